This is an optimization exercise on Yosys and OpenROAD, whose aim is small area, a short achievable clock period and few clock cycles per item, not a production implementation.
RTL that was checked went through simulation tests only; none was proved equivalent to the original.
Runs are listed by start time; runs that overlapped did not see each other's results, and the first one shown may already differ from the original design.
Some runs may be left out. An edit can pass the tests and still lose a function that they never use.
The RTL of run 4 was laid out without a check of its function.

File: design/flow/design.v
module fz_policer_bank (
    input  wire        clk,
    input  wire        rst_n,
    input  wire        cmd_valid,
    output wire        cmd_ready,
    input  wire [1:0]  cmd_op,
    input  wire [1:0]  cmd_idx,
    input  wire [31:0] cmd_time,
    input  wire [13:0] cmd_len,
    input  wire [1:0]  cmd_color,
    input  wire        cmd_aware,
    input  wire [1:0]  cmd_tokens,
    input  wire        cmd_en,
    input  wire        cmd_mode,
    input  wire [15:0] cmd_cir,
    input  wire [15:0] cmd_xir,
    input  wire [15:0] cmd_cbs,
    input  wire [15:0] cmd_xbs,
    input  wire [7:0]  cmd_len_adj,
    output reg         rsp_valid,
    output reg  [1:0]  rsp_op,
    output reg  [1:0]  rsp_color,
    output reg  [1:0]  rsp_status,
    output reg  [47:0] rsp_tc,
    output reg  [47:0] rsp_tx,
    output reg  [31:0] rsp_last
);
    localparam N = 4;
    localparam [1:0] OP_POLICE = 2'd0;
    localparam [1:0] OP_SET    = 2'd1;
    localparam [1:0] OP_READ   = 2'd2;
    localparam [1:0] GREEN  = 2'd0;
    localparam [1:0] YELLOW = 2'd1;
    localparam [1:0] RED    = 2'd2;
    localparam [1:0] ST_OK           = 2'd0;
    localparam [1:0] ST_BAD_PAYLOAD  = 2'd1;
    localparam [1:0] ST_OUT_OF_RANGE = 2'd2;
    localparam [29:0] UNIT = 30'd1000000000;
    reg [N-1:0]    en_q;
    reg [N-1:0]    mode_q;
    reg [N*16-1:0] cir_q;
    reg [N*16-1:0] xir_q;
    reg [N*16-1:0] cbs_q;
    reg [N*16-1:0] xbs_q;
    reg [N*8-1:0]  adj_q;
    reg [N*48-1:0] tc_q;
    reg [N*48-1:0] tx_q;
    reg [N*32-1:0] last_q;
    assign cmd_ready = 1'b1;
    wire accept = cmd_valid & cmd_ready;
    wire        s_en   = en_q[cmd_idx];
    wire        s_mode = mode_q[cmd_idx];
    wire [15:0] s_cir  = cir_q[cmd_idx*16 +: 16];
    wire [15:0] s_xir  = xir_q[cmd_idx*16 +: 16];
    wire [15:0] s_cbs  = cbs_q[cmd_idx*16 +: 16];
    wire [15:0] s_xbs  = xbs_q[cmd_idx*16 +: 16];
    wire [7:0]  s_adj  = adj_q[cmd_idx*8 +: 8];
    wire [47:0] s_tc   = tc_q[cmd_idx*48 +: 48];
    wire [47:0] s_tx   = tx_q[cmd_idx*48 +: 48];
    wire [31:0] s_last = last_q[cmd_idx*32 +: 32];
    wire [31:0]  d_raw = cmd_time - s_last;
    wire [30:0]  d     = d_raw[31] ? 31'd0 : d_raw[30:0];
    wire [53:0]  add_c = s_cir * 7'd125 * d;
    wire [53:0]  add_x = s_xir * 7'd125 * d;
    wire [54:0]  sum_c = {7'd0, s_tc} + {1'b0, add_c};
    wire [54:0]  sum_x = {7'd0, s_tx} + {1'b0, add_x};
    wire [45:0]  cap_c = s_cbs * UNIT;
    wire [45:0]  cap_x = s_xbs * UNIT;
    wire [47:0]  tc_r  = (sum_c > {9'd0, cap_c}) ? {2'd0, cap_c} : sum_c[47:0];
    wire [47:0]  tx_r  = (sum_x > {9'd0, cap_x}) ? {2'd0, cap_x} : sum_x[47:0];
    wire signed [15:0] b_signed = $signed({2'b00, cmd_len}) + 16'sd4 + $signed({{8{s_adj[7]}}, s_adj});
    wire [14:0] b_len  = (b_signed < 16'sd1) ? 15'd1 : b_signed[14:0];
    wire [47:0] b_units = b_len * UNIT;
    wire [1:0] in_col = cmd_aware ? cmd_color : GREEN;
    reg  [1:0]  pol_col;
    reg  [47:0] pol_tc;
    reg  [47:0] pol_tx;
    always @(*) begin
        pol_tc  = tc_r;
        pol_tx  = tx_r;
        pol_col = RED;
        if (s_mode == 1'b0) begin
            if (in_col >= RED || tx_r < b_units) begin
                pol_col = RED;
            end else begin
                pol_tx = tx_r - b_units;
                if (in_col == YELLOW || tc_r < b_units) begin
                    pol_col = YELLOW;
                end else begin
                    pol_tc  = tc_r - b_units;
                    pol_col = GREEN;
                end
            end
        end else begin
            if (in_col == GREEN && tc_r >= b_units) begin
                pol_tc  = tc_r - b_units;
                pol_col = GREEN;
            end else if (in_col < RED && tx_r >= b_units) begin
                pol_tx  = tx_r - b_units;
                pol_col = YELLOW;
            end else begin
                pol_col = RED;
            end
        end
    end
    wire signed [7:0] adj_s = cmd_len_adj;
    wire set_oor = (cmd_tokens == 2'd3);
    wire set_bad = (cmd_cbs < 16'd64) || (cmd_xbs < 16'd64) ||
                   (cmd_mode == 1'b0 && cmd_xir < cmd_cir) ||
                   (adj_s < -8'sd64) || (adj_s > 8'sd63);
    wire [1:0] set_status = set_oor ? ST_OUT_OF_RANGE :
                            set_bad ? ST_BAD_PAYLOAD  : ST_OK;
    wire [45:0] new_cap_c = cmd_cbs * UNIT;
    wire [45:0] new_cap_x = cmd_xbs * UNIT;
    reg [47:0] set_tc;
    reg [47:0] set_tx;
    always @(*) begin
        case (cmd_tokens)
            2'd1: begin
                set_tc = {2'd0, new_cap_c};
                set_tx = {2'd0, new_cap_x};
            end
            2'd2: begin
                set_tc = 48'd0;
                set_tx = 48'd0;
            end
            default: begin
                set_tc = (tc_r > {2'd0, new_cap_c}) ? {2'd0, new_cap_c} : tc_r;
                set_tx = (tx_r > {2'd0, new_cap_x}) ? {2'd0, new_cap_x} : tx_r;
            end
        endcase
    end
    wire do_police = accept && cmd_op == OP_POLICE && s_en;
    wire do_set    = accept && cmd_op == OP_SET && set_status == ST_OK;
    integer i;
    always @(posedge clk) begin
        if (!rst_n) begin
            en_q   <= {N{1'b0}};
            mode_q <= {N{1'b0}};
            cir_q  <= {N*16{1'b0}};
            xir_q  <= {N*16{1'b0}};
            cbs_q  <= {N*16{1'b0}};
            xbs_q  <= {N*16{1'b0}};
            adj_q  <= {N*8{1'b0}};
            tc_q   <= {N*48{1'b0}};
            tx_q   <= {N*48{1'b0}};
            last_q <= {N*32{1'b0}};
        end else begin
            for (i = 0; i < N; i = i + 1) begin
                if (cmd_idx == i) begin
                    if (do_police) begin
                        tc_q[i*48 +: 48]   <= pol_tc;
                        tx_q[i*48 +: 48]   <= pol_tx;
                        last_q[i*32 +: 32] <= cmd_time;
                    end
                    if (do_set) begin
                        en_q[i]            <= cmd_en;
                        mode_q[i]          <= cmd_mode;
                        cir_q[i*16 +: 16]  <= cmd_cir;
                        xir_q[i*16 +: 16]  <= cmd_xir;
                        cbs_q[i*16 +: 16]  <= cmd_cbs;
                        xbs_q[i*16 +: 16]  <= cmd_xbs;
                        adj_q[i*8 +: 8]    <= cmd_len_adj;
                        tc_q[i*48 +: 48]   <= set_tc;
                        tx_q[i*48 +: 48]   <= set_tx;
                        last_q[i*32 +: 32] <= cmd_time;
                    end
                end
            end
        end
    end
    always @(posedge clk) begin
        if (!rst_n) begin
            rsp_valid  <= 1'b0;
            rsp_op     <= 2'd0;
            rsp_color  <= 2'd0;
            rsp_status <= 2'd0;
            rsp_tc     <= 48'd0;
            rsp_tx     <= 48'd0;
            rsp_last   <= 32'd0;
        end else begin
            rsp_valid <= accept;
            if (accept) begin
                rsp_op     <= cmd_op;
                rsp_color  <= s_en ? pol_col : in_col;
                rsp_status <= (cmd_op == OP_SET) ? set_status : ST_OK;
                rsp_tc     <= s_tc;
                rsp_tx     <= s_tx;
                rsp_last   <= s_last;
            end
        end
    end
endmodule
File: design/flow/run.sh
#!/bin/bash
# synth_recipe.tcl (not shown) runs the flow's synth.tcl, then flattens the netlist and writes it again
# the make line also repeats each setting of config.mk as NAME=value (left out here)
make -C /OpenROAD-flow-scripts/flow DESIGN_CONFIG=/design/flow/config.mk WORK_HOME=/design/flow/orfs CLKGATE_MAP_FILE= SYNTH_SCRIPT=/design/flow/synth_recipe.tcl finish
File: design/flow/config.mk
export PLATFORM = sky130hd
export DESIGN_NAME = fz_policer_bank
export DESIGN_NICKNAME = fz_policer_bank
export VERILOG_FILES = /design/flow/design.v
export SDC_FILE = /design/flow/constraint.sdc
export NUM_CORES = 4
export LEC_CHECK = 0
export CAP_MARGIN = 20
export CORE_MARGIN = 2
export CORE_UTILIZATION = 40
export PLACE_DENSITY = 0.6
export SLEW_MARGIN = 20
File: design/flow/constraint.sdc
create_clock -name core_clock -period 26.0 [get_ports {clk}]
set_input_delay 5.2000 -clock core_clock [delete_from_list [all_inputs] [get_ports {clk}]]
set_output_delay 5.2000 -clock core_clock [all_outputs]
set_load 0.01 [all_outputs]
==> flow_summary.json, run 1 <==
{
  "crit_family": "compound AO/OA/AOI/OAI gates",
  "place_area_um2": 143000,
  "r2r-start": "xir_q[48]$_SDFFE_PN0P_",
  "synthArstFlopShare_pct": 0,
  "syn_inst": 15176,
  "fin_worst_skew_ns": 0.165,
  "dp.cells": 19583,
  "fin_area_um2": 147000,
  "dieArea_um2": 339000,
  "r2r_slack_ns": 5.23,
  "synth_area_leaders": "fa_1 (31%), dfxtp_1 (14%), ha_1 (14%)",
  "area_growth_pct": 10.2,
  "cts_tree": "built",
  "final_max_slew_viol_count": 0,
  "ys.flop_type": "dfxtp_1",
  "synth_edf_count": 0,
  "grt_first_pass_wirelength_um": 717000,
  "grtUsageTotal_pct": 28.4,
  "cts_buffers": 103,
  "yosysMostFrequentCell": "inv_1",
  "synth_area_um2": 134000,
  "dpl.hpwl_um": 393000,
  "hold_viol_final": 0,
  "critical-path-slowest-cell": "o31ai_2",
  "synth_seq_cells": 943,
  "rsz0062_at_grt": "yes",
  "critPathKind": "input pin to flop",
  "ant_nets": 0,
  "dr.pass1.iters": 5,
  "gp_congestion": 1.01,
  "root_buffer": "clkbuf_16",
  "min_to": "cir_q[36]$_SDFFE_PN0P_",
  "nets": 18967,
  "r2r_end": "tc_q[88]$_SDFFE_PN0P_",
  "path_max_fanout": 51,
  "path_clk_slew_ns": 0.06,
  "io_pins": 268,
  "start_util_pct": 40.2,
  "cp.required_ns": 26.70,
  "synth.avg_cell_area_um2": 8.82,
  "drc": 0,
  "io_buffers": 266,
  "antenna_found_initial": 33,
  "via_per_inst": 5.45,
  "fin_crit_ns": 25.15,
  "startpoint_type": "input pin",
  "status": "finished clean",
  "yosysSeqAreaShare_pct": 14.1,
  "post-route-period-util_pct": 96.7,
  "layout.cells.non_filler": 19802,
  "max_stage_delay_ns": 0.89,
  "path_buf_inv": 15,
  "clk_path_buf_depth": 3,
  "grt_overflow_total": 0,
  "finalSetupViolCount": 0,
  "die_w_um": 582,
  "die_h_um": 582,
  "vias": 107860,
  "num_rows": 212,
  "grt_pass1_vias": 109020,
  "synth_commonest_cells": "inv_1 (2871), nand2_1 (2351), fa_1 (2072), ha_1 (1452), a21oi_1 (1047)",
  "drtIter0Drc": 9926,
  "fmaxAchievable_mhz": 39.8,
  "htree_num_levels": 3,
  "tightest_slew_ns": 1.29,
  "grt_max_degree": 224,
  "path_common_cell": "fa_1",
  "crit_path_end_kind": "flop",
  "clkSinkCount": 943,
  "hp-class": "flop to flop",
  "synth_warnings": 1,
  "arrival_ns": 25.85,
  "drv_cap": 0,
  "tns_ns": 0,
  "ys_types": 122,
  "drive_gt1_share_pct": 7.31,
  "slew_headroom_pct": 13.3,
  "yosysTopAreaCellShare_pct": 31.0,
  "clk_latency_ns": 0.85,
  "holdPathStages": 2,
  "reg2reg_depth": 78,
  "hold_path.startpoint": "cir_q[36]$_SDFFE_PN0P_",
  "yosysTopAreaCell": "fa_1",
  "routedWlPerCell_um": 24.4,
  "core_um2": 333000,
  "routed_wl_um": 483000
}
[layout by cell type (no fill, tap or decap), types with 232 or more instances in the layout]
| master | netlist | final |
|---|---|---|
| inv_1 | 2871 | 2871 |
| xnor2_1 | 261 | 233 |
| fa_1 | 2072 | 2072 |
| a21oi_1 | 1047 | 1042 |
| dfxtp_1 | 943 | 943 |
| nand2_1 | 2351 | 2347 |
| o21ai_0 | 474 | 469 |
| clkdlybuf4s50_1 | 0 | 262 |
| buf_4 | 8 | 438 |
| nand3_1 | 233 | 232 |
| ha_1 | 1452 | 1452 |
| nor2_1 | 713 | 676 |
[metrics by stage]
stage	hold WS [ns]	utilization, %	setup slack [ns]
floorplan	0.429	-	0.282
global placement	0.439	43.0	-0.249
detailed placement	0.443	43.1	-0.434
CTS	0.451	44.1	0.190
global route	0.466	44.2	-0.0425
finish	0.450	44.2	0.852
[cell type report]
cell class                      instances  area, um2
Clock inverter                         54        761
Sequential cell                       943      18900
Antenna cell                           16       40.0
Timing Repair Buffer                  722       6330
Multi-Input combinational cell      10669     102000
Tap cell                             4387       5490
Fill cell                           32805     186000
Clock buffer                          139       2880
Inverter                             2872      10800
[tightest hold or removal path, cell delays in order (launching register included)]
cell and delay (ns):
dfxtp_1 0.30, nand2_1 0.05, a21oi_1 0.05
[cell families (layout without fill, tap and decap cells)]
kind of cell	Yosys count	count (layout)	synth area share, %
simple gates	3998	3998	12.8
buf+inv	3564	3787	10.1
fa+ha+maj	3531	3531	44.6
compound gates	2341	2341	10.9
flops	943	943	14.1
xor+xnor	418	418	2.74
mux	380	380	4.75
other cells	1	17	0.00280
[sequential cells by signal, indices dropped and copies added (netlist names)]
signal,flops
rsp_tx,48
xir_q,64
rsp_valid,1
cbs_q,64
adj_q,32
en_q,4
rsp_color,2
rsp_status,2
rsp_op,2
tc_q,192
rsp_tc,48
last_q,128
tx_q,192
mode_q,4
cir_q,64
rsp_last,32
xbs_q,64
[routing by layer]
| metal | wire [um] | global-route usage (%) | up-vias |
|---|---|---|---|
| li1 | - | - | 48543 |
| met1 | 195000 | 36.9 | 53912 |
| met2 | 215000 | 44.4 | 4383 |
| met3 | 42800 | 5.88 | 1004 |
| met4 | 30700 | 15.0 | 18 |
| met5 | 115 | 0 | - |
[worst max path at each step]
stage	from	endpoint	cells past startpoint
2_1_floorplan	cmd_idx[0]	tx_q[111]$_SDFFE_PN0P_	85
3_3_place_gp	cmd_idx[0]	tx_q[59]$_SDFFE_PN0P_	83
3_5_place_dp	cmd_idx[0]	tx_q[107]$_SDFFE_PN0P_	81
4_1_cts	cmd_idx[0]	tx_q[107]$_SDFFE_PN0P_	81
5_1_grt	cmd_idx[0]	tx_q[109]$_SDFFE_PN0P_	79
6_report	cmd_idx[0]	tc_q[88]$_SDFFE_PN0P_	82
[what timing repair did]
item | 4_1_cts | 5_1_grt
endpoints found under the setup margin | 0 | 354
hold buffers | 0 | 0
gates resized for setup | 0 | 40
setup buffers | 0 | 10
Testbench counts, summed over its fixed seeds: cycles 24,040, items 24,032.
Power of run 1 is not shown: the default activity estimate is doubtful for this run.
==> run 2, diff against run 1 <==
==> design/flow/design.v (replaced) <==
module fz_policer_bank (
    input  wire        clk,
    input  wire        rst_n,
    input  wire        cmd_valid,
    output wire        cmd_ready,
    input  wire [1:0]  cmd_op,
    input  wire [1:0]  cmd_idx,
    input  wire [31:0] cmd_time,
    input  wire [13:0] cmd_len,
    input  wire [1:0]  cmd_color,
    input  wire        cmd_aware,
    input  wire [1:0]  cmd_tokens,
    input  wire        cmd_en,
    input  wire        cmd_mode,
    input  wire [15:0] cmd_cir,
    input  wire [15:0] cmd_xir,
    input  wire [15:0] cmd_cbs,
    input  wire [15:0] cmd_xbs,
    input  wire [7:0]  cmd_len_adj,
    output reg         rsp_valid,
    output reg  [1:0]  rsp_op,
    output reg  [1:0]  rsp_color,
    output reg  [1:0]  rsp_status,
    output wire [47:0] rsp_tc,
    output wire [47:0] rsp_tx,
    output reg  [31:0] rsp_last
);
    localparam [1:0] GREEN  = 2'd0;
    localparam [1:0] YELLOW = 2'd1;
    localparam [1:0] RED    = 2'd2;
    assign cmd_ready = 1'b1;
    function [29:0] mul15625;
        input [15:0] x;
        mul15625 = ({14'd0, x} << 14) - ({14'd0, x} << 10) + ({14'd0, x} << 8) +
                   ({14'd0, x} << 3) + {14'd0, x};
    endfunction
    function [45:0] mul125;
        input [38:0] x;
        mul125 = ({7'd0, x} << 7) - ({7'd0, x} << 2) + {7'd0, x};
    endfunction
    reg        v1;
    reg [1:0]  op1, idx1, in1, tok1;
    reg [31:0] t1;
    reg [13:0] len1;
    reg        en1, mode1;
    reg [15:0] cir1, xir1, cbs1, xbs1;
    reg [7:0]  adj1;
    always @(posedge clk) begin
        v1   <= rst_n & cmd_valid;
        op1  <= cmd_op;
        idx1 <= cmd_idx;
        t1   <= cmd_time;
        len1 <= cmd_len;
        in1  <= cmd_aware ? cmd_color : GREEN;
        tok1 <= cmd_tokens;
        en1  <= cmd_en;
        mode1 <= cmd_mode;
        cir1 <= cmd_cir;
        xir1 <= cmd_xir;
        cbs1 <= cmd_cbs;
        xbs1 <= cmd_xbs;
        adj1 <= cmd_len_adj;
    end
    reg [3:0]  cfg_v;
    reg [3:0]  en_q, mode_q;
    reg [15:0] cir_q [0:3];
    reg [15:0] xir_q [0:3];
    reg [15:0] cbs_q [0:3];
    reg [15:0] xbs_q [0:3];
    reg [7:0]  adj_q [0:3];
    reg [31:0] last_q [0:3];
    wire        s_v    = cfg_v[idx1];
    wire        s_en   = en_q[idx1] & s_v;
    wire        s_mode = mode_q[idx1];
    wire [15:0] s_cir  = cir_q[idx1];
    wire [15:0] s_xir  = xir_q[idx1];
    wire [15:0] s_cbs  = cbs_q[idx1] & {16{s_v}};
    wire [15:0] s_xbs  = xbs_q[idx1] & {16{s_v}};
    wire [7:0]  s_adj  = adj_q[idx1];
    wire [31:0] s_last = last_q[idx1] & {32{s_v}};
    wire is_pol = (op1 == 2'd0);
    wire is_set = (op1 == 2'd1);
    wire is_rd  = op1[1];
    wire [31:0] d_raw = t1 - s_last;
    wire [30:0] d     = d_raw[31] ? 31'd0 : d_raw[30:0];
    wire set_oor = (tok1 == 2'd3);
    wire set_bad = (cbs1 < 16'd64) || (xbs1 < 16'd64) ||
                   (!mode1 && xir1 < cir1) || (adj1[7] != adj1[6]);
    wire [1:0] set_status = set_oor ? 2'd2 : set_bad ? 2'd1 : 2'd0;
    wire set_ok = is_set & ~set_oor & ~set_bad;
    wire pol_en = is_pol & s_en;
    wire signed [15:0] b_signed = $signed({2'b00, len1}) + 16'sd4 + $signed({{8{s_adj[7]}}, s_adj});
    wire [14:0] b_len = (b_signed < 16'sd1) ? 15'd1 : b_signed[14:0];
    wire [15:0] bc_keep = (s_cbs < cbs1) ? s_cbs : cbs1;
    wire [15:0] bx_keep = (s_xbs < xbs1) ? s_xbs : xbs1;
    integer i;
    always @(posedge clk) begin
        for (i = 0; i < 4; i = i + 1) begin
            if (v1 && idx1 == i && (set_ok || pol_en))
                last_q[i] <= t1;
            if (v1 && idx1 == i && set_ok) begin
                en_q[i]   <= en1;
                mode_q[i] <= mode1;
                cir_q[i]  <= cir1;
                xir_q[i]  <= xir1;
                cbs_q[i]  <= cbs1;
                xbs_q[i]  <= xbs1;
                adj_q[i]  <= adj1;
            end
        end
        if (!rst_n)
            cfg_v <= 4'd0;
        else if (v1 && set_ok)
            cfg_v[idx1] <= 1'b1;
    end
    reg        v2, set2, rd2, we2, pol2, force2, mode2;
    reg [1:0]  op2, idx2, in2, st2;
    reg [15:0] rc2, rx2, bc2, bx2;
    reg [30:0] d2;
    reg [14:0] bl2;
    always @(posedge clk) begin
        v2    <= rst_n & v1;
        op2   <= op1;
        idx2  <= idx1;
        in2   <= in1;
        st2   <= is_set ? set_status : 2'd0;
        set2  <= is_set;
        rd2   <= is_rd;
        we2   <= set_ok | pol_en;
        pol2  <= pol_en;
        force2 <= is_set & (tok1 == 2'd1);
        mode2 <= is_rd ? s_last[31] : s_mode;
        rc2   <= is_rd ? 16'd1 : s_cir;
        rx2   <= s_xir;
        d2    <= is_rd ? s_last[30:0] : d;
        bc2   <= !is_set ? s_cbs : (tok1 == 2'd0) ? bc_keep : (tok1 == 2'd1) ? cbs1 : 16'd0;
        bx2   <= !is_set ? s_xbs : (tok1 == 2'd0) ? bx_keep : (tok1 == 2'd1) ? xbs1 : 16'd0;
        bl2   <= b_len;
    end
    wire [46:0] pc = rc2 * d2;
    wire [46:0] px = rx2 * d2;
    reg        v3, set3, rd3, we3, pol3, mode3;
    reg [1:0]  op3, idx3, in3, st3;
    reg [39:0] ac3, ax3;
    reg [29:0] cc3, cx3;
    reg [27:0] bb3;
    always @(posedge clk) begin
        v3    <= rst_n & v2;
        op3   <= op2;
        idx3  <= idx2;
        in3   <= in2;
        st3   <= st2;
        set3  <= set2;
        rd3   <= rd2;
        we3   <= we2;
        pol3  <= pol2;
        mode3 <= mode2;
        ac3   <= {force2 | (|pc[46:39]), pc[38:0]};
        ax3   <= {force2 | (|px[46:39]), px[38:0]};
        cc3   <= mul15625(bc2);
        cx3   <= mul15625(bx2);
        bb3   <= mul15625({1'b0, bl2});
    end
    reg [3:0]  tok_v;
    reg [38:0] tc_q [0:3];
    reg [38:0] tx_q [0:3];
    wire [38:0] s_tc = tc_q[idx3];
    wire [38:0] s_tx = tx_q[idx3];
    wire [38:0] cap_c = {cc3, 9'd0};
    wire [38:0] cap_x = {cx3, 9'd0};
    wire [38:0] b     = {bb3[27:0], 9'd0};
    wire [40:0] sum_c  = {2'd0, s_tc} + {1'b0, ac3};
    wire [40:0] sum_x  = {2'd0, s_tx} + {1'b0, ax3};
    wire [41:0] ovf_c  = {3'd0, s_tc} + {2'd0, ac3} + {3'b111, ~cap_c};
    wire [41:0] ovf_x  = {3'd0, s_tx} + {2'd0, ax3} + {3'b111, ~cap_x};
    wire [41:0] dif_c  = {3'd0, s_tc} + {2'd0, ac3} + {3'b111, ~b} + 42'd1;
    wire [41:0] dif_x  = {3'd0, s_tx} + {2'd0, ax3} + {3'b111, ~b} + 42'd1;
    wire        sat_c  = ~ovf_c[41];
    wire        sat_x  = ~ovf_x[41];
    wire [39:0] cmb_c  = {1'b0, cap_c} - {1'b0, b};
    wire [39:0] cmb_x  = {1'b0, cap_x} - {1'b0, b};
    wire        ge_c   = sat_c ? ~cmb_c[39] : ~dif_c[41];
    wire        ge_x   = sat_x ? ~cmb_x[39] : ~dif_x[41];
    wire [38:0] r_c    = sat_c ? cap_c : sum_c[38:0];
    wire [38:0] r_x    = sat_x ? cap_x : sum_x[38:0];
    wire [38:0] rb_c   = sat_c ? cmb_c[38:0] : dif_c[38:0];
    wire [38:0] rb_x   = sat_x ? cmb_x[38:0] : dif_x[38:0];
    reg [1:0] col;
    reg       deb_c, deb_x;
    always @(*) begin
        deb_c = 1'b0;
        deb_x = 1'b0;
        col   = RED;
        if (!mode3) begin
            if (in3 == RED || in3 == 2'd3 || !ge_x) begin
                col = RED;
            end else begin
                deb_x = 1'b1;
                if (in3 == YELLOW || !ge_c) begin
                    col = YELLOW;
                end else begin
                    deb_c = 1'b1;
                    col   = GREEN;
                end
            end
        end else begin
            if (in3 == GREEN && ge_c) begin
                deb_c = 1'b1;
                col   = GREEN;
            end else if ((in3 == GREEN || in3 == YELLOW) && ge_x) begin
                deb_x = 1'b1;
                col   = YELLOW;
            end else begin
                col = RED;
            end
        end
        if (!pol3) begin
            deb_c = 1'b0;
            deb_x = 1'b0;
        end
    end
    wire [38:0] n_tc = deb_c ? rb_c : r_c;
    wire [38:0] n_tx = deb_x ? rb_x : r_x;
    always @(posedge clk) begin
        for (i = 0; i < 4; i = i + 1) begin
            if (v3 && we3 && idx3 == i) begin
                tc_q[i] <= n_tc;
                tx_q[i] <= n_tx;
            end
        end
        if (!rst_n)
            tok_v <= 4'd0;
        else if (v3 && we3)
            tok_v[idx3] <= 1'b1;
    end
    wire [38:0] rd_tc = s_tc & {39{tok_v[idx3]}};
    wire [38:0] rd_tx = s_tx & {39{tok_v[idx3]}};
    reg  [45:0] rsp_tc_q, rsp_tx_q;
    always @(posedge clk) begin
        rsp_valid  <= rst_n & v3;
        rsp_op     <= op3;
        rsp_color  <= pol3 ? col : in3;
        rsp_status <= st3;
        rsp_tc_q   <= mul125(rd_tc);
        rsp_tx_q   <= mul125(rd_tx);
        rsp_last   <= {mode3, ac3[30:0]};
    end
    assign rsp_tc = {2'd0, rsp_tc_q};
    assign rsp_tx = {2'd0, rsp_tx_q};
endmodule
==> run 2 against run 1 <==
  * Maximum frequency rose to 2.6 times the previous value
  * First-iteration DRC count down 49%
  * Synthesized area down 24%
  * Final cell count down 33%
  * Flip-flop and latch count up 364
  * Sequential share of layout area up 17 points
  * Hold slack worse by 0.12 ns
  * Non-clock buffer count down 360
  * Final area down 23%
  * Clock skew down 0.084 ns
  * Critical path depth down 53
==> flow_summary.json, run 2 <==
{
  "path_max_fanout": 55,
  "antenna_found_initial": 18,
  "yosysTopAreaCellShare_pct": 21.8,
  "htree_num_levels": 4,
  "arrival_ns": 10.12,
  "synth_commonest_cells": "inv_1 (1519), fa_1 (961), ha_1 (906), nand2_1 (896), edfxtp_1 (736)",
  "grt_max_degree": 75,
  "synth_edf_count": 736,
  "clkSinkCount": 1307,
  "r2r_slack_ns": 16.46,
  "grt_first_pass_wirelength_um": 436000,
  "nets": 11677,
  "dr.pass1.iters": 5,
  "fin_worst_skew_ns": 0.0806,
  "area_growth_pct": 11.6,
  "ys.flop_type": "edfxtp_1",
  "finalSetupViolCount": 0,
  "yosysSeqAreaShare_pct": 33.1,
  "drc": 0,
  "slew_headroom_pct": 27.7,
  "core_um2": 252000,
  "postCtsHoldBufs": 0,
  "cts_buffers": 152,
  "yosysTopAreaCell": "edfxtp_1",
  "cts_setup_buffers": 0,
  "fin_area_um2": 113000,
  "num_rows": 184,
  "max_stage_delay_ns": 0.82,
  "synth.avg_cell_area_um2": 10.7,
  "cts_tree": "built",
  "hp-class": "flop to flop",
  "startpoint_type": "flop",
  "cp.required_ns": 26.57,
  "gp_congestion": 0.934,
  "status": "finished clean",
  "mostFrequentLayoutCell": "inv_1",
  "grtUsageTotal_pct": 22.1,
  "drv_cap": 0,
  "crit_path_end_kind": "flop",
  "tightest_slew_ns": 1.07,
  "layout_common_cells": "inv_1 (1519), fa_1 (961), ha_1 (906)",
  "vias": 70130,
  "synthArstFlopShare_pct": 0,
  "place_area_um2": 108000,
  "cts_resized": 0,
  "clk_latency_ns": 0.85,
  "dpl.hpwl_um": 214000,
  "rsz0062_at_grt": "no",
  "routed_wl_um": 283000,
  "tns_ns": 0,
  "top_regs": "tc_q: 156 flops, tx_q: 156 flops, last_q: 128 flops",
  "die_h_um": 507,
  "fmaxAchievable_mhz": 105,
  "yosysMostFrequentCell": "inv_1",
  "path_clk_slew_ns": 0.06,
  "ys_types": 107,
  "critical-path-slowest-cell": "buf_4",
  "drtIter0Drc": 5048,
  "root_buffer": "clkbuf_16",
  "start_util_pct": 40.3,
  "layout.cells.non_filler": 13170,
  "synth_area_um2": 101000,
  "fin_crit_ns": 9.54,
  "syn_inst": 9482,
  "synth_seq_cells": 1307,
  "grt_pass1_vias": 73408,
  "die_w_um": 507,
  "routedWlPerCell_um": 21.5,
  "post-route-period-util_pct": 36.7,
  "critPathKind": "flop to flop",
  "io_buffers": 262,
  "final_max_slew_viol_count": 0,
  "drive_gt1_share_pct": 6.93,
  "hold_viol_final": 0,
  "clk_path_buf_depth": 3,
  "ant_nets": 0,
  "synth_warnings": 9,
  "dp.cells": 12872,
  "dieArea_um2": 257000,
  "grt_overflow_total": 0,
  "io_pins": 268,
  "via_per_inst": 5.32,
  "synth_area_leaders": "edfxtp_1 (22%), fa_1 (19%), dfxtp_1 (11%)"
}
## run 2: changes by cell type in the layout (fill, tap and decap cells not counted), moves of 386 or more
cell	before	now
edfxtp_1	0	736
nand2_1	2347	896
and2_1	70	541
ha_1	1452	906
dfxtp_1	943	557
fa_1	2072	961
nor2_1	676	281
a21oi_1	1042	416
inv_1	2871	1519
## run 2: kinds of logic after synthesis
family / share of synthesized area (%)
AND/OR/NAND/NOR: 10.9
adder cells (fa/ha/maj): 30.2
buffers and inverters: 6.94
AO/OA/AOI/OAI: 9.26
flip-flops: 33.1
XOR/XNOR: 3.84
multiplexers: 5.78
other: 0.00741
## run 2: routing by layer
metal	part of all wire (%)	global-route usage (%)	vias up
li1	-	-	32132
met1	45	30.2	35265
met2	45	35.1	2239
met3	6.1	3.29	488
met4	4.0	8.76	6
met5	0.015	0	-
## run 2: worst paths after layout
kind	depth (start not counted)	from	endpoint
worst min register to register	0	op3[1]$_DFF_P_	rsp_op[1]$_DFF_P_
worst max-delay path	29	idx3[0]$_DFF_P_	tc_q[0][21]$_DFFE_PP_
worst max register to register	29	idx3[0]$_DFF_P_	tc_q[0][21]$_DFFE_PP_
worst min-delay path	0	op3[1]$_DFF_P_	rsp_op[1]$_DFF_P_
## run 2: cell type report
type	instances	area, um2
fillers	23382	139000
flip-flops and latches	1307	33600
inverters	1521	5710
diodes	12	30.0
repair buffers	362	3370
clock inverters	82	1020
well taps	3348	4190
multi-input cells	6334	60900
clock buffers	204	4340
## run 2: worst max-delay path: cells and delay by family (launching register included)
kind	cells	cell delay [ns]
AO/OA/AOI/OAI	10	2.26
XOR/XNOR	1	0.32
adder cells (fa/ha/maj)	3	0.93
buffers and inverters	3	1.67
flip-flops	1	0.78
multiplexers	3	1.10
AND/OR/NAND/NOR	9	2.12
## run 2: stage by stage
step	worst slack, ns	utilization, %	hold slack (ns)
after floorplan	17.67	-	0.310
after global placement	16.83	42.8	0.313
final	16.46	45.0	0.325
after global routing	15.96	44.9	0.329
after CTS	16.65	44.9	0.326
after detailed placement	16.65	42.8	0.312
Testbench counts for the RTL of run 2, summed over its fixed seeds: cycles 24,064, items 24,032.
Power of run 2 is not shown: the default activity estimate is doubtful for this run.
==> run 3, diff against run 2 <==
==> design/flow/flow/run.sh (new file) <==
#!/bin/bash
# Standard synthesis and layout, with timing repair aimed at a tighter setup slack
# (the design's clock and constraints are unchanged).
set -euo pipefail
bash standard.sh synth > synth.log 2>&1
bash standard.sh SETUP_SLACK_MARGIN=19.5 finish > layout.log 2>&1
==> design/flow/standard.sh (new file) <==
#!/bin/bash
# synth_recipe.tcl (not shown) runs the flow's synth.tcl, then flattens the netlist and writes it again
# the make line also repeats each setting of config.mk as NAME=value (left out here)
make -C /OpenROAD-flow-scripts/flow DESIGN_CONFIG=/design/flow/config.mk WORK_HOME=/design/flow/orfs CLKGATE_MAP_FILE= SYNTH_SCRIPT=/design/flow/synth_recipe.tcl "${@:-finish}"
removed: design/flow/run.sh
==> run 3 against run 2 <==
  * Clock skew down 0.0097 ns
  * Maximum frequency up 32%
  * Still clean on timing, DRC and antenna
  * Critical path depth down 2
==> flow_summary.json, run 3 <==
{
  "num_rows": 184,
  "drive_gt1_share_pct": 15.6,
  "synthArstFlopShare_pct": 0,
  "fmaxAchievable_mhz": 138,
  "yosysTopAreaCell": "edfxtp_1",
  "synth_seq_cells": 1307,
  "synth_warnings": 9,
  "path_clk_slew_ns": 0.06,
  "gp_congestion": 0.932,
  "tightest_slew_ns": 1.02,
  "antenna_found_initial": 24,
  "crit_path_end_kind": "flop",
  "crit_family": "adder cells",
  "dr.pass1.iters": 6,
  "io_pins": 268,
  "yosysSeqAreaShare_pct": 33.1,
  "ant_nets": 0,
  "path_common_cell": "fa_1",
  "dieArea_um2": 257000,
  "mostFrequentLayoutCell": "inv_1",
  "status": "finished clean",
  "cp.required_ns": 26.66,
  "grt_first_pass_wirelength_um": 448000,
  "die_h_um": 507,
  "htree_num_levels": 4,
  "ff_latch_area_um2": 33700,
  "rsz0062_at_grt": "yes",
  "hp-class": "flop to flop",
  "multiInputGateArea_um2": 64100,
  "top_regs": "tc_q: 156 flops, tx_q: 156 flops, last_q: 128 flops",
  "cts_buffers": 150,
  "cts_tree": "built",
  "max_stage_delay_ns": 0.54,
  "grt_max_degree": 61,
  "finalSetupViolCount": 0,
  "vias": 72831,
  "clk_latency_ns": 0.86,
  "path_buf_inv": 7,
  "die_w_um": 507,
  "synth_area_leaders": "edfxtp_1 (22%), fa_1 (19%), dfxtp_1 (11%)",
  "postCtsHoldBufs": 0,
  "fin_crit_ns": 7.23,
  "arrival_ns": 7.89,
  "syn_inst": 9482,
  "critPathKind": "flop to flop",
  "drtIter0Drc": 5914,
  "via_per_inst": 5.41,
  "synth_commonest_cells": "inv_1 (1519), fa_1 (961), ha_1 (906), nand2_1 (896), edfxtp_1 (736)",
  "final_max_slew_viol_count": 0,
  "drv_cap": 0,
  "tns_ns": 0,
  "synth_edf_count": 736,
  "core_um2": 252000,
  "clk_path_buf_depth": 3,
  "root_buffer": "clkbuf_16",
  "hold_viol_final": 0,
  "yosysTopAreaCellShare_pct": 21.8,
  "startpoint_type": "flop",
  "clkSinkCount": 1307,
  "routed_wl_um": 303000,
  "start_util_pct": 40.3,
  "dpl.hpwl_um": 204000,
  "fill_cells": 22689,
  "ys.flop_type": "edfxtp_1",
  "fin_worst_skew_ns": 0.0710,
  "nets": 11965,
  "yosysMostFrequentCell": "inv_1",
  "layout_common_cells": "inv_1 (1501), fa_1 (931), nand2_1 (882)",
  "io_buffers": 262,
  "grt_overflow_total": 0,
  "grt_pass1_vias": 74394,
  "synth_area_um2": 101000,
  "drc": 0,
  "ys_types": 107,
  "slew_headroom_pct": 32.2,
  "area_growth_pct": 18.7,
  "critical-path-slowest-cell": "fa_1",
  "path_max_fanout": 8,
  "post-route-period-util_pct": 27.8,
  "synth.avg_cell_area_um2": 10.7,
  "routedWlPerCell_um": 22.5,
  "grtUsageTotal_pct": 22.8
}
-- run 3: area by class of cell --
type	instances	area share [%]
Antenna cell	11	0.0229
Clock buffer	187	3.37
Clock inverter	94	0.855
Inverter	1521	4.75
Multi-Input combinational cell	6336	53.3
Sequential cell	1307	28.0
Tap cell	3348	3.48
Timing Repair Buffer	650	6.16
-- run 3: logic make-up (layout without fill, tap and decap cells) --
logic type	after synthesis	count (layout)	share of synthesized area, %
multiplexers	332	334	5.78
AND/OR/NAND/NOR	2253	2253	10.9
AO/OA/AOI/OAI	1435	1435	9.26
other	2	16	0.00741
XOR/XNOR	442	442	3.84
buffers and inverters	1844	2452	6.94
adder cells (fa/ha/maj)	1867	1867	30.2
flip-flops	1307	1307	33.1
-- run 3: what timing repair did --
item | CTS | global route
gates resized for setup | 1046 | 415
cloned | 28 | 21
setup buffers | 146 | 98
pin swaps | 114 | 191
setup endpoints to repair | 533 | 366
endpoints found under the hold margin | 0 | 0
-- run 3: routing by layer --
metal | up-vias | global-route usage (%) | routed length (um)
met5 | - | 0 | 83
met4 | 14 | 7.98 | 11500
met3 | 569 | 4.01 | 24500
met2 | 2758 | 36.2 | 136000
met1 | 36765 | 31.5 | 131000
li1 | 32725 | - | -
-- run 3: through the flow --
stage | hold WS [ns] | setup slack [ns] | cells | util [%] | cell area (um2)
finish | 0.323 | 18.77 | 13454 | 47.8 | 120000
global route | 0.327 | 18.61 | 13444 | 47.8 | 120000
CTS | 0.313 | 18.90 | 13324 | 46.5 | 117000
detailed placement | 0.312 | 16.54 | 12869 | 42.8 | 108000
global placement | 0.312 | 16.68 | 12869 | 42.8 | 108000
floorplan | 0.310 | 19.38 | 9485 | - | 102000
-- run 3: path summary, 6_finish.rpt --
check,start,end,slack [ns],cells after the start
setup / recovery,rx2[6]$_DFF_P_,ax3[39]$_DFF_P_,18.77,27
hold reg to reg,in2[1]$_DFF_P_,in3[1]$_DFF_P_,0.32,0
hold / removal,in2[1]$_DFF_P_,in3[1]$_DFF_P_,0.32,0
setup reg to reg,rx2[6]$_DFF_P_,ax3[39]$_DFF_P_,18.77,27
Power of run 3 is not shown: the default activity estimate is doubtful for this run.
==> run 4, diff against run 3 <==
--- a/design/flow/design.v
+++ b/design/flow/design.v
@@ -113,7 +113,9 @@
         else if (v1 && set_ok)
             cfg_v[idx1] <= 1'b1;
     end
-    reg        v2, set2, rd2, we2, pol2, force2, mode2;
+    wire [15:0] pb_c = s_cbs;
+    wire [15:0] pb_x = s_xbs;
+    reg        v2, set2, rd2, we2, pol2, force2, mode2, cge2, xge2;
     reg [1:0]  op2, idx2, in2, st2;
     reg [15:0] rc2, rx2, bc2, bx2;
     reg [30:0] d2;
@@ -136,14 +138,22 @@
         bc2   <= !is_set ? s_cbs : (tok1 == 2'd0) ? bc_keep : (tok1 == 2'd1) ? cbs1 : 16'd0;
         bx2   <= !is_set ? s_xbs : (tok1 == 2'd0) ? bx_keep : (tok1 == 2'd1) ? xbs1 : 16'd0;
         bl2   <= b_len;
+        cge2  <= (pb_c >= {1'b0, b_len});
+        xge2  <= (pb_x >= {1'b0, b_len});
     end
     wire [46:0] pc = rc2 * d2;
     wire [46:0] px = rx2 * d2;
-    reg        v3, set3, rd3, we3, pol3, mode3;
+    reg        v3, set3, rd3, we3, pol3, mode3, cge3, xge3;
     reg [1:0]  op3, idx3, in3, st3;
     reg [39:0] ac3, ax3;
     reg [29:0] cc3, cx3;
     reg [27:0] bb3;
+    reg [3:0]  tok_v;
+    reg [38:0] tc_q [0:3];
+    reg [38:0] tx_q [0:3];
+    reg [38:0] tc3, tx3;
+    wire [38:0] n_tc, n_tx;
+    wire fwd = v3 & we3 & (idx3 == idx2);
     always @(posedge clk) begin
         v3    <= rst_n & v2;
         op3   <= op2;
@@ -155,36 +165,50 @@
         we3   <= we2;
         pol3  <= pol2;
         mode3 <= mode2;
+        cge3  <= cge2;
+        xge3  <= xge2;
         ac3   <= {force2 | (|pc[46:39]), pc[38:0]};
         ax3   <= {force2 | (|px[46:39]), px[38:0]};
         cc3   <= mul15625(bc2);
         cx3   <= mul15625(bx2);
         bb3   <= mul15625({1'b0, bl2});
-    end
-    reg [3:0]  tok_v;
-    reg [38:0] tc_q [0:3];
-    reg [38:0] tx_q [0:3];
-    wire [38:0] s_tc = tc_q[idx3];
-    wire [38:0] s_tx = tx_q[idx3];
+        tc3   <= fwd ? n_tc : (tc_q[idx2] & {39{tok_v[idx2]}});
+        tx3   <= fwd ? n_tx : (tx_q[idx2] & {39{tok_v[idx2]}});
+    end
     wire [38:0] cap_c = {cc3, 9'd0};
     wire [38:0] cap_x = {cx3, 9'd0};
     wire [38:0] b     = {bb3[27:0], 9'd0};
-    wire [40:0] sum_c  = {2'd0, s_tc} + {1'b0, ac3};
-    wire [40:0] sum_x  = {2'd0, s_tx} + {1'b0, ax3};
-    wire [41:0] ovf_c  = {3'd0, s_tc} + {2'd0, ac3} + {3'b111, ~cap_c};
-    wire [41:0] ovf_x  = {3'd0, s_tx} + {2'd0, ax3} + {3'b111, ~cap_x};
-    wire [41:0] dif_c  = {3'd0, s_tc} + {2'd0, ac3} + {3'b111, ~b} + 42'd1;
-    wire [41:0] dif_x  = {3'd0, s_tx} + {2'd0, ax3} + {3'b111, ~b} + 42'd1;
-    wire        sat_c  = ~ovf_c[41];
-    wire        sat_x  = ~ovf_x[41];
-    wire [39:0] cmb_c  = {1'b0, cap_c} - {1'b0, b};
-    wire [39:0] cmb_x  = {1'b0, cap_x} - {1'b0, b};
-    wire        ge_c   = sat_c ? ~cmb_c[39] : ~dif_c[41];
-    wire        ge_x   = sat_x ? ~cmb_x[39] : ~dif_x[41];
-    wire [38:0] r_c    = sat_c ? cap_c : sum_c[38:0];
-    wire [38:0] r_x    = sat_x ? cap_x : sum_x[38:0];
-    wire [38:0] rb_c   = sat_c ? cmb_c[38:0] : dif_c[38:0];
-    wire [38:0] rb_x   = sat_x ? cmb_x[38:0] : dif_x[38:0];
+    wire [40:0] tc41 = {2'd0, tc3};
+    wire [40:0] tx41 = {2'd0, tx3};
+    wire [40:0] ac41 = {1'b0, ac3};
+    wire [40:0] ax41 = {1'b0, ax3};
+    wire [40:0] ncc  = ~{2'd0, cap_c};
+    wire [40:0] ncx  = ~{2'd0, cap_x};
+    wire [40:0] nb   = ~{2'd0, b};
+    wire [40:0] os_c = tc41 ^ ac41 ^ ncc;
+    wire [40:0] oc_c = (tc41 & ac41) | (tc41 & ncc) | (ac41 & ncc);
+    wire [40:0] os_x = tx41 ^ ax41 ^ ncx;
+    wire [40:0] oc_x = (tx41 & ax41) | (tx41 & ncx) | (ax41 & ncx);
+    wire [41:0] ov_c = {1'b0, os_c} + {oc_c, 1'b0};
+    wire [41:0] ov_x = {1'b0, os_x} + {oc_x, 1'b0};
+    wire        sat_c = ov_c[41];
+    wire        sat_x = ov_x[41];
+    wire [40:0] ds_c = tc41 ^ ac41 ^ nb;
+    wire [40:0] dc_c = (tc41 & ac41) | (tc41 & nb) | (ac41 & nb);
+    wire [40:0] ds_x = tx41 ^ ax41 ^ nb;
+    wire [40:0] dc_x = (tx41 & ax41) | (tx41 & nb) | (ax41 & nb);
+    wire [41:0] df_c = {1'b0, ds_c} + {dc_c, 1'b0} + 42'd1;
+    wire [41:0] df_x = {1'b0, ds_x} + {dc_x, 1'b0} + 42'd1;
+    wire [38:0] sum_c = tc3 + ac3[38:0];
+    wire [38:0] sum_x = tx3 + ax3[38:0];
+    wire [38:0] cmb_c = {cc3 - {2'd0, bb3}, 9'd0};
+    wire [38:0] cmb_x = {cx3 - {2'd0, bb3}, 9'd0};
+    wire        ge_c  = sat_c ? cge3 : df_c[41];
+    wire        ge_x  = sat_x ? xge3 : df_x[41];
+    wire [38:0] r_c   = sat_c ? cap_c : sum_c;
+    wire [38:0] r_x   = sat_x ? cap_x : sum_x;
+    wire [38:0] rb_c  = sat_c ? cmb_c : df_c[38:0];
+    wire [38:0] rb_x  = sat_x ? cmb_x : df_x[38:0];
     reg [1:0] col;
     reg       deb_c, deb_x;
     always @(*) begin
@@ -219,8 +243,8 @@
             deb_x = 1'b0;
         end
     end
-    wire [38:0] n_tc = deb_c ? rb_c : r_c;
-    wire [38:0] n_tx = deb_x ? rb_x : r_x;
+    assign n_tc = deb_c ? rb_c : r_c;
+    assign n_tx = deb_x ? rb_x : r_x;
     always @(posedge clk) begin
         for (i = 0; i < 4; i = i + 1) begin
             if (v3 && we3 && idx3 == i) begin
@@ -233,16 +257,14 @@
         else if (v3 && we3)
             tok_v[idx3] <= 1'b1;
     end
-    wire [38:0] rd_tc = s_tc & {39{tok_v[idx3]}};
-    wire [38:0] rd_tx = s_tx & {39{tok_v[idx3]}};
     reg  [45:0] rsp_tc_q, rsp_tx_q;
     always @(posedge clk) begin
         rsp_valid  <= rst_n & v3;
         rsp_op     <= op3;
         rsp_color  <= pol3 ? col : in3;
         rsp_status <= st3;
-        rsp_tc_q   <= mul125(rd_tc);
-        rsp_tx_q   <= mul125(rd_tx);
+        rsp_tc_q   <= mul125(tc3);
+        rsp_tx_q   <= mul125(tx3);
         rsp_last   <= {mode3, ac3[30:0]};
     end
     assign rsp_tc = {2'd0, rsp_tc_q};
==> design/flow/run.sh (new file) <==
#!/bin/bash
# synth_recipe.tcl (not shown) runs the flow's synth.tcl, then flattens the netlist and writes it again
# the make line also repeats each setting of config.mk as NAME=value (left out here)
make -C /OpenROAD-flow-scripts/flow DESIGN_CONFIG=/design/flow/config.mk WORK_HOME=/design/flow/orfs CLKGATE_MAP_FILE= SYNTH_SCRIPT=/design/flow/synth_recipe.tcl finish
removed: design/flow/flow/run.sh
removed: design/flow/standard.sh
==> run 4 against run 3 <==
  * Still clean
  * Utilization shrank 3.1 points
  * Global-route usage grew 0.25 points
  * Synthesized cell count grew 10%
  * Setup slack lost 0.61 ns
  * Final area grew 0.75%
  * Die area grew 7.5%
  * Synthesized area grew 7.6%
  * Critical path type unchanged
  * Largest cell class unchanged
  * Highest routed layer unchanged
==> flow_summary.json, run 4 <==
{
  "syn_inst": 10432,
  "area_growth_pct": 11.1,
  "synth.avg_cell_area_um2": 10.5,
  "num_rows": 191,
  "yosysTopAreaCell": "edfxtp_1",
  "crit_path_end_kind": "flop",
  "top_regs": "tc_q: 156 flops, tx_q: 156 flops, last_q: 128 flops",
  "grt_pass1_vias": 78949,
  "clkSinkCount": 1389,
  "slew_headroom_pct": 26.5,
  "fin_worst_skew_ns": 0.0855,
  "cp.required_ns": 26.74,
  "core_um2": 271000,
  "tightest_slew_ns": 1.10,
  "path_clk_slew_ns": 0.06,
  "routed_wl_um": 321000,
  "gp_congestion": 0.956,
  "synth_warnings": 9,
  "drtIter0Drc": 5744,
  "dpl.hpwl_um": 249000,
  "yosysSeqAreaShare_pct": 32.3,
  "grt_overflow_total": 0,
  "grt_first_pass_wirelength_um": 488000,
  "io_buffers": 262,
  "cts_buffers": 159,
  "dieArea_um2": 277000,
  "fmaxAchievable_mhz": 127,
  "drive_gt1_share_pct": 5.83,
  "dp.cells": 14012,
  "status": "finished clean",
  "routedWlPerCell_um": 22.4,
  "ys.flop_type": "edfxtp_1",
  "rsz0062_at_grt": "no",
  "yosysTopAreaCellShare_pct": 20.3,
  "synthArstFlopShare_pct": 0,
  "start_util_pct": 40.2,
  "drv_cap": 0,
  "grt_max_degree": 74,
  "startpoint_type": "flop",
  "die_h_um": 526,
  "clk_latency_ns": 0.89,
  "drc": 0,
  "holdPathStages": 0,
  "synth_commonest_cells": "inv_1 (1795), fa_1 (1077), ha_1 (975), nand2_1 (917), edfxtp_1 (736)",
  "synth_area_leaders": "edfxtp_1 (20%), fa_1 (20%), dfxtp_1 (12%)",
  "synth_area_um2": 109000,
  "via_per_inst": 5.33,
  "yosysMostFrequentCell": "inv_1",
  "hold_viol_final": 0,
  "final_max_slew_viol_count": 0,
  "fin_ws_ns": 18.16,
  "ys_types": 96,
  "reg2reg_depth": 23,
  "cts_resized": 0,
  "htree_num_levels": 4,
  "dpl_worst_slack_ns": 18.18,
  "finalSetupViolCount": 0,
  "critPathKind": "flop to flop",
  "fin_crit_ns": 7.84,
  "ant_nets": 0,
  "nets": 12787,
  "mostFrequentLayoutCell": "inv_1",
  "synth_seq_cells": 1389,
  "path_max_fanout": 17,
  "dr.pass1.iters": 5,
  "vias": 76287,
  "post-route-period-util_pct": 30.2,
  "layout_common_cells": "inv_1 (1795), fa_1 (1077), ha_1 (975)",
  "antenna_found_initial": 13,
  "io_pins": 268,
  "layout.cells.non_filler": 14309,
  "cts_setup_buffers": 0,
  "cts_tree": "built",
  "postCtsHoldBufs": 0,
  "synth_edf_count": 736,
  "hp-class": "flop to flop",
  "arrival_ns": 8.58,
  "clk_path_buf_depth": 4,
  "root_buffer": "clkbuf_16",
  "tns_ns": 0,
  "die_w_um": 526,
  "worst_hold_slack_ns": 0.327,
  "grtUsageTotal_pct": 23.1
}
-- run 4: changes by cell type in the layout (fill, tap and decap cells not counted), moves of 81 or more --
cell,before,now
inv_1,1501,1795
o21ai_0,212,312
buf_4,210,103
clkdlybuf4s50_1,131,262
dfxtp_1,492,636
buf_2,99,0
a21oi_1,363,538
fa_1,931,1077
ha_1,837,975
buf_12,82,1
-- run 4: stage by stage --
stage	cell area, um2	util (%)
3_5_place_dp	116000	42.7
6_report	121000	44.7
3_3_place_gp	116000	42.7
2_1_floorplan	109000	-
5_1_grt	121000	44.7
4_1_cts	121000	44.7
-- run 4: layout make-up --
cell class                 count  area (um2)
antenna                        5        12.5
timing repair buffer         366        3420
clock buffer                 213        4560
inverter                    1797        6750
clock inverter                79         936
tap                         3570        4470
multi-input combinational   6890       65800
sequential                  1389       35200
fill                       25352      150000
-- run 4: final timing paths --
path	end	startpoint	slack (ns)
min reg2reg	op3[1]$_DFF_P_	op2[1]$_DFF_P_	0.33
max	ax3[39]$_DFF_P_	d2[10]$_DFF_P_	18.16
min	op3[1]$_DFF_P_	op2[1]$_DFF_P_	0.33
max reg2reg	ax3[39]$_DFF_P_	d2[10]$_DFF_P_	18.16
-- run 4: critical path, stage by stage, from the launching register on --
cell and delay [ns]:
dfxtp_1 0.88, buf_4 0.38, nand2_1 0.11, fa_1 0.52
fa_1 0.59, fa_1 0.45, fa_1 0.54, inv_1 0.05
fa_1 0.48, inv_1 0.05, fa_1 0.47, inv_1 0.04
ha_1 0.35, and2_1 0.23, a31oi_1 0.13, o41ai_1 0.77
o21ai_0 0.29, a31oi_1 0.39, a31oi_1 0.24, o21ai_0 0.26
nand2_1 0.08, o22ai_1 0.18, o211a_1 0.17, nand4_1 0.10
-- run 4: logic make-up (layout without fill, tap and decap cells) --
logic type	after synthesis	count (layout)	synth area share (%)
AOI/OAI and AO/OA	1824	1824	10.9
muxes	233	233	4.28
other	2	10	0.00689
buffers and inverters	2156	2455	7.49
xor gates and xnor gates	478	478	3.85
adders and majority gates	2052	2052	31.0
and+or+nand+nor	2298	2298	10.3
DFF	1389	1389	32.3
-- run 4: layer usage --
layer  wire length [um]  vias up  GRT usage, %
li1                   -    35046             -
met1             144000    38365          32.2
met2             145000     2465          36.7
met3              20900      409          3.53
met4              11400        2          7.79
met5                 13        -             0
Power of run 4 is not shown: the default activity estimate is doubtful for this run.
==> run 5, diff against run 4 <==
--- a/design/flow/design.v
+++ b/design/flow/design.v
@@ -113,9 +113,7 @@
         else if (v1 && set_ok)
             cfg_v[idx1] <= 1'b1;
     end
-    wire [15:0] pb_c = s_cbs;
-    wire [15:0] pb_x = s_xbs;
-    reg        v2, set2, rd2, we2, pol2, force2, mode2, cge2, xge2;
+    reg        v2, set2, rd2, we2, pol2, force2, mode2;
     reg [1:0]  op2, idx2, in2, st2;
     reg [15:0] rc2, rx2, bc2, bx2;
     reg [30:0] d2;
@@ -138,14 +136,12 @@
         bc2   <= !is_set ? s_cbs : (tok1 == 2'd0) ? bc_keep : (tok1 == 2'd1) ? cbs1 : 16'd0;
         bx2   <= !is_set ? s_xbs : (tok1 == 2'd0) ? bx_keep : (tok1 == 2'd1) ? xbs1 : 16'd0;
         bl2   <= b_len;
-        cge2  <= (pb_c >= {1'b0, b_len});
-        xge2  <= (pb_x >= {1'b0, b_len});
     end
     wire [46:0] pc = rc2 * d2;
     wire [46:0] px = rx2 * d2;
-    reg        v3, set3, rd3, we3, pol3, mode3, cge3, xge3;
+    reg        v3, set3, rd3, we3, pol3, mode3, cge3, xge3, force3;
     reg [1:0]  op3, idx3, in3, st3;
-    reg [39:0] ac3, ax3;
+    reg [46:0] ac3, ax3;
     reg [29:0] cc3, cx3;
     reg [27:0] bb3;
     reg [3:0]  tok_v;
@@ -165,10 +161,11 @@
         we3   <= we2;
         pol3  <= pol2;
         mode3 <= mode2;
-        cge3  <= cge2;
-        xge3  <= xge2;
-        ac3   <= {force2 | (|pc[46:39]), pc[38:0]};
-        ax3   <= {force2 | (|px[46:39]), px[38:0]};
+        cge3  <= (bc2 >= {1'b0, bl2});
+        xge3  <= (bx2 >= {1'b0, bl2});
+        force3 <= force2;
+        ac3   <= pc;
+        ax3   <= px;
         cc3   <= mul15625(bc2);
         cx3   <= mul15625(bx2);
         bb3   <= mul15625({1'b0, bl2});
@@ -180,8 +177,10 @@
     wire [38:0] b     = {bb3[27:0], 9'd0};
     wire [40:0] tc41 = {2'd0, tc3};
     wire [40:0] tx41 = {2'd0, tx3};
-    wire [40:0] ac41 = {1'b0, ac3};
-    wire [40:0] ax41 = {1'b0, ax3};
+    wire [40:0] ac41 = {2'b0, ac3[38:0]};
+    wire [40:0] ax41 = {2'b0, ax3[38:0]};
+    wire        big_c = force3 | (|ac3[46:39]);
+    wire        big_x = force3 | (|ax3[46:39]);
     wire [40:0] ncc  = ~{2'd0, cap_c};
     wire [40:0] ncx  = ~{2'd0, cap_x};
     wire [40:0] nb   = ~{2'd0, b};
@@ -191,8 +190,8 @@
     wire [40:0] oc_x = (tx41 & ax41) | (tx41 & ncx) | (ax41 & ncx);
     wire [41:0] ov_c = {1'b0, os_c} + {oc_c, 1'b0};
     wire [41:0] ov_x = {1'b0, os_x} + {oc_x, 1'b0};
-    wire        sat_c = ov_c[41];
-    wire        sat_x = ov_x[41];
+    wire        sat_c = big_c | ov_c[41];
+    wire        sat_x = big_x | ov_x[41];
     wire [40:0] ds_c = tc41 ^ ac41 ^ nb;
     wire [40:0] dc_c = (tc41 & ac41) | (tc41 & nb) | (ac41 & nb);
     wire [40:0] ds_x = tx41 ^ ax41 ^ nb;
==> design/flow/flow/run.sh (new file) <==
#!/bin/bash
# Standard synthesis and layout, with timing repair aimed at a tighter setup slack
# (the design's clock and constraints are unchanged).
set -euo pipefail
bash standard.sh synth > synth.log 2>&1
bash standard.sh SETUP_SLACK_MARGIN=19.5 finish > layout.log 2>&1
==> design/flow/standard.sh (new file) <==
#!/bin/bash
# synth_recipe.tcl (not shown) runs the flow's synth.tcl, then flattens the netlist and writes it again
# the make line also repeats each setting of config.mk as NAME=value (left out here)
make -C /OpenROAD-flow-scripts/flow DESIGN_CONFIG=/design/flow/config.mk WORK_HOME=/design/flow/orfs CLKGATE_MAP_FILE= SYNTH_SCRIPT=/design/flow/synth_recipe.tcl "${@:-finish}"
removed: design/flow/run.sh
==> run 5 against run 4 <==
  * First-iteration DRC count up 4.8%
  * Utilization rose by 1.2 points
  * Synthesized area is 0.13% higher
  * Clock skew fell by 0.0071 ns
  * Count of clock-buffer cells in the layout is 10 higher
  * Final cell count up 1.0%
  * Setup slack gained 1.3 ns
  * Final area rose by 2.7%
  * Critical path depth is the same
  * Routed wire length grew 4.4%
  * Flip-flop and latch count grew 13
==> flow_summary.json, run 5 <==
{
  "cp.required_ns": 26.78,
  "fill_cells": 25006,
  "antenna_found_initial": 14,
  "fin_ws_ns": 19.46,
  "synthArstFlopShare_pct": 0,
  "ys_types": 99,
  "vias": 77947,
  "root_buffer": "clkbuf_16",
  "finalSetupViolCount": 0,
  "path_max_fanout": 6,
  "core_um2": 271000,
  "synth_edf_count": 736,
  "dr.pass1.iters": 6,
  "cts_tree": "built",
  "clk_latency_ns": 0.87,
  "dieArea_um2": 277000,
  "post-route-period-util_pct": 25.2,
  "grt_pass1_vias": 79331,
  "grtUsageTotal_pct": 23.2,
  "layout.cells.non_filler": 14456,
  "gp_congestion": 0.949,
  "synthMuxAreaShare_pct": 4.26,
  "synth_comb_area_leader": "adder cells",
  "fmaxAchievable_mhz": 153,
  "yosysMostFrequentCell": "inv_1",
  "synth_area_leaders": "edfxtp_1 (20%), fa_1 (20%), dfxtp_1 (12%)",
  "yosysTopAreaCell": "edfxtp_1",
  "ant_nets": 0,
  "routedWlPerCell_um": 23.2,
  "status": "finished clean",
  "synth_warnings": 9,
  "startpoint_type": "flop",
  "area_growth_pct": 13.9,
  "synthXorXnorAreaFrac_pct": 3.78,
  "drive_gt1_share_pct": 10.2,
  "dpl.hpwl_um": 249000,
  "synth_area_um2": 109000,
  "tns_ns": 0,
  "io_pins": 268,
  "syn_inst": 10439,
  "final_max_slew_viol_count": 0,
  "fin_crit_ns": 6.54,
  "crit_path_end_kind": "flop",
  "layout_common_cells": "inv_1 (1792), fa_1 (1063), ha_1 (948)",
  "tightest_slew_ns": 1.13,
  "nets": 12932,
  "clk_path_buf_depth": 4,
  "dp.cells": 14029,
  "postCtsHoldBufs": 0,
  "drc": 0,
  "synth_compound_area_share_pct": 10.8,
  "hold_viol_final": 0,
  "mostFrequentLayoutCell": "inv_1",
  "synth_seq_cells": 1402,
  "start_util_pct": 40.3,
  "cts_buffers": 168,
  "hp-class": "flop to flop",
  "die_w_um": 526,
  "top_regs": "tc_q: 156 flops, tx_q: 156 flops, last_q: 128 flops",
  "ys.flop_type": "edfxtp_1",
  "r2r_slack_ns": 19.46,
  "arrival_ns": 7.32,
  "dpl_worst_slack_ns": 18.10,
  "die_h_um": 526,
  "rsz0062_at_grt": "yes",
  "io_buffers": 262,
  "synth.avg_cell_area_um2": 10.5,
  "drtIter0Drc": 6022,
  "grt_overflow_total": 0,
  "yosysTopAreaCellShare_pct": 20.2,
  "via_per_inst": 5.39,
  "drv_cap": 0,
  "synth-simple-area-share_pct": 10.3,
  "synth_adder_area_share_pct": 30.9,
  "routed_wl_um": 335000,
  "grt_first_pass_wirelength_um": 490000,
  "slew_headroom_pct": 24.3,
  "path_clk_slew_ns": 0.06,
  "yosysSeqAreaShare_pct": 32.4,
  "synth_commonest_cells": "inv_1 (1797), fa_1 (1077), ha_1 (975), nand2_1 (935), edfxtp_1 (736)",
  "htree_num_levels": 4,
  "fin_worst_skew_ns": 0.0784,
  "critPathKind": "flop to flop",
  "grt_max_degree": 60,
  "clkSinkCount": 1402,
  "num_rows": 191
}
run 5: worst paths after layout:
check / from / to / depth (start not counted)
hold reg to reg: we2$_DFF_P_ / we3$_DFF_P_ / 0
setup reg to reg: d2[7]$_DFF_P_ / ac3[46]$_DFF_P_ / 23
hold / removal: we2$_DFF_P_ / we3$_DFF_P_ / 0
setup / recovery: d2[7]$_DFF_P_ / ac3[46]$_DFF_P_ / 23
run 5: stage by stage:
stage / hold WS (ns) / utilization [%] / instance area (um2)
after CTS: 0.325 / 45.0 / 122000
after detailed placement: 0.312 / 42.7 / 116000
final: 0.317 / 45.9 / 124000
after floorplan: 0.310 / - / 109000
after global routing: 0.338 / 45.9 / 124000
after global placement: 0.311 / 42.7 / 116000
run 5: cells by family (layout without fill, tap and decap cells):
family,after synthesis,count (layout)
XOR/XNOR,471,471
flip-flops,1402,1402
AO/OA/AOI/OAI,1798,1798
buffers and inverters,2154,2591
multiplexers,232,232
AND/OR/NAND/NOR,2328,2328
adder cells (fa/ha/maj),2052,2052
other,2,12
run 5: worst max-delay path, stage by stage, from the launching register on:
cell	delay, ns
dfxtp_4	0.38
clkbuf_16	0.17
and2_1	0.15
fa_1	0.53
inv_1	0.06
fa_2	0.58
fa_1	0.44
fa_1	0.55
inv_1	0.05
fa_1	0.50
fa_1	0.46
ha_4	0.33
nand2_1	0.07
nor3_2	0.23
a221oi_4	0.13
a31oi_2	0.20
buf_6	0.15
a2111oi_4	0.07
or3_4	0.41
o311ai_4	0.27
a21oi_2	0.11
nor4b_2	0.27
o41a_1	0.20
xnor2_1	0.12
run 5: layout make-up:
cell class	instances	area, um2	area share, %
Multi-Input combinational cell	6886	66400	53.4
Sequential cell	1402	35700	28.7
Inverter	1797	6750	5.42
Timing Repair Buffer	493	5570	4.48
Clock buffer	223	4660	3.74
Tap cell	3570	4470	3.59
Clock inverter	78	870	0.699
Antenna cell	7	17.5	0.0141
run 5: routing by layer:
layer	vias up	GRT usage (%)	part of all wire [%]	routed length, um
met5	-	0	0.0039	13
met2	2660	37.4	46	153000
li1	35520	-	-	-
met3	512	2.99	6.4	21400
met1	39253	32.0	44	148000
met4	2	8.00	3.9	12900
run 5: what timing repair did:
item | CTS | global route
setup buffers | 16 | 70
cloned | 4 | 29
endpoints found under the setup margin | 176 | 134
hold endpoints to repair | 0 | 0
pin swaps | 14 | 58
resized for setup | 766 | 261
Testbench counts for the RTL of run 5, summed over its fixed seeds: cycles 24,064, items 24,032.
Power of run 5 is not shown: the default activity estimate is doubtful for this run.
==> run 6, diff against run 5 <==
==> design/flow/run.sh (new file) <==
#!/bin/bash
# synth_recipe.tcl (not shown) runs the flow's synth.tcl, then flattens the netlist and writes it again
# the make line also repeats each setting of config.mk as NAME=value (left out here)
make -C /OpenROAD-flow-scripts/flow DESIGN_CONFIG=/design/flow/config.mk WORK_HOME=/design/flow/orfs CLKGATE_MAP_FILE= SYNTH_SCRIPT=/design/flow/synth_recipe.tcl finish
removed: design/flow/flow/run.sh
removed: design/flow/standard.sh
==> run 6 against run 5 <==
  * Maximum frequency is 17% lower
  * Synthesized cell count unchanged
  * Non-clock buffer count shrank 118
  * Global-route usage decreased by 0.32 points
  * Utilization down 1.1 points
  * Via count is 1.2% lower
  * Critical endpoint unchanged
  * Highest routed layer unchanged
==> flow_summary.json, run 6 <==
{
  "status": "finished clean",
  "fin_worst_skew_ns": 0.0682,
  "r2r_end": "ac3[46]$_DFF_P_",
  "synth_area_um2": 109000,
  "yosysTopAreaCell": "edfxtp_1",
  "dp.cells": 14030,
  "dieArea_um2": 277000,
  "vias": 77008,
  "drive_gt1_share_pct": 6.07,
  "cts_tree": "built",
  "die_w_um": 526,
  "top_regs": "tc_q: 156 flops, tx_q: 156 flops, last_q: 128 flops",
  "critPathKind": "flop to flop",
  "dr.pass1.iters": 7,
  "hp-class": "flop to flop",
  "cts_resized": 0,
  "cts_buffers": 168,
  "arrival_ns": 8.63,
  "path_clk_slew_ns": 0.06,
  "area_growth_pct": 11.2,
  "antenna_found_initial": 17,
  "holdPathStages": 0,
  "synth_area_leaders": "edfxtp_1 (20%), fa_1 (20%), dfxtp_1 (12%)",
  "ant_nets": 0,
  "die_h_um": 526,
  "dpl.hpwl_um": 248000,
  "layout_common_cells": "inv_1 (1797), fa_1 (1077), ha_1 (975)",
  "hold_path.startpoint": "st2[0]$_SDFF_PP0_",
  "routedWlPerCell_um": 22.2,
  "grt_max_degree": 69,
  "nets": 12814,
  "io_pins": 268,
  "htree_num_levels": 4,
  "synth_seq_cells": 1402,
  "grt_overflow_total": 0,
  "finalSetupViolCount": 0,
  "yosysMostFrequentCell": "inv_1",
  "num_rows": 191,
  "r2r-start": "d2[8]$_DFF_P_",
  "drv_cap": 0,
  "reg2reg_depth": 24,
  "cts_setup_buffers": 0,
  "startpoint_type": "flop",
  "min_to": "st3[0]$_DFF_P_",
  "start_util_pct": 40.3,
  "final_max_slew_viol_count": 0,
  "root_buffer": "clkbuf_16",
  "routed_wl_um": 318000,
  "slew_headroom_pct": 34.5,
  "gp_congestion": 0.954,
  "cp.required_ns": 26.78,
  "crit_path_end_kind": "flop",
  "fill_cells": 25321,
  "synth_warnings": 9,
  "drtIter0Drc": 5826,
  "tightest_slew_ns": 0.974,
  "synth.avg_cell_area_um2": 10.5,
  "io_buffers": 262,
  "ys_types": 99,
  "yosysSeqAreaShare_pct": 32.4,
  "syn_inst": 10439,
  "path_max_fanout": 19,
  "fmaxAchievable_mhz": 127,
  "grtUsageTotal_pct": 22.8,
  "fin_crit_ns": 7.85,
  "layout.cells.non_filler": 14341,
  "synth_edf_count": 736,
  "via_per_inst": 5.37,
  "clk_latency_ns": 0.87,
  "post-route-period-util_pct": 30.2,
  "fin_ws_ns": 18.15,
  "tns_ns": 0,
  "yosysTopAreaCellShare_pct": 20.2,
  "clkSinkCount": 1402,
  "dpl_worst_slack_ns": 18.17,
  "ys.flop_type": "edfxtp_1",
  "r2r_slack_ns": 18.15,
  "mostFrequentLayoutCell": "inv_1",
  "clk_path_buf_depth": 4,
  "drc": 0,
  "grt_first_pass_wirelength_um": 485000,
  "synth_commonest_cells": "inv_1 (1797), fa_1 (1077), ha_1 (975), nand2_1 (935), edfxtp_1 (736)",
  "synthArstFlopShare_pct": 0,
  "grt_pass1_vias": 79958,
  "hold_viol_final": 0,
  "postCtsHoldBufs": 0,
  "rsz0062_at_grt": "no",
  "core_um2": 271000
}
run 6: metrics by stage:
stage / util (%) / hold slack [ns] / instance area [um2]
floorplan: - / 0.310 / 109000
global placement: 42.7 / 0.311 / 116000
detailed placement: 42.7 / 0.314 / 116000
CTS: 44.8 / 0.326 / 121000
global route: 44.8 / 0.326 / 121000
finish: 44.8 / 0.325 / 121000
run 6: worst max-delay path by stage:
stage | start | end | slack (ns) | cells past startpoint
5_1_grt | d2[8]$_DFF_P_ | ac3[46]$_DFF_P_ | 17.58 | 24
6_report | d2[8]$_DFF_P_ | ac3[46]$_DFF_P_ | 18.15 | 24
3_3_place_gp | d2[8]$_DFF_P_ | ac3[46]$_DFF_P_ | 18.20 | 24
2_1_floorplan | cir1[1]$_DFF_P_ | adj_q[2][0]$_DFFE_PP_ | 18.17 | 11
4_1_cts | d2[8]$_DFF_P_ | ac3[46]$_DFF_P_ | 18.14 | 24
3_5_place_dp | d2[8]$_DFF_P_ | ac3[46]$_DFF_P_ | 18.17 | 24
run 6: kinds of logic (layout without fill, tap and decap cells):
logic type / after synthesis / after routing / synth area share, %
fa+ha+maj: 2052 / 2052 / 30.9
xor+xnor: 471 / 471 / 3.78
compound gates: 1798 / 1798 / 10.8
mux: 232 / 232 / 4.26
other cells: 2 / 13 / 0.00688
simple gates: 2328 / 2328 / 10.3
flops: 1402 / 1402 / 32.4
buf+inv: 2154 / 2475 / 7.49
run 6: routing by layer:
layer,vias up,wire (um),track usage (%)
li1,35224,-,-
met1,38876,142000,31.6
met2,2414,145000,37.1
met3,492,18300,2.70
met4,2,12100,7.93
met5,-,13,0
run 6: cell type report:
type | count | area (um2) | share of cell area (%)
Antenna cell | 8 | 20.0 | 0.0165
Clock buffer | 232 | 4810 | 3.96
Clock inverter | 71 | 699 | 0.576
Inverter | 1797 | 6750 | 5.55
Multi-Input combinational cell | 6886 | 65700 | 54.1
Sequential cell | 1402 | 35500 | 29.2
Tap cell | 3570 | 4470 | 3.68
Timing Repair Buffer | 375 | 3510 | 2.89
run 6: critical path, stage by stage (launching register included):
cell	delay, ns
dfxtp_1	0.69
buf_4	0.36
and2_1	0.18
fa_1	0.41
inv_1	0.07
fa_1	0.43
fa_1	0.52
inv_1	0.06
fa_1	0.44
fa_1	0.52
inv_1	0.05
fa_1	0.48
inv_1	0.04
ha_1	0.39
a21oi_1	0.12
o21ai_0	0.24
o21ai_0	0.12
a31oi_1	0.37
a2111oi_0	0.21
or3_1	0.50
o311ai_1	0.58
a21oi_1	0.20
nor4b_1	0.44
o41a_1	0.22
xnor2_1	0.12
Power of run 6 is not shown: the default activity estimate is doubtful for this run.
==> run 7, diff against run 6 <==
==> design/flow/flow/run.sh (new file) <==
#!/bin/bash
# Standard synthesis and layout, with timing repair aimed at a tighter setup slack
# (the design's clock and constraints are unchanged).
set -euo pipefail
bash standard.sh synth > synth.log 2>&1
bash standard.sh SETUP_SLACK_MARGIN=19.5 finish > layout.log 2>&1
==> design/flow/standard.sh (new file) <==
#!/bin/bash
# synth_recipe.tcl (not shown) runs the flow's synth.tcl, then flattens the netlist and writes it again
# the make line also repeats each setting of config.mk as NAME=value (left out here)
make -C /OpenROAD-flow-scripts/flow DESIGN_CONFIG=/design/flow/config.mk WORK_HOME=/design/flow/orfs CLKGATE_MAP_FILE= SYNTH_SCRIPT=/design/flow/synth_recipe.tcl "${@:-finish}"
--- a/design/flow/config.mk
+++ b/design/flow/config.mk
@@ -7,6 +7,6 @@
 export LEC_CHECK = 0
 export CAP_MARGIN = 20
 export CORE_MARGIN = 2
-export CORE_UTILIZATION = 40
-export PLACE_DENSITY = 0.6
+export CORE_UTILIZATION = 60
+export PLACE_DENSITY = 0.72
 export SLEW_MARGIN = 20
removed: design/flow/run.sh
==> run 7 against run 6 <==
  * Global-route usage increased by 10 points
  * Utilization increased by 23 points
  * Clock skew decreased by 0.0083 ns
  * Via count increased by 2.7%
  * Hold slack improved by 0.00072 ns
  * Routed wire length decreased by 1.6%
  * Maximum frequency increased by 20%
  * Critical path type unchanged
  * Largest cell class unchanged
  * Highest routed layer unchanged
==> flow_summary.json, run 7 <==
{
  "fin_worst_skew_ns": 0.0599,
  "grt_max_degree": 79,
  "top_regs": "tc_q: 156 flops, tx_q: 156 flops, last_q: 128 flops",
  "antenna_found_initial": 12,
  "synth_warnings": 9,
  "holdPathStages": 0,
  "synth_area_leaders": "edfxtp_1 (20%), fa_1 (20%), dfxtp_1 (12%)",
  "status": "finished clean",
  "grt_overflow_total": 0,
  "gp_congestion": 0.998,
  "tns_ns": 0,
  "nets": 12877,
  "ys.flop_type": "edfxtp_1",
  "crit_path_end_kind": "flop",
  "fin_crit_ns": 6.53,
  "critPathKind": "flop to flop",
  "rsz0062_at_grt": "yes",
  "cts_tree": "built",
  "vias": 79073,
  "synthArstFlopShare_pct": 0,
  "io_pins": 268,
  "clk_path_buf_depth": 3,
  "hold_viol_final": 0,
  "startpoint_type": "flop",
  "hp-class": "flop to flop",
  "clk_latency_ns": 0.88,
  "drc": 0,
  "start_util_pct": 60.4,
  "dieArea_um2": 185000,
  "syn_inst": 10439,
  "final_max_slew_viol_count": 0,
  "yosysSeqAreaShare_pct": 32.4,
  "r2r_slack_ns": 19.47,
  "root_buffer": "clkbuf_16",
  "cp.required_ns": 26.78,
  "path_common_cell": "fa_1",
  "min_to": "st3[1]$_DFF_P_",
  "r2r_end": "ac3[46]$_DFF_P_",
  "die_h_um": 431,
  "path_clk_slew_ns": 0.06,
  "path_buf_inv": 5,
  "drtIter0Drc": 6796,
  "grt_pass1_vias": 80353,
  "post-route-period-util_pct": 25.1,
  "via_per_inst": 5.99,
  "arrival_ns": 7.30,
  "tightest_slew_ns": 1.14,
  "grt_first_pass_wirelength_um": 467000,
  "io_buffers": 262,
  "htree_num_levels": 4,
  "crit_family": "adder cells",
  "synth_edf_count": 736,
  "drv_cap": 0,
  "fmaxAchievable_mhz": 153,
  "path_max_fanout": 7,
  "routedWlPerCell_um": 23.7,
  "finalSetupViolCount": 0,
  "postCtsHoldBufs": 0,
  "synth.avg_cell_area_um2": 10.5,
  "routed_wl_um": 313000,
  "synth_area_um2": 109000,
  "yosysTopAreaCell": "edfxtp_1",
  "ys_types": 99,
  "layout_common_cells": "inv_1 (1795), fa_1 (1077), ha_1 (951)",
  "grtUsageTotal_pct": 33.0,
  "ant_nets": 0,
  "worstPathCellList": "buf_4 -> clkbuf_16 -> nand2_1 -> fa_1 -> inv_1 -> fa_1 -> fa_1 -> fa_1 -> fa_1 -> inv_1 -> fa_1 -> inv_1 -> ha_2 -> and3_2 -> nand3_2 -> nor2_1 -> a2111oi_2 -> or3_4 -> o311ai_4 -> a21oi_4 -> nor4b_4 -> o41a_1 -> xnor2_1",
  "dr.pass1.iters": 6,
  "area_growth_pct": 11.6,
  "die_w_um": 431,
  "num_rows": 156,
  "mostFrequentLayoutCell": "inv_1",
  "core_um2": 181000,
  "reg2reg_depth": 23,
  "yosysTopAreaCellShare_pct": 20.2,
  "critical-path-slowest-cell": "fa_1",
  "slew_headroom_pct": 24.0,
  "dpl.hpwl_um": 232000,
  "yosysMostFrequentCell": "inv_1",
  "drive_gt1_share_pct": 9.20,
  "clkSinkCount": 1402,
  "synth_commonest_cells": "inv_1 (1797), fa_1 (1077), ha_1 (975), nand2_1 (935), edfxtp_1 (736)",
  "synth_seq_cells": 1402,
  "cts_buffers": 146,
  "hold_path.startpoint": "st2[1]$_SDFF_PN0_",
  "r2r-start": "rc2[7]$_SDFF_PP0_",
  "max_stage_delay_ns": 0.59
}
==> run 7: cell types whose count changed in the layout (fill, tap and decap cells not counted), moves of 25 or more <==
cell	delta
clkdlybuf4s50_1	-131
buf_2	+94
dfxtp_1	-62
buf_6	+50
buf_12	+44
dfxtp_2	+37
dfxtp_4	+25
==> run 7: repair_timing <==
item                       in CTS  in global routing
cloned                          1                 25
setup endpoints to repair     187                115
setup buffers                  11                 54
gates resized for setup       679                237
pin swaps                       7                 50
==> run 7: per-layer routing <==
metal | vias to the layer above | GRT usage, % | share of wire (%)
li1 | 35361 | - | -
met1 | 39312 | 43.6 | 40
met2 | 3607 | 53.9 | 46
met4 | 21 | 14.3 | 5.0
met5 | - | 0 | 0.061
met3 | 772 | 5.37 | 8.5
==> run 7: logic make-up (layout without fill, tap and decap cells) <==
family	count (synthesis)	count (layout)	synth area share, %
compound gates	1798	1798	10.8
xor+xnor	471	471	3.78
fa+ha+maj	2052	2052	30.9
buf+inv	2154	2530	7.49
flops	1402	1402	32.4
mux	232	232	4.26
other cells	2	11	0.00688
simple gates	2328	2329	10.3
==> run 7: worst max-delay path by stage <==
stage                     cells past startpoint              end              start
after detailed placement                     25  ac3[46]$_DFF_P_      d2[6]$_DFF_P_
after global routing                         24  ac3[46]$_DFF_P_  rc2[4]$_SDFF_PP0_
after global placement                       25  ac3[46]$_DFF_P_      d2[5]$_DFF_P_
final                                        23  ac3[46]$_DFF_P_  rc2[7]$_SDFF_PP0_
after floorplan                              26  ac3[46]$_DFF_P_      d2[7]$_DFF_P_
after CTS                                    23  ac3[46]$_DFF_P_     d2[20]$_DFF_P_
==> run 7: cell type report <==
cell class / instances / area (um2)
repair buffers: 459 / 4840
clock inverters: 78 / 1190
inverters: 1797 / 6750
well taps: 2370 / 2970
fillers: 13632 / 58900
diodes: 6 / 15.0
clock buffers: 196 / 4130
multi-input cells: 6887 / 66300
flip-flops and latches: 1402 / 35600
==> run 7: stage by stage <==
| step | std cells | hold slack [ns] | setup WS, ns | utilization [%] | cell area [um2] |
|---|---|---|---|---|---|
| CTS | 13110 | 0.328 | 19.35 | 66.3 | 120000 |
| floorplan | 10442 | 0.310 | 19.53 | - | 109000 |
| finish | 13195 | 0.326 | 19.47 | 67.4 | 122000 |
| global placement | 12824 | 0.312 | 18.58 | 63.3 | 114000 |
| global route | 13191 | 0.330 | 19.29 | 67.4 | 122000 |
| detailed placement | 12824 | 0.312 | 18.38 | 63.3 | 114000 |
Power of run 7 is not shown: the default activity estimate is doubtful for this run.
==> run 8, diff against run 7 <==
--- a/design/flow/config.mk
+++ b/design/flow/config.mk
@@ -10,3 +10,4 @@
 export CORE_UTILIZATION = 60
 export PLACE_DENSITY = 0.72
 export SLEW_MARGIN = 20
+export TNS_END_PERCENT = 5
==> run 8 against run 7 <==
  * Still clean on timing, DRC and antenna
  * Count of clock-buffer cells in the layout grew 2
  * Flip-flop and latch count unchanged
  * Die area unchanged
  * Critical path depth fell by 22
  * Sequential share of layout area is essentially flat
  * Maximum frequency shrank 1.9%
  * Hold slack improved by 0.00088 ns
  * Final cell count fell by 0.18%
  * Utilization is 0.21 points lower
  * Setup slack worse by 0.12 ns
  * Synthesized area stayed put
  * Global-route usage increased by 0.38 points
  * Critical path type is now flop to primary output
==> flow_summary.json, run 8 <==
{
  "nets": 12856,
  "routedWlPerCell_um": 23.9,
  "critPathKind": "flop to primary output",
  "clk_path_buf_depth": 3,
  "die_h_um": 431,
  "finalSetupViolCount": 0,
  "fmaxAchievable_mhz": 150,
  "core_um2": 181000,
  "dpl.hpwl_um": 235000,
  "final_max_slew_viol_count": 0,
  "arrival_ns": 1.45,
  "ant_nets": 0,
  "hold_viol_final": 0,
  "grtUsageTotal_pct": 33.3,
  "fin_ws_ns": 19.35,
  "fin_area_um2": 121000,
  "ys_types": 99,
  "syn_inst": 10439,
  "worstPathCellList": "dlygate4sd2_1",
  "grt_max_degree": 82,
  "cts_tree": "built",
  "crit_path_end_kind": "primary output",
  "synthArstFlopShare_pct": 0,
  "place_area_um2": 114000,
  "hp-class": "flop to flop",
  "fill_cells": 13812,
  "fin_worst_skew_ns": 0.0541,
  "path_max_fanout": 1,
  "grt_first_pass_wirelength_um": 470000,
  "mostFrequentLayoutCell": "inv_1",
  "top_regs": "tc_q: 156 flops, tx_q: 156 flops, last_q: 128 flops",
  "io_buffers": 262,
  "cts_buffers": 146,
  "gp_congestion": 1.02,
  "synth_commonest_cells": "inv_1 (1797), fa_1 (1077), ha_1 (975), nand2_1 (935), edfxtp_1 (736)",
  "area_growth_pct": 11.2,
  "post-route-period-util_pct": 25.6,
  "critical-path-slowest-cell": "dfxtp_1",
  "synth_seq_cells": 1402,
  "crit_family": "flip-flops",
  "ys.flop_type": "edfxtp_1",
  "rsz0062_at_grt": "yes",
  "yosysTopAreaCell": "edfxtp_1",
  "drive_gt1_share_pct": 7.25,
  "yosysMostFrequentCell": "inv_1",
  "io_pins": 268,
  "startpoint_type": "flop",
  "vias": 78561,
  "fin_crit_ns": 6.65,
  "drtIter0Drc": 6903,
  "tns_ns": 0,
  "path_buf_inv": 1,
  "cp.required_ns": 20.80,
  "drv_cap": 0,
  "via_per_inst": 5.96,
  "synth_edf_count": 736,
  "routed_wl_um": 315000,
  "layout_common_cells": "inv_1 (1798), fa_1 (1071), ha_1 (952)",
  "max_stage_delay_ns": 0.34,
  "die_w_um": 431,
  "status": "finished clean",
  "synth_warnings": 9,
  "clkSinkCount": 1402,
  "grt_overflow_total": 0,
  "antenna_found_initial": 11,
  "synth.avg_cell_area_um2": 10.5,
  "synth_area_leaders": "edfxtp_1 (20%), fa_1 (20%), dfxtp_1 (12%)",
  "dpl_worst_slack_ns": 18.42,
  "num_rows": 156,
  "slew_headroom_pct": 23.7,
  "yosysSeqAreaShare_pct": 32.4,
  "dieArea_um2": 185000,
  "start_util_pct": 60.4,
  "htree_num_levels": 4,
  "root_buffer": "clkbuf_16",
  "synth_area_um2": 109000,
  "postCtsHoldBufs": 0,
  "grt_pass1_vias": 79239,
  "dr.pass1.iters": 6,
  "path_clk_slew_ns": 0.06,
  "yosysTopAreaCellShare_pct": 20.2,
  "clk_latency_ns": 0.85,
  "tightest_slew_ns": 1.13,
  "drc": 0
}
[run 8: cell types whose count changed in the layout (fill, tap and decap cells not counted), moves of 6 or more]
| cell | previous run | this run |
|---|---|---|
| dlygate4sd2_1 | 0 | 131 |
| buf_2 | 94 | 0 |
| dfxtp_1 | 591 | 636 |
| dfxtp_2 | 46 | 4 |
| buf_6 | 50 | 9 |
| bufinv_16 | 16 | 8 |
| buf_4 | 104 | 98 |
| clkbuf_16 | 175 | 169 |
| clkinv_1 | 6 | 12 |
| clkinv_2 | 24 | 18 |
| clkinv_4 | 1 | 7 |
| fa_1 | 1077 | 1071 |
| fa_2 | 0 | 6 |
[run 8: worst paths after layout]
check,start,endpoint,slack [ns],depth (start not counted)
worst max-delay path,rsp_last[16]$_DFF_P_,rsp_last[16],19.35,1
worst min-delay path,pol2$_DFF_P_,pol3$_DFF_P_,0.33,0
worst max register to register,rc2[5]$_SDFF_PP0_,ac3[46]$_DFF_P_,19.39,24
worst min register to register,pol2$_DFF_P_,pol3$_DFF_P_,0.33,0
[run 8: stage by stage]
step,cells,utilization [%],hold slack [ns]
4_1_cts,13109,66.3,0.328
2_1_floorplan,10442,-,0.310
3_5_place_dp,12820,63.2,0.312
6_report,13171,67.2,0.327
5_1_grt,13167,67.2,0.337
3_3_place_gp,12820,63.2,0.310
[run 8: layout make-up]
| class | instances | area (um2) | area share (%) |
|---|---|---|---|
| diodes | 4 | 10.0 | 0.00824 |
| clock buffers | 198 | 4130 | 3.40 |
| clock inverters | 75 | 907 | 0.747 |
| inverters | 1797 | 6750 | 5.55 |
| multi-input cells | 6886 | 66300 | 54.6 |
| flip-flops and latches | 1402 | 35500 | 29.3 |
| well taps | 2370 | 2970 | 2.44 |
| repair buffers | 439 | 4830 | 3.98 |
[run 8: logic make-up (layout without fill, tap and decap cells)]
logic type / count (synthesis) / in the layout / synth area share [%]
AND/OR/NAND/NOR: 2328 / 2328 / 10.3
other: 2 / 9 / 0.00688
multiplexers: 232 / 232 / 4.26
buffers and inverters: 2154 / 2509 / 7.49
flip-flops: 1402 / 1402 / 32.4
AO/OA/AOI/OAI: 1798 / 1798 / 10.8
adder cells (fa/ha/maj): 2052 / 2052 / 30.9
XOR/XNOR: 471 / 471 / 3.78
[run 8: worst register-to-register path: cells and delay by family, from the launching register on]
family / cells / cell delay [ns]
AOI/OAI and AO/OA: 7 / 1.22
xor gates and xnor gates: 1 / 0.07
adders and majority gates: 7 / 3.29
buffers and inverters: 5 / 0.44
DFF: 1 / 0.37
and+or+nand+nor: 4 / 1.11
[run 8: routing by layer]
layer	up-vias	global-route usage [%]	wire [um]
met5	-	0	75
met4	10	14.7	16500
met3	702	5.41	25800
met2	3446	53.0	144000
met1	39060	45.4	129000
li1	35343	-	-
[run 8: timing repair]
item	4_1_cts	5_1_grt
cloned	3	18
resized for setup	251	164
setup buffers	13	39
setup endpoints to repair	195	248
pin swaps	5	33
Power of run 8 is not shown: the default activity estimate is doubtful for this run.
==> run 9, diff against run 8 <==
--- a/design/flow/design.v
+++ b/design/flow/design.v
@@ -34,6 +34,36 @@
         mul15625 = ({14'd0, x} << 14) - ({14'd0, x} << 10) + ({14'd0, x} << 8) +
                    ({14'd0, x} << 3) + {14'd0, x};
     endfunction
+    function [26:0] booth_enc;
+        input [15:0] y;
+        reg [18:0] ye;
+        integer k;
+        begin
+            ye = {2'b00, y, 1'b0};
+            for (k = 0; k < 9; k = k + 1) begin
+                booth_enc[3*k]   = ye[2*k+1] ^ ye[2*k];
+                booth_enc[3*k+1] = (ye[2*k+2] & ~ye[2*k+1] & ~ye[2*k]) | (~ye[2*k+2] & ye[2*k+1] & ye[2*k]);
+                booth_enc[3*k+2] = ye[2*k+2];
+            end
+        end
+    endfunction
+    localparam [46:0] BOOTH_K = 47'd0 - (47'd1 << 32) - (47'd1 << 34) - (47'd1 << 36) - (47'd1 << 38) -
+                                (47'd1 << 40) - (47'd1 << 42) - (47'd1 << 44) - (47'd1 << 46);
+    function [46:0] booth_mul;
+        input [26:0] e;
+        input [30:0] x;
+        reg [31:0] m;
+        reg [46:0] acc;
+        integer k;
+        begin
+            acc = BOOTH_K;
+            for (k = 0; k < 9; k = k + 1) begin
+                m = ({32{e[3*k]}} & {1'b0, x}) | ({32{e[3*k+1]}} & {x, 1'b0});
+                acc = acc + ({14'd0, ~e[3*k+2], m ^ {32{e[3*k+2]}}} << (2*k)) + ({46'd0, e[3*k+2]} << (2*k));
+            end
+            booth_mul = acc;
+        end
+    endfunction
     function [45:0] mul125;
         input [38:0] x;
         mul125 = ({7'd0, x} << 7) - ({7'd0, x} << 2) + {7'd0, x};
@@ -67,7 +97,7 @@
     reg [15:0] xir_q [0:3];
     reg [15:0] cbs_q [0:3];
     reg [15:0] xbs_q [0:3];
-    reg [7:0]  adj_q [0:3];
+    reg [6:0]  adj_q [0:3];    
     reg [31:0] last_q [0:3];
     wire        s_v    = cfg_v[idx1];
     wire        s_en   = en_q[idx1] & s_v;
@@ -76,7 +106,7 @@
     wire [15:0] s_xir  = xir_q[idx1];
     wire [15:0] s_cbs  = cbs_q[idx1] & {16{s_v}};
     wire [15:0] s_xbs  = xbs_q[idx1] & {16{s_v}};
-    wire [7:0]  s_adj  = adj_q[idx1];
+    wire [6:0]  s_adj  = adj_q[idx1];
     wire [31:0] s_last = last_q[idx1] & {32{s_v}};
     wire is_pol = (op1 == 2'd0);
     wire is_set = (op1 == 2'd1);
@@ -89,7 +119,7 @@
     wire [1:0] set_status = set_oor ? 2'd2 : set_bad ? 2'd1 : 2'd0;
     wire set_ok = is_set & ~set_oor & ~set_bad;
     wire pol_en = is_pol & s_en;
-    wire signed [15:0] b_signed = $signed({2'b00, len1}) + 16'sd4 + $signed({{8{s_adj[7]}}, s_adj});
+    wire signed [15:0] b_signed = $signed({2'b00, len1}) + 16'sd4 + $signed({{9{s_adj[6]}}, s_adj});
     wire [14:0] b_len = (b_signed < 16'sd1) ? 15'd1 : b_signed[14:0];
     wire [15:0] bc_keep = (s_cbs < cbs1) ? s_cbs : cbs1;
     wire [15:0] bx_keep = (s_xbs < xbs1) ? s_xbs : xbs1;
@@ -105,7 +135,7 @@
                 xir_q[i]  <= xir1;
                 cbs_q[i]  <= cbs1;
                 xbs_q[i]  <= xbs1;
-                adj_q[i]  <= adj1;
+                adj_q[i]  <= adj1[6:0];
             end
         end
         if (!rst_n)
@@ -115,7 +145,8 @@
     end
     reg        v2, set2, rd2, we2, pol2, force2, mode2;
     reg [1:0]  op2, idx2, in2, st2;
-    reg [15:0] rc2, rx2, bc2, bx2;
+    reg [26:0] rc2, rx2;    
+    reg [15:0] bc2, bx2;
     reg [30:0] d2;
     reg [14:0] bl2;
     always @(posedge clk) begin
@@ -130,15 +161,15 @@
         pol2  <= pol_en;
         force2 <= is_set & (tok1 == 2'd1);
         mode2 <= is_rd ? s_last[31] : s_mode;
-        rc2   <= is_rd ? 16'd1 : s_cir;
-        rx2   <= s_xir;
+        rc2   <= booth_enc(is_rd ? 16'd1 : s_cir);
+        rx2   <= booth_enc(s_xir);
         d2    <= is_rd ? s_last[30:0] : d;
         bc2   <= !is_set ? s_cbs : (tok1 == 2'd0) ? bc_keep : (tok1 == 2'd1) ? cbs1 : 16'd0;
         bx2   <= !is_set ? s_xbs : (tok1 == 2'd0) ? bx_keep : (tok1 == 2'd1) ? xbs1 : 16'd0;
         bl2   <= b_len;
     end
-    wire [46:0] pc = rc2 * d2;
-    wire [46:0] px = rx2 * d2;
+    wire [46:0] pc = booth_mul(rc2, d2);
+    wire [46:0] px = booth_mul(rx2, d2);
     reg        v3, set3, rd3, we3, pol3, mode3, cge3, xge3, force3;
     reg [1:0]  op3, idx3, in3, st3;
     reg [46:0] ac3, ax3;
@@ -242,8 +273,8 @@
             deb_x = 1'b0;
         end
     end
-    assign n_tc = deb_c ? rb_c : r_c;
-    assign n_tx = deb_x ? rb_x : r_x;
+    assign n_tc = {deb_c ? rb_c[38:9] : r_c[38:9], sat_c ? 9'd0 : sum_c[8:0]};
+    assign n_tx = {deb_x ? rb_x[38:9] : r_x[38:9], sat_x ? 9'd0 : sum_x[8:0]};
     always @(posedge clk) begin
         for (i = 0; i < 4; i = i + 1) begin
             if (v3 && we3 && idx3 == i) begin
--- a/design/flow/config.mk
+++ b/design/flow/config.mk
@@ -10,4 +10,3 @@
 export CORE_UTILIZATION = 60
 export PLACE_DENSITY = 0.72
 export SLEW_MARGIN = 20
-export TNS_END_PERCENT = 5
==> run 9 against run 8 <==
  * Highest routed layer unchanged
  * Utilization shrank 0.15 points
  * Still clean
  * Hold slack got worse by 0.0063 ns
  * Synthesized area shrank 5.0%
  * Sequential share of layout area increased by 1.9 points
  * First-iteration DRC count up 3.4%
  * Global-route usage rose by 1.0 points
  * Via count fell by 4.2%
  * Die area decreased by 4.9%
==> flow_summary.json, run 9 <==
{
  "path_max_fanout": 1,
  "grtUsageTotal_pct": 34.3,
  "cts_tree": "built",
  "fin_crit_ns": 6.50,
  "rsz0062_at_grt": "yes",
  "r2r_slack_ns": 19.65,
  "cts_buffers": 151,
  "hold_viol_final": 0,
  "core_um2": 172000,
  "drive_gt1_share_pct": 9.81,
  "syn_inst": 9598,
  "finalSetupViolCount": 0,
  "fill_cells": 13222,
  "clk_latency_ns": 0.84,
  "gp_congestion": 1.03,
  "grt_pass1_vias": 75215,
  "crit_path_end_kind": "primary output",
  "synth-simple-area-share_pct": 6.59,
  "dr.pass1.iters": 6,
  "clkSinkCount": 1414,
  "arrival_ns": 1.30,
  "yosysTopAreaCellShare_pct": 21.2,
  "synth_warnings": 9,
  "yosysTopAreaCell": "edfxtp_1",
  "status": "finished clean",
  "startpoint_type": "flop",
  "ff_latch_area_um2": 35800,
  "final_max_slew_viol_count": 0,
  "drtIter0Drc": 7141,
  "start_util_pct": 60.4,
  "synth_comb_area_leader": "adder cells",
  "mostFrequentLayoutCell": "inv_1",
  "synth_commonest_cells": "inv_1 (1225), ha_1 (999), edfxtp_1 (732), xnor2_1 (693), fa_1 (683)",
  "dpl.hpwl_um": 227000,
  "synthArstFlopShare_pct": 0,
  "synth_compound_area_share_pct": 14.5,
  "r2r-start": "tc3[33]$_DFF_P_",
  "hp-class": "flop to flop",
  "htree_num_levels": 4,
  "max_stage_delay_ns": 0.36,
  "antenna_found_initial": 8,
  "synthMuxAreaShare_pct": 4.97,
  "vias": 75265,
  "clk_path_buf_depth": 3,
  "routed_wl_um": 305000,
  "synth_area_leaders": "edfxtp_1 (21%), fa_1 (13%), dfxtp_1 (13%)",
  "path_clk_slew_ns": 0.06,
  "synth.avg_cell_area_um2": 10.8,
  "drv_cap": 0,
  "synth_edf_count": 732,
  "drc": 0,
  "ys_types": 109,
  "yosysMostFrequentCell": "inv_1",
  "top_regs": "tc_q: 156 flops, tx_q: 156 flops, last_q: 128 flops",
  "startpoint": "rsp_tc_q[33]$_DFF_P_",
  "layout_common_cells": "inv_1 (1223), ha_1 (997), edfxtp_1 (732)",
  "worstPathCellList": "buf_6",
  "io_pins": 268,
  "nets": 11542,
  "path_buf_inv": 1,
  "die_h_um": 420,
  "postCtsHoldBufs": 0,
  "grt_max_degree": 90,
  "synth_adder_area_share_pct": 25.2,
  "tightest_slew_ns": 1.03,
  "cp.required_ns": 20.80,
  "slew_headroom_pct": 31.0,
  "synthXorXnorAreaFrac_pct": 8.25,
  "ys.flop_type": "edfxtp_1",
  "ant_nets": 0,
  "root_buffer": "clkbuf_16",
  "dieArea_um2": 176000,
  "tns_ns": 0,
  "num_rows": 152,
  "critical-path-slowest-cell": "dfxtp_4",
  "routedWlPerCell_um": 25.1,
  "io_buffers": 262,
  "multiInputGateArea_um2": 61900,
  "synth_area_um2": 104000,
  "reg2reg_depth": 17,
  "r2r_end": "tc_q[1][26]$_DFFE_PP_",
  "cp.depth": 1,
  "fin_worst_skew_ns": 0.0557,
  "grt_first_pass_wirelength_um": 457000,
  "critPathKind": "flop to primary output",
  "grt_overflow_total": 0,
  "yosysSeqAreaShare_pct": 34.3,
  "die_w_um": 420,
  "synth_seq_cells": 1414,
  "area_growth_pct": 11.0,
  "worstSetupEndpoint": "rsp_tc[33]",
  "post-route-period-util_pct": 25.0,
  "fmaxAchievable_mhz": 154,
  "via_per_inst": 6.18,
  "crit_family": "flip-flops"
}
-- run 9: how the worst min path moves through the flow --
stage | start | to | cells past startpoint
after detailed placement | op3[1]$_DFF_P_ | rsp_op[1]$_DFF_P_ | 0
after global placement | in2[1]$_DFF_P_ | in3[1]$_DFF_P_ | 0
after CTS | op3[1]$_DFF_P_ | rsp_op[1]$_DFF_P_ | 0
final | op3[1]$_DFF_P_ | rsp_op[1]$_DFF_P_ | 0
after global routing | op3[1]$_DFF_P_ | rsp_op[1]$_DFF_P_ | 0
after floorplan | force2$_DFF_P_ | force3$_DFF_P_ | 0
-- run 9: area by class of cell --
class                   instances  share of cell area [%]
diodes                          5                  0.0109
clock inverters                81                   0.956
inverters                    1232                    4.04
repair buffers                422                    3.83
well taps                    2310                    2.51
multi-input cells            6507                    53.8
clock buffers                 201                    3.70
flip-flops and latches       1414                    31.1
-- run 9: logic make-up after synthesis --
family                   Yosys count
buffers and inverters           1680
AO/OA/AOI/OAI                   2170
XOR/XNOR                         977
adder cells (fa/ha/maj)         1682
multiplexers                     282
flip-flops                      1414
other                              2
AND/OR/NAND/NOR                 1391
-- run 9: through the flow --
| stage | instance area, um2 | utilization (%) | instances | setup WS (ns) | hold slack, ns |
|---|---|---|---|---|---|
| CTS | 114000 | 66.6 | 12153 | 19.44 | 0.322 |
| floorplan | 104000 | - | 9601 | 19.60 | 0.310 |
| detailed placement | 109000 | 63.3 | 11858 | 18.09 | 0.313 |
| finish | 115000 | 67.0 | 12172 | 19.50 | 0.320 |
| global placement | 109000 | 63.3 | 11858 | 18.16 | 0.313 |
| global route | 115000 | 67.0 | 12167 | 19.44 | 0.330 |
-- run 9: per-layer routing --
metal	share of wire [%]	global-route usage (%)	wire length, um
met1	41	45.6	124000
met4	5.4	16.3	16300
met2	46	54.4	139000
met3	8.2	6.45	25000
met5	0.011	0	34
-- run 9: repair_timing --
item | in CTS | in global routing
gates resized for setup | 738 | 157
setup buffers | 10 | 10
setup endpoints to repair | 160 | 122
pin swaps | 2 | 11
cloned | 3 | 4
Testbench counts for the RTL of run 9, summed over its fixed seeds: cycles 24,064, items 24,032.
Power of run 9 is not shown: the default activity estimate is doubtful for this run.
==> run 10, diff against run 9 <==
==> design/flow/flow/run.sh (replaced) <==
#!/bin/bash
# Standard synthesis and layout, with timing repair aimed at a tighter setup slack
# and the smallest buffer on each port (the design's clock and constraints are
# unchanged).
set -euo pipefail
bash standard.sh synth > synth.log 2>&1
bash standard.sh SETUP_SLACK_MARGIN=19.5 BUFFER_PORTS_ARGS="-buffer_cell sky130_fd_sc_hd__buf_1" finish > layout.log 2>&1
==> run 10 against run 9 <==
  * Critical endpoint is now rsp_op[0]
  * Global-route usage grew 0.34 points
  * Highest routed layer unchanged
  * Via count grew 0.71%
  * Die area is the same
==> flow_summary.json, run 10 <==
{
  "clk_path_buf_depth": 3,
  "start_util_pct": 60.4,
  "core_um2": 172000,
  "drv_cap": 0,
  "hold_path.startpoint": "pol2$_DFF_P_",
  "drtIter0Drc": 7277,
  "synth_area_leaders": "edfxtp_1 (21%), fa_1 (13%), dfxtp_1 (13%)",
  "r2r_slack_ns": 19.56,
  "fin_crit_ns": 6.51,
  "tns_ns": 0,
  "yosysTopAreaCellShare_pct": 21.2,
  "grt_first_pass_wirelength_um": 461000,
  "yosysTopAreaCell": "edfxtp_1",
  "dpl.hpwl_um": 227000,
  "tightest_slew_ns": 1.05,
  "hp-class": "flop to flop",
  "fin_ws_ns": 19.49,
  "status": "finished clean",
  "cts_buffers": 152,
  "fmaxAchievable_mhz": 154,
  "fin_util_pct": 66.6,
  "via_per_inst": 6.21,
  "ys.flop_type": "edfxtp_1",
  "worst_hold_slack_ns": 0.321,
  "synth.avg_cell_area_um2": 10.8,
  "synth_compound_area_share_pct": 14.5,
  "gp_congestion": 1.01,
  "arrival_ns": 1.31,
  "nets": 11568,
  "max_stage_delay_ns": 0.36,
  "drive_gt1_share_pct": 9.91,
  "area_growth_pct": 10.2,
  "r2r-start": "tc3[30]$_DFF_P_",
  "antenna_found_initial": 13,
  "dr.pass1.iters": 7,
  "min_to": "pol3$_DFF_P_",
  "r2r_end": "tc3[34]$_DFF_P_",
  "critical-path-slowest-cell": "dfxtp_2",
  "htree_num_levels": 4,
  "yosysMostFrequentCell": "inv_1",
  "synth-simple-area-share_pct": 6.59,
  "grtUsageMet3_pct": 5.77,
  "synth_adder_area_share_pct": 25.2,
  "io_buffers": 262,
  "routedWlPerCell_um": 25.3,
  "cts_tree": "built",
  "synthXorXnorAreaFrac_pct": 8.25,
  "drc": 0,
  "hold_viol_final": 0,
  "die_h_um": 420,
  "root_buffer": "clkbuf_16",
  "path_clk_slew_ns": 0.07,
  "dieArea_um2": 176000,
  "holdPathStages": 0,
  "synth_edf_count": 732,
  "startpoint_type": "flop",
  "clk_latency_ns": 0.86,
  "synth_area_um2": 104000,
  "slew_headroom_pct": 29.3,
  "reg2reg_depth": 15,
  "worstPathCellList": "buf_6",
  "path_buf_inv": 1,
  "startpoint": "rsp_op[0]$_DFF_P_",
  "synthArstFlopShare_pct": 0,
  "grt_overflow_total": 0,
  "synth_comb_area_leader": "adder cells",
  "synthMuxAreaShare_pct": 4.97,
  "num_rows": 152,
  "ys_types": 109,
  "routed_wl_um": 309000,
  "post-route-period-util_pct": 25.0,
  "fin_worst_skew_ns": 0.0446,
  "io_pins": 268,
  "grt_use_met1_pct": 46.6,
  "synth_warnings": 9,
  "layout_common_cells": "inv_1 (1223), ha_1 (996), edfxtp_1 (732)",
  "synth_commonest_cells": "inv_1 (1225), ha_1 (999), edfxtp_1 (732), xnor2_1 (693), fa_1 (683)",
  "grt.busiest_layer": "met2",
  "grtUsageTotal_pct": 34.7,
  "ant_nets": 0,
  "rsz0062_at_grt": "yes",
  "dpl_worst_slack_ns": 18.41,
  "clkSinkCount": 1414,
  "critPathKind": "flop to primary output",
  "cp.required_ns": 20.80,
  "vias": 75800,
  "yosysSeqAreaShare_pct": 34.3,
  "path_max_fanout": 1,
  "final_max_slew_viol_count": 0,
  "mostFrequentLayoutCell": "inv_1",
  "grt_max_degree": 87,
  "finalSetupViolCount": 0,
  "synth_seq_cells": 1414,
  "top_regs": "tc_q: 156 flops, tx_q: 156 flops, last_q: 128 flops",
  "syn_inst": 9598,
  "crit_path_end_kind": "primary output",
  "met2_usage_pct": 55.6,
  "die_w_um": 420,
  "grt_pass1_vias": 75609,
  "crit_family": "flip-flops"
}
-- run 10: cell counts after synthesis --
Identical to the previous run, type by type.
-- run 10: what timing repair did --
action                     in CTS  in global routing
setup endpoints to repair     159                 87
pin swaps                       1                  7
gates resized for setup       317                139
hold buffers                    0                  0
setup buffers                  17                 20
gates cloned                    1                 10
-- run 10: cell families (layout without fill, tap and decap cells) --
family                     count (synthesis)  after routing
xor gates and xnor gates                 977            977
muxes                                    282            283
adders and majority gates               1682           1682
AOI/OAI and AO/OA                       2170           2170
buffers and inverters                   1680           1964
DFF                                     1414           1414
other                                      2             15
and+or+nand+nor                         1391           1391
-- run 10: how the worst max path moves through the flow --
stage	end	slack, ns	cells past startpoint
5_1_grt	ax3[46]$_DFF_P_	19.30	20
3_3_place_gp	ac3[43]$_DFF_P_	18.48	22
3_5_place_dp	ac3[43]$_DFF_P_	18.41	22
6_report	rsp_op[0]	19.49	1
2_1_floorplan	tc_q[1][0]$_DFFE_PP_	19.60	2
4_1_cts	rsp_op[0]	19.44	1
-- run 10: per-layer routing --
metal / vias up / share of wire [%]
met2: 3516 / 47
met3: 732 / 8.0
met1: 37473 / 41
met5: - / 0.0042
li1: 34077 / -
met4: 2 / 4.6
-- run 10: stage by stage --
step,area [um2],instances
global placement,107000,11862
finish,114000,12206
global route,114000,12196
floorplan,104000,9601
detailed placement,107000,11862
CTS,113000,12166
-- run 10: final cells by class --
| cell class | count | area (um2) |
|---|---|---|
| fill | 13083 | 57400 |
| multi-input combinational | 6508 | 62000 |
| clock buffer | 207 | 4310 |
| timing repair buffer | 446 | 3610 |
| antenna | 10 | 25.0 |
| sequential | 1414 | 35800 |
| tap | 2310 | 2890 |
| clock inverter | 79 | 1010 |
| inverter | 1232 | 4640 |
Power of run 10 is not shown: the default activity estimate is doubtful for this run.
==> run 11, diff against run 10 <==
--- a/design/flow/config.mk
+++ b/design/flow/config.mk
@@ -7,6 +7,6 @@
 export LEC_CHECK = 0
 export CAP_MARGIN = 20
 export CORE_MARGIN = 2
-export CORE_UTILIZATION = 60
-export PLACE_DENSITY = 0.72
+export CORE_UTILIZATION = 70
+export PLACE_DENSITY = 0.8
 export SLEW_MARGIN = 20
==> run 11 against run 10 <==
  * Count of clock-buffer cells in the layout shrank 1
  * Utilization up 10 points
  * Sequential share of layout area grew 0.21 points
  * Final cell count is 3.4% lower
  * Clock skew rose by 0.037 ns
  * Synthesized cell count did not move
  * Die area is 14% lower
  * Setup slack improved by 0.029 ns
  * Global-route usage is 6.5 points higher
  * Via count rose by 3.3%
  * Maximum frequency is 0.45% higher
  * Synthesized area unchanged
  * Largest cell class unchanged
==> flow_summary.json, run 11 <==
{
  "max_stage_delay_ns": 0.32,
  "mostFrequentLayoutCell": "inv_1",
  "grtUsageTotal_pct": 41.2,
  "ant_nets": 0,
  "nets": 11549,
  "critPathKind": "flop to primary output",
  "vias": 78303,
  "arrival_ns": 1.28,
  "crit_family": "flip-flops",
  "htree_num_levels": 4,
  "worst_hold_slack_ns": 0.329,
  "ys.flop_type": "edfxtp_1",
  "grt_first_pass_wirelength_um": 473000,
  "path_clk_slew_ns": 0.06,
  "startpoint_type": "flop",
  "yosysSeqAreaShare_pct": 34.3,
  "clk_latency_ns": 0.84,
  "rsz0062_at_grt": "yes",
  "clk_path_buf_depth": 3,
  "drv_cap": 0,
  "dieArea_um2": 151000,
  "worstPathCellList": "buf_6",
  "synth.avg_cell_area_um2": 10.8,
  "r2r-start": "d2[6]$_DFF_P_",
  "fill_cells": 9345,
  "ys_types": 109,
  "via_per_inst": 6.64,
  "final_max_slew_viol_count": 0,
  "die_w_um": 389,
  "top_regs": "tc_q: 156 flops, tx_q: 156 flops, last_q: 128 flops",
  "start_util_pct": 70.3,
  "clkSinkCount": 1414,
  "startpoint": "rsp_last[24]$_DFF_P_",
  "synth_area_um2": 104000,
  "layout_common_cells": "inv_1 (1223), ha_1 (995), edfxtp_1 (732)",
  "yosysTopAreaCell": "edfxtp_1",
  "cts_buffers": 146,
  "dr.pass1.iters": 9,
  "routedWlPerCell_um": 27.0,
  "yosysTopAreaCellShare_pct": 21.2,
  "cp.required_ns": 20.80,
  "drive_gt1_share_pct": 8.48,
  "path_max_fanout": 1,
  "synth_warnings": 9,
  "dpl.hpwl_um": 222000,
  "syn_inst": 9598,
  "root_buffer": "clkbuf_16",
  "fmaxAchievable_mhz": 154,
  "cp.depth": 1,
  "grt_max_degree": 91,
  "gp_congestion": 1.02,
  "antenna_found_initial": 11,
  "yosysMostFrequentCell": "inv_1",
  "routed_wl_um": 319000,
  "crit_path_end_kind": "primary output",
  "path_buf_inv": 1,
  "grt_pass1_vias": 79212,
  "tns_ns": 0,
  "synth_area_leaders": "edfxtp_1 (21%), fa_1 (13%), dfxtp_1 (13%)",
  "fin_crit_ns": 6.48,
  "cts_tree": "built",
  "fin_worst_skew_ns": 0.0815,
  "postCtsHoldBufs": 0,
  "r2r_end": "ax3[46]$_DFF_P_",
  "synthArstFlopShare_pct": 0,
  "core_um2": 147000,
  "grt_overflow_total": 0,
  "num_rows": 141,
  "r2r_slack_ns": 19.64,
  "synth_seq_cells": 1414,
  "die_h_um": 389,
  "slew_headroom_pct": 22.0,
  "hold_viol_final": 0,
  "reg2reg_depth": 20,
  "critical-path-slowest-cell": "dfxtp_2",
  "hp-class": "flop to flop",
  "finalSetupViolCount": 0,
  "area_growth_pct": 9.29,
  "drtIter0Drc": 9158,
  "io_pins": 268,
  "drc": 0,
  "synth_edf_count": 732,
  "io_buffers": 262,
  "status": "finished clean",
  "synth_commonest_cells": "inv_1 (1225), ha_1 (999), edfxtp_1 (732), xnor2_1 (693), fa_1 (683)",
  "post-route-period-util_pct": 24.9,
  "worstSetupEndpoint": "rsp_last[24]",
  "tightest_slew_ns": 1.17
}
[run 11: timing repair]
item	in CTS	in global routing
pin swaps	3	15
endpoints found under the hold margin	0	0
cloned	2	9
setup buffers	29	16
setup endpoints to repair	63	49
resized for setup	161	136
[run 11: worst min-delay path by stage]
stage / startpoint / end / slack [ns] / cells after the start
3_3_place_gp: op3[0]$_DFF_P_ / rsp_op[0]$_DFF_P_ / 0.31 / 0
2_1_floorplan: force2$_DFF_P_ / force3$_DFF_P_ / 0.31 / 0
6_report: in2[1]$_DFF_P_ / in3[1]$_DFF_P_ / 0.33 / 0
3_5_place_dp: we2$_DFF_P_ / we3$_DFF_P_ / 0.31 / 0
4_1_cts: we2$_DFF_P_ / we3$_DFF_P_ / 0.33 / 0
5_1_grt: op2[0]$_DFF_P_ / op3[0]$_DFF_P_ / 0.33 / 0
[run 11: cells by family after synthesis]
logic type / share of synthesized area (%)
AND/OR/NAND/NOR: 6.59
buffers and inverters: 6.16
other: 0.00724
flip-flops: 34.3
XOR/XNOR: 8.25
AO/OA/AOI/OAI: 14.5
multiplexers: 4.97
adder cells (fa/ha/maj): 25.2
[run 11: through the flow]
step                      std cells  setup WS (ns)  util, %  cell area [um2]
after floorplan                9601          19.60        -           104000
after global placement        11460          18.62     72.1           106000
after detailed placement      11461          18.44     72.2           106000
after CTS                     11763          19.50     76.3           113000
after global routing          11789          19.46     76.9           113000
final                         11790          19.52     76.9           113000
[run 11: final cells by class]
type | instances | area [um2] | area share [%]
Clock buffer | 206 | 4220 | 3.72
Multi-Input combinational cell | 6507 | 62000 | 54.7
Clock inverter | 65 | 925 | 0.816
Timing Repair Buffer | 434 | 3400 | 3.00
Inverter | 1232 | 4640 | 4.10
Sequential cell | 1414 | 35800 | 31.6
Antenna cell | 2 | 5.00 | 0.00441
Tap cell | 1930 | 2410 | 2.13
[run 11: layer usage]
metal	global-route usage (%)	part of all wire, %	vias up
li1	-	-	34046
met1	52.3	37	37898
met2	65.7	45	5042
met3	8.42	10	1307
met4	24.6	7.5	10
met5	0	0.032	-
Power of run 11 is not shown: the default activity estimate is doubtful for this run.
==> run 12, diff against run 11 <==
--- a/design/flow/design.v
+++ b/design/flow/design.v
@@ -64,12 +64,18 @@
             booth_mul = acc;
         end
     endfunction
+    function [38:0] pick4;
+        input [3:0]  sel;
+        input [38:0] w0, w1, w2, w3;
+        pick4 = (w0 & {39{sel[0]}}) | (w1 & {39{sel[1]}}) | (w2 & {39{sel[2]}}) | (w3 & {39{sel[3]}});
+    endfunction
     function [45:0] mul125;
         input [38:0] x;
         mul125 = ({7'd0, x} << 7) - ({7'd0, x} << 2) + {7'd0, x};
     endfunction
     reg        v1;
-    reg [1:0]  op1, idx1, in1, tok1;
+    reg [1:0]  op1, in1, tok1;
+    reg [3:0]  sel1;     
     reg [31:0] t1;
     reg [13:0] len1;
     reg        en1, mode1;
@@ -78,7 +84,7 @@
     always @(posedge clk) begin
         v1   <= rst_n & cmd_valid;
         op1  <= cmd_op;
-        idx1 <= cmd_idx;
+        sel1 <= 4'b0001 << cmd_idx;
         t1   <= cmd_time;
         len1 <= cmd_len;
         in1  <= cmd_aware ? cmd_color : GREEN;
@@ -99,15 +105,15 @@
     reg [15:0] xbs_q [0:3];
     reg [6:0]  adj_q [0:3];    
     reg [31:0] last_q [0:3];
-    wire        s_v    = cfg_v[idx1];
-    wire        s_en   = en_q[idx1] & s_v;
-    wire        s_mode = mode_q[idx1];
-    wire [15:0] s_cir  = cir_q[idx1];
-    wire [15:0] s_xir  = xir_q[idx1];
-    wire [15:0] s_cbs  = cbs_q[idx1] & {16{s_v}};
-    wire [15:0] s_xbs  = xbs_q[idx1] & {16{s_v}};
-    wire [6:0]  s_adj  = adj_q[idx1];
-    wire [31:0] s_last = last_q[idx1] & {32{s_v}};
+    wire [3:0]  rsel1  = sel1 & cfg_v;
+    wire        s_en   = |(en_q & rsel1);
+    wire        s_mode = |(mode_q & rsel1);
+    wire [15:0] s_cir  = pick4(rsel1, cir_q[0], cir_q[1], cir_q[2], cir_q[3]);
+    wire [15:0] s_xir  = pick4(rsel1, xir_q[0], xir_q[1], xir_q[2], xir_q[3]);
+    wire [15:0] s_cbs  = pick4(rsel1, cbs_q[0], cbs_q[1], cbs_q[2], cbs_q[3]);
+    wire [15:0] s_xbs  = pick4(rsel1, xbs_q[0], xbs_q[1], xbs_q[2], xbs_q[3]);
+    wire [6:0]  s_adj  = pick4(rsel1, adj_q[0], adj_q[1], adj_q[2], adj_q[3]);
+    wire [31:0] s_last = pick4(rsel1, last_q[0], last_q[1], last_q[2], last_q[3]);
     wire is_pol = (op1 == 2'd0);
     wire is_set = (op1 == 2'd1);
     wire is_rd  = op1[1];
@@ -126,9 +132,9 @@
     integer i;
     always @(posedge clk) begin
         for (i = 0; i < 4; i = i + 1) begin
-            if (v1 && idx1 == i && (set_ok || pol_en))
+            if (v1 && sel1[i] && (set_ok || pol_en))
                 last_q[i] <= t1;
-            if (v1 && idx1 == i && set_ok) begin
+            if (v1 && sel1[i] && set_ok) begin
                 en_q[i]   <= en1;
                 mode_q[i] <= mode1;
                 cir_q[i]  <= cir1;
@@ -141,10 +147,11 @@
         if (!rst_n)
             cfg_v <= 4'd0;
         else if (v1 && set_ok)
-            cfg_v[idx1] <= 1'b1;
+            cfg_v <= cfg_v | sel1;
     end
     reg        v2, set2, rd2, we2, pol2, force2, mode2;
-    reg [1:0]  op2, idx2, in2, st2;
+    reg [1:0]  op2, in2, st2;
+    reg [3:0]  sel2;
     reg [26:0] rc2, rx2;    
     reg [15:0] bc2, bx2;
     reg [30:0] d2;
@@ -152,7 +159,7 @@
     always @(posedge clk) begin
         v2    <= rst_n & v1;
         op2   <= op1;
-        idx2  <= idx1;
+        sel2  <= sel1;
         in2   <= in1;
         st2   <= is_set ? set_status : 2'd0;
         set2  <= is_set;
@@ -170,8 +177,9 @@
     end
     wire [46:0] pc = booth_mul(rc2, d2);
     wire [46:0] px = booth_mul(rx2, d2);
-    reg        v3, set3, rd3, we3, pol3, mode3, cge3, xge3, force3;
-    reg [1:0]  op3, idx3, in3, st3;
+    reg        v3, set3, rd3, we3, pol3, mode3, force3;
+    reg [1:0]  op3, in3, st3;
+    reg [3:0]  sel3;
     reg [46:0] ac3, ax3;
     reg [29:0] cc3, cx3;
     reg [27:0] bb3;
@@ -180,11 +188,12 @@
     reg [38:0] tx_q [0:3];
     reg [38:0] tc3, tx3;
     wire [38:0] n_tc, n_tx;
-    wire fwd = v3 & we3 & (idx3 == idx2);
+    wire fwd = v3 & we3 & (|(sel3 & sel2));
+    wire [3:0] rsel2 = sel2 & tok_v;
     always @(posedge clk) begin
         v3    <= rst_n & v2;
         op3   <= op2;
-        idx3  <= idx2;
+        sel3  <= sel2;
         in3   <= in2;
         st3   <= st2;
         set3  <= set2;
@@ -192,16 +201,14 @@
         we3   <= we2;
         pol3  <= pol2;
         mode3 <= mode2;
-        cge3  <= (bc2 >= {1'b0, bl2});
-        xge3  <= (bx2 >= {1'b0, bl2});
         force3 <= force2;
         ac3   <= pc;
         ax3   <= px;
         cc3   <= mul15625(bc2);
         cx3   <= mul15625(bx2);
         bb3   <= mul15625({1'b0, bl2});
-        tc3   <= fwd ? n_tc : (tc_q[idx2] & {39{tok_v[idx2]}});
-        tx3   <= fwd ? n_tx : (tx_q[idx2] & {39{tok_v[idx2]}});
+        tc3   <= fwd ? n_tc : pick4(rsel2, tc_q[0], tc_q[1], tc_q[2], tc_q[3]);
+        tx3   <= fwd ? n_tx : pick4(rsel2, tx_q[0], tx_q[1], tx_q[2], tx_q[3]);
     end
     wire [38:0] cap_c = {cc3, 9'd0};
     wire [38:0] cap_x = {cx3, 9'd0};
@@ -231,8 +238,12 @@
     wire [41:0] df_x = {1'b0, ds_x} + {dc_x, 1'b0} + 42'd1;
     wire [38:0] sum_c = tc3 + ac3[38:0];
     wire [38:0] sum_x = tx3 + ax3[38:0];
-    wire [38:0] cmb_c = {cc3 - {2'd0, bb3}, 9'd0};
-    wire [38:0] cmb_x = {cx3 - {2'd0, bb3}, 9'd0};
+    wire [30:0] cmd_c = {1'b0, cc3} - {3'd0, bb3};
+    wire [30:0] cmd_x = {1'b0, cx3} - {3'd0, bb3};
+    wire [38:0] cmb_c = {cmd_c[29:0], 9'd0};
+    wire [38:0] cmb_x = {cmd_x[29:0], 9'd0};
+    wire        cge3  = ~cmd_c[30];
+    wire        xge3  = ~cmd_x[30];
     wire        ge_c  = sat_c ? cge3 : df_c[41];
     wire        ge_x  = sat_x ? xge3 : df_x[41];
     wire [38:0] r_c   = sat_c ? cap_c : sum_c;
@@ -277,7 +288,7 @@
     assign n_tx = {deb_x ? rb_x[38:9] : r_x[38:9], sat_x ? 9'd0 : sum_x[8:0]};
     always @(posedge clk) begin
         for (i = 0; i < 4; i = i + 1) begin
-            if (v3 && we3 && idx3 == i) begin
+            if (v3 && we3 && sel3[i]) begin
                 tc_q[i] <= n_tc;
                 tx_q[i] <= n_tx;
             end
@@ -285,7 +296,7 @@
         if (!rst_n)
             tok_v <= 4'd0;
         else if (v3 && we3)
-            tok_v[idx3] <= 1'b1;
+            tok_v <= tok_v | sel3;
     end
     reg  [45:0] rsp_tc_q, rsp_tx_q;
     always @(posedge clk) begin
--- a/design/flow/config.mk
+++ b/design/flow/config.mk
@@ -7,6 +7,6 @@
 export LEC_CHECK = 0
 export CAP_MARGIN = 20
 export CORE_MARGIN = 2
-export CORE_UTILIZATION = 70
-export PLACE_DENSITY = 0.8
+export CORE_UTILIZATION = 60
+export PLACE_DENSITY = 0.72
 export SLEW_MARGIN = 20
==> run 12 against run 11 <==
  * Sequential share of layout area rose by 0.42 points
  * Still clean on timing, DRC and antenna
  * Synthesized area is 2.3% lower
  * Hold slack worse by 0.021 ns
  * Die area increased by 14%
==> flow_summary.json, run 12 <==
{
  "status": "finished clean",
  "cts_tree": "built",
  "clkSinkCount": 1418,
  "hp-class": "flop to flop",
  "yosysTopAreaCellShare_pct": 21.7,
  "crit_path_end_kind": "primary output",
  "synth_edf_count": 732,
  "ff_latch_area_um2": 35900,
  "ant_nets": 0,
  "max_stage_delay_ns": 0.36,
  "grt_overflow_total": 0,
  "grt_first_pass_wirelength_um": 443000,
  "path_buf_inv": 1,
  "rsz0062_at_grt": "yes",
  "drv_cap": 0,
  "synth_comb_area_leader": "adder cells",
  "area_growth_pct": 10.7,
  "ys.flop_type": "edfxtp_1",
  "yosysSeqAreaShare_pct": 35.3,
  "synth_area_um2": 101000,
  "routed_wl_um": 299000,
  "multiInputGateArea_um2": 59500,
  "finalSetupViolCount": 0,
  "arrival_ns": 1.33,
  "routedWlPerCell_um": 24.4,
  "fmaxAchievable_mhz": 153,
  "synth_seq_cells": 1418,
  "grt_pass1_vias": 75065,
  "clk_path_buf_depth": 3,
  "synth-simple-area-share_pct": 6.88,
  "tns_ns": 0,
  "die_h_um": 415,
  "path_clk_slew_ns": 0.07,
  "r2r_end": "ax3[45]$_DFF_P_",
  "post-route-period-util_pct": 25.1,
  "core_um2": 167000,
  "grtUsageTotal_pct": 33.5,
  "synthArstFlopShare_pct": 0,
  "worstPathCellList": "buf_6",
  "synth_compound_area_share_pct": 16.3,
  "ys_types": 93,
  "synth_area_leaders": "edfxtp_1 (22%), dfxtp_1 (14%), fa_1 (13%)",
  "postCtsHoldBufs": 0,
  "synth_commonest_cells": "inv_1 (1280), ha_1 (970), a22oi_1 (737), edfxtp_1 (732), xnor2_1 (725)",
  "fin_worst_skew_ns": 0.0435,
  "crit_family": "flip-flops",
  "drc": 0,
  "cp.required_ns": 20.80,
  "io_pins": 268,
  "min_to": "st3[1]$_DFF_P_",
  "fill_cells": 12888,
  "startpoint_type": "flop",
  "yosysMostFrequentCell": "inv_1",
  "syn_inst": 9732,
  "nets": 11656,
  "synth.avg_cell_area_um2": 10.4,
  "path_max_fanout": 1,
  "hold_viol_final": 0,
  "dpl.hpwl_um": 212000,
  "dr.pass1.iters": 7,
  "htree_num_levels": 4,
  "drtIter0Drc": 7346,
  "synthXorXnorAreaFrac_pct": 8.42,
  "gp_congestion": 0.978,
  "fin_crit_ns": 6.53,
  "drive_gt1_share_pct": 8.00,
  "antenna_found_initial": 22,
  "r2r-start": "d2[26]$_DFF_P_",
  "critPathKind": "flop to primary output",
  "vias": 76121,
  "mostFrequentLayoutCell": "inv_1",
  "top_regs": "tc_q: 156 flops, tx_q: 156 flops, last_q: 128 flops",
  "io_buffers": 262,
  "holdPathStages": 0,
  "tightest_slew_ns": 1.12,
  "die_w_um": 415,
  "start_util_pct": 60.5,
  "hold_path.startpoint": "st2[1]$_SDFF_PN0_",
  "synthMuxAreaShare_pct": 1.04,
  "layout_common_cells": "inv_1 (1279), ha_1 (962), edfxtp_1 (732)",
  "final_max_slew_viol_count": 0,
  "dieArea_um2": 172000,
  "root_buffer": "clkbuf_16",
  "via_per_inst": 6.23,
  "synth_warnings": 9,
  "reg2reg_depth": 21,
  "critical-path-slowest-cell": "dfxtp_4",
  "yosysTopAreaCell": "edfxtp_1",
  "clk_latency_ns": 0.86,
  "r2r_slack_ns": 19.62,
  "slew_headroom_pct": 25.2,
  "cts_buffers": 152,
  "num_rows": 150,
  "synth_adder_area_share_pct": 25.5,
  "grt_max_degree": 74
}
## run 12: cell types whose count changed after synthesis, sizes merged, moves of 27 or more
cell,change
nor2,+103
a21o,-35
o21ai,-68
nor3,+27
inv,+55
ha,-29
xnor2,+32
and2,-33
a22oi,+219
nand3,+34
o21a,+30
a221oi,+65
mux4,-181
xor2,-35
## run 12: area by class of cell
cell class | count | share of cell area [%]
antenna | 17 | 0.0379
clock buffer | 200 | 3.83
clock inverter | 85 | 0.893
inverter | 1286 | 4.32
multi-input combinational | 6565 | 53.0
sequential | 1418 | 32.0
tap | 2204 | 2.46
timing repair buffer | 448 | 3.47
## run 12: kinds of logic (layout without fill, tap and decap cells)
kind of cell | Yosys count | after routing
AOI/OAI and AO/OA | 2353 | 2353
adders and majority gates | 1653 | 1653
and+or+nand+nor | 1481 | 1481
muxes | 99 | 99
buffers and inverters | 1752 | 2019
xor gates and xnor gates | 974 | 974
other | 2 | 22
DFF | 1418 | 1418
## run 12: per-stage QoR
stage | hold WS, ns | setup WS (ns) | util, % | area (um2) | instances
final | 0.307 | 19.47 | 67.0 | 112000 | 12223
after global routing | 0.322 | 19.42 | 67.0 | 112000 | 12208
after CTS | 0.308 | 19.42 | 66.0 | 111000 | 12153
after detailed placement | 0.312 | 18.66 | 62.4 | 104000 | 11865
after global placement | 0.311 | 18.77 | 62.4 | 104000 | 11865
after floorplan | 0.310 | 19.53 | - | 101000 | 9735
## run 12: how the worst max path moves through the flow
| stage | from | to | slack (ns) | cells past startpoint |
|---|---|---|---|---|
| floorplan | rx2[20]$_DFF_P_ | ax3[45]$_DFF_P_ | 19.53 | 24 |
| global placement | rc2[23]$_DFF_P_ | ac3[44]$_DFF_P_ | 18.77 | 22 |
| global route | rx2[6]$_DFF_P_ | ax3[45]$_DFF_P_ | 19.42 | 22 |
| finish | rsp_valid$_DFF_P_ | rsp_valid | 19.47 | 1 |
| detailed placement | rc2[23]$_DFF_P_ | ac3[44]$_DFF_P_ | 18.66 | 22 |
| CTS | rsp_valid$_DFF_P_ | rsp_valid | 19.42 | 1 |
## run 12: per-layer routing
metal	up-vias	GRT usage [%]	share of wire (%)
li1	34326	-	-
met1	37169	42.6	38
met2	3714	53.6	46
met3	906	7.03	9.5
met4	6	18.5	6.7
met5	-	0	0.010
## run 12: timing repair
item                                    4_1_cts  5_1_grt
pin swaps                                     3       20
setup buffers                                 3       35
gates cloned                                  0       17
resized for setup                           291      252
endpoints found under the setup margin      149      148
Testbench counts for the RTL of run 12, summed over its fixed seeds: cycles 24,064, items 24,032.
Power of run 12 is not shown: the default activity estimate is doubtful for this run.
==> run 13, diff against run 12 <==
--- a/design/flow/config.mk
+++ b/design/flow/config.mk
@@ -7,6 +7,8 @@
 export LEC_CHECK = 0
 export CAP_MARGIN = 20
 export CORE_MARGIN = 2
-export CORE_UTILIZATION = 60
-export PLACE_DENSITY = 0.72
+export CORE_UTILIZATION = 62
+export CTS_CLUSTER_DIAMETER = 100
+export CTS_CLUSTER_SIZE = 24
+export PLACE_DENSITY = 0.74
 export SLEW_MARGIN = 20
==> run 13 against run 12 <==
  * Final cell count fell by 1.5%
  * Final area fell by 2.8%
  * Routed wire length increased by 0.38%
  * Synthesized area unchanged
  * First-iteration DRC count grew 8.9%
  * Clock skew grew 0.0014 ns
  * Utilization increased by 0.060 points
  * Synthesized cell count unchanged
  * Highest routed layer unchanged
==> flow_summary.json, run 13 <==
{
  "grt_max_degree": 90,
  "post-route-period-util_pct": 24.8,
  "cts_buffers": 73,
  "syn_inst": 9732,
  "yosysTopAreaCellShare_pct": 21.7,
  "ys.flop_type": "edfxtp_1",
  "drtIter0Drc": 8002,
  "fill_cells": 12689,
  "fin_crit_ns": 6.46,
  "nets": 11586,
  "layout_common_cells": "inv_1 (1278), ha_1 (961), edfxtp_1 (732)",
  "num_rows": 148,
  "routedWlPerCell_um": 24.9,
  "yosysSeqAreaShare_pct": 35.3,
  "synth_warnings": 9,
  "ys_types": 93,
  "reg2reg_depth": 25,
  "fin_ws_ns": 19.54,
  "core_um2": 163000,
  "synth_edf_count": 732,
  "cp.required_ns": 20.80,
  "layout.cells.non_filler": 12045,
  "fin_worst_skew_ns": 0.0449,
  "grt_pass1_vias": 74571,
  "crit_family": "flip-flops",
  "grt_overflow_total": 0,
  "holdPathStages": 0,
  "final_max_slew_viol_count": 0,
  "tightest_slew_ns": 1.19,
  "gp_congestion": 0.999,
  "critical-path-slowest-cell": "dfxtp_1",
  "drc": 0,
  "synth_area_um2": 101000,
  "startpoint_type": "flop",
  "cts_tree": "built",
  "grt_first_pass_wirelength_um": 440000,
  "dpl.hpwl_um": 213000,
  "hold_viol_final": 0,
  "dpl_worst_slack_ns": 18.03,
  "critPathKind": "flop to primary output",
  "tns_ns": 0,
  "ant_nets": 0,
  "via_per_inst": 6.31,
  "mostFrequentLayoutCell": "inv_1",
  "io_buffers": 262,
  "path_clk_slew_ns": 0.09,
  "dr.pass1.iters": 10,
  "fmaxAchievable_mhz": 155,
  "crit_path_end_kind": "primary output",
  "die_h_um": 408,
  "synth.avg_cell_area_um2": 10.4,
  "cp.depth": 1,
  "status": "finished clean",
  "area_growth_pct": 7.64,
  "dieArea_um2": 167000,
  "top_regs": "tc_q: 156 flops, tx_q: 156 flops, last_q: 128 flops",
  "root_buffer": "clkbuf_16",
  "synth_seq_cells": 1418,
  "synth_commonest_cells": "inv_1 (1280), ha_1 (970), a22oi_1 (737), edfxtp_1 (732), xnor2_1 (725)",
  "clk_latency_ns": 0.76,
  "path_max_fanout": 1,
  "yosysTopAreaCell": "edfxtp_1",
  "drive_gt1_share_pct": 5.17,
  "die_w_um": 408,
  "hp-class": "flop to flop",
  "clk_path_buf_depth": 3,
  "worst_hold_slack_ns": 0.333,
  "htree_num_levels": 3,
  "rsz0062_at_grt": "yes",
  "finalSetupViolCount": 0,
  "slew_headroom_pct": 19.7,
  "worstPathCellList": "buf_1",
  "grtUsageTotal_pct": 34.4,
  "vias": 75968,
  "path_buf_inv": 1,
  "clkSinkCount": 1418,
  "postCtsHoldBufs": 0,
  "yosysMostFrequentCell": "inv_1",
  "routed_wl_um": 300000,
  "start_util_pct": 62.3,
  "max_stage_delay_ns": 0.36,
  "drv_cap": 0,
  "io_pins": 268,
  "dp.cells": 11826,
  "arrival_ns": 1.26,
  "synth_area_leaders": "edfxtp_1 (22%), dfxtp_1 (14%), fa_1 (13%)",
  "synthArstFlopShare_pct": 0,
  "antenna_found_initial": 18
}
[run 13: timing repair]
item,CTS,global route
pin swaps,4,42
setup endpoints to repair,132,143
cloned,1,25
resized for setup,114,251
setup buffers,9,39
[run 13: cell type report]
cell class | count | area, um2 | share of cell area (%)
multi-input combinational | 6566 | 59600 | 54.6
sequential | 1418 | 35800 | 32.9
inverter | 1286 | 4850 | 4.45
timing repair buffer | 456 | 3770 | 3.46
tap | 2175 | 2720 | 2.50
clock buffer | 116 | 2050 | 1.88
clock inverter | 18 | 233 | 0.213
antenna | 10 | 25.0 | 0.0229
[run 13: cell families after synthesis]
family,after synthesis,synth area share (%)
xor gates and xnor gates,974,8.42
adders and majority gates,1653,25.5
AOI/OAI and AO/OA,2353,16.3
and+or+nand+nor,1481,6.88
muxes,99,1.04
other,2,0.00741
DFF,1418,35.3
buffers and inverters,1752,6.58
[run 13: final timing paths]
kind	start	endpoint	slack, ns
max reg2reg	d2[0]$_DFF_P_	ac3[43]$_DFF_P_	19.58
max	rsp_status[1]$_DFF_P_	rsp_status[1]	19.54
min	op3[0]$_DFF_P_	rsp_op[0]$_DFF_P_	0.33
min reg2reg	op3[0]$_DFF_P_	rsp_op[0]$_DFF_P_	0.33
[run 13: through the flow]
stage	util [%]	area (um2)
after floorplan	-	101000
after global placement	64.1	104000
after detailed placement	64.1	104000
after CTS	65.9	107000
after global routing	67.1	109000
final	67.1	109000
[run 13: routing by layer]
layer,routed length (um),vias to the layer above,global-route usage [%]
met5,20,-,0
met4,20700,2,17.8
met3,29800,973,7.05
met2,136000,3927,55.1
met1,113000,36954,44.2
li1,-,34112,-
Power of run 13 is not shown: the default activity estimate is doubtful for this run.
==> run 14, diff against run 13 <==
--- a/design/flow/config.mk
+++ b/design/flow/config.mk
@@ -7,8 +7,8 @@
 export LEC_CHECK = 0
 export CAP_MARGIN = 20
 export CORE_MARGIN = 2
-export CORE_UTILIZATION = 62
+export CORE_UTILIZATION = 60
 export CTS_CLUSTER_DIAMETER = 100
 export CTS_CLUSTER_SIZE = 24
-export PLACE_DENSITY = 0.74
+export PLACE_DENSITY = 0.72
 export SLEW_MARGIN = 20
==> run 14 against run 13 <==
  * Clock skew grew 0.0054 ns
  * Utilization shrank 1.9 points
  * Sequential share of layout area is essentially flat
  * Non-clock buffer count shrank 2
  * Global-route usage shrank 1.4 points
  * Count of clock-buffer cells in the layout shrank 1
  * Routed wire length shrank 1.5%
  * Final cell count grew 0.20%
  * Highest routed layer unchanged
  * Hold slack lost 0.0046 ns
  * First-iteration DRC count shrank 6.6%
  * Critical path depth is the same
==> flow_summary.json, run 14 <==
{
  "num_rows": 150,
  "fin_worst_skew_ns": 0.0503,
  "critPathKind": "flop to primary output",
  "synth_comb_area_leader": "adder cells",
  "nets": 11587,
  "synth_edf_count": 732,
  "drtIter0Drc": 7476,
  "start_util_pct": 60.5,
  "dpl_worst_slack_ns": 18.66,
  "synthXorXnorAreaFrac_pct": 8.42,
  "htree_num_levels": 3,
  "dieArea_um2": 172000,
  "synth_commonest_cells": "inv_1 (1280), ha_1 (970), a22oi_1 (737), edfxtp_1 (732), xnor2_1 (725)",
  "grt_overflow_total": 0,
  "crit_path_end_kind": "primary output",
  "mostFrequentLayoutCell": "inv_1",
  "final_max_slew_viol_count": 0,
  "post-route-period-util_pct": 24.9,
  "synth.avg_cell_area_um2": 10.4,
  "crit_family": "flip-flops",
  "synth-simple-area-share_pct": 6.88,
  "layout_common_cells": "inv_1 (1279), ha_1 (961), edfxtp_1 (732)",
  "ant_nets": 0,
  "yosysMostFrequentCell": "inv_1",
  "cts_buffers": 77,
  "worst_hold_slack_ns": 0.328,
  "cp.required_ns": 20.80,
  "gp_congestion": 0.978,
  "core_um2": 167000,
  "clk_path_buf_depth": 3,
  "synth_compound_area_share_pct": 16.3,
  "synth_warnings": 9,
  "ys_types": 93,
  "slew_headroom_pct": 25.7,
  "root_buffer": "clkbuf_16",
  "fin_crit_ns": 6.48,
  "routed_wl_um": 295000,
  "startpoint_type": "flop",
  "synthMuxAreaShare_pct": 1.04,
  "fin_area_um2": 109000,
  "arrival_ns": 1.28,
  "path_clk_slew_ns": 0.09,
  "grtUsageTotal_pct": 33.0,
  "drv_cap": 0,
  "worstPathCellList": "buf_6",
  "critical-path-slowest-cell": "dfxtp_4",
  "clk_latency_ns": 0.79,
  "synth_seq_cells": 1418,
  "ys.flop_type": "edfxtp_1",
  "fin_ws_ns": 19.52,
  "path_buf_inv": 1,
  "synthArstFlopShare_pct": 0,
  "synth_area_leaders": "edfxtp_1 (22%), dfxtp_1 (14%), fa_1 (13%)",
  "area_growth_pct": 7.73,
  "synth_area_um2": 101000,
  "routedWlPerCell_um": 24.5,
  "io_pins": 268,
  "max_stage_delay_ns": 0.40,
  "drc": 0,
  "yosysSeqAreaShare_pct": 35.3,
  "clkSinkCount": 1418,
  "dr.pass1.iters": 7,
  "postCtsHoldBufs": 0,
  "synth_adder_area_share_pct": 25.5,
  "yosysTopAreaCell": "edfxtp_1",
  "tightest_slew_ns": 1.11,
  "syn_inst": 9732,
  "io_buffers": 262,
  "die_h_um": 415,
  "antenna_found_initial": 17,
  "grt_pass1_vias": 73947,
  "hold_viol_final": 0,
  "drive_gt1_share_pct": 5.42,
  "top_regs": "tc_q: 156 flops, tx_q: 156 flops, last_q: 128 flops",
  "grt_max_degree": 74,
  "hp-class": "flop to flop",
  "finalSetupViolCount": 0,
  "rsz0062_at_grt": "yes",
  "yosysTopAreaCellShare_pct": 21.7,
  "die_w_um": 415,
  "path_max_fanout": 1,
  "status": "finished clean",
  "vias": 75078,
  "via_per_inst": 6.22,
  "grt_first_pass_wirelength_um": 437000,
  "dpl.hpwl_um": 212000,
  "cts_tree": "built",
  "tns_ns": 0,
  "place_area_um2": 104000,
  "fmaxAchievable_mhz": 154
}
-- run 14: repair_timing --
item | 4_1_cts | 5_1_grt
endpoints found under the setup margin | 41 | 144
setup buffers | 3 | 38
cloned | 0 | 20
gates resized for setup | 147 | 233
pin swaps | 3 | 29
-- run 14: area by class of cell --
cell class / count / area [um2]
Sequential cell: 1418 / 35800
Timing Repair Buffer: 454 / 3650
Inverter: 1286 / 4850
Multi-Input combinational cell: 6565 / 59500
Clock buffer: 115 / 2100
Fill cell: 13275 / 58300
Antenna cell: 2 / 5.00
Clock inverter: 25 / 428
Tap cell: 2204 / 2760
-- run 14: per-layer routing --
layer  vias to the layer above  track usage (%)  wire length (um)
met1                     36659             42.8            114000
met3                       845             5.97             26400
met5                         -                0                63
met2                      3509             52.9            134000
met4                        10             17.3             20800
li1                      34055                -                 -
-- run 14: metrics by stage --
stage	util [%]	std cells
finish	65.2	12069
global route	65.2	12067
CTS	64.2	12008
detailed placement	62.4	11865
global placement	62.4	11865
floorplan	-	9735
-- run 14: logic make-up (layout without fill, tap and decap cells) --
kind of cell,after synthesis,after routing
buffers and inverters,1752,1880
AO/OA/AOI/OAI,2353,2353
AND/OR/NAND/NOR,1481,1481
adder cells (fa/ha/maj),1653,1653
XOR/XNOR,974,974
other,2,7
multiplexers,99,99
flip-flops,1418,1418
-- run 14: path summary, 6_finish.rpt --
kind | startpoint | cells past startpoint | end | slack (ns)
worst max-delay path | rsp_last[31]$_DFF_P_ | 1 | rsp_last[31] | 19.52
worst min-delay path | st2[1]$_SDFF_PN0_ | 0 | st3[1]$_DFF_P_ | 0.33
worst max register to register | rc2[8]$_DFF_P_ | 23 | ac3[44]$_DFF_P_ | 19.65
worst min register to register | st2[1]$_SDFF_PN0_ | 0 | st3[1]$_DFF_P_ | 0.33
Power of run 14 is not shown: the default activity estimate is doubtful for this run.
==> run 15, diff against run 14 <==
--- a/design/flow/design.v
+++ b/design/flow/design.v
@@ -69,10 +69,6 @@
         input [38:0] w0, w1, w2, w3;
         pick4 = (w0 & {39{sel[0]}}) | (w1 & {39{sel[1]}}) | (w2 & {39{sel[2]}}) | (w3 & {39{sel[3]}});
     endfunction
-    function [45:0] mul125;
-        input [38:0] x;
-        mul125 = ({7'd0, x} << 7) - ({7'd0, x} << 2) + {7'd0, x};
-    endfunction
     reg        v1;
     reg [1:0]  op1, in1, tok1;
     reg [3:0]  sel1;     
@@ -221,7 +217,6 @@
     wire        big_x = force3 | (|ax3[46:39]);
     wire [40:0] ncc  = ~{2'd0, cap_c};
     wire [40:0] ncx  = ~{2'd0, cap_x};
-    wire [40:0] nb   = ~{2'd0, b};
     wire [40:0] os_c = tc41 ^ ac41 ^ ncc;
     wire [40:0] oc_c = (tc41 & ac41) | (tc41 & ncc) | (ac41 & ncc);
     wire [40:0] os_x = tx41 ^ ax41 ^ ncx;
@@ -230,12 +225,18 @@
     wire [41:0] ov_x = {1'b0, os_x} + {oc_x, 1'b0};
     wire        sat_c = big_c | ov_c[41];
     wire        sat_x = big_x | ov_x[41];
-    wire [40:0] ds_c = tc41 ^ ac41 ^ nb;
-    wire [40:0] dc_c = (tc41 & ac41) | (tc41 & nb) | (ac41 & nb);
-    wire [40:0] ds_x = tx41 ^ ax41 ^ nb;
-    wire [40:0] dc_x = (tx41 & ax41) | (tx41 & nb) | (ax41 & nb);
-    wire [41:0] df_c = {1'b0, ds_c} + {dc_c, 1'b0} + 42'd1;
-    wire [41:0] df_x = {1'b0, ds_x} + {dc_x, 1'b0} + 42'd1;
+    wire [45:0] tc46 = {7'd0, tc3};
+    wire [45:0] tx46 = {7'd0, tx3};
+    wire [45:0] da_c = rd3 ? {tc3, 7'd0} : {7'd0, ac3[38:0]};
+    wire [45:0] da_x = rd3 ? {tx3, 7'd0} : {7'd0, ax3[38:0]};
+    wire [45:0] nb_c = ~(rd3 ? {5'd0, tc3, 2'd0} : {7'd0, b});
+    wire [45:0] nb_x = ~(rd3 ? {5'd0, tx3, 2'd0} : {7'd0, b});
+    wire [45:0] ds_c = tc46 ^ da_c ^ nb_c;
+    wire [45:0] dc_c = (tc46 & da_c) | (tc46 & nb_c) | (da_c & nb_c);
+    wire [45:0] ds_x = tx46 ^ da_x ^ nb_x;
+    wire [45:0] dc_x = (tx46 & da_x) | (tx46 & nb_x) | (da_x & nb_x);
+    wire [46:0] df_c = {1'b0, ds_c} + {dc_c, 1'b0} + 47'd1;
+    wire [46:0] df_x = {1'b0, ds_x} + {dc_x, 1'b0} + 47'd1;
     wire [38:0] sum_c = tc3 + ac3[38:0];
     wire [38:0] sum_x = tx3 + ax3[38:0];
     wire [30:0] cmd_c = {1'b0, cc3} - {3'd0, bb3};
@@ -244,8 +245,8 @@
     wire [38:0] cmb_x = {cmd_x[29:0], 9'd0};
     wire        cge3  = ~cmd_c[30];
     wire        xge3  = ~cmd_x[30];
-    wire        ge_c  = sat_c ? cge3 : df_c[41];
-    wire        ge_x  = sat_x ? xge3 : df_x[41];
+    wire        ge_c  = sat_c ? cge3 : df_c[46];
+    wire        ge_x  = sat_x ? xge3 : df_x[46];
     wire [38:0] r_c   = sat_c ? cap_c : sum_c;
     wire [38:0] r_x   = sat_x ? cap_x : sum_x;
     wire [38:0] rb_c  = sat_c ? cmb_c : df_c[38:0];
@@ -304,8 +305,8 @@
         rsp_op     <= op3;
         rsp_color  <= pol3 ? col : in3;
         rsp_status <= st3;
-        rsp_tc_q   <= mul125(tc3);
-        rsp_tx_q   <= mul125(tx3);
+        rsp_tc_q   <= df_c[45:0];
+        rsp_tx_q   <= df_x[45:0];
         rsp_last   <= {mode3, ac3[30:0]};
     end
     assign rsp_tc = {2'd0, rsp_tc_q};
==> run 15 against run 14 <==
  * Still clean on timing, DRC and antenna
  * Sequential share of layout area grew 0.92 points
  * Hold slack improved by 0.0039 ns
  * Routed wire length grew 1.5%
  * Count of clock-buffer cells in the layout grew 3
  * Synthesized cell count down 2.3%
  * Die area is 1.9% lower
  * Clock skew decreased by 0.0078 ns
  * Critical endpoint is now ac3[45]$_DFF_P_
  * Highest routed layer unchanged
==> flow_summary.json, run 15 <==
{
  "hold_viol_final": 0,
  "synth_warnings": 9,
  "grt_overflow_total": 0,
  "startpoint_type": "flop",
  "synth_commonest_cells": "inv_1 (1116), ha_1 (902), a22oi_1 (768), edfxtp_1 (732), xnor2_1 (708)",
  "antenna_found_initial": 17,
  "critPathKind": "flop to flop",
  "clk_latency_ns": 0.77,
  "grt_pass1_vias": 73434,
  "fin_crit_ns": 6.46,
  "r2r_end": "ac3[45]$_DFF_P_",
  "routed_wl_um": 300000,
  "tns_ns": 0,
  "hp-class": "flop to flop",
  "min_to": "rsp_status[0]$_DFF_P_",
  "layout_common_cells": "inv_1 (1116), ha_1 (901), a22oi_1 (768)",
  "final_max_slew_viol_count": 0,
  "ff_latch_area_um2": 35800,
  "grtUsageTotal_pct": 34.8,
  "crit_path_end_kind": "flop",
  "cts_buffers": 74,
  "nets": 11208,
  "cp.required_ns": 26.68,
  "post-route-period-util_pct": 24.8,
  "path_clk_slew_ns": 0.09,
  "die_w_um": 411,
  "hold_path.startpoint": "st3[0]$_DFF_P_",
  "synth_seq_cells": 1418,
  "gp_congestion": 1.04,
  "drc": 0,
  "synth.avg_cell_area_um2": 10.5,
  "synth_area_leaders": "edfxtp_1 (22%), dfxtp_1 (14%), fa_1 (13%)",
  "grt_max_degree": 68,
  "multiInputGateArea_um2": 57900,
  "dieArea_um2": 169000,
  "ys_types": 107,
  "top_regs": "tc_q: 156 flops, tx_q: 156 flops, last_q: 128 flops",
  "syn_inst": 9506,
  "mostFrequentLayoutCell": "inv_1",
  "drv_cap": 0,
  "holdPathStages": 0,
  "htree_num_levels": 3,
  "via_per_inst": 6.33,
  "synth_edf_count": 732,
  "die_h_um": 411,
  "routedWlPerCell_um": 25.4,
  "ys.flop_type": "edfxtp_1",
  "slew_headroom_pct": 25.2,
  "rsz0062_at_grt": "yes",
  "dr.pass1.iters": 6,
  "r2r-start": "d2[5]$_DFF_P_",
  "start_util_pct": 60.3,
  "yosysTopAreaCell": "edfxtp_1",
  "num_rows": 149,
  "yosysTopAreaCellShare_pct": 22.1,
  "clkSinkCount": 1418,
  "fill_cells": 13204,
  "ant_nets": 0,
  "arrival_ns": 7.14,
  "yosysMostFrequentCell": "inv_1",
  "synthArstFlopShare_pct": 0,
  "synth_area_um2": 99400,
  "io_pins": 268,
  "cts_tree": "built",
  "tightest_slew_ns": 1.12,
  "yosysSeqAreaShare_pct": 35.9,
  "root_buffer": "clkbuf_16",
  "dpl.hpwl_um": 218000,
  "path_max_fanout": 17,
  "fin_worst_skew_ns": 0.0425,
  "vias": 74648,
  "core_um2": 165000,
  "clk_path_buf_depth": 3,
  "status": "finished clean",
  "reg2reg_depth": 22,
  "io_buffers": 262,
  "finalSetupViolCount": 0,
  "drtIter0Drc": 8515,
  "grt_first_pass_wirelength_um": 448000,
  "fmaxAchievable_mhz": 155,
  "r2r_slack_ns": 19.54,
  "drive_gt1_share_pct": 4.86,
  "area_growth_pct": 6.74
}
run 15: cell count changes after synthesis, moves of 20 or more:
cell,change
inv_1,-164
nand2_1,+73
ha_1,-68
a21o_1,-64
and3_1,+64
xor2_1,-52
a21oi_1,-45
fa_1,-44
mux2i_1,+35
a22oi_1,+31
o2bb2ai_1,-30
nor4_1,+24
o22ai_1,+20
o311ai_0,-20
run 15: per-stage QoR:
stage          cell area, um2  utilization (%)  setup slack [ns]  hold WS, ns  instances
3_3_place_gp           102000             62.1             18.65        0.313      11612
6_report               106000             64.4             19.54        0.332      11792
5_1_grt                106000             64.3             19.32        0.340      11786
4_1_cts                105000             63.7             19.45        0.335      11753
3_5_place_dp           102000             62.1             18.61        0.312      11612
2_1_floorplan           99400                -             18.52        0.310       9509
run 15: how the worst max path moves through the flow:
stage                    startpoint                    end  cells past startpoint
detailed placement   rc2[8]$_DFF_P_        ac3[45]$_DFF_P_                     22
global placement     rc2[8]$_DFF_P_        ac3[45]$_DFF_P_                     22
global route         d2[15]$_DFF_P_        ac3[45]$_DFF_P_                     22
CTS                  d2[17]$_DFF_P_        ac3[45]$_DFF_P_                     22
floorplan           cir1[1]$_DFF_P_  adj_q[0][0]$_DFFE_PP_                     13
finish                d2[5]$_DFF_P_        ac3[45]$_DFF_P_                     22
run 15: area by class of cell:
class / count / share of cell area, %
Inverter: 1130 / 4.02
Clock inverter: 18 / 0.229
Timing Repair Buffer: 423 / 2.84
Clock buffer: 118 / 1.93
Multi-Input combinational cell: 6488 / 54.6
Sequential cell: 1418 / 33.7
Tap cell: 2189 / 2.58
Antenna cell: 8 / 0.0189
run 15: repair_timing:
action	in CTS	in global routing
setup buffers	5	20
pin swaps	1	13
cloned	0	6
setup endpoints to repair	231	185
resized for setup	94	183
hold buffers	0	0
run 15: kinds of logic after synthesis:
group           Yosys count  synth area share, %
fa+ha+maj              1541                 24.2
xor+xnor                906                 7.99
buf+inv                1604                 6.14
simple gates           1646                 8.01
compound gates         2241                 15.9
mux                     148                 1.73
other cells               2              0.00756
flops                  1418                 35.9
run 15: per-layer routing:
layer	routed length [um]	track usage, %	up-vias	part of all wire, %
li1	-	-	33484	-
met1	121000	47.4	36339	40
met2	130000	53.1	4050	43
met3	31400	7.34	767	10
met4	17400	16.8	8	5.8
met5	45	0	-	0.015
run 15: worst max-delay path, stage by stage, from the launching register on:
cell	delay (ns)
dfxtp_2	0.45
buf_12	0.23
a22oi_1	0.12
xor2_1	0.18
fa_1	0.55
inv_1	0.05
fa_1	0.47
fa_1	0.56
fa_1	0.43
ha_1	0.30
ha_1	0.35
a211oi_1	0.26
o21ai_0	0.13
a21o_1	0.22
a221o_1	0.33
a211oi_2	0.26
o31a_1	0.24
a22o_1	0.20
o31ai_2	0.10
a2111oi_2	0.33
nor2_1	0.12
or4_1	0.42
nand4_1	0.08
Testbench counts for the RTL of run 15, summed over its fixed seeds: cycles 24,064, items 24,032.
Power of run 15 is not shown: the default activity estimate is doubtful for this run.
==> run 16, diff against run 15 <==
==> design/flow/flow/run.sh (replaced) <==
#!/bin/bash
# Standard synthesis and layout, with timing repair aimed at a tighter setup slack
# and the smallest buffer on each port (the design's clock and constraints are
# unchanged).
set -euo pipefail
bash standard.sh synth > synth.log 2>&1
bash standard.sh SETUP_SLACK_MARGIN=19.65 BUFFER_PORTS_ARGS="-buffer_cell sky130_fd_sc_hd__buf_1" finish > layout.log 2>&1
==> run 16 against run 15 <==
  * Die area did not move
  * Non-clock buffer count rose by 28
  * Via count rose by 0.57%
  * Still clean
  * Synthesized area did not move
  * Global-route usage rose by 0.11 points
  * Sequential share of layout area fell by 0.37 points
  * Flip-flop and latch count did not move
  * Routed wire length rose by 1.7%
  * Critical endpoint is now rsp_last[19]
  * Critical path depth fell by 21
  * Setup slack improved by 0.0085 ns
  * Hold slack improved by 0.0029 ns
==> flow_summary.json, run 16 <==
{
  "hold_viol_final": 0,
  "clkSinkCount": 1418,
  "synth_warnings": 9,
  "startpoint_type": "flop",
  "vias": 75077,
  "grt_first_pass_wirelength_um": 449000,
  "routed_wl_um": 305000,
  "crit_path_end_kind": "primary output",
  "synth_edf_count": 732,
  "grt_overflow_total": 0,
  "cp.required_ns": 20.80,
  "startpoint": "rsp_last[19]$_DFF_P_",
  "num_rows": 149,
  "nets": 11236,
  "status": "finished clean",
  "hp-class": "flop to flop",
  "via_per_inst": 6.35,
  "synth_seq_cells": 1418,
  "cp.depth": 1,
  "drv_cap": 0,
  "synth_area_um2": 99400,
  "syn_inst": 9506,
  "dp.cells": 11612,
  "path_clk_slew_ns": 0.09,
  "cts_tree": "built",
  "path_max_fanout": 1,
  "synth.avg_cell_area_um2": 10.5,
  "r2r_slack_ns": 19.72,
  "dr.pass1.iters": 7,
  "die_w_um": 411,
  "dieArea_um2": 169000,
  "layout.cells.non_filler": 11823,
  "multiInputGateArea_um2": 58200,
  "root_buffer": "clkbuf_16",
  "final_max_slew_viol_count": 0,
  "yosysTopAreaCellShare_pct": 22.1,
  "clk_path_buf_depth": 3,
  "top_regs": "tc_q: 156 flops, tx_q: 156 flops, last_q: 128 flops",
  "gp_congestion": 1.04,
  "yosysMostFrequentCell": "inv_1",
  "slew_headroom_pct": 17.0,
  "mostFrequentLayoutCell": "inv_1",
  "synthArstFlopShare_pct": 0,
  "io_buffers": 262,
  "drc": 0,
  "start_util_pct": 60.3,
  "grt_pass1_vias": 73661,
  "ys.flop_type": "edfxtp_1",
  "drive_gt1_share_pct": 7.33,
  "antenna_found_initial": 16,
  "ys_types": 107,
  "area_growth_pct": 8.24,
  "drtIter0Drc": 8807,
  "die_h_um": 411,
  "synth_commonest_cells": "inv_1 (1116), ha_1 (902), a22oi_1 (768), edfxtp_1 (732), xnor2_1 (708)",
  "r2r-start": "rd3$_DFF_P_",
  "layout_common_cells": "inv_1 (1116), ha_1 (890), a22oi_1 (758)",
  "synth_area_leaders": "edfxtp_1 (22%), dfxtp_1 (14%), fa_1 (13%)",
  "core_um2": 165000,
  "crit_family": "flip-flops",
  "rsz0062_at_grt": "yes",
  "htree_num_levels": 3,
  "fmaxAchievable_mhz": 155,
  "yosysSeqAreaShare_pct": 35.9,
  "grt_max_degree": 68,
  "post-route-period-util_pct": 24.8,
  "r2r_end": "tc_q[3][36]$_DFFE_PP_",
  "critical-path-slowest-cell": "dfxtp_4",
  "arrival_ns": 1.25,
  "reg2reg_depth": 18,
  "worstPathCellList": "buf_6",
  "io_pins": 268,
  "fill_cells": 13003,
  "yosysTopAreaCell": "edfxtp_1",
  "critPathKind": "flop to primary output",
  "worstSetupEndpoint": "rsp_last[19]",
  "fin_crit_ns": 6.45,
  "path_buf_inv": 1,
  "clk_latency_ns": 0.76,
  "fin_worst_skew_ns": 0.0421,
  "max_stage_delay_ns": 0.37,
  "grtUsageTotal_pct": 34.9,
  "dpl.hpwl_um": 218000,
  "tns_ns": 0,
  "ant_nets": 0,
  "cts_buffers": 74,
  "finalSetupViolCount": 0,
  "tightest_slew_ns": 1.24,
  "ff_latch_area_um2": 35900,
  "routedWlPerCell_um": 25.8
}
==> run 16: layout make-up <==
type,count,share of cell area [%]
Multi-Input combinational cell,6488,54.1
Tap cell,2189,2.55
Sequential cell,1418,33.4
Clock buffer,118,1.90
Antenna cell,11,0.0256
Clock inverter,18,0.226
Inverter,1130,3.96
Timing Repair Buffer,451,3.83
==> run 16: worst min path at each step <==
stage          slack (ns)              start  cells past startpoint                     to
2_1_floorplan        0.31     force2$_DFF_P_                      0         force3$_DFF_P_
3_3_place_gp         0.31     op2[0]$_DFF_P_                      0         op3[0]$_DFF_P_
3_5_place_dp         0.31     in2[0]$_DFF_P_                      0         in3[0]$_DFF_P_
4_1_cts              0.33     st3[0]$_DFF_P_                      0  rsp_status[0]$_DFF_P_
5_1_grt              0.34        we2$_DFF_P_                      0            we3$_DFF_P_
6_report             0.33  st2[1]$_SDFF_PN0_                      0         st3[1]$_DFF_P_
==> run 16: cell families (layout without fill, tap and decap cells) <==
group                      after synthesis  count (layout)  synth area share, %
AOI/OAI and AO/OA                     2241            2241                 15.9
adders and majority gates             1541            1541                 24.2
DFF                                   1418            1418                 35.9
xor gates and xnor gates               906             906                 7.99
other                                    2              16              0.00756
buffers and inverters                 1604            1717                 6.14
muxes                                  148             148                 1.73
and+or+nand+nor                       1646            1647                 8.01
==> run 16: repair_timing <==
item / 4_1_cts / 5_1_grt
hold buffers: 0 / 0
resized for setup: 322 / 293
gates cloned: 0 / 17
endpoints found under the setup margin: 397 / 353
pin swaps: 1 / 34
setup buffers: 9 / 35
==> run 16: through the flow <==
| stage | hold slack, ns | setup WS, ns | area (um2) | util, % |
|---|---|---|---|---|
| 2_1_floorplan | 0.310 | 18.52 | 99400 | - |
| 3_3_place_gp | 0.313 | 18.65 | 102000 | 62.1 |
| 3_5_place_dp | 0.312 | 18.61 | 102000 | 62.1 |
| 4_1_cts | 0.335 | 19.51 | 106000 | 64.1 |
| 5_1_grt | 0.340 | 19.51 | 108000 | 65.2 |
| 6_report | 0.335 | 19.55 | 108000 | 65.3 |
==> run 16: routing by layer <==
metal	share of wire, %	GRT usage [%]	vias up
li1	-	-	33565
met1	40	47.5	36560
met2	43	53.5	4116
met3	11	7.28	828
met4	6.2	16.6	8
met5	0.015	0	-
Power of run 16 is not shown: the default activity estimate is doubtful for this run.
==> run 17, diff against run 16 <==
--- a/design/flow/design.v
+++ b/design/flow/design.v
@@ -145,7 +145,7 @@
         else if (v1 && set_ok)
             cfg_v <= cfg_v | sel1;
     end
-    reg        v2, set2, rd2, we2, pol2, force2, mode2;
+    reg        v2, rd2, we2, pol2, force2, mode2;
     reg [1:0]  op2, in2, st2;
     reg [3:0]  sel2;
     reg [26:0] rc2, rx2;    
@@ -158,7 +158,6 @@
         sel2  <= sel1;
         in2   <= in1;
         st2   <= is_set ? set_status : 2'd0;
-        set2  <= is_set;
         rd2   <= is_rd;
         we2   <= set_ok | pol_en;
         pol2  <= pol_en;
@@ -173,7 +172,7 @@
     end
     wire [46:0] pc = booth_mul(rc2, d2);
     wire [46:0] px = booth_mul(rx2, d2);
-    reg        v3, set3, rd3, we3, pol3, mode3, force3;
+    reg        v3, rd3, rd3n, we3, pol3, mode3, force3;    
     reg [1:0]  op3, in3, st3;
     reg [3:0]  sel3;
     reg [46:0] ac3, ax3;
@@ -192,8 +191,8 @@
         sel3  <= sel2;
         in3   <= in2;
         st3   <= st2;
-        set3  <= set2;
         rd3   <= rd2;
+        rd3n  <= ~rd2;
         we3   <= we2;
         pol3  <= pol2;
         mode3 <= mode2;
@@ -229,8 +228,8 @@
     wire [45:0] tx46 = {7'd0, tx3};
     wire [45:0] da_c = rd3 ? {tc3, 7'd0} : {7'd0, ac3[38:0]};
     wire [45:0] da_x = rd3 ? {tx3, 7'd0} : {7'd0, ax3[38:0]};
-    wire [45:0] nb_c = ~(rd3 ? {5'd0, tc3, 2'd0} : {7'd0, b});
-    wire [45:0] nb_x = ~(rd3 ? {5'd0, tx3, 2'd0} : {7'd0, b});
+    wire [45:0] nb_c = ~(rd3n ? {7'd0, b} : {5'd0, tc3, 2'd0});
+    wire [45:0] nb_x = ~(rd3n ? {7'd0, b} : {5'd0, tx3, 2'd0});
     wire [45:0] ds_c = tc46 ^ da_c ^ nb_c;
     wire [45:0] dc_c = (tc46 & da_c) | (tc46 & nb_c) | (da_c & nb_c);
     wire [45:0] ds_x = tx46 ^ da_x ^ nb_x;
==> run 17 against run 16 <==
  * Hold slack got worse by 0.0013 ns
  * Still clean
  * Routed wire length rose by 2.4%
  * Final area rose by 0.45%
  * Critical endpoint is now rsp_tx[6]
  * Critical path type unchanged
  * Maximum frequency rose by 0.28%
  * Global-route usage rose by 1.4 points
  * Non-clock buffer count rose by 31
==> flow_summary.json, run 17 <==
{
  "met2_usage_pct": 55.3,
  "finalSetupViolCount": 0,
  "clk_path_buf_depth": 3,
  "fin_worst_skew_ns": 0.0711,
  "fin_crit_ns": 6.43,
  "cts_tree": "built",
  "dr.pass1.iters": 9,
  "synth_edf_count": 732,
  "synthArstFlopShare_pct": 0,
  "fmaxAchievable_mhz": 155,
  "min_to": "in2[0]$_DFF_P_",
  "grt.busiest_layer": "met2",
  "path_buf_inv": 1,
  "critPathKind": "flop to primary output",
  "rsz0062_at_grt": "yes",
  "vias": 74850,
  "dpl.hpwl_um": 222000,
  "yosysSeqAreaShare_pct": 36.2,
  "yosysMostFrequentCell": "inv_1",
  "r2r_end": "ac3[46]$_DFF_P_",
  "nets": 11187,
  "layout_common_cells": "inv_1 (1084), ha_1 (881), a22oi_1 (740)",
  "routed_wl_um": 312000,
  "synth_commonest_cells": "inv_1 (1086), ha_1 (902), a22oi_1 (770), edfxtp_1 (732), xnor2_1 (704)",
  "crit_path_end_kind": "primary output",
  "holdPathStages": 0,
  "synth_area_um2": 98800,
  "tightest_slew_ns": 1.21,
  "die_h_um": 410,
  "slew_headroom_pct": 18.3,
  "clk_latency_ns": 0.78,
  "status": "finished clean",
  "final_max_slew_viol_count": 0,
  "drc": 0,
  "start_util_pct": 60.6,
  "synth_warnings": 9,
  "dpl_worst_slack_ns": 18.54,
  "grtUsageTotal_pct": 36.3,
  "hold_path.startpoint": "in1[0]$_SDFF_PN0_",
  "grtUsageMet3_pct": 7.44,
  "antenna_found_initial": 15,
  "grt_pass1_vias": 73545,
  "max_stage_delay_ns": 0.34,
  "ant_nets": 0,
  "grt_max_degree": 83,
  "mostFrequentLayoutCell": "inv_1",
  "drive_gt1_share_pct": 7.95,
  "path_clk_slew_ns": 0.09,
  "synth_seq_cells": 1419,
  "gp_congestion": 1.06,
  "worstPathCellList": "buf_6",
  "synth.avg_cell_area_um2": 10.5,
  "ys_types": 102,
  "r2r-start": "rc2[4]$_DFF_P_",
  "grt_first_pass_wirelength_um": 460000,
  "hp-class": "flop to flop",
  "dieArea_um2": 168000,
  "clkSinkCount": 1419,
  "drv_cap": 0,
  "cts_buffers": 76,
  "crit_family": "flip-flops",
  "io_pins": 268,
  "via_per_inst": 6.37,
  "syn_inst": 9427,
  "htree_num_levels": 3,
  "tns_ns": 0,
  "arrival_ns": 1.23,
  "post-route-period-util_pct": 24.7,
  "grt_use_met1_pct": 48.5,
  "startpoint_type": "flop",
  "root_buffer": "clkbuf_16",
  "routedWlPerCell_um": 26.6,
  "core_um2": 163000,
  "path_max_fanout": 1,
  "yosysTopAreaCell": "edfxtp_1",
  "fin_ws_ns": 19.57,
  "cp.required_ns": 20.80,
  "critical-path-slowest-cell": "dfxtp_2",
  "ys.flop_type": "edfxtp_1",
  "reg2reg_depth": 23,
  "synth_area_leaders": "edfxtp_1 (22%), dfxtp_1 (14%), fa_1 (13%)",
  "r2r_slack_ns": 19.69,
  "hold_viol_final": 0,
  "yosysTopAreaCellShare_pct": 22.2,
  "drtIter0Drc": 9505,
  "top_regs": "tc_q: 156 flops, tx_q: 156 flops, last_q: 128 flops",
  "grt_overflow_total": 0,
  "io_buffers": 262,
  "die_w_um": 410,
  "area_growth_pct": 9.32,
  "num_rows": 148
}
run 17: cell types whose count changed after synthesis, moves of 27 or more:
cell      delta
a21oi_1     +44
a221oi_1    -33
and3_1      -55
inv_1       -30
mux2i_1     +38
nor2_1      -65
nor3_1      -34
o21ai_0     +66
o22ai_1     -29
o311ai_0    +27
xor2_1      +37
run 17: metal layers:
| layer | routed length [um] | share of wire, % |
|---|---|---|
| met4 | 21300 | 6.8 |
| met1 | 123000 | 39 |
| met5 | 89 | 0.028 |
| met3 | 31800 | 10 |
| met2 | 136000 | 44 |
run 17: stage by stage:
step	area [um2]	std cells	hold WS [ns]	util, %
6_report	108000	11754	0.334	66.2
5_1_grt	108000	11752	0.339	66.2
4_1_cts	106000	11705	0.332	65.2
3_5_place_dp	102000	11517	0.312	62.4
3_3_place_gp	102000	11516	0.310	62.4
2_1_floorplan	98900	9430	0.310	-
run 17: worst max-delay path by stage:
stage               slack, ns                 from  cells after the start         endpoint
global route            19.48      rc2[16]$_DFF_P_                     23  ac3[46]$_DFF_P_
global placement        18.62       rx2[5]$_DFF_P_                     24  ax3[45]$_DFF_P_
detailed placement      18.54       rc2[2]$_DFF_P_                     23  ac3[46]$_DFF_P_
finish                  19.57  rsp_tx_q[6]$_DFF_P_                      1        rsp_tx[6]
floorplan               19.67        d2[1]$_DFF_P_                     24  ax3[45]$_DFF_P_
CTS                     19.54  rsp_tx_q[4]$_DFF_P_                      1        rsp_tx[4]
run 17: kinds of logic after synthesis:
| logic type | after synthesis | synth area share [%] |
|---|---|---|
| AND/OR/NAND/NOR | 1503 | 7.44 |
| XOR/XNOR | 938 | 8.31 |
| adder cells (fa/ha/maj) | 1541 | 24.4 |
| other | 2 | 0.00760 |
| flip-flops | 1419 | 36.2 |
| multiplexers | 171 | 1.74 |
| buffers and inverters | 1575 | 6.06 |
| AO/OA/AOI/OAI | 2278 | 15.9 |
run 17: area by class of cell:
class | count | area [um2]
multi-input cells | 6437 | 58000
fillers | 12593 | 55100
flip-flops and latches | 1419 | 35900
repair buffers | 482 | 4780
inverters | 1098 | 4140
well taps | 2175 | 2720
clock buffers | 118 | 2120
clock inverters | 23 | 377
diodes | 2 | 5.00
run 17: repair_timing:
| action | 4_1_cts | 5_1_grt |
|---|---|---|
| setup buffers | 30 | 36 |
| setup endpoints to repair | 455 | 433 |
| gates resized for setup | 395 | 260 |
| cloned | 17 | 11 |
| hold buffers | 0 | 0 |
| pin swaps | 19 | 49 |
Testbench counts for the RTL of run 17, summed over its fixed seeds: cycles 24,064, items 24,032.
Power of run 17 is not shown: the default activity estimate is doubtful for this run.
==> run 18, diff against run 17 <==
==> design/flow/run.sh (new file) <==
#!/bin/bash
# synth_recipe.tcl (not shown) runs the flow's synth.tcl, then flattens the netlist and writes it again
# the make line also repeats each setting of config.mk as NAME=value (left out here)
make -C /OpenROAD-flow-scripts/flow DESIGN_CONFIG=/design/flow/config.mk WORK_HOME=/design/flow/orfs CLKGATE_MAP_FILE= SYNTH_SCRIPT=/design/flow/synth_recipe.tcl finish
removed: design/flow/flow/run.sh
removed: design/flow/standard.sh
==> run 18 against run 17 <==
  * Still clean on timing, DRC and antenna
  * First-iteration DRC count is 13% lower
  * Hold slack better by 0.00065 ns
  * Routed wire length is 5.2% lower
  * Register-to-register slack worse by 1.6 ns
  * Global-route usage is 1.5 points lower
  * Sequential share of layout area is 0.57 points higher
  * Highest routed layer unchanged
==> flow_summary.json, run 18 <==
{
  "gp_congestion": 1.04,
  "clkSinkCount": 1419,
  "num_rows": 148,
  "hp-class": "flop to flop",
  "dpl.hpwl_um": 220000,
  "path_max_fanout": 17,
  "synth_seq_cells": 1419,
  "yosysMostFrequentCell": "inv_1",
  "start_util_pct": 60.6,
  "grtUsageTotal_pct": 34.8,
  "routedWlPerCell_um": 25.4,
  "slew_headroom_pct": 16.9,
  "tns_ns": 0,
  "cp.required_ns": 26.68,
  "yosysTopAreaCell": "edfxtp_1",
  "top_regs": "tc_q: 156 flops, tx_q: 156 flops, last_q: 128 flops",
  "cts_resized": 0,
  "fmaxAchievable_mhz": 127,
  "route.met2.wl_um": 130000,
  "arrival_ns": 8.56,
  "root_buffer": "clkbuf_16",
  "wirelength_met1_um": 123000,
  "layout_common_cells": "inv_1 (1086), ha_1 (902), a22oi_1 (770)",
  "critPathKind": "flop to flop",
  "dr.pass1.iters": 6,
  "core_um2": 163000,
  "dr_wl_met3_um": 27000,
  "fin_area_um2": 106000,
  "io_pins": 268,
  "area_growth_pct": 7.04,
  "ant_nets": 0,
  "path_clk_slew_ns": 0.10,
  "htree_num_levels": 3,
  "yosysTopAreaCellShare_pct": 22.2,
  "dieArea_um2": 168000,
  "crit_path_end_kind": "flop",
  "syn_inst": 9427,
  "drv_cap": 0,
  "grt_pass1_vias": 72144,
  "top_layer": "met5",
  "synth_area_um2": 98800,
  "dp.cells": 11517,
  "io_buffers": 262,
  "cts_setup_buffers": 0,
  "cts_tree": "built",
  "routed_wl_um": 296000,
  "die_h_um": 410,
  "clk_latency_ns": 0.76,
  "fill_cells": 13035,
  "hold_viol_final": 0,
  "place_area_um2": 103000,
  "synth_commonest_cells": "inv_1 (1086), ha_1 (902), a22oi_1 (770), edfxtp_1 (732), xnor2_1 (704)",
  "rsz0062_at_grt": "no",
  "antenna_found_initial": 9,
  "layout.cells.non_filler": 11658,
  "synth_warnings": 9,
  "finalSetupViolCount": 0,
  "grt_first_pass_wirelength_um": 445000,
  "vias": 73390,
  "status": "finished clean",
  "final_max_slew_viol_count": 0,
  "post-route-period-util_pct": 30.3,
  "yosysSeqAreaShare_pct": 36.2,
  "grt_overflow_total": 0,
  "startpoint_type": "flop",
  "cts_buffers": 74,
  "drc": 0,
  "synth_edf_count": 732,
  "worst_hold_slack_ns": 0.334,
  "synthArstFlopShare_pct": 0,
  "mostFrequentLayoutCell": "inv_1",
  "via_per_inst": 6.30,
  "drive_gt1_share_pct": 3.59,
  "postCtsHoldBufs": 0,
  "synth_area_leaders": "edfxtp_1 (22%), dfxtp_1 (14%), fa_1 (13%)",
  "clk_path_buf_depth": 3,
  "fin_crit_ns": 7.89,
  "ys.flop_type": "edfxtp_1",
  "synth.avg_cell_area_um2": 10.5,
  "die_w_um": 410,
  "drtIter0Drc": 8270,
  "tightest_slew_ns": 1.23,
  "nets": 11091,
  "fin_worst_skew_ns": 0.0659,
  "grt_max_degree": 77,
  "ys_types": 102
}
## run 18: changes by cell type in the layout (fill, tap and decap cells not counted), moves of 21 or more
cell,change
a22oi_1,+30
a22oi_2,-30
buf_1,-131
buf_12,-73
buf_2,-78
buf_4,+31
buf_6,-65
clkdlybuf4s50_1,+262
dfxtp_1,+75
dfxtp_2,-56
ha_1,+21
## run 18: path summary, 6_finish.rpt
check                               startpoint              end  slack, ns  depth (start not counted)
worst max-delay path            rc2[8]$_DFF_P_  ac3[45]$_DFF_P_      18.11                         21
worst min-delay path            op2[0]$_DFF_P_   op3[0]$_DFF_P_       0.33                          0
worst max register to register  rc2[8]$_DFF_P_  ac3[45]$_DFF_P_      18.11                         21
worst min register to register  op2[0]$_DFF_P_   op3[0]$_DFF_P_       0.33                          0
## run 18: cell families after synthesis
kind of cell | after synthesis | share of synthesized area (%)
compound gates | 2278 | 15.9
buf+inv | 1575 | 6.06
fa+ha+maj | 1541 | 24.4
simple gates | 1503 | 7.44
flops | 1419 | 36.2
xor+xnor | 938 | 8.31
mux | 171 | 1.74
other cells | 2 | 0.00760
## run 18: critical path, cell delays in order, from the launching register on
cell and delay, ns:
dfxtp_1 0.95, clkinv_1 0.51, buf_4 0.38, xnor2_1 0.23, fa_1 0.46, fa_1 0.52
inv_1 0.06, fa_1 0.55, fa_1 0.42, ha_1 0.29, ha_1 0.24, or3_1 0.41
o311ai_2 0.42, o21ai_0 0.20, o41ai_2 0.41, a2111oi_1 0.25, a21oi_1 0.46, o31ai_1 0.18
o41a_1 0.36, a21o_1 0.19, a21oi_1 0.16, xnor2_1 0.13
## run 18: cell type report
class / instances / area [um2] / share of cell area [%]
multi-input combinational: 6436 / 57200 / 54.1
sequential: 1419 / 35800 / 33.8
inverter: 1098 / 4120 / 3.90
timing repair buffer: 389 / 3580 / 3.38
tap: 2175 / 2720 / 2.57
clock buffer: 115 / 2040 / 1.92
clock inverter: 22 / 353 / 0.334
antenna: 4 / 10.0 / 0.00946
## run 18: stage by stage
step / setup WS (ns) / utilization (%)
after global routing: 17.55 / 64.8
after floorplan: 19.30 / -
after detailed placement: 18.18 / 63.4
after global placement: 18.24 / 63.4
final: 18.11 / 64.8
after CTS: 18.12 / 64.8
## run 18: layer usage
metal	vias up	track usage, %
met2	3797	53.8
met5	-	0
li1	33051	-
met1	35774	48.6
met3	758	5.18
met4	10	15.7
Power of run 18 is not shown: the default activity estimate is doubtful for this run.

## static timing again, ports no longer ideal
In the flow no input, the clock included, has a driving cell. The finished layouts below were timed again as built, in two steps.
Step 1 assumes that a clkbuf_16 drives the clock port and a buf_2 every other input.
Step 2 times the ports against the registers' clock, not the clock port: input delays grow and output delays shrink by t, the midpoint of the rising clock arrivals with the driver on.
Slacks: ideal ports / drivers / drivers and shift; pairs: ideal ports / drivers.
run | t, ns | setup WS [ns] | worst hold slack (ns) | latest minus earliest clock arrival (ns)
run 1 | 0.855 | 0.852 / 0.886 / 0.030 | 0.450 / 0.450 / 0.450 | 0.164 / 0.165
run 2 | 0.920 | 16.456 / 16.456 / 16.456 | 0.325 / 0.325 / 0.325 | 0.085 / 0.085
run 3 | 0.910 | 18.769 / 18.769 / 18.769 | 0.323 / 0.323 / 0.323 | 0.072 / 0.072
run 4 | 0.947 | 18.156 / 18.156 / 18.156 | 0.327 / 0.327 / 0.327 | 0.086 / 0.085
run 5 | 0.923 | 19.460 / 19.374 / 19.460 | 0.317 / 0.317 / 0.317 | 0.082 / 0.083
run 6 | 0.934 | 18.148 / 18.148 / 18.148 | 0.325 / 0.325 / 0.325 | 0.069 / 0.069
run 7 | 0.934 | 19.473 / 19.399 / 19.454 | 0.326 / 0.326 / 0.326 | 0.073 / 0.073
run 8 | 0.916 | 19.348 / 19.256 / 19.388 | 0.327 / 0.327 / 0.327 | 0.055 / 0.055
run 9 | 0.907 | 19.501 / 19.407 / 18.832 | 0.320 / 0.320 / 0.320 | 0.057 / 0.058
run 10 | 0.928 | 19.492 / 19.400 / 19.559 | 0.321 / 0.321 / 0.321 | 0.047 / 0.047
run 11 | 0.893 | 19.521 / 19.431 / 19.164 | 0.329 / 0.329 / 0.329 | 0.084 / 0.083
run 12 | 0.923 | 19.472 / 19.385 / 19.406 | 0.307 / 0.307 / 0.307 | 0.047 / 0.047
run 13 | 0.828 | 19.544 / 19.451 / 19.408 | 0.333 / 0.333 / 0.333 | 0.046 / 0.046
run 14 | 0.854 | 19.523 / 19.431 / 19.447 | 0.328 / 0.328 / 0.328 | 0.055 / 0.054
run 15 | 0.833 | 19.540 / 19.466 / 19.294 | 0.332 / 0.332 / 0.332 | 0.046 / 0.046
run 16 | 0.833 | 19.549 / 19.461 / 19.248 | 0.335 / 0.335 / 0.335 | 0.045 / 0.046
run 17 | 0.834 | 19.567 / 19.479 / 19.674 | 0.334 / 0.334 / 0.334 | 0.071 / 0.072
run 18 | 0.809 | 18.112 / 18.112 / 18.112 | 0.334 / 0.334 / 0.334 | 0.067 / 0.067
After both steps setup and hold are still met in every run listed. The setup slack of run 1, which loses most, moves by +0.034 ns with the drivers and by -0.822 ns with both steps.
